This design comes from an exercise in tuning for small area, a short achievable clock period and few clock cycles per item on the open sky130 flow, not from production work. Where RTL was checked, it was by simulation tests only, not by an equivalence proof against the original. Order is by start time. A run may have started before the one above it ended, and the first run may already hold edits. Some runs may be left out. An edit can pass the tests and still lose a function that they never use. The RTL of run 3 was laid out without a check of its function.

File: flow/design.v
module lim_node (
    input  wire         clk,
    input  wire         rst,         
    input  wire         in_valid,
    output wire         in_ready,
    input  wire [255:0] in_x,        
    input  wire [31:0]  in_thr,      
    input  wire [31:0]  in_kq,       
    output wire         out_valid,
    input  wire         out_ready,
    output wire [255:0] out_y,       
    output wire [31:0]  out_gmin     
);
    localparam [31:0] ONE = 32'h8000_0000;
    localparam [3:0] S_IDLE     = 4'd0,
                     S_RSETUP   = 4'd1,
                     S_DIV      = 4'd2,
                     S_GSETUP   = 4'd3,
                     S_LATERM   = 4'd4,
                     S_REL      = 4'd5,
                     S_YOUT     = 4'd6,
                     S_OUT      = 4'd7;
    reg  [3:0]   state;
    reg  [2:0]   i;               
    reg  [3:0]   j;               
    reg          div_la;          
    reg  [255:0] x;               
    reg  [30:0]  thr;             
    reg  [31:0]  kq;
    reg  [255:0] r;               
    reg  [255:0] y;               
    reg  [31:0]  g_last;          
    reg  [31:0]  gp;              
    reg  [31:0]  lim;             
    reg  [31:0]  g_cur;           
    reg  [31:0]  gmin;
    reg  [32:0]  rem;
    reg  [32:0]  den;
    reg  [34:0]  dvd;             
    reg  [31:0]  quo;
    reg  [5:0]   cnt;             
    wire [31:0] x_i   = x[32*i +: 32];
    wire [31:0] ax_i  = x_i[31] ? (~x_i + 32'd1) : x_i;      
    wire [31:0] r_j   = r[32*j[2:0] +: 32];
    wire signed [31:0] thr_in_s = in_thr;
    wire [30:0] thr_clamped = (thr_in_s < 32'sd256) ? 31'd256 : in_thr[30:0];
    wire [31:0] la_diff = g_last - r_j;
    wire [34:0] la_num  = la_diff * ({1'b0, i} + 4'd1);
    wire [33:0] rem_sh  = {rem, dvd[34]};
    wire        fits    = rem_sh >= {1'b0, den};
    wire [33:0] rem_sub = rem_sh - {1'b0, den};
    wire [31:0] mul_a = (state == S_REL) ? (ONE - gp) : ax_i;
    wire [31:0] mul_b = (state == S_REL) ? kq         : g_cur;
    wire [63:0] prod  = mul_a * mul_b;
    wire [33:0] rel   = {2'b00, gp} + {1'b0, prod[63:31]};
    wire [31:0] g_new = ({2'b00, lim} < rel) ? lim : rel[31:0];
    wire [31:0] y_mag = prod[62:31];
    wire [31:0] y_i   = x_i[31] ? (~y_mag + 32'd1) : y_mag;
    assign in_ready  = (state == S_IDLE);
    assign out_valid = (state == S_OUT);
    assign out_y     = y;
    assign out_gmin  = gmin;
    always @(posedge clk) begin
        if (rst) begin
            state  <= S_IDLE;
            g_last <= ONE;
        end else begin
            case (state)
            S_IDLE: begin
                if (in_valid) begin
                    x     <= in_x;
                    thr   <= thr_clamped;
                    kq    <= in_kq;
                    i     <= 3'd0;
                    state <= S_RSETUP;
                end
            end
            S_RSETUP: begin
                if (ax_i > {1'b0, thr}) begin
                    rem    <= {2'b00, thr};
                    den    <= {1'b0, ax_i};
                    dvd    <= 35'd0;
                    quo    <= 32'd0;
                    cnt    <= 6'd31;
                    div_la <= 1'b0;
                    state  <= S_DIV;
                end else begin
                    r[32*i +: 32] <= ONE;
                    if (i == 3'd7) begin
                        i     <= 3'd0;
                        gp    <= g_last;
                        gmin  <= ONE;
                        state <= S_GSETUP;
                    end else begin
                        i <= i + 3'd1;
                    end
                end
            end
            S_DIV: begin
                rem <= fits ? rem_sub[32:0] : rem_sh[32:0];
                quo <= {quo[30:0], fits};
                dvd <= {dvd[33:0], 1'b0};
                cnt <= cnt - 6'd1;
                if (cnt == 6'd1) begin
                    if (div_la) begin
                        if ((g_last - {quo[30:0], fits}) < lim)
                            lim <= g_last - {quo[30:0], fits};
                        j     <= j + 4'd1;
                        state <= S_LATERM;
                    end else begin
                        r[32*i +: 32] <= {quo[30:0], fits};
                        if (i == 3'd7) begin
                            i     <= 3'd0;
                            gp    <= g_last;
                            gmin  <= ONE;
                            state <= S_GSETUP;
                        end else begin
                            i     <= i + 3'd1;
                            state <= S_RSETUP;
                        end
                    end
                end
            end
            S_GSETUP: begin
                lim   <= r[32*i +: 32];
                j     <= {1'b0, i} + 4'd1;
                state <= S_LATERM;
            end
            S_LATERM: begin
                if (j == 4'd8) begin
                    state <= S_REL;
                end else if (r_j < g_last) begin
                    rem    <= 33'd0;
                    den    <= {29'd0, j + 4'd1};
                    dvd    <= la_num;
                    quo    <= 32'd0;
                    cnt    <= 6'd35;
                    div_la <= 1'b1;
                    state  <= S_DIV;
                end else begin
                    j <= j + 4'd1;
                end
            end
            S_REL: begin
                g_cur <= g_new;
                gp    <= g_new;
                state <= S_YOUT;
            end
            S_YOUT: begin
                y[32*i +: 32] <= y_i;
                if (g_cur < gmin)
                    gmin <= g_cur;
                if (i == 3'd7) begin
                    g_last <= g_cur;
                    state  <= S_OUT;
                end else begin
                    i     <= i + 3'd1;
                    state <= S_GSETUP;
                end
            end
            S_OUT: begin
                if (out_ready)
                    state <= S_IDLE;
            end
            default: state <= S_IDLE;
            endcase
        end
    end
endmodule
File: flow/run.sh
#!/bin/bash
# synth_recipe.tcl (not shown) runs the flow's synth.tcl, then flattens the netlist and writes it again
# the make line also repeats each setting of config.mk as NAME=value (left out here)
make -C /OpenROAD-flow-scripts/flow DESIGN_CONFIG=/design/flow/config.mk WORK_HOME=/design/flow/orfs CLKGATE_MAP_FILE= SYNTH_SCRIPT=/design/flow/synth_recipe.tcl finish
File: flow/config.mk
export PLATFORM = sky130hd
export DESIGN_NAME = lim_node
export DESIGN_NICKNAME = lim_node
export VERILOG_FILES = /design/flow/design.v
export SDC_FILE = /design/flow/constraint.sdc
export NUM_CORES = 4
export LEC_CHECK = 0
export CAP_MARGIN = 20
export CORE_MARGIN = 2
export CORE_UTILIZATION = 40
export SLEW_MARGIN = 20
File: flow/constraint.sdc
create_clock -name core_clock -period 17.0 [get_ports {clk}]
set_input_delay 3.4000 -clock core_clock [delete_from_list [all_inputs] [get_ports {clk}]]
set_output_delay 3.4000 -clock core_clock [all_outputs]
set_load 0.01 [all_outputs]
==> results of run 1 <==
[critical path: cells and delay by family (launching register included)]
family / cells / cell delay (ps)
flip-flops: 1 / 370
buffers and inverters: 6 / 610
multiplexers: 2 / 1010
adder cells (fa/ha/maj): 12 / 5460
XOR/XNOR: 3 / 590
AND/OR/NAND/NOR: 10 / 2100
AO/OA/AOI/OAI: 26 / 5970
[stage by stage]
stage	util [%]	hold slack, ps	cells	area (µm²)	worst slack, ps
2_1_floorplan	-	449.7	9057	96140	521.0
3_3_place_gp	44.84	479.2	12634	107000	415.7
3_5_place_dp	44.89	489.5	12638	107100	78.89
4_1_cts	46.76	500.6	12881	111500	9.551
5_1_grt	46.82	528.5	12895	111700	49.29
6_report	46.82	502.7	12896	111700	736.4
[final cells by class]
type	count	area [µm²]
fillers	21950	126900
multi-input cells	6219	56390
inverters	1222	4589
flip-flops and latches	1139	33850
clock buffers	169	3588
repair buffers	895	8376
clock inverters	74	887.1
diodes	11	27.53
well taps	3167	3963
[per-layer routing]
layer / share of wire [%] / up-vias / track usage (%)
met1: 38 / 37944 / 36.16
met2: 47 / 3762 / 46.83
met3: 9.1 / 828 / 6.144
met5: 0.031 / - / 0
li1: - / 31978 / -
met4: 5.9 / 16 / 14.50
[kinds of logic after synthesis]
group           count (synthesis)
mux                           335
xor+xnor                      246
buf+inv                      1700
simple gates                 2586
fa+ha+maj                    1523
compound gates               1528
flops                        1139
[sequential cells by signal (all words and copies together) (netlist names)]
register / count
r: 256
x: 256
y: 256
dvd: 35
rem: 33
den: 32
g_cur: 32
g_last: 32
gmin: 32
gp: 32
kq: 32
lim: 32
quo: 31
thr: 31
cnt: 6
j: 4
i: 3
state: 3
div_la: 1
[worst max path at each step]
stage | from | end | slack [ps] | cells after the start
finish | i[0] | gp[18] | 740 | 59
global route | i[0] | gp[13] | 50 | 61
CTS | i[0] | gp[12] | 10 | 58
detailed placement | i[0] | gp[27] | 80 | 58
global placement | i[0] | gp[30] | 420 | 58
floorplan | i[2] | r[0] | 520 | 24
[what timing repair did]
action,CTS,global route
setup buffers,0,2
resized for setup,0,16
setup endpoints to repair,0,64
hold endpoints to repair,0,0
[synth_stat cells, types with 40 or more instances]
cell type,n
o21ai_0,358
xor2_1,90
fa_1,959
edfxtp_1,1104
mux2i_1,138
nor2_1,800
nor3_1,82
o21a_1,63
and3_1,71
mux4_2,192
ha_1,564
nand2b_1,40
xnor2_1,149
clkbuf_1,417
a21o_1,131
a31oi_1,80
a21oi_1,251
and2_1,82
buf_1,49
nand4_1,50
nand3_1,83
nor2b_1,52
a22o_1,405
nand2_1,1199
inv_1,1218
==> flow_summary.json, run 1 <==
{
  "status": "finished clean",
  "root_buffer": "clkbuf_16",
  "critical_path_required_ps": 17640,
  "hold_path_end": "g_last[0]",
  "fmax_mhz": 61.49,
  "synth-seq-area-share_pct": 35.21,
  "die_h_um": 494.3,
  "synth-main-ff-cell": "edfxtp_1",
  "clk_pin_slew_worst_paths_ps": 50,
  "holdPathStages": 2,
  "slowest_delay_ps": 750,
  "htree_levels": 4,
  "syn_avg_cell_area_um2": 10.62,
  "overflow": 0,
  "area_growth_syn_to_layout_pct": 16.15,
  "drive_gt1_share_pct": 8.407,
  "synth_mux_area_share_pct": 6.005,
  "synth_top_area_share_pct": 34.48,
  "drc_errors": 0,
  "die_area_um2": 244300,
  "max_slew.worst_pin.slew_ps": 1454,
  "holdCritPathClass": "reg -> reg",
  "setup_viol": 0,
  "cts_hold_buf": 0,
  "r2r-start": "i[0]",
  "synth-async-reset-ratio_pct": 0,
  "synth.distinct_cells": 90,
  "cp.arrival_ps": 16900,
  "period_share_pct": 95.67,
  "ys_ff_latch": 1139,
  "hold_viol_final": 0,
  "clock_sinks": 1139,
  "clock_latency_ps": 850,
  "synth_simple_gate_area_share_pct": 11.53,
  "place_congestion": 0.9796,
  "synth_top_area_cell": "edfxtp_1",
  "r2r-end": "gp[18]",
  "cts_buffers": 136,
  "initial_utilization_pct": 40.31,
  "synth_compound_area_share_pct": 10.99,
  "pin_count": 614,
  "track_usage_pct": 28.75,
  "mappedNetlistNets": 10904,
  "layout_commonest_cell": "inv_1",
  "die_w_um": 494.3,
  "synth_edf_count": 1104,
  "slowest_stage": "o21ai_1",
  "cp-start-kind": "flop",
  "grt_antenna_before_repair": 27,
  "synth_comb_area_leader": "adder cells",
  "grt_pass1_vias": 76154,
  "wire_per_inst_um": 27.57,
  "drtIter0Drc": 7500,
  "yosys_warnings": 1,
  "r2r_setup_slack_ps": 740,
  "tns_ps": 0,
  "path_max_fanout": 16,
  "vias": 74528,
  "worstHoldStart": "g_last[0]",
  "syn_area_um2": 96140,
  "cts_tree": "built",
  "portBuffers": 613,
  "cap_viol_max_count": 0,
  "rsz0062_at_grt": "no",
  "worstSetupEndpointType": "flop",
  "row_count": 179,
  "grt_pass1_wl_um": 516000,
  "path_class": "reg -> reg",
  "r2r_cells": 59,
  "nNetsFinal": 11460,
  "vias_per_cell": 5.779,
  "synthCells": 9057,
  "slew_headroom_pct": 3.089,
  "ant_nets": 0,
  "path_common_cell": "fa_1",
  "firstDrtPassIters": 5,
  "core-area_um2": 238500,
  "synth_fa_ha_area_share_pct": 27.31,
  "skew_ps": 104.6,
  "synth_area_leaders": "edfxtp_1, fa_1, ha_1, inv_1, nand2_1",
  "cts.path.max_buffers": 3,
  "hpwl_um": 273300,
  "synth_xor_area_share_pct": 2.296,
  "detail_route.wirelength_um": 355500,
  "layout_common_cells": "inv_1, nand2_1, edfxtp_1",
  "finalMaxSlewViolations": 0,
  "fin_crit_ps": 16260,
  "grt_max_degree": 193
}
Testbench counts, summed over its fixed seeds: cycles 222,863, blocks 1,600.
Power of run 1 is not shown: default switching activity piles up to over one toggle a cycle in this logic, so the estimate is an artifact.
==> run 2, diff against run 1 <==
==> flow/design.v (replaced) <==
module lim_node (
    input  wire         clk,
    input  wire         rst,         
    input  wire         in_valid,
    output wire         in_ready,
    input  wire [255:0] in_x,        
    input  wire [31:0]  in_thr,      
    input  wire [31:0]  in_kq,       
    output wire         out_valid,
    input  wire         out_ready,
    output wire [255:0] out_y,       
    output wire [31:0]  out_gmin     
);
    localparam [31:0] ONE = 32'h8000_0000;
    localparam [2:0] S_IDLE = 3'd0,
                     S_VIS  = 3'd1,
                     S_DIV  = 3'd2,
                     S_CHA  = 3'd3,
                     S_CHB  = 3'd4;
    wire [30:0] thr_c = (in_thr[31] || in_thr[30:8] == 23'd0) ? 31'd256 : in_thr[30:0];
    reg  [7:0]  loud_c;
    integer k;
    always @* begin
        for (k = 0; k < 8; k = k + 1)
            loud_c[k] = {in_x[32*k +: 31] ^ {31{in_x[32*k+31]}}, in_x[32*k+31]} > {thr_c, 1'b0};
    end
    reg  [30:0] thr_r;
    reg  [32:0] kk_r;                
    reg  [7:0]  loud_r;
    always @(posedge clk) begin
        thr_r  <= thr_c;
        kk_r   <= {1'b0, ONE} - {1'b0, in_kq};
        loud_r <= loud_c;
    end
    reg  [2:0]   state;
    reg  [2:0]   i;                  
    reg  [7:0]   lv;                 
    reg  [31:0]  slot [0:7];         
    reg  [31:0]  xr;                 
    reg          xn;
    reg  [30:0]  u;                  
    reg  [31:0]  g;                  
    reg  [31:0]  gmin;
    reg          ovalid;
    reg          ob;                 
    reg  [2:0]   oi;
    reg  [31:0]  rem;
    reg  [31:0]  quo;
    reg  [2:0]   cnt;
    reg          quo_ok;             
    reg          mv;
    reg  [30:0]  dm;
    reg  [3:0]   mn;
    reg          mp;                 
    reg  [30:0]  dn;
    reg  [3:0]   dv;
    wire go = ~(ovalid & ~out_ready);
    assign in_ready  = (state == S_CHA) && (i == 3'd7);
    assign out_valid = ovalid;
    assign out_gmin  = gmin;
    genvar gi;
    generate for (gi = 0; gi < 8; gi = gi + 1) begin : g_out
        assign out_y[32*gi +: 32] = slot[gi];
    end endgenerate
    function [3:0] top_bit(input [7:0] m);    
        integer t;
        begin
            top_bit = 4'd0;
            for (t = 0; t < 8; t = t + 1)
                if (m[t]) top_bit = {1'b1, t[2:0]};
        end
    endfunction
    function [33:0] la_m(input [2:0] a, input [3:0] b);
        begin
            case ({a, b})
            {3'd1, 4'd2}: la_m = 34'h200000000;
            {3'd1, 4'd3}: la_m = 34'h155555556;
            {3'd1, 4'd4}: la_m = 34'h100000000;
            {3'd1, 4'd5}: la_m = 34'h0cccccccd;
            {3'd1, 4'd6}: la_m = 34'h0aaaaaaab;
            {3'd1, 4'd7}: la_m = 34'h092492493;
            {3'd1, 4'd8}: la_m = 34'h080000000;
            {3'd2, 4'd3}: la_m = 34'h2aaaaaaab;
            {3'd2, 4'd4}: la_m = 34'h200000000;
            {3'd2, 4'd5}: la_m = 34'h19999999a;
            {3'd2, 4'd6}: la_m = 34'h155555556;
            {3'd2, 4'd7}: la_m = 34'h124924925;
            {3'd2, 4'd8}: la_m = 34'h100000000;
            {3'd3, 4'd4}: la_m = 34'h300000000;
            {3'd3, 4'd5}: la_m = 34'h266666667;
            {3'd3, 4'd6}: la_m = 34'h200000000;
            {3'd3, 4'd7}: la_m = 34'h1b6db6db7;
            {3'd3, 4'd8}: la_m = 34'h180000000;
            {3'd4, 4'd5}: la_m = 34'h333333334;
            {3'd4, 4'd6}: la_m = 34'h2aaaaaaab;
            {3'd4, 4'd7}: la_m = 34'h24924924a;
            {3'd4, 4'd8}: la_m = 34'h200000000;
            {3'd5, 4'd6}: la_m = 34'h355555556;
            {3'd5, 4'd7}: la_m = 34'h2db6db6dc;
            {3'd5, 4'd8}: la_m = 34'h280000000;
            {3'd6, 4'd7}: la_m = 34'h36db6db6e;
            {3'd6, 4'd8}: la_m = 34'h300000000;
            {3'd7, 4'd8}: la_m = 34'h380000000;
            default: la_m = 34'd0;
            endcase
        end
    endfunction
    wire        vis = (state == S_VIS);
    wire [34:0] m_a  = vis ? {1'b0, la_m(i + 3'd1, mn)}
                     : ob  ? {{3{xr[31]}}, xr} : {4'b0000, u};
    wire [32:0] m_b  = vis ? {2'b00, dm} : ob ? {1'b0, g} : kk_r;
    wire        m_bi = ~vis & (~ob | xr[31]);
    wire [67:0] m_c  = {3'b000, vis ? u : 31'd0, 3'b000, {31{m_bi}}};
    wire [67:0] m_p;
    booth35 u_mul (.a(m_a), .b(m_b), .c(m_c), .p(m_p));
    wire [34:0] m_r  = m_p[65:31];
    wire [30:0] m_la = m_p[64:34];
    wire [30:0] ulim  = lv[i] ? slot[i][30:0] : 31'd0;
    wire        take_lim = m_r[34] | ({4'b0000, ulim} > m_r);    
    wire [30:0] u_new = take_lim ? ulim : m_r[30:0];
    wire [31:0] g_new = ONE - {1'b0, u_new};
    reg  [31:0] d_rem;
    reg  [3:0]  d_q;
    reg  [32:0] d_t;
    reg  [33:0] d_s;
    integer s;
    always @* begin
        d_rem = rem;
        for (s = 3; s >= 0; s = s - 1) begin
            d_t = {d_rem, 1'b0};
            d_s = {1'b0, d_t} - {2'b00, xr} - {33'd0, xn};
            d_q[s] = ~d_s[33];
            d_rem = d_q[s] ? d_s[31:0] : d_t[31:0];
        end
    end
    wire [30:0] ur_i  = loud_r[i] ? (~quo[31:1] + 31'd1) : 31'd0;    
    wire        use_c = mv && (m_la > ur_i);
    wire [30:0] ul_v  = use_c ? m_la : ur_i;
    wire        newm  = (ur_i > u) && (i != 3'd0);       
    wire [30:0] d_i   = ur_i - u;                        
    wire        more  = mv || newm;
    wire [3:0]  nxt_loud = top_bit(loud_r & ((8'd1 << i) - 8'd1));
    wire [2:0]  ni    = more ? (i - 3'd1) : nxt_loud[2:0];
    wire        ndone = (i == 3'd0) || (!more && !nxt_loud[3]);
    wire        vis_div = loud_r[i] && !quo_ok;          
    wire [2:0]  x_idx = (vis && !vis_div) ? ni : i;
    wire [31:0] x_s   = in_x[32*x_idx +: 32];
    wire [34:0] cmp_l = dn * mn;
    wire [34:0] cmp_r = dm * dv;
    wire better = ~mv || (cmp_l > cmp_r);
    wire [3:0]  first_loud = top_bit(loud_c);
    always @(posedge clk) begin
        if (rst) begin
            state  <= S_IDLE;
            u      <= 31'd0;
            g      <= ONE;
            ovalid <= 1'b0;
            ob     <= 1'b0;
            mp     <= 1'b0;
        end else begin
            if (ovalid && out_ready)
                ovalid <= 1'b0;
            if (go) begin
                ob <= 1'b0;
                if (ob) begin
                    slot[oi] <= m_r[31:0];
                    if (oi == 3'd7)
                        ovalid <= 1'b1;
                end
                if (mp) begin
                    mp <= 1'b0;
                    if (better) begin
                        mv <= 1'b1;
                        dm <= dn;
                        mn <= dv;
                    end
                end
                case (state)
                S_IDLE: begin
                    lv     <= 8'd0;
                    mv     <= 1'b0;
                    quo_ok <= 1'b0;
                    if (in_valid) begin
                        if (first_loud[3]) begin
                            i     <= first_loud[2:0];
                            state <= S_VIS;
                        end else begin
                            i     <= 3'd0;
                            state <= S_CHA;
                        end
                    end
                end
                S_VIS: begin
                    if (vis_div) begin
                        xr    <= x_s ^ {32{x_s[31]}};
                        xn    <= x_s[31];
                        rem   <= {1'b0, thr_r};
                        cnt   <= 3'd7;
                        state <= S_DIV;
                    end else if (!mp) begin
                        if (ul_v != 31'd0) begin
                            slot[i] <= {1'b0, ul_v};
                            lv[i]   <= 1'b1;
                        end
                        if (newm) begin
                            mp <= 1'b1;
                            dn <= d_i;
                            dv <= {1'b0, i} + 4'd1;
                        end
                        quo_ok <= 1'b0;
                        if (ndone) begin
                            i     <= 3'd0;
                            state <= S_CHA;
                        end else begin
                            i <= ni;
                            if (loud_r[ni]) begin
                                xr    <= x_s ^ {32{x_s[31]}};
                                xn    <= x_s[31];
                                rem   <= {1'b0, thr_r};
                                cnt   <= 3'd7;
                                state <= S_DIV;
                            end
                        end
                    end
                end
                S_DIV: begin
                    rem <= d_rem;
                    quo <= {quo[27:0], d_q};
                    cnt <= cnt - 3'd1;
                    if (cnt == 3'd0) begin
                        quo_ok <= 1'b1;
                        state  <= S_VIS;
                    end
                end
                S_CHA: begin
                    u  <= u_new;
                    g  <= g_new;
                    gmin <= (i == 3'd0 || g_new < gmin) ? g_new : gmin;
                    xr <= x_s;
                    ob <= 1'b1;
                    oi <= i;
                    if (i == 3'd7) begin
                        state <= S_IDLE;
                    end else begin
                        state <= S_CHB;
                    end
                end
                S_CHB: begin
                    i     <= i + 3'd1;
                    state <= S_CHA;
                end
                default: state <= S_IDLE;
                endcase
            end
        end
    end
endmodule
module booth35 (
    input  wire [34:0] a,
    input  wire [32:0] b,
    input  wire [67:0] c,
    output wire [67:0] p
);
    wire [34:0] bx = {b[32], b, 1'b0};
    reg  [67:0] acc;
    reg  [2:0]  t;
    reg  [35:0] sel, mr;
    reg         neg;
    integer d;
    always @* begin
        acc = c;
        for (d = 0; d < 17; d = d + 1) begin
            t = bx[2*d +: 3];
            case (t)
                3'b001, 3'b010, 3'b101, 3'b110: sel = {a[34], a};
                3'b011, 3'b100:                 sel = {a, 1'b0};
                default:                        sel = 36'd0;
            endcase
            neg = t[2] & ~(t[1] & t[0]);
            mr  = sel ^ {36{neg}};
            acc = acc + ({32'd0, ~mr[35], mr[34:0]} << (2*d)) + ({67'd0, neg} << (2*d));
        end
        acc = acc - 68'haaaaaaaa800000000;
    end
    assign p = acc;
endmodule
--- a/flow/config.mk
+++ b/flow/config.mk
@@ -9,3 +9,4 @@
 export CORE_MARGIN = 2
 export CORE_UTILIZATION = 40
 export SLEW_MARGIN = 20
+export SYNTH_MEMORY_MAX_BITS = 8192
==> run 2 against run 1 <==
Compared with the run above:
- global-route usage rose by 5.9 points
- utilization fell by 0.82 points
- synthesized cell count rose by 22%
- sequential cell count fell by 522
- count of clock-buffer cells in the layout fell by 76
- critical path depth fell by 12
- largest cell class unchanged
- highest routed layer unchanged
==> flow_summary.json, run 2 <==
{
  "path_max_fanout": 61,
  "yosys_warnings": 2,
  "yosysMostFrequentCell": "nand2_1",
  "nNetsFinal": 13416,
  "tns_ps": 0,
  "synth.distinct_cells": 108,
  "synth-async-reset-ratio_pct": 0,
  "skew_ps": 78.50,
  "core-area_um2": 234700,
  "status": "finished clean",
  "die_w_um": 489.4,
  "drc_errors": 0,
  "ys_ff_latch": 617,
  "row_count": 178,
  "cts_buffers": 72,
  "detail_route.wirelength_um": 427000,
  "fmax_mhz": 60.75,
  "ant_nets": 0,
  "drive_gt1_share_pct": 7.351,
  "syn_area_um2": 94250,
  "synth_top_area_share_pct": 14.85,
  "track_usage_pct": 34.68,
  "grt_max_degree": 72,
  "die_area_um2": 239500,
  "cts_hold_buf": 0,
  "synth_area_leaders": "edfxtp_1, fa_1, ha_1, xnor2_1, nand2_1",
  "dp.cells": 14517,
  "finalNonFillerCells": 14668,
  "layout_common_cells": "nand2_1, inv_1, ha_1",
  "mappedNetlistNets": 13059,
  "vias_per_cell": 6.042,
  "synth_top_area_cell": "edfxtp_1",
  "largest_reg_flops": 256,
  "cts_tree": "built",
  "drtIter0Drc": 9943,
  "cts.path.max_buffers": 3,
  "finalMaxSlewViolations": 0,
  "cap_viol_max_count": 0,
  "clock_sinks": 617,
  "cp.arrival_ps": 16910,
  "synth-main-ff-cell": "edfxtp_1",
  "initial_utilization_pct": 40.15,
  "portBuffers": 613,
  "die_h_um": 489.4,
  "hpwl_um": 338100,
  "wire_per_inst_um": 29.11,
  "place_congestion": 1.077,
  "worstSetupEndpointType": "flop",
  "fin_crit_ps": 16460,
  "holdCritPathClass": "reg -> reg",
  "firstDrtPassIters": 7,
  "max_slew.worst_pin.slew_ps": 1289,
  "setup_viol": 0,
  "cp-start-kind": "flop",
  "largest_register": "slot",
  "slowest_delay_ps": 690,
  "pin_count": 614,
  "layout_commonest_cell": "nand2_1",
  "overflow": 0,
  "grt_pass1_vias": 86558,
  "clk_pin_slew_worst_paths_ps": 60,
  "htree_levels": 3,
  "hold_viol_final": 0,
  "clock_latency_ps": 730,
  "synth_edf_count": 466,
  "rsz0062_at_grt": "no",
  "area_growth_syn_to_layout_pct": 14.57,
  "path_class": "reg -> reg",
  "period_share_pct": 96.84,
  "slew_headroom_pct": 13.76,
  "largest_registers": "slot (256), kk_r (33)",
  "vias": 88624,
  "slowest_stage": "nor4_4",
  "synthTopCellsByCount": "nand2_1, inv_1, ha_1, nor2_1, fa_1",
  "root_buffer": "clkbuf_16",
  "critical_path_required_ps": 17440,
  "grt_pass1_wl_um": 608200,
  "syn_avg_cell_area_um2": 8.497,
  "synthCells": 11092,
  "synth-seq-area-share_pct": 18.05,
  "grt_antenna_before_repair": 13
}
-- run 2: cell types whose count changed after synthesis, moves of 124 or more --
cell,before,now
a21oi_1,251,540
a221oi_1,9,136
a22o_1,405,4
a22oi_1,3,171
edfxtp_1,1104,466
fa_1,959,671
ha_1,564,972
mux4_2,192,68
nand3_1,83,292
o221ai_1,2,202
o31ai_1,22,181
xnor2_1,149,617
xor2_1,90,539
-- run 2: per-layer routing --
metal | GRT usage [%] | vias to the layer above | wire length (µm) | share of wire, %
met4 | 20.71 | 14 | 30650 | 7.2
met3 | 7.238 | 1123 | 41380 | 9.7
li1 | - | 39017 | - | -
met1 | 45.04 | 43404 | 170600 | 40
met5 | 0 | - | 102 | 0.024
met2 | 53.01 | 5066 | 184300 | 43
-- run 2: repair_timing --
action                                  4_1_cts  5_1_grt
setup buffers                                 0        7
resized for setup                             0       11
hold endpoints to repair                      0        0
endpoints found under the setup margin        0      219
-- run 2: stage by stage --
stage | cell area [µm²] | utilization (%) | hold slack (ps) | setup slack, ps
5_1_grt | 108000 | 45.99 | 438.4 | 27.78
3_3_place_gp | 105200 | 44.80 | 423.9 | 532.0
4_1_cts | 107800 | 45.94 | 427.5 | 312.7
2_1_floorplan | 94260 | - | 400.3 | 153.1
3_5_place_dp | 105200 | 44.82 | 408.1 | 374.9
6_report | 108000 | 46.00 | 422.0 | 538.0
-- run 2: kinds of logic after synthesis --
group                    count (synthesis)  synth area share (%)
multiplexers                           314                 4.317
XOR/XNOR                              1158                 10.79
buffers and inverters                 1924                 7.812
flip-flops                             617                 18.05
adder cells (fa/ha/maj)               1643                 27.16
AND/OR/NAND/NOR                       3157                 15.40
AO/OA/AOI/OAI                         2279                 16.47
-- run 2: critical path: cells and delay by family (launching register included) --
family	cells	cell delay (ps)
compound gates	10	3460
xor+xnor	1	380
fa+ha+maj	8	3740
buf+inv	12	2640
flops	1	630
mux	1	330
simple gates	15	4870
-- run 2: area by class of cell --
cell class,instances,area (µm²)
inverter,1206,4527
clock buffer,93,1983
timing repair buffer,1000,9109
sequential,617,17030
clock inverter,41,650.6
fill,22934,126800
antenna,9,22.52
multi-input combinational,8552,70730
tap,3150,3941
-- run 2: worst paths after layout --
path	depth (start not counted)	end	start	slack, ps
hold / removal	0	quo[4]	quo[0]	420
setup / recovery	47	slot[2][26]	state[0]	540
hold reg to reg	0	quo[4]	quo[0]	420
setup reg to reg	47	slot[2][26]	state[0]	540
Testbench counts for the RTL of run 2, summed over its fixed seeds: cycles 40,873, blocks 1,600.
Power of run 2 is left out for the same reason.
==> run 3, diff against run 2 <==
==> flow/design.v (replaced) <==
module lim_node (
    input  wire         clk,
    input  wire         rst,         
    input  wire         in_valid,
    output wire         in_ready,
    input  wire [255:0] in_x,        
    input  wire [31:0]  in_thr,      
    input  wire [31:0]  in_kq,       
    output wire         out_valid,
    input  wire         out_ready,
    output wire [255:0] out_y,       
    output wire [31:0]  out_gmin     
);
    localparam [31:0] ONE = 32'h8000_0000;
    localparam [2:0] S_IDLE = 3'd0,
                     S_D0   = 3'd1,
                     S_VIS  = 3'd2,
                     S_DIV  = 3'd3,
                     S_CA   = 3'd4,
                     S_CB   = 3'd5;
    localparam [1:0] OP_NONE = 2'd0,
                     OP_CH   = 2'd1,
                     OP_OUT  = 2'd2,
                     OP_LA   = 2'd3;
    wire [30:0] thr_c = (in_thr[31] || in_thr[30:8] == 23'd0) ? 31'd256 : in_thr[30:0];
    reg  [7:0]  loud_c;
    integer k;
    always @* begin
        for (k = 0; k < 8; k = k + 1)
            loud_c[k] = {in_x[32*k +: 31] ^ {31{in_x[32*k+31]}}, in_x[32*k+31]} > {thr_c, 1'b0};
    end
    reg  [30:0] thr_r;
    reg  [31:0] kq_r;
    reg  [7:0]  loud_r;
    always @(posedge clk) begin
        thr_r  <= thr_c;
        kq_r   <= in_kq;
        loud_r <= loud_c;
    end
    reg  [2:0]   state;
    reg  [2:0]   i;                  
    reg  [7:0]   lv;                 
    reg  [31:0]  slot [0:7];         
    reg  [31:0]  xr;                 
    reg          xn;
    reg  [30:0]  u;                  
    reg  [31:0]  g;                  
    reg  [31:0]  gmin;
    reg          ovalid;
    reg          o7p;                
    reg  [31:0]  rem;
    reg  [31:0]  quo;
    reg  [3:0]   cnt;
    reg          quo_ok;             
    reg          mv;
    reg  [30:0]  dm;
    reg  [3:0]   mn;
    reg          mp;                 
    reg  [30:0]  dn;
    reg  [3:0]   dv;
    reg          la_ok;              
    reg  [65:0]  ps, pc;
    reg  [1:0]   m2op;
    reg  [2:0]   m2i;
    wire go = ~(ovalid & ~out_ready);
    assign in_ready  = (state == S_CB) && (i == 3'd7);
    assign out_valid = ovalid;
    assign out_gmin  = gmin;
    genvar gi;
    generate for (gi = 0; gi < 8; gi = gi + 1) begin : g_out
        assign out_y[32*gi +: 32] = slot[gi];
    end endgenerate
    function [3:0] top_bit(input [7:0] m);    
        integer t;
        begin
            top_bit = 4'd0;
            for (t = 0; t < 8; t = t + 1)
                if (m[t]) top_bit = {1'b1, t[2:0]};
        end
    endfunction
    function [33:0] la_m(input [2:0] a, input [3:0] b);
        begin
            case ({a, b})
            {3'd1, 4'd2}: la_m = 34'h200000000;
            {3'd1, 4'd3}: la_m = 34'h155555556;
            {3'd1, 4'd4}: la_m = 34'h100000000;
            {3'd1, 4'd5}: la_m = 34'h0cccccccd;
            {3'd1, 4'd6}: la_m = 34'h0aaaaaaab;
            {3'd1, 4'd7}: la_m = 34'h092492493;
            {3'd1, 4'd8}: la_m = 34'h080000000;
            {3'd2, 4'd3}: la_m = 34'h2aaaaaaab;
            {3'd2, 4'd4}: la_m = 34'h200000000;
            {3'd2, 4'd5}: la_m = 34'h19999999a;
            {3'd2, 4'd6}: la_m = 34'h155555556;
            {3'd2, 4'd7}: la_m = 34'h124924925;
            {3'd2, 4'd8}: la_m = 34'h100000000;
            {3'd3, 4'd4}: la_m = 34'h300000000;
            {3'd3, 4'd5}: la_m = 34'h266666667;
            {3'd3, 4'd6}: la_m = 34'h200000000;
            {3'd3, 4'd7}: la_m = 34'h1b6db6db7;
            {3'd3, 4'd8}: la_m = 34'h180000000;
            {3'd4, 4'd5}: la_m = 34'h333333334;
            {3'd4, 4'd6}: la_m = 34'h2aaaaaaab;
            {3'd4, 4'd7}: la_m = 34'h24924924a;
            {3'd4, 4'd8}: la_m = 34'h200000000;
            {3'd5, 4'd6}: la_m = 34'h355555556;
            {3'd5, 4'd7}: la_m = 34'h2db6db6dc;
            {3'd5, 4'd8}: la_m = 34'h280000000;
            {3'd6, 4'd7}: la_m = 34'h36db6db6e;
            {3'd6, 4'd8}: la_m = 34'h300000000;
            {3'd7, 4'd8}: la_m = 34'h380000000;
            default: la_m = 34'd0;
            endcase
        end
    endfunction
    wire [65:0] m_p  = ps + pc;
    wire [34:0] m_r  = m_p[65:31];
    wire [30:0] m_la = m_p[64:34];
    wire [30:0] ulim  = lv[i] ? slot[i][30:0] : 31'd0;
    wire        take_lim = m_r[34] | ({4'b0000, ulim} > m_r);    
    wire [30:0] u_new = take_lim ? ulim : m_r[30:0];
    wire [31:0] g_new = ONE - {1'b0, u_new};
    reg  [31:0] d_rem;
    reg  [1:0]  d_q;
    reg  [32:0] d_t;
    reg  [33:0] d_s;
    integer s;
    always @* begin
        d_rem = rem;
        for (s = 1; s >= 0; s = s - 1) begin
            d_t = {d_rem, 1'b0};
            d_s = {1'b0, d_t} - {2'b00, xr} - {33'd0, xn};
            d_q[s] = ~d_s[33];
            d_rem = d_q[s] ? d_s[31:0] : d_t[31:0];
        end
    end
    wire        qi    = ~loud_r[i];
    wire [30:0] ur_i  = qi ? 31'd0 : (~quo[31:1] + 31'd1);    
    wire        use_c = mv && (m_la > ur_i);
    wire [30:0] ul_v  = use_c ? m_la : ur_i;
    wire        newm  = (ur_i > u) && (i != 3'd0);       
    wire [30:0] d_i   = ur_i - u;                        
    wire        more  = mv || newm;
    wire [3:0]  nxt_loud = top_bit(loud_r & ((8'd1 << i) - 8'd1));
    wire [2:0]  ni    = more ? (i - 3'd1) : nxt_loud[2:0];
    wire        ndone = (i == 3'd0) || (!more && !nxt_loud[3]);
    wire        vis   = (state == S_VIS);
    wire        fin   = vis && (qi || quo_ok) && (!mv || la_ok) && !mp;
    wire        la_now  = vis && !fin && mv && !la_ok && !mp;           
    wire        la_next = fin && !ndone && !loud_r[ni] && !newm;         
    wire        la_div  = (state == S_DIV) && (cnt == 4'd0) && mv && !mp;
    wire [3:0]  top = top_bit(loud_r);
    wire        d0q = (state == S_D0) && !top[3];
    wire [2:0]  x_idx = (state == S_D0) ? top[2:0] : fin ? ni : i;
    wire [31:0] x_s   = in_x[32*x_idx +: 32];
    wire [34:0] cmp_l = dn * mn;
    wire [34:0] cmp_r = dm * dv;
    wire better = ~mv || (cmp_l > cmp_r);
    reg  [1:0]  op1;
    always @* begin
        case (state)
        S_IDLE:  op1 = o7p ? OP_OUT : OP_NONE;
        S_D0:    op1 = d0q ? OP_CH : OP_NONE;
        S_CA:    op1 = OP_CH;
        S_CB:    op1 = (i != 3'd0) ? OP_OUT : OP_NONE;
        default: op1 = (la_now || la_next || la_div) ? OP_LA : OP_NONE;
        endcase
    end
    wire        sel_la  = (state == S_VIS) || (state == S_DIV);
    wire        sel_out = (state == S_IDLE) || (state == S_CB);
    wire [2:0]  la_j = (vis && (qi || quo_ok) && (!mv || la_ok) && !mp) ? (i - 3'd1) : i;
    wire [34:0] m_a = sel_la  ? {1'b0, la_m(la_j + 3'd1, mn)}
                    : sel_out ? {{3{xr[31]}}, xr} : {4'b0000, u};
    wire [32:0] m_b = sel_la  ? {2'b00, dm}
                    : sel_out ? {1'b0, g} : {1'b0, kq_r};
    wire        m_n = ~sel_la & ~sel_out;
    wire [67:0] m_k = sel_la  ? {3'b000, u, 34'd0}
                    : sel_out ? {37'd0, {31{xr[31]}}} : {6'd0, u, {31{1'b1}}};
    wire [67:0] cs_s, cs_c;
    booth_cs u_mul (.a(m_a), .b(m_b), .negb(m_n), .k(m_k), .s(cs_s), .c(cs_c));
    always @(posedge clk) begin
        if (rst) begin
            state  <= S_IDLE;
            u      <= 31'd0;
            g      <= ONE;
            ovalid <= 1'b0;
            o7p    <= 1'b0;
            mp     <= 1'b0;
            m2op   <= OP_NONE;
        end else begin
            if (ovalid && out_ready)
                ovalid <= 1'b0;
            if (go) begin
                ps   <= cs_s[65:0];
                pc   <= cs_c[65:0];
                m2op <= op1;
                m2i  <= (state == S_IDLE) ? 3'd7 : i - 3'd1;
                if (m2op == OP_OUT) begin
                    slot[m2i] <= m_r[31:0];
                    if (m2i == 3'd7)
                        ovalid <= 1'b1;
                end
                if (mp) begin
                    mp <= 1'b0;
                    if (better) begin
                        mv <= 1'b1;
                        dm <= dn;
                        mn <= dv;
                    end
                end
                if (op1 == OP_LA)
                    la_ok <= 1'b1;
                case (state)
                S_IDLE: begin
                    o7p    <= 1'b0;
                    lv     <= 8'd0;
                    mv     <= 1'b0;
                    quo_ok <= 1'b0;
                    la_ok  <= 1'b0;
                    if (in_valid)
                        state <= S_D0;
                end
                S_D0: begin
                    if (top[3]) begin
                        i     <= top[2:0];
                        xr    <= x_s ^ {32{x_s[31]}};
                        xn    <= x_s[31];
                        rem   <= {1'b0, thr_r};
                        cnt   <= 4'd15;
                        state <= S_DIV;
                    end else begin
                        i     <= 3'd0;
                        state <= S_CB;
                    end
                end
                S_DIV: begin
                    rem <= d_rem;
                    quo <= {quo[29:0], d_q};
                    cnt <= cnt - 4'd1;
                    if (cnt == 4'd0) begin
                        quo_ok <= 1'b1;
                        state  <= S_VIS;
                    end
                end
                S_VIS: begin
                    if (fin) begin
                        if (ul_v != 31'd0) begin
                            slot[i] <= {1'b0, ul_v};
                            lv[i]   <= 1'b1;
                        end
                        if (newm) begin
                            mp <= 1'b1;
                            dn <= d_i;
                            dv <= {1'b0, i} + 4'd1;
                        end
                        quo_ok <= 1'b0;
                        la_ok  <= la_next;
                        if (ndone) begin
                            i     <= 3'd0;
                            state <= S_CA;
                        end else begin
                            i <= ni;
                            if (loud_r[ni]) begin
                                xr    <= x_s ^ {32{x_s[31]}};
                                xn    <= x_s[31];
                                rem   <= {1'b0, thr_r};
                                cnt   <= 4'd15;
                                state <= S_DIV;
                            end
                        end
                    end
                end
                S_CA: begin
                    state <= S_CB;
                end
                S_CB: begin
                    u  <= u_new;
                    g  <= g_new;
                    gmin <= (i == 3'd0 || g_new < gmin) ? g_new : gmin;
                    xr <= x_s;
                    if (i == 3'd7) begin
                        o7p   <= 1'b1;
                        state <= S_IDLE;
                    end else begin
                        i     <= i + 3'd1;
                        state <= S_CA;
                    end
                end
                default: state <= S_IDLE;
                endcase
            end
        end
    end
endmodule
module booth_cs (
    input  wire [34:0] a,
    input  wire [32:0] b,
    input  wire        negb,
    input  wire [67:0] k,
    output wire [67:0] s,
    output wire [67:0] c
);
    wire [34:0] bx = {b[32], b, 1'b0};
    wire [35:0] a1 = {a[34], a};
    wire [35:0] a2 = {a, 1'b0};
    wire [2:0]  t0 = bx[2:0];
    wire        o0 = t0[0] ^ t0[1];
    wire        w0 = (t0 == 3'b011) | (t0 == 3'b100);
    wire        n0 = (t0[2] & ~(t0[1] & t0[0])) ^ negb;
    wire [35:0] m0 = ((o0 ? a1 : 36'd0) | (w0 ? a2 : 36'd0)) ^ {36{n0}};
    wire [67:0] r0 = {32'd0, {~m0[35], m0[34:0]}};
    wire [2:0]  t1 = bx[4:2];
    wire        o1 = t1[0] ^ t1[1];
    wire        w1 = (t1 == 3'b011) | (t1 == 3'b100);
    wire        n1 = (t1[2] & ~(t1[1] & t1[0])) ^ negb;
    wire [35:0] m1 = ((o1 ? a1 : 36'd0) | (w1 ? a2 : 36'd0)) ^ {36{n1}};
    wire [67:0] r1 = {30'd0, {~m1[35], m1[34:0]}, 2'd0};
    wire [2:0]  t2 = bx[6:4];
    wire        o2 = t2[0] ^ t2[1];
    wire        w2 = (t2 == 3'b011) | (t2 == 3'b100);
    wire        n2 = (t2[2] & ~(t2[1] & t2[0])) ^ negb;
    wire [35:0] m2 = ((o2 ? a1 : 36'd0) | (w2 ? a2 : 36'd0)) ^ {36{n2}};
    wire [67:0] r2 = {28'd0, {~m2[35], m2[34:0]}, 4'd0};
    wire [2:0]  t3 = bx[8:6];
    wire        o3 = t3[0] ^ t3[1];
    wire        w3 = (t3 == 3'b011) | (t3 == 3'b100);
    wire        n3 = (t3[2] & ~(t3[1] & t3[0])) ^ negb;
    wire [35:0] m3 = ((o3 ? a1 : 36'd0) | (w3 ? a2 : 36'd0)) ^ {36{n3}};
    wire [67:0] r3 = {26'd0, {~m3[35], m3[34:0]}, 6'd0};
    wire [2:0]  t4 = bx[10:8];
    wire        o4 = t4[0] ^ t4[1];
    wire        w4 = (t4 == 3'b011) | (t4 == 3'b100);
    wire        n4 = (t4[2] & ~(t4[1] & t4[0])) ^ negb;
    wire [35:0] m4 = ((o4 ? a1 : 36'd0) | (w4 ? a2 : 36'd0)) ^ {36{n4}};
    wire [67:0] r4 = {24'd0, {~m4[35], m4[34:0]}, 8'd0};
    wire [2:0]  t5 = bx[12:10];
    wire        o5 = t5[0] ^ t5[1];
    wire        w5 = (t5 == 3'b011) | (t5 == 3'b100);
    wire        n5 = (t5[2] & ~(t5[1] & t5[0])) ^ negb;
    wire [35:0] m5 = ((o5 ? a1 : 36'd0) | (w5 ? a2 : 36'd0)) ^ {36{n5}};
    wire [67:0] r5 = {22'd0, {~m5[35], m5[34:0]}, 10'd0};
    wire [2:0]  t6 = bx[14:12];
    wire        o6 = t6[0] ^ t6[1];
    wire        w6 = (t6 == 3'b011) | (t6 == 3'b100);
    wire        n6 = (t6[2] & ~(t6[1] & t6[0])) ^ negb;
    wire [35:0] m6 = ((o6 ? a1 : 36'd0) | (w6 ? a2 : 36'd0)) ^ {36{n6}};
    wire [67:0] r6 = {20'd0, {~m6[35], m6[34:0]}, 12'd0};
    wire [2:0]  t7 = bx[16:14];
    wire        o7 = t7[0] ^ t7[1];
    wire        w7 = (t7 == 3'b011) | (t7 == 3'b100);
    wire        n7 = (t7[2] & ~(t7[1] & t7[0])) ^ negb;
    wire [35:0] m7 = ((o7 ? a1 : 36'd0) | (w7 ? a2 : 36'd0)) ^ {36{n7}};
    wire [67:0] r7 = {18'd0, {~m7[35], m7[34:0]}, 14'd0};
    wire [2:0]  t8 = bx[18:16];
    wire        o8 = t8[0] ^ t8[1];
    wire        w8 = (t8 == 3'b011) | (t8 == 3'b100);
    wire        n8 = (t8[2] & ~(t8[1] & t8[0])) ^ negb;
    wire [35:0] m8 = ((o8 ? a1 : 36'd0) | (w8 ? a2 : 36'd0)) ^ {36{n8}};
    wire [67:0] r8 = {16'd0, {~m8[35], m8[34:0]}, 16'd0};
    wire [2:0]  t9 = bx[20:18];
    wire        o9 = t9[0] ^ t9[1];
    wire        w9 = (t9 == 3'b011) | (t9 == 3'b100);
    wire        n9 = (t9[2] & ~(t9[1] & t9[0])) ^ negb;
    wire [35:0] m9 = ((o9 ? a1 : 36'd0) | (w9 ? a2 : 36'd0)) ^ {36{n9}};
    wire [67:0] r9 = {14'd0, {~m9[35], m9[34:0]}, 18'd0};
    wire [2:0]  t10 = bx[22:20];
    wire        o10 = t10[0] ^ t10[1];
    wire        w10 = (t10 == 3'b011) | (t10 == 3'b100);
    wire        n10 = (t10[2] & ~(t10[1] & t10[0])) ^ negb;
    wire [35:0] m10 = ((o10 ? a1 : 36'd0) | (w10 ? a2 : 36'd0)) ^ {36{n10}};
    wire [67:0] r10 = {12'd0, {~m10[35], m10[34:0]}, 20'd0};
    wire [2:0]  t11 = bx[24:22];
    wire        o11 = t11[0] ^ t11[1];
    wire        w11 = (t11 == 3'b011) | (t11 == 3'b100);
    wire        n11 = (t11[2] & ~(t11[1] & t11[0])) ^ negb;
    wire [35:0] m11 = ((o11 ? a1 : 36'd0) | (w11 ? a2 : 36'd0)) ^ {36{n11}};
    wire [67:0] r11 = {10'd0, {~m11[35], m11[34:0]}, 22'd0};
    wire [2:0]  t12 = bx[26:24];
    wire        o12 = t12[0] ^ t12[1];
    wire        w12 = (t12 == 3'b011) | (t12 == 3'b100);
    wire        n12 = (t12[2] & ~(t12[1] & t12[0])) ^ negb;
    wire [35:0] m12 = ((o12 ? a1 : 36'd0) | (w12 ? a2 : 36'd0)) ^ {36{n12}};
    wire [67:0] r12 = {8'd0, {~m12[35], m12[34:0]}, 24'd0};
    wire [2:0]  t13 = bx[28:26];
    wire        o13 = t13[0] ^ t13[1];
    wire        w13 = (t13 == 3'b011) | (t13 == 3'b100);
    wire        n13 = (t13[2] & ~(t13[1] & t13[0])) ^ negb;
    wire [35:0] m13 = ((o13 ? a1 : 36'd0) | (w13 ? a2 : 36'd0)) ^ {36{n13}};
    wire [67:0] r13 = {6'd0, {~m13[35], m13[34:0]}, 26'd0};
    wire [2:0]  t14 = bx[30:28];
    wire        o14 = t14[0] ^ t14[1];
    wire        w14 = (t14 == 3'b011) | (t14 == 3'b100);
    wire        n14 = (t14[2] & ~(t14[1] & t14[0])) ^ negb;
    wire [35:0] m14 = ((o14 ? a1 : 36'd0) | (w14 ? a2 : 36'd0)) ^ {36{n14}};
    wire [67:0] r14 = {4'd0, {~m14[35], m14[34:0]}, 28'd0};
    wire [2:0]  t15 = bx[32:30];
    wire        o15 = t15[0] ^ t15[1];
    wire        w15 = (t15 == 3'b011) | (t15 == 3'b100);
    wire        n15 = (t15[2] & ~(t15[1] & t15[0])) ^ negb;
    wire [35:0] m15 = ((o15 ? a1 : 36'd0) | (w15 ? a2 : 36'd0)) ^ {36{n15}};
    wire [67:0] r15 = {2'd0, {~m15[35], m15[34:0]}, 30'd0};
    wire [2:0]  t16 = bx[34:32];
    wire        o16 = t16[0] ^ t16[1];
    wire        w16 = (t16 == 3'b011) | (t16 == 3'b100);
    wire        n16 = (t16[2] & ~(t16[1] & t16[0])) ^ negb;
    wire [35:0] m16 = ((o16 ? a1 : 36'd0) | (w16 ? a2 : 36'd0)) ^ {36{n16}};
    wire [67:0] r16 = {{~m16[35], m16[34:0]}, 32'd0};
    wire [67:0] rn = {1'b0, 1'b0, 1'b0, 1'b0, 1'b0, 1'b0, 1'b0, 1'b0, 1'b0, 1'b0, 1'b0, 1'b0, 1'b0, 1'b0, 1'b0, 1'b0, 1'b0, 1'b0, 1'b0, 1'b0, 1'b0, 1'b0, 1'b0, 1'b0, 1'b0, 1'b0, 1'b0, 1'b0, 1'b0, 1'b0, 1'b0, 1'b0, 1'b0, 1'b0, 1'b0, n16, 1'b0, n15, 1'b0, n14, 1'b0, n13, 1'b0, n12, 1'b0, n11, 1'b0, n10, 1'b0, n9, 1'b0, n8, 1'b0, n7, 1'b0, n6, 1'b0, n5, 1'b0, n4, 1'b0, n3, 1'b0, n2, 1'b0, n1, 1'b0, n0};
    wire [67:0] rk = 68'h55555555800000000;
    wire [67:0] l0s0 = r0 ^ r1 ^ r2;
    wire [67:0] l0c0 = {((r0 & r1) | (r0 & r2) | (r1 & r2))} << 1;
    wire [67:0] l0s1 = r3 ^ r4 ^ r5;
    wire [67:0] l0c1 = {((r3 & r4) | (r3 & r5) | (r4 & r5))} << 1;
    wire [67:0] l0s2 = r6 ^ r7 ^ r8;
    wire [67:0] l0c2 = {((r6 & r7) | (r6 & r8) | (r7 & r8))} << 1;
    wire [67:0] l0s3 = r9 ^ r10 ^ r11;
    wire [67:0] l0c3 = {((r9 & r10) | (r9 & r11) | (r10 & r11))} << 1;
    wire [67:0] l0s4 = r12 ^ r13 ^ r14;
    wire [67:0] l0c4 = {((r12 & r13) | (r12 & r14) | (r13 & r14))} << 1;
    wire [67:0] l0s5 = r15 ^ r16 ^ rn;
    wire [67:0] l0c5 = {((r15 & r16) | (r15 & rn) | (r16 & rn))} << 1;
    wire [67:0] l1s0 = l0s0 ^ l0c0 ^ l0s1;
    wire [67:0] l1c0 = {((l0s0 & l0c0) | (l0s0 & l0s1) | (l0c0 & l0s1))} << 1;
    wire [67:0] l1s1 = l0c1 ^ l0s2 ^ l0c2;
    wire [67:0] l1c1 = {((l0c1 & l0s2) | (l0c1 & l0c2) | (l0s2 & l0c2))} << 1;
    wire [67:0] l1s2 = l0s3 ^ l0c3 ^ l0s4;
    wire [67:0] l1c2 = {((l0s3 & l0c3) | (l0s3 & l0s4) | (l0c3 & l0s4))} << 1;
    wire [67:0] l1s3 = l0c4 ^ l0s5 ^ l0c5;
    wire [67:0] l1c3 = {((l0c4 & l0s5) | (l0c4 & l0c5) | (l0s5 & l0c5))} << 1;
    wire [67:0] l2s0 = l1s0 ^ l1c0 ^ l1s1;
    wire [67:0] l2c0 = {((l1s0 & l1c0) | (l1s0 & l1s1) | (l1c0 & l1s1))} << 1;
    wire [67:0] l2s1 = l1c1 ^ l1s2 ^ l1c2;
    wire [67:0] l2c1 = {((l1c1 & l1s2) | (l1c1 & l1c2) | (l1s2 & l1c2))} << 1;
    wire [67:0] l2s2 = l1s3 ^ l1c3 ^ rk;
    wire [67:0] l2c2 = {((l1s3 & l1c3) | (l1s3 & rk) | (l1c3 & rk))} << 1;
    wire [67:0] l3s0 = l2s0 ^ l2c0 ^ l2s1;
    wire [67:0] l3c0 = {((l2s0 & l2c0) | (l2s0 & l2s1) | (l2c0 & l2s1))} << 1;
    wire [67:0] l3s1 = l2c1 ^ l2s2 ^ l2c2;
    wire [67:0] l3c1 = {((l2c1 & l2s2) | (l2c1 & l2c2) | (l2s2 & l2c2))} << 1;
    wire [67:0] l4s0 = l3s0 ^ l3c0 ^ l3s1;
    wire [67:0] l4c0 = {((l3s0 & l3c0) | (l3s0 & l3s1) | (l3c0 & l3s1))} << 1;
    wire [67:0] l5s0 = l4s0 ^ l4c0 ^ l3c1;
    wire [67:0] l5c0 = {((l4s0 & l4c0) | (l4s0 & l3c1) | (l4c0 & l3c1))} << 1;
    wire [67:0] l6s0 = l5s0 ^ l5c0 ^ k;
    wire [67:0] l6c0 = {((l5s0 & l5c0) | (l5s0 & k) | (l5c0 & k))} << 1;
    assign s = l6s0;
    assign c = l6c0;
endmodule
==> run 3 against run 2 <==
Compared with the run above:
- still clean
- utilization down 0.074 points
- cell count decreased by 8.0%
- die area shrank 1.6%
- hold slack got worse by 3.2 ps
- non-clock buffer count down 181
- worst setup slack improved by 4900 ps
- clock skew decreased by 14 ps
- count of clock-buffer cells in the layout is 28 higher
- routed wire length decreased by 10%
- sequential share of layout area rose by 4.1 points
- maximum frequency increased by 43%
- critical path type unchanged
- critical endpoint is now gmin[2]
==> flow_summary.json, run 3 <==
{
  "status": "finished clean",
  "slowest_stage": "o41a_2",
  "ys_ff_latch": 750,
  "post_cts_buffers": 0,
  "die_area_um2": 235600,
  "path_class": "reg -> reg",
  "synthTopCellsByCount": "inv_1, ha_1, nand2_1, fa_1, edfxtp_1",
  "path_max_fanout": 32,
  "hpwl_um": 294800,
  "critical-path-top-delay-family": "compound AO/OA/AOI/OAI gates",
  "finalMaxSlewViolations": 0,
  "cp.arrival_ps": 11880,
  "setup_viol": 0,
  "holdCritPathClass": "reg -> reg",
  "wire_per_inst_um": 28.37,
  "vias": 80142,
  "layout_commonest_cell": "inv_1",
  "fmax_mhz": 86.79,
  "track_usage_pct": 31.64,
  "cts_buffers": 91,
  "synth_area_leaders": "edfxtp_1, fa_1, ha_1, xnor2_1, xor2_1",
  "mappedNetlistNets": 11983,
  "layout_common_cells": "inv_1, ha_1, nand2_1",
  "firstDrtPassIters": 8,
  "largest_registers": "slot (256), pc (65), ps (65)",
  "slowest_delay_ps": 750,
  "worst-path-buf-inv": 2,
  "yosys_warnings": 1,
  "cts_resized": 0,
  "synth_top_area_cell": "edfxtp_1",
  "detail_route.wirelength_um": 382900,
  "portBuffers": 613,
  "synth-main-ff-cell": "edfxtp_1",
  "yosysMostFrequentCell": "inv_1",
  "cap_viol_max_count": 0,
  "synth-seq-area-share_pct": 22.65,
  "cts.path.max_buffers": 3,
  "clock_sinks": 750,
  "synthCells": 10067,
  "drc_errors": 0,
  "worstSetupEndpointType": "flop",
  "nNetsFinal": 12296,
  "r2r-start": "ps[32]",
  "vias_per_cell": 5.939,
  "htree_levels": 3,
  "area_growth_syn_to_layout_pct": 14.00,
  "synth_top_area_share_pct": 19.37,
  "syn_area_um2": 92710,
  "clock_latency_ps": 750,
  "row_count": 176,
  "period_share_pct": 67.78,
  "tns_ps": 0,
  "place_congestion": 1.034,
  "clk_pin_slew_worst_paths_ps": 60,
  "overflow": 0,
  "grt_pass1_vias": 80445,
  "cp-start-kind": "flop",
  "initial_utilization_pct": 40.29,
  "fillCellCount": 21814,
  "timing.final.ws_setup_ps": 5478,
  "place_ws_ps": 5767,
  "synth-async-reset-ratio_pct": 0,
  "die_h_um": 485.4,
  "drive_gt1_share_pct": 6.569,
  "grt_antenna_before_repair": 35,
  "largest_register": "slot",
  "core-area_um2": 230100,
  "slew_headroom_pct": 19.82,
  "max_slew.worst_pin.slew_ps": 1200,
  "largest_reg_flops": 256,
  "skew_ps": 64.51,
  "fin_crit_ps": 11520,
  "synth_edf_count": 598,
  "grt_pass1_wl_um": 553400,
  "critical_path.startpoint": "ps[32]",
  "grt_max_degree": 78,
  "critical_path_required_ps": 17350,
  "hold_viol_final": 0,
  "root_buffer": "clkbuf_16",
  "pin_count": 614,
  "die_w_um": 485.4,
  "syn_avg_cell_area_um2": 9.209,
  "cts_tree": "built",
  "synth.distinct_cells": 93,
  "drtIter0Drc": 8516,
  "worstHoldStart": "quo[0]",
  "ant_nets": 0,
  "rsz0062_at_grt": "no",
  "cts_hold_buf": 0
}
[run 3: changes by cell type in the layout (fill, tap and decap cells not counted), sizes merged, moves of 29 or more]
cell    previous run  this run
nor2             713       506
mux2i            186       375
o221ai           202         6
edfxtp           466       598
a21o             221       186
a221oi           136        45
nand2           1291       895
or3               71        42
buf              396       215
xnor2            617       567
nand3            293        87
o31ai            181        12
ha               972       919
a22oi            171       531
[run 3: worst reg2reg max path, delay by kind of cell (launching register included)]
kind / cells / cell delay (ps)
buffers and inverters: 2 / 440
AND/OR/NAND/NOR: 15 / 3970
adder cells (fa/ha/maj): 4 / 1440
flip-flops: 1 / 360
AO/OA/AOI/OAI: 17 / 4540
XOR/XNOR: 1 / 340
[run 3: worst paths after layout]
check / to / slack [ps] / depth (start not counted)
worst max-delay path: gmin[2] / 5480 / 39
worst min-delay path: quo[2] / 420 / 0
worst max register to register: gmin[2] / 5480 / 39
worst min register to register: quo[2] / 420 / 0
[run 3: per-layer routing]
metal	wire length (µm)	vias up	track usage, %
met4	23370	36	16.61
met3	35420	1042	7.094
met1	147900	39626	39.48
met2	176000	4188	51.06
li1	-	35250	-
met5	215	-	0.08165
[run 3: kinds of logic (layout without fill, tap and decap cells)]
family	Yosys count	after routing	share of synthesized area [%]
buffers and inverters	1807	2198	7.436
and+or+nand+nor	2184	2184	10.87
AOI/OAI and AO/OA	2087	2087	14.76
other	0	10	0
xor gates and xnor gates	1118	1118	10.56
muxes	529	529	6.778
adders and majority gates	1592	1592	26.94
DFF	750	750	22.65
[run 3: cell type report]
cell class	count	area (µm²)	area share (%)
clock inverters	50	613.1	0.5801
diodes	10	25.02	0.02368
multi-input cells	7510	65530	62.00
clock buffers	121	2535	2.398
repair buffers	819	7662	7.250
inverters	1208	4537	4.293
flip-flops and latches	750	21010	19.88
well taps	3026	3786	3.582
[run 3: through the flow]
step / hold slack, ps / util, % / instances / area [µm²]
floorplan: 400.3 / - / 10067 / 92710
global placement: 404.2 / 44.54 / 13312 / 102500
detailed placement: 404.5 / 44.54 / 13312 / 102500
CTS: 419.8 / 45.90 / 13483 / 105600
global route: 430.2 / 45.92 / 13486 / 105700
finish: 418.8 / 45.93 / 13494 / 105700
Power of run 3 is left out for the same reason.
==> run 4, diff against run 3 <==
--- a/flow/design.v
+++ b/flow/design.v
@@ -15,7 +15,7 @@
     localparam [2:0] S_IDLE = 3'd0,
                      S_D0   = 3'd1,
                      S_VIS  = 3'd2,
-                     S_DIV  = 3'd3,
+                     S_P1   = 3'd3,
                      S_CA   = 3'd4,
                      S_CB   = 3'd5;
     localparam [1:0] OP_NONE = 2'd0,
@@ -48,10 +48,15 @@
     reg  [31:0]  gmin;
     reg          ovalid;
     reg          o7p;                
-    reg  [31:0]  rem;
-    reg  [31:0]  quo;
-    reg  [3:0]   cnt;
-    reg          quo_ok;             
+    reg  [7:0]   rm;                 
+    reg          bz0, bz1;           
+    reg          wb0, wb1;           
+    reg  [2:0]   ix0, ix1;
+    reg  [31:0]  rem0, rem1;
+    reg  [31:0]  quo0, quo1;
+    reg  [3:0]   cnt0, cnt1;
+    reg  [31:0]  xr1;
+    reg          xn1;
     reg          mv;
     reg  [30:0]  dm;
     reg  [3:0]   mn;
@@ -120,22 +125,35 @@
     wire        take_lim = m_r[34] | ({4'b0000, ulim} > m_r);    
     wire [30:0] u_new = take_lim ? ulim : m_r[30:0];
     wire [31:0] g_new = ONE - {1'b0, u_new};
-    reg  [31:0] d_rem;
-    reg  [1:0]  d_q;
-    reg  [32:0] d_t;
-    reg  [33:0] d_s;
-    integer s;
-    always @* begin
-        d_rem = rem;
-        for (s = 1; s >= 0; s = s - 1) begin
-            d_t = {d_rem, 1'b0};
-            d_s = {1'b0, d_t} - {2'b00, xr} - {33'd0, xn};
-            d_q[s] = ~d_s[33];
-            d_rem = d_q[s] ? d_s[31:0] : d_t[31:0];
+    function [33:0] dstep2(input [31:0] r, input [31:0] d, input dn);    
+        reg [32:0] t;
+        reg [33:0] df;
+        reg [1:0]  q;
+        integer s;
+        begin
+            for (s = 1; s >= 0; s = s - 1) begin
+                t  = {r, 1'b0};
+                df = {1'b0, t} - {2'b00, d} - {33'd0, dn};
+                q[s] = ~df[33];
+                r  = q[s] ? df[31:0] : t[31:0];
+            end
+            dstep2 = {q, r};
         end
-    end
-    wire        qi    = ~loud_r[i];
-    wire [30:0] ur_i  = qi ? 31'd0 : (~quo[31:1] + 31'd1);    
+    endfunction
+    wire [33:0] dv0 = dstep2(rem0, xr, xn);
+    wire [33:0] dv1 = dstep2(rem1, xr1, xn1);
+    wire        wbs0 = wb0;
+    wire        wbs1 = wb1 & ~wb0;
+    wire        fr0  = ~bz0 & (~wb0 | wbs0);
+    wire        fr1  = ~bz1 & (~wb1 | wbs1);
+    wire [3:0]  top_rm = top_bit(rm);
+    wire        ld0  = (state == S_P1) && (rm != 8'd0) && fr0;
+    wire        ld1  = (state == S_P1) && (rm != 8'd0) && !fr0 && fr1;
+    wire [2:0]  wbi  = wbs0 ? ix0 : ix1;
+    wire [31:0] wbq  = wbs0 ? quo0 : quo1;
+    wire [30:0] wbu  = ~wbq[31:1] + 31'd1;               
+    wire        p1_done = (rm == 8'd0) && !bz0 && !bz1 && !wb0 && !wb1;
+    wire [30:0] ur_i  = ulim;                            
     wire        use_c = mv && (m_la > ur_i);
     wire [30:0] ul_v  = use_c ? m_la : ur_i;
     wire        newm  = (ur_i > u) && (i != 3'd0);       
@@ -145,13 +163,12 @@
     wire [2:0]  ni    = more ? (i - 3'd1) : nxt_loud[2:0];
     wire        ndone = (i == 3'd0) || (!more && !nxt_loud[3]);
     wire        vis   = (state == S_VIS);
-    wire        fin   = vis && (qi || quo_ok) && (!mv || la_ok) && !mp;
+    wire        fin   = vis && (!mv || la_ok) && !mp;
     wire        la_now  = vis && !fin && mv && !la_ok && !mp;           
-    wire        la_next = fin && !ndone && !loud_r[ni] && !newm;         
-    wire        la_div  = (state == S_DIV) && (cnt == 4'd0) && mv && !mp;
+    wire        la_next = fin && !ndone && mv && !newm;                  
     wire [3:0]  top = top_bit(loud_r);
     wire        d0q = (state == S_D0) && !top[3];
-    wire [2:0]  x_idx = (state == S_D0) ? top[2:0] : fin ? ni : i;
+    wire [2:0]  x_idx = (state == S_D0) ? top[2:0] : (state == S_P1) ? top_rm[2:0] : i;
     wire [31:0] x_s   = in_x[32*x_idx +: 32];
     wire [34:0] cmp_l = dn * mn;
     wire [34:0] cmp_r = dm * dv;
@@ -163,12 +180,13 @@
         S_D0:    op1 = d0q ? OP_CH : OP_NONE;
         S_CA:    op1 = OP_CH;
         S_CB:    op1 = (i != 3'd0) ? OP_OUT : OP_NONE;
-        default: op1 = (la_now || la_next || la_div) ? OP_LA : OP_NONE;
+        S_VIS:   op1 = (la_now || la_next) ? OP_LA : OP_NONE;
+        default: op1 = OP_NONE;
         endcase
     end
-    wire        sel_la  = (state == S_VIS) || (state == S_DIV);
+    wire        sel_la  = (state == S_VIS);
     wire        sel_out = (state == S_IDLE) || (state == S_CB);
-    wire [2:0]  la_j = (vis && (qi || quo_ok) && (!mv || la_ok) && !mp) ? (i - 3'd1) : i;
+    wire [2:0]  la_j = fin ? (i - 3'd1) : i;
     wire [34:0] m_a = sel_la  ? {1'b0, la_m(la_j + 3'd1, mn)}
                     : sel_out ? {{3{xr[31]}}, xr} : {4'b0000, u};
     wire [32:0] m_b = sel_la  ? {2'b00, dm}
@@ -215,8 +233,11 @@
                     o7p    <= 1'b0;
                     lv     <= 8'd0;
                     mv     <= 1'b0;
-                    quo_ok <= 1'b0;
                     la_ok  <= 1'b0;
+                    bz0    <= 1'b0;
+                    bz1    <= 1'b0;
+                    wb0    <= 1'b0;
+                    wb1    <= 1'b0;
                     if (in_valid)
                         state <= S_D0;
                 end
@@ -225,22 +246,62 @@
                         i     <= top[2:0];
                         xr    <= x_s ^ {32{x_s[31]}};
                         xn    <= x_s[31];
-                        rem   <= {1'b0, thr_r};
-                        cnt   <= 4'd15;
-                        state <= S_DIV;
+                        rem0  <= {1'b0, thr_r};
+                        cnt0  <= 4'd15;
+                        ix0   <= top[2:0];
+                        bz0   <= 1'b1;
+                        rm    <= loud_r & ~(8'd1 << top[2:0]);
+                        state <= S_P1;
                     end else begin
                         i     <= 3'd0;
                         state <= S_CB;
                     end
                 end
-                S_DIV: begin
-                    rem <= d_rem;
-                    quo <= {quo[29:0], d_q};
-                    cnt <= cnt - 4'd1;
-                    if (cnt == 4'd0) begin
-                        quo_ok <= 1'b1;
-                        state  <= S_VIS;
+                S_P1: begin
+                    if (bz0) begin
+                        rem0 <= dv0[31:0];
+                        quo0 <= {quo0[29:0], dv0[33:32]};
+                        cnt0 <= cnt0 - 4'd1;
+                        if (cnt0 == 4'd0) begin
+                            bz0 <= 1'b0;
+                            wb0 <= 1'b1;
+                        end
+                    end
+                    if (bz1) begin
+                        rem1 <= dv1[31:0];
+                        quo1 <= {quo1[29:0], dv1[33:32]};
+                        cnt1 <= cnt1 - 4'd1;
+                        if (cnt1 == 4'd0) begin
+                            bz1 <= 1'b0;
+                            wb1 <= 1'b1;
+                        end
+                    end
+                    if (wbs0 || wbs1) begin
+                        slot[wbi] <= {1'b0, wbu};
+                        lv[wbi]   <= 1'b1;
+                    end
+                    if (wbs0) wb0 <= 1'b0;
+                    if (wbs1) wb1 <= 1'b0;
+                    if (ld0) begin
+                        xr   <= x_s ^ {32{x_s[31]}};
+                        xn   <= x_s[31];
+                        rem0 <= {1'b0, thr_r};
+                        cnt0 <= 4'd15;
+                        ix0  <= top_rm[2:0];
+                        bz0  <= 1'b1;
+                        rm   <= rm & ~(8'd1 << top_rm[2:0]);
+                    end
+                    if (ld1) begin
+                        xr1  <= x_s ^ {32{x_s[31]}};
+                        xn1  <= x_s[31];
+                        rem1 <= {1'b0, thr_r};
+                        cnt1 <= 4'd15;
+                        ix1  <= top_rm[2:0];
+                        bz1  <= 1'b1;
+                        rm   <= rm & ~(8'd1 << top_rm[2:0]);
                     end
+                    if (p1_done)
+                        state <= S_VIS;
                 end
                 S_VIS: begin
                     if (fin) begin
@@ -253,20 +314,12 @@
                             dn <= d_i;
                             dv <= {1'b0, i} + 4'd1;
                         end
-                        quo_ok <= 1'b0;
                         la_ok  <= la_next;
                         if (ndone) begin
                             i     <= 3'd0;
                             state <= S_CA;
                         end else begin
                             i <= ni;
-                            if (loud_r[ni]) begin
-                                xr    <= x_s ^ {32{x_s[31]}};
-                                xn    <= x_s[31];
-                                rem   <= {1'b0, thr_r};
-                                cnt   <= 4'd15;
-                                state <= S_DIV;
-                            end
                         end
                     end
                 end
--- a/flow/config.mk
+++ b/flow/config.mk
@@ -7,6 +7,7 @@
 export LEC_CHECK = 0
 export CAP_MARGIN = 20
 export CORE_MARGIN = 2
-export CORE_UTILIZATION = 40
+export CORE_UTILIZATION = 60
+export PLACE_DENSITY = 0.72
 export SLEW_MARGIN = 20
 export SYNTH_MEMORY_MAX_BITS = 8192
==> run 4 against run 3 <==
Compared with the run above:
- register-to-register slack improved by 780 ps
- worst setup slack improved by 780 ps
- synthesized cell count increased by 13%
- cell area increased by 8.7%
- critical path depth decreased by 3
- sequential share of layout area increased by 1.5 points
- synthesized area increased by 11%
- hold slack improved by 16 ps
- maximum frequency increased by 7.3%
- non-clock buffer count increased by 29
- routed wire length increased by 2.5%
- critical path type unchanged
- largest cell class unchanged
==> flow_summary.json, run 4 <==
{
  "yosysMostFrequentCell": "inv_1",
  "synthTopCellsByCount": "inv_1, nand2_1, ha_1, edfxtp_1, fa_1",
  "clock_sinks": 867,
  "mappedNetlistNets": 13373,
  "core-area_um2": 169800,
  "register_area_um2": 24520,
  "path_class": "reg -> reg",
  "tns_ps": 0,
  "synth_area_leaders": "edfxtp_1, fa_1, ha_1, xnor2_1, xor2_1",
  "synth-main-ff-cell": "edfxtp_1",
  "clock_latency_ps": 780,
  "overflow": 0,
  "slowest_stage": "a2111oi_0",
  "r2r_setup_slack_ps": 6260,
  "synthCells": 11333,
  "root_buffer": "clkbuf_16",
  "skew_ps": 75.53,
  "die_h_um": 417.9,
  "syn_avg_cell_area_um2": 9.071,
  "drtIter0Drc": 12044,
  "rsz0062_at_grt": "no",
  "layout_commonest_cell": "inv_1",
  "cap_viol_max_count": 0,
  "largest_reg_flops": 256,
  "synth_top_area_share_pct": 20.88,
  "post_cts_buffers": 0,
  "pin_count": 614,
  "cts_hold_buf": 0,
  "fmax_mhz": 93.10,
  "portBuffers": 613,
  "holdCritPathClass": "reg -> reg",
  "status": "finished clean",
  "ys_ff_latch": 867,
  "layout_common_cells": "inv_1, nand2_1, ha_1",
  "htree_levels": 3,
  "path_max_fanout": 24,
  "hold_viol_final": 0,
  "ant_nets": 0,
  "drc_errors": 0,
  "detail_route.wirelength_um": 392500,
  "synth_top_area_cell": "edfxtp_1",
  "firstDrtPassIters": 10,
  "yosys_warnings": 1,
  "die_w_um": 417.9,
  "synth.distinct_cells": 105,
  "cts_resized": 0,
  "wire_per_inst_um": 28.20,
  "max_slew.worst_pin.slew_ps": 1292,
  "synth-seq-area-share_pct": 23.84,
  "r2r-end": "gmin[2]",
  "slowest_delay_ps": 810,
  "finalMaxSlewViolations": 0,
  "row_count": 151,
  "worstSetupEndpointType": "flop",
  "area_growth_syn_to_layout_pct": 11.77,
  "holdPathStages": 0,
  "grt_pass1_vias": 91256,
  "fin_crit_ps": 10740,
  "nNetsFinal": 13652,
  "place_congestion": 1.037,
  "initial_utilization_pct": 60.53,
  "cts.path.max_buffers": 3,
  "r2r_cells": 36,
  "clk_pin_slew_worst_paths_ps": 70,
  "die_area_um2": 174700,
  "cts_buffers": 97,
  "r2r-start": "ps[2]",
  "worstHoldStart": "quo0[0]",
  "multiInputGateArea_um2": 71200,
  "cp-start-kind": "flop",
  "hpwl_um": 290900,
  "hold_path_end": "quo0[2]",
  "grt_pass1_wl_um": 580200,
  "grt_antenna_before_repair": 17,
  "synth_edf_count": 715,
  "cp.arrival_ps": 11140,
  "slew_headroom_pct": 13.65,
  "period_share_pct": 63.18,
  "cts_tree": "built",
  "syn_area_um2": 102800,
  "setup_viol": 0,
  "largest_register": "slot",
  "path_common_cell": "ha_1",
  "vias": 91779,
  "track_usage_pct": 44.18,
  "synth-async-reset-ratio_pct": 0,
  "vias_per_cell": 6.595,
  "grt_max_degree": 83,
  "fillCellCount": 13506,
  "largest_registers": "slot (256), pc (65), ps (65)",
  "critical_path_required_ps": 17400,
  "drive_gt1_share_pct": 6.198
}
-- run 4: changes by cell type after synthesis, moves of 45 or more --
cell	change
edfxtp_1	+117
a31oi_1	+45
clkbuf_1	+74
ha_1	+122
nand2_1	+313
nand3_1	+86
inv_1	+179
nor2_1	+48
nor3_1	+50
xnor2_1	+59
-- run 4: layout make-up --
type	instances	area share (%)
antenna	2	0.004356
inverter	1388	4.540
clock inverter	55	0.4617
clock buffer	129	2.416
tap	2218	2.415
multi-input combinational	8410	61.97
sequential	867	21.34
timing repair buffer	848	6.854
-- run 4: worst max-delay path, delay by kind of cell (launching register included) --
family / cells / cell delay [ps]
AOI/OAI and AO/OA: 15 / 4750
xor gates and xnor gates: 1 / 300
adders and majority gates: 4 / 1390
buffers and inverters: 2 / 610
DFF: 1 / 370
muxes: 2 / 800
and+or+nand+nor: 12 / 2170
-- run 4: layer usage --
metal / wire length (µm) / vias to the layer above / part of all wire (%) / track usage [%]
met5: 149 / - / 0.038 / 0.1389
met4: 28860 / 18 / 7.4 / 26.74
met3: 50010 / 1567 / 13 / 12.19
met2: 168000 / 6512 / 43 / 66.49
met1: 145400 / 44208 / 37 / 56.65
li1: - / 39474 / - / -
-- run 4: logic make-up after synthesis --
family	after synthesis	synth area share, %
xor gates and xnor gates	1215	10.36
buffers and inverters	2056	7.611
other	1	0.003648
muxes	466	5.407
AOI/OAI and AO/OA	2247	14.70
adders and majority gates	1716	25.81
and+or+nand+nor	2765	12.26
DFF	867	23.84
-- run 4: worst max path at each step --
stage,startpoint,endpoint,slack [ps],cells past startpoint
floorplan,ps[23],gmin[0],7500,44
global placement,ps[2],gmin[5],6640,40
detailed placement,ps[16],gmin[6],6460,36
CTS,pc[11],gmin[2],6440,36
global route,ps[23],gmin[2],5570,40
finish,ps[2],gmin[2],6260,36
-- run 4: stage by stage --
step	instance area, µm²	utilization (%)	instances	hold WS (ps)	setup WS [ps]
2_1_floorplan	102800	-	11333	400.3	7502
4_1_cts	114900	67.63	13914	449.9	6444
3_5_place_dp	111600	65.68	13730	411.1	6463
3_3_place_gp	111500	65.68	13729	405.2	6641
5_1_grt	114900	67.65	13917	446.8	5565
6_report	114900	67.65	13917	434.8	6259
Testbench counts for the RTL of run 4, summed over its fixed seeds: cycles 46,924, blocks 1,600.
Power of run 4 is left out for the same reason.
==> run 5, diff against run 4 <==
--- a/flow/design.v
+++ b/flow/design.v
@@ -45,9 +45,12 @@
     reg          xn;
     reg  [30:0]  u;                  
     reg  [31:0]  g;                  
+    reg  [2:0]   gix;
+    reg          gu;                 
     reg  [31:0]  gmin;
     reg          ovalid;
     reg          o7p;                
+    reg          o7g;                
     reg  [7:0]   rm;                 
     reg          bz0, bz1;           
     reg          wb0, wb1;           
@@ -122,9 +125,9 @@
     wire [34:0] m_r  = m_p[65:31];
     wire [30:0] m_la = m_p[64:34];
     wire [30:0] ulim  = lv[i] ? slot[i][30:0] : 31'd0;
-    wire        take_lim = m_r[34] | ({4'b0000, ulim} > m_r);    
+    wire [65:0] t_lim = ps + pc + ~{4'd0, ulim, 31'd0};
+    wire        take_lim = t_lim[65];
     wire [30:0] u_new = take_lim ? ulim : m_r[30:0];
-    wire [31:0] g_new = ONE - {1'b0, u_new};
     function [33:0] dstep2(input [31:0] r, input [31:0] d, input dn);    
         reg [32:0] t;
         reg [33:0] df;
@@ -173,24 +176,26 @@
     wire [34:0] cmp_l = dn * mn;
     wire [34:0] cmp_r = dm * dv;
     wire better = ~mv || (cmp_l > cmp_r);
+    wire        l7 = o7p && ((state == S_IDLE && o7g) || (state == S_D0 && top[3]) ||
+                             (state == S_CB && i == 3'd0));
     reg  [1:0]  op1;
     always @* begin
         case (state)
-        S_IDLE:  op1 = o7p ? OP_OUT : OP_NONE;
-        S_D0:    op1 = d0q ? OP_CH : OP_NONE;
+        S_IDLE:  op1 = l7 ? OP_OUT : OP_NONE;
+        S_D0:    op1 = d0q ? OP_CH : l7 ? OP_OUT : OP_NONE;
         S_CA:    op1 = OP_CH;
-        S_CB:    op1 = (i != 3'd0) ? OP_OUT : OP_NONE;
+        S_CB:    op1 = (i != 3'd0 || l7) ? OP_OUT : OP_NONE;
         S_VIS:   op1 = (la_now || la_next) ? OP_LA : OP_NONE;
         default: op1 = OP_NONE;
         endcase
     end
     wire        sel_la  = (state == S_VIS);
-    wire        sel_out = (state == S_IDLE) || (state == S_CB);
+    wire        sel_out = (state == S_IDLE) || (state == S_CB) || (state == S_D0 && top[3]);
     wire [2:0]  la_j = fin ? (i - 3'd1) : i;
     wire [34:0] m_a = sel_la  ? {1'b0, la_m(la_j + 3'd1, mn)}
-                    : sel_out ? {{3{xr[31]}}, xr} : {4'b0000, u};
-    wire [32:0] m_b = sel_la  ? {2'b00, dm}
-                    : sel_out ? {1'b0, g} : {1'b0, kq_r};
+                    : sel_out ? {3'b000, g} : {3'b000, kq_r};
+    wire [31:0] m_b = sel_la  ? {1'b0, dm}
+                    : sel_out ? xr : {1'b0, u};
     wire        m_n = ~sel_la & ~sel_out;
     wire [67:0] m_k = sel_la  ? {3'b000, u, 34'd0}
                     : sel_out ? {37'd0, {31{xr[31]}}} : {6'd0, u, {31{1'b1}}};
@@ -200,9 +205,10 @@
         if (rst) begin
             state  <= S_IDLE;
             u      <= 31'd0;
-            g      <= ONE;
             ovalid <= 1'b0;
             o7p    <= 1'b0;
+            o7g    <= 1'b0;
+            gu     <= 1'b0;
             mp     <= 1'b0;
             m2op   <= OP_NONE;
         end else begin
@@ -212,7 +218,14 @@
                 ps   <= cs_s[65:0];
                 pc   <= cs_c[65:0];
                 m2op <= op1;
-                m2i  <= (state == S_IDLE) ? 3'd7 : i - 3'd1;
+                m2i  <= l7 ? 3'd7 : i - 3'd1;
+                gu   <= 1'b0;
+                if (gu)
+                    gmin <= (gix == 3'd0 || g < gmin) ? g : gmin;
+                if (l7) begin
+                    o7p <= 1'b0;
+                    o7g <= 1'b0;
+                end
                 if (m2op == OP_OUT) begin
                     slot[m2i] <= m_r[31:0];
                     if (m2i == 3'd7)
@@ -230,7 +243,12 @@
                     la_ok <= 1'b1;
                 case (state)
                 S_IDLE: begin
-                    o7p    <= 1'b0;
+                    if (o7p && !o7g) begin
+                        g   <= ONE - {1'b0, u};
+                        gix <= 3'd7;
+                        gu  <= 1'b1;
+                        o7g <= 1'b1;
+                    end
                     lv     <= 8'd0;
                     mv     <= 1'b0;
                     la_ok  <= 1'b0;
@@ -324,12 +342,15 @@
                     end
                 end
                 S_CA: begin
+                    if (i != 3'd0) begin
+                        g   <= ONE - {1'b0, u};
+                        gix <= i - 3'd1;
+                        gu  <= 1'b1;
+                    end
                     state <= S_CB;
                 end
                 S_CB: begin
                     u  <= u_new;
-                    g  <= g_new;
-                    gmin <= (i == 3'd0 || g_new < gmin) ? g_new : gmin;
                     xr <= x_s;
                     if (i == 3'd7) begin
                         o7p   <= 1'b1;
@@ -347,13 +368,13 @@
 endmodule
 module booth_cs (
     input  wire [34:0] a,
-    input  wire [32:0] b,
+    input  wire [31:0] b,
     input  wire        negb,
     input  wire [67:0] k,
     output wire [67:0] s,
     output wire [67:0] c
 );
-    wire [34:0] bx = {b[32], b, 1'b0};
+    wire [32:0] bx = {b, 1'b0};
     wire [35:0] a1 = {a[34], a};
     wire [35:0] a2 = {a, 1'b0};
     wire [2:0]  t0 = bx[2:0];
@@ -361,105 +382,98 @@
     wire        w0 = (t0 == 3'b011) | (t0 == 3'b100);
     wire        n0 = (t0[2] & ~(t0[1] & t0[0])) ^ negb;
     wire [35:0] m0 = ((o0 ? a1 : 36'd0) | (w0 ? a2 : 36'd0)) ^ {36{n0}};
-    wire [67:0] r0 = {32'd0, {~m0[35], m0[34:0]}};
     wire [2:0]  t1 = bx[4:2];
     wire        o1 = t1[0] ^ t1[1];
     wire        w1 = (t1 == 3'b011) | (t1 == 3'b100);
     wire        n1 = (t1[2] & ~(t1[1] & t1[0])) ^ negb;
     wire [35:0] m1 = ((o1 ? a1 : 36'd0) | (w1 ? a2 : 36'd0)) ^ {36{n1}};
-    wire [67:0] r1 = {30'd0, {~m1[35], m1[34:0]}, 2'd0};
     wire [2:0]  t2 = bx[6:4];
     wire        o2 = t2[0] ^ t2[1];
     wire        w2 = (t2 == 3'b011) | (t2 == 3'b100);
     wire        n2 = (t2[2] & ~(t2[1] & t2[0])) ^ negb;
     wire [35:0] m2 = ((o2 ? a1 : 36'd0) | (w2 ? a2 : 36'd0)) ^ {36{n2}};
-    wire [67:0] r2 = {28'd0, {~m2[35], m2[34:0]}, 4'd0};
     wire [2:0]  t3 = bx[8:6];
     wire        o3 = t3[0] ^ t3[1];
     wire        w3 = (t3 == 3'b011) | (t3 == 3'b100);
     wire        n3 = (t3[2] & ~(t3[1] & t3[0])) ^ negb;
     wire [35:0] m3 = ((o3 ? a1 : 36'd0) | (w3 ? a2 : 36'd0)) ^ {36{n3}};
-    wire [67:0] r3 = {26'd0, {~m3[35], m3[34:0]}, 6'd0};
     wire [2:0]  t4 = bx[10:8];
     wire        o4 = t4[0] ^ t4[1];
     wire        w4 = (t4 == 3'b011) | (t4 == 3'b100);
     wire        n4 = (t4[2] & ~(t4[1] & t4[0])) ^ negb;
     wire [35:0] m4 = ((o4 ? a1 : 36'd0) | (w4 ? a2 : 36'd0)) ^ {36{n4}};
-    wire [67:0] r4 = {24'd0, {~m4[35], m4[34:0]}, 8'd0};
     wire [2:0]  t5 = bx[12:10];
     wire        o5 = t5[0] ^ t5[1];
     wire        w5 = (t5 == 3'b011) | (t5 == 3'b100);
     wire        n5 = (t5[2] & ~(t5[1] & t5[0])) ^ negb;
     wire [35:0] m5 = ((o5 ? a1 : 36'd0) | (w5 ? a2 : 36'd0)) ^ {36{n5}};
-    wire [67:0] r5 = {22'd0, {~m5[35], m5[34:0]}, 10'd0};
     wire [2:0]  t6 = bx[14:12];
     wire        o6 = t6[0] ^ t6[1];
     wire        w6 = (t6 == 3'b011) | (t6 == 3'b100);
     wire        n6 = (t6[2] & ~(t6[1] & t6[0])) ^ negb;
     wire [35:0] m6 = ((o6 ? a1 : 36'd0) | (w6 ? a2 : 36'd0)) ^ {36{n6}};
-    wire [67:0] r6 = {20'd0, {~m6[35], m6[34:0]}, 12'd0};
     wire [2:0]  t7 = bx[16:14];
     wire        o7 = t7[0] ^ t7[1];
     wire        w7 = (t7 == 3'b011) | (t7 == 3'b100);
     wire        n7 = (t7[2] & ~(t7[1] & t7[0])) ^ negb;
     wire [35:0] m7 = ((o7 ? a1 : 36'd0) | (w7 ? a2 : 36'd0)) ^ {36{n7}};
-    wire [67:0] r7 = {18'd0, {~m7[35], m7[34:0]}, 14'd0};
     wire [2:0]  t8 = bx[18:16];
     wire        o8 = t8[0] ^ t8[1];
     wire        w8 = (t8 == 3'b011) | (t8 == 3'b100);
     wire        n8 = (t8[2] & ~(t8[1] & t8[0])) ^ negb;
     wire [35:0] m8 = ((o8 ? a1 : 36'd0) | (w8 ? a2 : 36'd0)) ^ {36{n8}};
-    wire [67:0] r8 = {16'd0, {~m8[35], m8[34:0]}, 16'd0};
     wire [2:0]  t9 = bx[20:18];
     wire        o9 = t9[0] ^ t9[1];
     wire        w9 = (t9 == 3'b011) | (t9 == 3'b100);
     wire        n9 = (t9[2] & ~(t9[1] & t9[0])) ^ negb;
     wire [35:0] m9 = ((o9 ? a1 : 36'd0) | (w9 ? a2 : 36'd0)) ^ {36{n9}};
-    wire [67:0] r9 = {14'd0, {~m9[35], m9[34:0]}, 18'd0};
     wire [2:0]  t10 = bx[22:20];
     wire        o10 = t10[0] ^ t10[1];
     wire        w10 = (t10 == 3'b011) | (t10 == 3'b100);
     wire        n10 = (t10[2] & ~(t10[1] & t10[0])) ^ negb;
     wire [35:0] m10 = ((o10 ? a1 : 36'd0) | (w10 ? a2 : 36'd0)) ^ {36{n10}};
-    wire [67:0] r10 = {12'd0, {~m10[35], m10[34:0]}, 20'd0};
     wire [2:0]  t11 = bx[24:22];
     wire        o11 = t11[0] ^ t11[1];
     wire        w11 = (t11 == 3'b011) | (t11 == 3'b100);
     wire        n11 = (t11[2] & ~(t11[1] & t11[0])) ^ negb;
     wire [35:0] m11 = ((o11 ? a1 : 36'd0) | (w11 ? a2 : 36'd0)) ^ {36{n11}};
-    wire [67:0] r11 = {10'd0, {~m11[35], m11[34:0]}, 22'd0};
     wire [2:0]  t12 = bx[26:24];
     wire        o12 = t12[0] ^ t12[1];
     wire        w12 = (t12 == 3'b011) | (t12 == 3'b100);
     wire        n12 = (t12[2] & ~(t12[1] & t12[0])) ^ negb;
     wire [35:0] m12 = ((o12 ? a1 : 36'd0) | (w12 ? a2 : 36'd0)) ^ {36{n12}};
-    wire [67:0] r12 = {8'd0, {~m12[35], m12[34:0]}, 24'd0};
     wire [2:0]  t13 = bx[28:26];
     wire        o13 = t13[0] ^ t13[1];
     wire        w13 = (t13 == 3'b011) | (t13 == 3'b100);
     wire        n13 = (t13[2] & ~(t13[1] & t13[0])) ^ negb;
     wire [35:0] m13 = ((o13 ? a1 : 36'd0) | (w13 ? a2 : 36'd0)) ^ {36{n13}};
-    wire [67:0] r13 = {6'd0, {~m13[35], m13[34:0]}, 26'd0};
     wire [2:0]  t14 = bx[30:28];
     wire        o14 = t14[0] ^ t14[1];
     wire        w14 = (t14 == 3'b011) | (t14 == 3'b100);
     wire        n14 = (t14[2] & ~(t14[1] & t14[0])) ^ negb;
     wire [35:0] m14 = ((o14 ? a1 : 36'd0) | (w14 ? a2 : 36'd0)) ^ {36{n14}};
-    wire [67:0] r14 = {4'd0, {~m14[35], m14[34:0]}, 28'd0};
     wire [2:0]  t15 = bx[32:30];
     wire        o15 = t15[0] ^ t15[1];
     wire        w15 = (t15 == 3'b011) | (t15 == 3'b100);
     wire        n15 = (t15[2] & ~(t15[1] & t15[0])) ^ negb;
     wire [35:0] m15 = ((o15 ? a1 : 36'd0) | (w15 ? a2 : 36'd0)) ^ {36{n15}};
-    wire [67:0] r15 = {2'd0, {~m15[35], m15[34:0]}, 30'd0};
-    wire [2:0]  t16 = bx[34:32];
-    wire        o16 = t16[0] ^ t16[1];
-    wire        w16 = (t16 == 3'b011) | (t16 == 3'b100);
-    wire        n16 = (t16[2] & ~(t16[1] & t16[0])) ^ negb;
-    wire [35:0] m16 = ((o16 ? a1 : 36'd0) | (w16 ? a2 : 36'd0)) ^ {36{n16}};
-    wire [67:0] r16 = {{~m16[35], m16[34:0]}, 32'd0};
-    wire [67:0] rn = {1'b0, 1'b0, 1'b0, 1'b0, 1'b0, 1'b0, 1'b0, 1'b0, 1'b0, 1'b0, 1'b0, 1'b0, 1'b0, 1'b0, 1'b0, 1'b0, 1'b0, 1'b0, 1'b0, 1'b0, 1'b0, 1'b0, 1'b0, 1'b0, 1'b0, 1'b0, 1'b0, 1'b0, 1'b0, 1'b0, 1'b0, 1'b0, 1'b0, 1'b0, 1'b0, n16, 1'b0, n15, 1'b0, n14, 1'b0, n13, 1'b0, n12, 1'b0, n11, 1'b0, n10, 1'b0, n9, 1'b0, n8, 1'b0, n7, 1'b0, n6, 1'b0, n5, 1'b0, n4, 1'b0, n3, 1'b0, n2, 1'b0, n1, 1'b0, n0};
-    wire [67:0] rk = 68'h55555555800000000;
+    wire [67:0] r0 = {1'b0, 1'b0, 1'b0, 1'b0, 1'b0, 1'b0, 1'b0, 1'b0, 1'b0, 1'b0, 1'b0, 1'b0, 1'b0, 1'b0, 1'b0, 1'b0, 1'b0, 1'b0, 1'b0, 1'b0, 1'b0, 1'b0, 1'b0, 1'b0, 1'b0, 1'b0, 1'b0, 1'b0, 1'b0, 1'b0, 1'b0, 1'b0, ~m0[35], m0[34], m0[33], m0[32], m0[31], m0[30], m0[29], m0[28], m0[27], m0[26], m0[25], m0[24], m0[23], m0[22], m0[21], m0[20], m0[19], m0[18], m0[17], m0[16], m0[15], m0[14], m0[13], m0[12], m0[11], m0[10], m0[9], m0[8], m0[7], m0[6], m0[5], m0[4], m0[3], m0[2], m0[1], m0[0]};
+    wire [67:0] r1 = {1'b0, 1'b0, 1'b0, 1'b0, 1'b0, 1'b0, 1'b0, 1'b0, 1'b0, 1'b0, 1'b0, 1'b0, 1'b0, 1'b0, 1'b0, 1'b0, 1'b0, 1'b0, 1'b0, 1'b0, 1'b0, 1'b0, 1'b0, 1'b0, 1'b0, 1'b0, 1'b0, 1'b0, 1'b0, 1'b0, ~m1[35], m1[34], m1[33], m1[32], m1[31], m1[30], m1[29], m1[28], m1[27], m1[26], m1[25], m1[24], m1[23], m1[22], m1[21], m1[20], m1[19], m1[18], m1[17], m1[16], m1[15], m1[14], m1[13], m1[12], m1[11], m1[10], m1[9], m1[8], m1[7], m1[6], m1[5], m1[4], m1[3], m1[2], m1[1], m1[0], 1'b0, n0};
+    wire [67:0] r2 = {1'b0, 1'b0, 1'b0, 1'b0, 1'b0, 1'b0, 1'b0, 1'b0, 1'b0, 1'b0, 1'b0, 1'b0, 1'b0, 1'b0, 1'b0, 1'b0, 1'b0, 1'b0, 1'b0, 1'b0, 1'b0, 1'b0, 1'b0, 1'b0, 1'b0, 1'b0, 1'b0, 1'b0, ~m2[35], m2[34], m2[33], m2[32], m2[31], m2[30], m2[29], m2[28], m2[27], m2[26], m2[25], m2[24], m2[23], m2[22], m2[21], m2[20], m2[19], m2[18], m2[17], m2[16], m2[15], m2[14], m2[13], m2[12], m2[11], m2[10], m2[9], m2[8], m2[7], m2[6], m2[5], m2[4], m2[3], m2[2], m2[1], m2[0], 1'b0, n1, 1'b0, 1'b0};
+    wire [67:0] r3 = {1'b0, 1'b0, 1'b0, 1'b0, 1'b0, 1'b0, 1'b0, 1'b0, 1'b0, 1'b0, 1'b0, 1'b0, 1'b0, 1'b0, 1'b0, 1'b0, 1'b0, 1'b0, 1'b0, 1'b0, 1'b0, 1'b0, 1'b0, 1'b0, 1'b0, 1'b0, ~m3[35], m3[34], m3[33], m3[32], m3[31], m3[30], m3[29], m3[28], m3[27], m3[26], m3[25], m3[24], m3[23], m3[22], m3[21], m3[20], m3[19], m3[18], m3[17], m3[16], m3[15], m3[14], m3[13], m3[12], m3[11], m3[10], m3[9], m3[8], m3[7], m3[6], m3[5], m3[4], m3[3], m3[2], m3[1], m3[0], 1'b0, n2, 1'b0, 1'b0, 1'b0, 1'b0};
+    wire [67:0] r4 = {1'b0, 1'b0, 1'b0, 1'b0, 1'b0, 1'b0, 1'b0, 1'b0, 1'b0, 1'b0, 1'b0, 1'b0, 1'b0, 1'b0, 1'b0, 1'b0, 1'b0, 1'b0, 1'b0, 1'b0, 1'b0, 1'b0, 1'b0, 1'b0, ~m4[35], m4[34], m4[33], m4[32], m4[31], m4[30], m4[29], m4[28], m4[27], m4[26], m4[25], m4[24], m4[23], m4[22], m4[21], m4[20], m4[19], m4[18], m4[17], m4[16], m4[15], m4[14], m4[13], m4[12], m4[11], m4[10], m4[9], m4[8], m4[7], m4[6], m4[5], m4[4], m4[3], m4[2], m4[1], m4[0], 1'b0, n3, 1'b0, 1'b0, 1'b0, 1'b0, 1'b0, 1'b0};
+    wire [67:0] r5 = {1'b0, 1'b0, 1'b0, 1'b0, 1'b0, 1'b0, 1'b0, 1'b0, 1'b0, 1'b0, 1'b0, 1'b0, 1'b0, 1'b0, 1'b0, 1'b0, 1'b0, 1'b0, 1'b0, 1'b0, 1'b0, 1'b0, ~m5[35], m5[34], m5[33], m5[32], m5[31], m5[30], m5[29], m5[28], m5[27], m5[26], m5[25], m5[24], m5[23], m5[22], m5[21], m5[20], m5[19], m5[18], m5[17], m5[16], m5[15], m5[14], m5[13], m5[12], m5[11], m5[10], m5[9], m5[8], m5[7], m5[6], m5[5], m5[4], m5[3], m5[2], m5[1], m5[0], 1'b0, n4, 1'b0, 1'b0, 1'b0, 1'b0, 1'b0, 1'b0, 1'b0, 1'b0};
+    wire [67:0] r6 = {1'b0, 1'b0, 1'b0, 1'b0, 1'b0, 1'b0, 1'b0, 1'b0, 1'b0, 1'b0, 1'b0, 1'b0, 1'b0, 1'b0, 1'b0, 1'b0, 1'b0, 1'b0, 1'b0, 1'b0, ~m6[35], m6[34], m6[33], m6[32], m6[31], m6[30], m6[29], m6[28], m6[27], m6[26], m6[25], m6[24], m6[23], m6[22], m6[21], m6[20], m6[19], m6[18], m6[17], m6[16], m6[15], m6[14], m6[13], m6[12], m6[11], m6[10], m6[9], m6[8], m6[7], m6[6], m6[5], m6[4], m6[3], m6[2], m6[1], m6[0], 1'b0, n5, 1'b0, 1'b0, 1'b0, 1'b0, 1'b0, 1'b0, 1'b0, 1'b0, 1'b0, 1'b0};
+    wire [67:0] r7 = {1'b0, 1'b0, 1'b0, 1'b0, 1'b0, 1'b0, 1'b0, 1'b0, 1'b0, 1'b0, 1'b0, 1'b0, 1'b0, 1'b0, 1'b0, 1'b0, 1'b0, 1'b0, ~m7[35], m7[34], m7[33], m7[32], m7[31], m7[30], m7[29], m7[28], m7[27], m7[26], m7[25], m7[24], m7[23], m7[22], m7[21], m7[20], m7[19], m7[18], m7[17], m7[16], m7[15], m7[14], m7[13], m7[12], m7[11], m7[10], m7[9], m7[8], m7[7], m7[6], m7[5], m7[4], m7[3], m7[2], m7[1], m7[0], 1'b0, n6, 1'b0, 1'b0, 1'b0, 1'b0, 1'b0, 1'b0, 1'b0, 1'b0, 1'b0, 1'b0, 1'b0, 1'b0};
+    wire [67:0] r8 = {1'b0, 1'b0, 1'b0, 1'b0, 1'b0, 1'b0, 1'b0, 1'b0, 1'b0, 1'b0, 1'b0, 1'b0, 1'b0, 1'b0, 1'b0, 1'b0, ~m8[35], m8[34], m8[33], m8[32], m8[31], m8[30], m8[29], m8[28], m8[27], m8[26], m8[25], m8[24], m8[23], m8[22], m8[21], m8[20], m8[19], m8[18], m8[17], m8[16], m8[15], m8[14], m8[13], m8[12], m8[11], m8[10], m8[9], m8[8], m8[7], m8[6], m8[5], m8[4], m8[3], m8[2], m8[1], m8[0], 1'b0, n7, 1'b0, 1'b0, 1'b0, 1'b0, 1'b0, 1'b0, 1'b0, 1'b0, 1'b0, 1'b0, 1'b0, 1'b0, 1'b0, 1'b0};
+    wire [67:0] r9 = {1'b0, 1'b0, 1'b0, 1'b0, 1'b0, 1'b0, 1'b0, 1'b0, 1'b0, 1'b0, 1'b0, 1'b0, 1'b0, 1'b0, ~m9[35], m9[34], m9[33], m9[32], m9[31], m9[30], m9[29], m9[28], m9[27], m9[26], m9[25], m9[24], m9[23], m9[22], m9[21], m9[20], m9[19], m9[18], m9[17], m9[16], m9[15], m9[14], m9[13], m9[12], m9[11], m9[10], m9[9], m9[8], m9[7], m9[6], m9[5], m9[4], m9[3], m9[2], m9[1], m9[0], 1'b0, n8, 1'b0, 1'b0, 1'b0, 1'b0, 1'b0, 1'b0, 1'b0, 1'b0, 1'b0, 1'b0, 1'b0, 1'b0, 1'b0, 1'b0, 1'b0, 1'b0};
+    wire [67:0] r10 = {1'b0, 1'b0, 1'b0, 1'b0, 1'b0, 1'b0, 1'b0, 1'b0, 1'b0, 1'b0, 1'b0, 1'b0, ~m10[35], m10[34], m10[33], m10[32], m10[31], m10[30], m10[29], m10[28], m10[27], m10[26], m10[25], m10[24], m10[23], m10[22], m10[21], m10[20], m10[19], m10[18], m10[17], m10[16], m10[15], m10[14], m10[13], m10[12], m10[11], m10[10], m10[9], m10[8], m10[7], m10[6], m10[5], m10[4], m10[3], m10[2], m10[1], m10[0], 1'b0, n9, 1'b0, 1'b0, 1'b0, 1'b0, 1'b0, 1'b0, 1'b0, 1'b0, 1'b0, 1'b0, 1'b0, 1'b0, 1'b0, 1'b0, 1'b0, 1'b0, 1'b0, 1'b0};
+    wire [67:0] r11 = {1'b0, 1'b0, 1'b0, 1'b0, 1'b0, 1'b0, 1'b0, 1'b0, 1'b0, 1'b0, ~m11[35], m11[34], m11[33], m11[32], m11[31], m11[30], m11[29], m11[28], m11[27], m11[26], m11[25], m11[24], m11[23], m11[22], m11[21], m11[20], m11[19], m11[18], m11[17], m11[16], m11[15], m11[14], m11[13], m11[12], m11[11], m11[10], m11[9], m11[8], m11[7], m11[6], m11[5], m11[4], m11[3], m11[2], m11[1], m11[0], 1'b0, n10, 1'b0, 1'b0, 1'b0, 1'b0, 1'b0, 1'b0, 1'b0, 1'b0, 1'b0, 1'b0, 1'b0, 1'b0, 1'b0, 1'b0, 1'b0, 1'b0, 1'b0, 1'b0, 1'b0, 1'b0};
+    wire [67:0] r12 = {1'b0, 1'b0, 1'b0, 1'b0, 1'b0, 1'b0, 1'b0, 1'b0, ~m12[35], m12[34], m12[33], m12[32], m12[31], m12[30], m12[29], m12[28], m12[27], m12[26], m12[25], m12[24], m12[23], m12[22], m12[21], m12[20], m12[19], m12[18], m12[17], m12[16], m12[15], m12[14], m12[13], m12[12], m12[11], m12[10], m12[9], m12[8], m12[7], m12[6], m12[5], m12[4], m12[3], m12[2], m12[1], m12[0], 1'b0, n11, 1'b0, 1'b0, 1'b0, 1'b0, 1'b0, 1'b0, 1'b0, 1'b0, 1'b0, 1'b0, 1'b0, 1'b0, 1'b0, 1'b0, 1'b0, 1'b0, 1'b0, 1'b0, 1'b0, 1'b0, 1'b0, 1'b0};
+    wire [67:0] r13 = {1'b0, 1'b0, 1'b0, 1'b0, 1'b0, 1'b0, ~m13[35], m13[34], m13[33], m13[32], m13[31], m13[30], m13[29], m13[28], m13[27], m13[26], m13[25], m13[24], m13[23], m13[22], m13[21], m13[20], m13[19], m13[18], m13[17], m13[16], m13[15], m13[14], m13[13], m13[12], m13[11], m13[10], m13[9], m13[8], m13[7], m13[6], m13[5], m13[4], m13[3], m13[2], m13[1], m13[0], 1'b0, n12, 1'b0, 1'b0, 1'b0, 1'b0, 1'b0, 1'b0, 1'b0, 1'b0, 1'b0, 1'b0, 1'b0, 1'b0, 1'b0, 1'b0, 1'b0, 1'b0, 1'b0, 1'b0, 1'b0, 1'b0, 1'b0, 1'b0, 1'b0, 1'b0};
+    wire [67:0] r14 = {1'b0, 1'b0, 1'b0, 1'b0, ~m14[35], m14[34], m14[33], m14[32], m14[31], m14[30], m14[29], m14[28], m14[27], m14[26], m14[25], m14[24], m14[23], m14[22], m14[21], m14[20], m14[19], m14[18], m14[17], m14[16], m14[15], m14[14], m14[13], m14[12], m14[11], m14[10], m14[9], m14[8], m14[7], m14[6], m14[5], m14[4], m14[3], m14[2], m14[1], m14[0], 1'b0, n13, 1'b0, 1'b0, 1'b0, 1'b0, 1'b0, 1'b0, 1'b0, 1'b0, 1'b0, 1'b0, 1'b0, 1'b0, 1'b0, 1'b0, 1'b0, 1'b0, 1'b0, 1'b0, 1'b0, 1'b0, 1'b0, 1'b0, 1'b0, 1'b0, 1'b0, 1'b0};
+    wire [67:0] r15 = {1'b0, 1'b0, ~m15[35], m15[34], m15[33], m15[32], m15[31], m15[30], m15[29], m15[28], m15[27], m15[26], m15[25], m15[24], m15[23], m15[22], m15[21], m15[20], m15[19], m15[18], m15[17], m15[16], m15[15], m15[14], m15[13], m15[12], m15[11], m15[10], m15[9], m15[8], m15[7], m15[6], m15[5], m15[4], m15[3], m15[2], m15[1], m15[0], 1'b0, n14, 1'b0, 1'b0, 1'b0, 1'b0, 1'b0, 1'b0, 1'b0, 1'b0, 1'b0, 1'b0, 1'b0, 1'b0, 1'b0, 1'b0, 1'b0, 1'b0, 1'b0, 1'b0, 1'b0, 1'b0, 1'b0, 1'b0, 1'b0, 1'b0, 1'b0, 1'b0, 1'b0, 1'b0};
+    wire [67:0] rk = {1'b1, 1'b1, 1'b0, 1'b1, 1'b0, 1'b1, 1'b0, 1'b1, 1'b0, 1'b1, 1'b0, 1'b1, 1'b0, 1'b1, 1'b0, 1'b1, 1'b0, 1'b1, 1'b0, 1'b1, 1'b0, 1'b1, 1'b0, 1'b1, 1'b0, 1'b1, 1'b0, 1'b1, 1'b0, 1'b1, 1'b0, 1'b1, 1'b1, 1'b0, 1'b0, 1'b0, 1'b0, n15, 1'b0, 1'b0, 1'b0, 1'b0, 1'b0, 1'b0, 1'b0, 1'b0, 1'b0, 1'b0, 1'b0, 1'b0, 1'b0, 1'b0, 1'b0, 1'b0, 1'b0, 1'b0, 1'b0, 1'b0, 1'b0, 1'b0, 1'b0, 1'b0, 1'b0, 1'b0, 1'b0, 1'b0, 1'b0, 1'b0};
     wire [67:0] l0s0 = r0 ^ r1 ^ r2;
     wire [67:0] l0c0 = {((r0 & r1) | (r0 & r2) | (r1 & r2))} << 1;
     wire [67:0] l0s1 = r3 ^ r4 ^ r5;
@@ -470,8 +484,8 @@
     wire [67:0] l0c3 = {((r9 & r10) | (r9 & r11) | (r10 & r11))} << 1;
     wire [67:0] l0s4 = r12 ^ r13 ^ r14;
     wire [67:0] l0c4 = {((r12 & r13) | (r12 & r14) | (r13 & r14))} << 1;
-    wire [67:0] l0s5 = r15 ^ r16 ^ rn;
-    wire [67:0] l0c5 = {((r15 & r16) | (r15 & rn) | (r16 & rn))} << 1;
+    wire [67:0] l0s5 = r15 ^ rk ^ k;
+    wire [67:0] l0c5 = {((r15 & rk) | (r15 & k) | (rk & k))} << 1;
     wire [67:0] l1s0 = l0s0 ^ l0c0 ^ l0s1;
     wire [67:0] l1c0 = {((l0s0 & l0c0) | (l0s0 & l0s1) | (l0c0 & l0s1))} << 1;
     wire [67:0] l1s1 = l0c1 ^ l0s2 ^ l0c2;
@@ -484,18 +498,14 @@
     wire [67:0] l2c0 = {((l1s0 & l1c0) | (l1s0 & l1s1) | (l1c0 & l1s1))} << 1;
     wire [67:0] l2s1 = l1c1 ^ l1s2 ^ l1c2;
     wire [67:0] l2c1 = {((l1c1 & l1s2) | (l1c1 & l1c2) | (l1s2 & l1c2))} << 1;
-    wire [67:0] l2s2 = l1s3 ^ l1c3 ^ rk;
-    wire [67:0] l2c2 = {((l1s3 & l1c3) | (l1s3 & rk) | (l1c3 & rk))} << 1;
     wire [67:0] l3s0 = l2s0 ^ l2c0 ^ l2s1;
     wire [67:0] l3c0 = {((l2s0 & l2c0) | (l2s0 & l2s1) | (l2c0 & l2s1))} << 1;
-    wire [67:0] l3s1 = l2c1 ^ l2s2 ^ l2c2;
-    wire [67:0] l3c1 = {((l2c1 & l2s2) | (l2c1 & l2c2) | (l2s2 & l2c2))} << 1;
+    wire [67:0] l3s1 = l2c1 ^ l1s3 ^ l1c3;
+    wire [67:0] l3c1 = {((l2c1 & l1s3) | (l2c1 & l1c3) | (l1s3 & l1c3))} << 1;
     wire [67:0] l4s0 = l3s0 ^ l3c0 ^ l3s1;
     wire [67:0] l4c0 = {((l3s0 & l3c0) | (l3s0 & l3s1) | (l3c0 & l3s1))} << 1;
     wire [67:0] l5s0 = l4s0 ^ l4c0 ^ l3c1;
     wire [67:0] l5c0 = {((l4s0 & l4c0) | (l4s0 & l3c1) | (l4c0 & l3c1))} << 1;
-    wire [67:0] l6s0 = l5s0 ^ l5c0 ^ k;
-    wire [67:0] l6c0 = {((l5s0 & l5c0) | (l5s0 & k) | (l5c0 & k))} << 1;
-    assign s = l6s0;
-    assign c = l6c0;
+    assign s = l5s0;
+    assign c = l5c0;
 endmodule
==> run 5 against run 4 <==
Compared with the run above:
- still clean on timing, DRC and antenna
- via count down 0.76%
- critical path depth is 11 lower
- register-to-register slack improved by 420 ps
- global-route usage grew 2.0 points
- worst setup slack better by 420 ps
- maximum frequency increased by 4.1%
- sequential cell count grew 6
- cell count shrank 2.4%
- hold slack worse by 6.8 ps
- synthesized cell count is 2.6% lower
- cell area down 1.8%
- die area shrank 2.0%
- critical path type unchanged
==> flow_summary.json, run 5 <==
{
  "post-route-util_pct": 67.66,
  "grt_antenna_before_repair": 38,
  "drive_gt1_share_pct": 6.309,
  "period_share_pct": 60.70,
  "vias_per_cell": 6.705,
  "die_w_um": 413.6,
  "synth_edf_count": 750,
  "grt_max_degree": 132,
  "finalMaxSlewViolations": 0,
  "row_count": 150,
  "fillCellCount": 13216,
  "cp-start-kind": "flop",
  "path_max_fanout": 32,
  "die_h_um": 413.6,
  "layout_common_cells": "inv_1, nand2_1, ha_1",
  "area_growth_syn_to_layout_pct": 12.12,
  "post_cts_buffers": 0,
  "htree_levels": 3,
  "worstSetupEndpointType": "flop",
  "worstHoldStart": "quo1[0]",
  "r2r-start": "state[1]",
  "synth_top_area_share_pct": 22.37,
  "die_area_um2": 171100,
  "cts_hold_buf": 0,
  "r2r_cells": 25,
  "syn_avg_cell_area_um2": 9.120,
  "setup_viol": 0,
  "hold_viol_final": 0,
  "yosys_warnings": 1,
  "ant_nets": 0,
  "nNetsFinal": 13244,
  "holdCritPathClass": "reg -> reg",
  "synth_area_leaders": "edfxtp_1, fa_1, ha_1, xnor2_1, inv_1",
  "largest_register": "slot",
  "largest_registers": "slot (256), ps (66), pc (64)",
  "ys_ff_latch": 873,
  "clock_latency_ps": 780,
  "initial_utilization_pct": 60.34,
  "grt_pass1_wl_um": 583500,
  "r2r_setup_slack_ps": 6680,
  "cts_tree": "built",
  "mappedNetlistNets": 13004,
  "slew_headroom_pct": 13.67,
  "synth_top_area_cell": "edfxtp_1",
  "fmax_mhz": 96.91,
  "cts_buffers": 100,
  "pin_count": 614,
  "firstDrtPassIters": 10,
  "synth-main-ff-cell": "edfxtp_1",
  "status": "finished clean",
  "drc_errors": 0,
  "critical_path.startpoint": "state[1]",
  "overflow": 0,
  "yosysMostFrequentCell": "inv_1",
  "r2r-end": "ps[46]",
  "detail_route.wirelength_um": 401900,
  "drtIter0Drc": 13055,
  "place_congestion": 1.088,
  "tns_ps": 0,
  "hpwl_um": 298000,
  "synthTopCellsByCount": "inv_1, nand2_1, ha_1, xnor2_1, edfxtp_1",
  "grt_pass1_vias": 89730,
  "path_class": "reg -> reg",
  "core-area_um2": 166800,
  "critical_path_required_ps": 17470,
  "cts_resized": 0,
  "clock_sinks": 873,
  "clk_pin_slew_worst_paths_ps": 60,
  "max_slew.worst_pin.slew_ps": 1286,
  "portBuffers": 613,
  "synthCells": 11039,
  "hold_path_end": "quo1[2]",
  "layout_commonest_cell": "inv_1",
  "cts.path.max_buffers": 3,
  "rsz0062_at_grt": "no",
  "wire_per_inst_um": 29.59,
  "largest_reg_flops": 256,
  "synth-seq-area-share_pct": 24.82,
  "holdPathStages": 0,
  "root_buffer": "clkbuf_16",
  "synth-async-reset-ratio_pct": 0,
  "synth.distinct_cells": 101,
  "cp.arrival_ps": 10790,
  "track_usage_pct": 46.20,
  "fin_crit_ps": 10320,
  "cap_viol_max_count": 0,
  "skew_ps": 47.11,
  "syn_area_um2": 100700,
  "vias": 91080
}
run 5: cell families after synthesis:
group	count (synthesis)	synth area share (%)
adder cells (fa/ha/maj)	1641	25.15
flip-flops	873	24.82
XOR/XNOR	1185	10.34
buffers and inverters	1910	7.279
other	1	0.003725
AO/OA/AOI/OAI	2284	15.26
AND/OR/NAND/NOR	2785	12.69
multiplexers	360	4.457
run 5: worst max path at each step:
stage / to / slack (ps)
after floorplan: xr[0] / 7290
after global placement: ps[46] / 7000
after detailed placement: ps[20] / 7030
after CTS: ps[46] / 7030
after global routing: ps[29] / 6420
final: ps[46] / 6680
run 5: worst max-delay path, cell delays in order, from the launching register on:
cell      delay (ps)
dfxtp_1          950
nand2_4          360
nor3b_2          800
xnor2_2          180
buf_4            340
clkinv_1         340
buf_4            300
ha_1             210
xor2_1           290
xor2_1           770
nor2_1           190
nor3_1           700
o21bai_2         260
buf_4            520
a22oi_1          200
xor2_1           200
fa_1             540
inv_1             60
fa_1             520
inv_1             50
fa_1             510
inv_1             60
fa_1             440
fa_1             510
inv_1             60
fa_1             560
run 5: through the flow:
step	setup slack, ps	cell area, µm²	hold slack [ps]	cells
5_1_grt	6420	112900	430.0	13574
4_1_cts	7027	112700	421.0	13565
2_1_floorplan	7293	100700	400.3	11039
3_3_place_gp	6995	109300	407.0	13378
3_5_place_dp	7030	109300	405.6	13378
6_report	6681	112900	427.9	13584
run 5: routing by layer:
metal  share of wire (%)  routed length [µm]  GRT usage, %  up-vias
met5               0.063                 252        0.3674        -
li1                    -                   -             -    38782
met2                  44              174900         70.49     6718
met4                  10               40770         36.90       36
met3                  12               48750         13.94     1971
met1                  34              137300         54.05    43573
run 5: final cells by class:
| cell class | count | area, µm² | share of cell area (%) |
|---|---|---|---|
| multi-input cells | 8256 | 69440 | 61.51 |
| repair buffers | 806 | 7592 | 6.726 |
| clock inverters | 55 | 663.1 | 0.5875 |
| clock buffers | 132 | 2735 | 2.423 |
| inverters | 1242 | 4667 | 4.134 |
| diodes | 16 | 40.04 | 0.03547 |
| well taps | 2204 | 2758 | 2.443 |
| flip-flops and latches | 873 | 24990 | 22.14 |
Testbench counts for the RTL of run 5, summed over its fixed seeds: cycles 46,932, blocks 1,600.
Power of run 5 is left out for the same reason.
==> run 6, diff against run 5 <==
--- a/flow/design.v
+++ b/flow/design.v
@@ -56,7 +56,7 @@
     reg          wb0, wb1;           
     reg  [2:0]   ix0, ix1;
     reg  [31:0]  rem0, rem1;
-    reg  [31:0]  quo0, quo1;
+    reg  [32:0]  quo0, quo1;
     reg  [3:0]   cnt0, cnt1;
     reg  [31:0]  xr1;
     reg          xn1;
@@ -128,13 +128,13 @@
     wire [65:0] t_lim = ps + pc + ~{4'd0, ulim, 31'd0};
     wire        take_lim = t_lim[65];
     wire [30:0] u_new = take_lim ? ulim : m_r[30:0];
-    function [33:0] dstep2(input [31:0] r, input [31:0] d, input dn);    
+    function [34:0] dstep2(input [31:0] r, input [31:0] d, input dn);    
         reg [32:0] t;
         reg [33:0] df;
-        reg [1:0]  q;
+        reg [2:0]  q;
         integer s;
         begin
-            for (s = 1; s >= 0; s = s - 1) begin
+            for (s = 2; s >= 0; s = s - 1) begin
                 t  = {r, 1'b0};
                 df = {1'b0, t} - {2'b00, d} - {33'd0, dn};
                 q[s] = ~df[33];
@@ -143,8 +143,8 @@
             dstep2 = {q, r};
         end
     endfunction
-    wire [33:0] dv0 = dstep2(rem0, xr, xn);
-    wire [33:0] dv1 = dstep2(rem1, xr1, xn1);
+    wire [34:0] dv0 = dstep2(rem0, xr, xn);
+    wire [34:0] dv1 = dstep2(rem1, xr1, xn1);
     wire        wbs0 = wb0;
     wire        wbs1 = wb1 & ~wb0;
     wire        fr0  = ~bz0 & (~wb0 | wbs0);
@@ -153,8 +153,8 @@
     wire        ld0  = (state == S_P1) && (rm != 8'd0) && fr0;
     wire        ld1  = (state == S_P1) && (rm != 8'd0) && !fr0 && fr1;
     wire [2:0]  wbi  = wbs0 ? ix0 : ix1;
-    wire [31:0] wbq  = wbs0 ? quo0 : quo1;
-    wire [30:0] wbu  = ~wbq[31:1] + 31'd1;               
+    wire [32:0] wbq  = wbs0 ? quo0 : quo1;
+    wire [30:0] wbu  = ~wbq[32:2] + 31'd1;               
     wire        p1_done = (rm == 8'd0) && !bz0 && !bz1 && !wb0 && !wb1;
     wire [30:0] ur_i  = ulim;                            
     wire        use_c = mv && (m_la > ur_i);
@@ -265,7 +265,7 @@
                         xr    <= x_s ^ {32{x_s[31]}};
                         xn    <= x_s[31];
                         rem0  <= {1'b0, thr_r};
-                        cnt0  <= 4'd15;
+                        cnt0  <= 4'd10;
                         ix0   <= top[2:0];
                         bz0   <= 1'b1;
                         rm    <= loud_r & ~(8'd1 << top[2:0]);
@@ -278,7 +278,7 @@
                 S_P1: begin
                     if (bz0) begin
                         rem0 <= dv0[31:0];
-                        quo0 <= {quo0[29:0], dv0[33:32]};
+                        quo0 <= {quo0[29:0], dv0[34:32]};
                         cnt0 <= cnt0 - 4'd1;
                         if (cnt0 == 4'd0) begin
                             bz0 <= 1'b0;
@@ -287,7 +287,7 @@
                     end
                     if (bz1) begin
                         rem1 <= dv1[31:0];
-                        quo1 <= {quo1[29:0], dv1[33:32]};
+                        quo1 <= {quo1[29:0], dv1[34:32]};
                         cnt1 <= cnt1 - 4'd1;
                         if (cnt1 == 4'd0) begin
                             bz1 <= 1'b0;
@@ -304,7 +304,7 @@
                         xr   <= x_s ^ {32{x_s[31]}};
                         xn   <= x_s[31];
                         rem0 <= {1'b0, thr_r};
-                        cnt0 <= 4'd15;
+                        cnt0 <= 4'd10;
                         ix0  <= top_rm[2:0];
                         bz0  <= 1'b1;
                         rm   <= rm & ~(8'd1 << top_rm[2:0]);
@@ -313,7 +313,7 @@
                         xr1  <= x_s ^ {32{x_s[31]}};
                         xn1  <= x_s[31];
                         rem1 <= {1'b0, thr_r};
-                        cnt1 <= 4'd15;
+                        cnt1 <= 4'd10;
                         ix1  <= top_rm[2:0];
                         bz1  <= 1'b1;
                         rm   <= rm & ~(8'd1 << top_rm[2:0]);
==> run 6 against run 5 <==
Compared with the run above:
- still clean
- hold slack better by 46 ps
- global-route usage shrank 0.12 points
- maximum frequency fell by 11%
- cell area up 5.2%
- routed wire length grew 6.2%
- via count is 7.5% higher
- clock skew up 4.6 ps
- sequential cell count up 2
- synthesized area is 5.7% higher
==> flow_summary.json, run 6 <==
{
  "largest_reg_flops": 256,
  "clock_sinks": 875,
  "tns_ps": 0,
  "register_area_um2": 25050,
  "fmax_mhz": 85.86,
  "track_usage_pct": 46.08,
  "status": "finished clean",
  "post-route-util_pct": 67.34,
  "cp-start-kind": "flop",
  "synthCells": 11782,
  "largest_register": "slot",
  "post_cts_buffers": 0,
  "ys_ff_latch": 875,
  "synth-main-ff-cell": "edfxtp_1",
  "area_growth_syn_to_layout_pct": 11.52,
  "initial_utilization_pct": 60.38,
  "synth-async-reset-ratio_pct": 0,
  "cap_viol_max_count": 0,
  "place_ws_ps": 5599,
  "finalNonFillerCells": 14488,
  "grt_pass1_wl_um": 622200,
  "cts.path.max_buffers": 3,
  "cts_hold_buf": 0,
  "ant_nets": 0,
  "yosys_warnings": 1,
  "core-area_um2": 176300,
  "drtIter0Drc": 14181,
  "layout_common_cells": "inv_1, nand2_1, ha_1",
  "finalMaxSlewViolations": 0,
  "synth_area_leaders": "edfxtp_1, ha_1, fa_1, xnor2_1, inv_1",
  "clk_pin_slew_worst_paths_ps": 60,
  "multiInputGateArea_um2": 74170,
  "syn_area_um2": 106500,
  "timing.final.ws_setup_ps": 5354,
  "cts_resized": 0,
  "slew_headroom_pct": 12.38,
  "fin_crit_ps": 11650,
  "slowest_delay_ps": 710,
  "fillCellCount": 14106,
  "hold_viol_final": 0,
  "pin_count": 614,
  "hpwl_um": 319700,
  "dp.cells": 14272,
  "skew_ps": 51.72,
  "largest_registers": "slot (256), ps (66), pc (64)",
  "synth_top_area_share_pct": 21.21,
  "grt_max_degree": 78,
  "path_common_cell": "ha_1",
  "max_slew.worst_pin.slew_ps": 1306,
  "critical_path_required_ps": 17470,
  "nNetsFinal": 14112,
  "portBuffers": 613,
  "place_congestion": 1.128,
  "die_w_um": 425.2,
  "cts_buffers": 107,
  "slowest_stage": "inv_1",
  "setup_viol": 0,
  "syn_avg_cell_area_um2": 9.035,
  "firstDrtPassIters": 9,
  "path_class": "reg -> reg",
  "holdCritPathClass": "reg -> reg",
  "drc_errors": 0,
  "yosysMostFrequentCell": "inv_1",
  "cp.arrival_ps": 12110,
  "row_count": 154,
  "rsz0062_at_grt": "no",
  "grt_pass1_vias": 97090,
  "synth.distinct_cells": 110,
  "synth_edf_count": 752,
  "clock_latency_ps": 810,
  "vias": 97920,
  "period_share_pct": 68.51,
  "synth-seq-area-share_pct": 23.53,
  "synthTopCellsByCount": "inv_1, nand2_1, ha_1, xnor2_1, edfxtp_1",
  "vias_per_cell": 6.759,
  "layout_commonest_cell": "inv_1",
  "root_buffer": "clkbuf_16",
  "worstSetupEndpointType": "flop",
  "path_max_fanout": 42,
  "die_h_um": 425.2,
  "wire_per_inst_um": 29.46,
  "htree_levels": 3,
  "die_area_um2": 180800,
  "drive_gt1_share_pct": 6.452,
  "overflow": 0,
  "synth_top_area_cell": "edfxtp_1",
  "detail_route.wirelength_um": 426800,
  "mappedNetlistNets": 13853,
  "cts_tree": "built",
  "grt_antenna_before_repair": 37
}
-- run 6: logic make-up (layout without fill, tap and decap cells) --
kind of cell | after synthesis | count (layout) | synth area share, %
flip-flops | 875 | 875 | 23.53
AO/OA/AOI/OAI | 2543 | 2543 | 15.92
buffers and inverters | 2046 | 2400 | 7.388
adder cells (fa/ha/maj) | 1747 | 1747 | 25.05
multiplexers | 472 | 472 | 5.412
other | 1 | 13 | 0.003523
AND/OR/NAND/NOR | 2851 | 2851 | 12.41
XOR/XNOR | 1247 | 1247 | 10.29
-- run 6: path summary, 6_finish.rpt --
kind | cells after the start | slack (ps) | from | endpoint
setup / recovery | 40 | 5350 | xr1[3] | rem1[14]
hold / removal | 0 | 470 | quo0[27] | quo0[30]
setup reg to reg | 40 | 5350 | xr1[3] | rem1[14]
hold reg to reg | 0 | 470 | quo0[27] | quo0[30]
-- run 6: area by class of cell --
type	instances	area share [%]
Antenna cell	12	0.02529
Multi-Input combinational cell	8861	62.47
Timing Repair Buffer	843	6.585
Tap cell	2340	2.466
Clock inverter	49	0.4700
Sequential cell	875	21.10
Inverter	1353	4.282
Clock buffer	155	2.598
-- run 6: through the flow --
| step | hold slack, ps | instance area [µm²] |
|---|---|---|
| final | 474.1 | 118700 |
| after global routing | 493.7 | 118700 |
| after CTS | 469.5 | 118700 |
| after detailed placement | 454.0 | 115000 |
| after global placement | 450.4 | 115000 |
| after floorplan | 400.3 | 106500 |
-- run 6: routing by layer --
layer	GRT usage (%)	routed length, µm	vias up
met1	54.98	147100	46794
li1	-	-	41442
met3	13.72	55650	2054
met5	0.6614	338	-
met2	70.50	184700	7594
met4	33.91	39060	36
-- run 6: critical path, delay by kind of cell, from the launching register on --
kind            cells  cell delay (ps)
fa+ha+maj           6             1790
flops               1              440
simple gates       10             2460
compound gates     17             4320
buf+inv             7             2240
Testbench counts for the RTL of run 6, summed over its fixed seeds: cycles 42,267, blocks 1,600.
Power of run 6 is left out for the same reason.
==> run 7, diff against run 6 <==
==> flow/design.v: back to that of run 5 <==
--- a/flow/config.mk
+++ b/flow/config.mk
@@ -5,9 +5,9 @@
 export SDC_FILE = /design/flow/constraint.sdc
 export NUM_CORES = 4
 export LEC_CHECK = 0
-export CAP_MARGIN = 20
+export CAP_MARGIN = 0
 export CORE_MARGIN = 2
 export CORE_UTILIZATION = 60
 export PLACE_DENSITY = 0.72
-export SLEW_MARGIN = 20
+export SLEW_MARGIN = 0
 export SYNTH_MEMORY_MAX_BITS = 8192
==> run 7 against run 6 <==
Compared with the run above:
- still clean on timing, DRC and antenna
- synthesized area fell by 5.4%
- first-iteration DRC count shrank 6.6%
- utilization increased by 0.36 points
- count of clock-buffer cells in the layout fell by 38
- hold slack worse by 53 ps
- die area fell by 5.4%
- global-route usage grew 0.10 points
- routed wire length down 5.9%
- cell area decreased by 4.9%
- cell count is 6.2% lower
- highest routed layer unchanged
==> flow_summary.json, run 7 <==
{
  "ant_nets": 0,
  "drtIter0Drc": 13246,
  "path_class": "reg -> reg",
  "wl_met2_um": 175100,
  "layout_commonest_cell": "inv_1",
  "cp-start-kind": "flop",
  "yosysMostFrequentCell": "inv_1",
  "wl_met1_um": 136400,
  "post_cts_buffers": 0,
  "cts_hold_buf": 0,
  "die_w_um": 413.6,
  "nNetsFinal": 13241,
  "syn_avg_cell_area_um2": 9.120,
  "clk_pin_slew_worst_paths_ps": 60,
  "die_h_um": 413.6,
  "synthTopCellsByCount": "inv_1, nand2_1, ha_1, xnor2_1, edfxtp_1",
  "setup_viol": 0,
  "fmax_mhz": 94.66,
  "status": "finished clean",
  "tns_ps": 0,
  "cts.path.max_buffers": 3,
  "place_congestion": 1.088,
  "slew_headroom_pct": 2.744,
  "pin_count": 614,
  "hold_viol_final": 0,
  "fin_crit_ps": 10560,
  "track_usage_pct": 46.18,
  "synthCells": 11039,
  "synth-main-ff-cell": "edfxtp_1",
  "area_growth_syn_to_layout_pct": 12.19,
  "max_slew.worst_pin.slew_ps": 1449,
  "largest_registers": "slot (256), ps (66), pc (64)",
  "grt_max_degree": 132,
  "period_share_pct": 62.14,
  "multiInputGateArea_um2": 69380,
  "drive_gt1_share_pct": 6.274,
  "cts_tree": "built",
  "dp.cells": 13378,
  "cts_resized": 0,
  "synth_top_area_share_pct": 22.37,
  "synth_area_leaders": "edfxtp_1, fa_1, ha_1, xnor2_1, inv_1",
  "rsz0062_at_grt": "no",
  "detail_route.wirelength_um": 401600,
  "grt_antenna_before_repair": 36,
  "grt_pass1_wl_um": 583600,
  "syn_area_um2": 100700,
  "vias_per_cell": 6.720,
  "holdCritPathClass": "reg -> reg",
  "synth_edf_count": 750,
  "overflow": 0,
  "fillCellCount": 13166,
  "grt_pass1_vias": 89826,
  "synth_top_area_cell": "edfxtp_1",
  "wl_met3_um": 49760,
  "cap_viol_max_count": 0,
  "initial_utilization_pct": 60.34,
  "synth-async-reset-ratio_pct": 0,
  "synth.distinct_cells": 101,
  "wire_per_inst_um": 29.56,
  "finalMaxSlewViolations": 0,
  "mappedNetlistNets": 13004,
  "portBuffers": 613,
  "top_layer_used": "met5",
  "largest_reg_flops": 256,
  "clock_latency_ps": 830,
  "whs_ps": 421.6,
  "layout_common_cells": "inv_1, nand2_1, ha_1",
  "synth-seq-area-share_pct": 24.82,
  "cp.arrival_ps": 11050,
  "largest_register": "slot",
  "skew_ps": 81.88,
  "yosys_warnings": 1,
  "core-area_um2": 166800,
  "finalNonFillerCells": 13587,
  "drc_errors": 0,
  "root_buffer": "clkbuf_16",
  "vias": 91303,
  "hpwl_um": 297800,
  "clock_sinks": 873,
  "firstDrtPassIters": 12,
  "critical_path_required_ps": 17490,
  "register_area_um2": 24990,
  "ys_ff_latch": 873,
  "row_count": 150,
  "htree_levels": 3,
  "die_area_um2": 171100,
  "worstSetupEndpointType": "flop",
  "path_max_fanout": 32,
  "cts_buffers": 100
}
-- run 7: final timing paths --
path	startpoint	to	slack [ps]	depth (start not counted)
worst max-delay path	state[1]	ps[27]	6440	27
worst max register to register	state[1]	ps[27]	6440	27
worst min-delay path	quo1[0]	quo1[2]	420	0
worst min register to register	quo1[0]	quo1[2]	420	0
-- run 7: kinds of logic after synthesis --
group | count (synthesis) | synth area share (%)
mux | 360 | 4.457
buf+inv | 1910 | 7.279
other cells | 1 | 0.003725
flops | 873 | 24.82
xor+xnor | 1185 | 10.34
fa+ha+maj | 1641 | 25.15
simple gates | 2785 | 12.69
compound gates | 2284 | 15.26
-- run 7: layer usage --
metal  vias up  track usage, %
met5         -          0.2544
met1     43687           54.11
met4        28           36.87
met2      6928           70.77
met3      1912           13.43
li1      38748               -
-- run 7: final cells by class --
class	instances	area share [%]
Timing Repair Buffer	803	6.666
Multi-Input combinational cell	8256	61.42
Inverter	1242	4.132
Tap cell	2204	2.441
Clock buffer	117	2.281
Sequential cell	873	22.12
Antenna cell	19	0.04209
Clock inverter	73	0.8939
-- run 7: worst max-delay path, cell delays in order (launching register included) --
cell,delay (ps)
dfxtp_1,960
nand2_4,350
nor3b_2,800
xnor2_2,180
buf_4,350
clkinv_1,330
buf_4,300
ha_1,200
xor2_1,290
xnor2_2,150
buf_4,310
nand3_1,130
o21ai_0,110
a211oi_1,90
o21ai_0,940
a21boi_2,350
buf_4,550
a22oi_1,210
xnor2_1,230
fa_1,590
inv_1,60
fa_1,510
fa_1,520
inv_1,50
fa_1,480
fa_1,570
inv_1,80
fa_1,480
-- run 7: metrics by stage --
stage	worst slack [ps]	cell area, µm²	utilization, %
5_1_grt	6082	112900	67.68
2_1_floorplan	7293	100700	-
4_1_cts	7024	112900	67.67
6_report	6435	113000	67.70
3_3_place_gp	6995	109300	65.52
3_5_place_dp	7067	109300	65.52
Testbench counts for the RTL of run 7, summed over its fixed seeds: cycles 46,932, blocks 1,600.
Power of run 7 is left out for the same reason.
==> run 8, diff against run 7 <==
--- a/flow/design.v
+++ b/flow/design.v
@@ -43,6 +43,7 @@
     reg  [31:0]  slot [0:7];         
     reg  [31:0]  xr;                 
     reg          xn;
+    reg  [31:0]  x7r;                
     reg  [30:0]  u;                  
     reg  [31:0]  g;                  
     reg  [2:0]   gix;
@@ -71,7 +72,7 @@
     reg  [1:0]   m2op;
     reg  [2:0]   m2i;
     wire go = ~(ovalid & ~out_ready);
-    assign in_ready  = (state == S_CB) && (i == 3'd7);
+    assign in_ready  = (state == S_CB) && (i == 3'd6);
     assign out_valid = ovalid;
     assign out_gmin  = gmin;
     genvar gi;
@@ -176,13 +177,14 @@
     wire [34:0] cmp_l = dn * mn;
     wire [34:0] cmp_r = dm * dv;
     wire better = ~mv || (cmp_l > cmp_r);
-    wire        l7 = o7p && ((state == S_IDLE && o7g) || (state == S_D0 && top[3]) ||
-                             (state == S_CB && i == 3'd0));
+    wire        l7 = o7p && o7g && (state == S_IDLE || state == S_P1 ||
+                                    (state == S_CB && i == 3'd0));
     reg  [1:0]  op1;
     always @* begin
         case (state)
         S_IDLE:  op1 = l7 ? OP_OUT : OP_NONE;
-        S_D0:    op1 = d0q ? OP_CH : l7 ? OP_OUT : OP_NONE;
+        S_D0:    op1 = d0q ? OP_CH : OP_NONE;
+        S_P1:    op1 = l7 ? OP_OUT : OP_NONE;
         S_CA:    op1 = OP_CH;
         S_CB:    op1 = (i != 3'd0 || l7) ? OP_OUT : OP_NONE;
         S_VIS:   op1 = (la_now || la_next) ? OP_LA : OP_NONE;
@@ -190,7 +192,7 @@
         endcase
     end
     wire        sel_la  = (state == S_VIS);
-    wire        sel_out = (state == S_IDLE) || (state == S_CB) || (state == S_D0 && top[3]);
+    wire        sel_out = (state == S_IDLE) || (state == S_CB) || (state == S_P1);
     wire [2:0]  la_j = fin ? (i - 3'd1) : i;
     wire [34:0] m_a = sel_la  ? {1'b0, la_m(la_j + 3'd1, mn)}
                     : sel_out ? {3'b000, g} : {3'b000, kq_r};
@@ -260,14 +262,20 @@
                         state <= S_D0;
                 end
                 S_D0: begin
+                    if (o7p && !o7g) begin
+                        g   <= ONE - {1'b0, u};
+                        gix <= 3'd7;
+                        gu  <= 1'b1;
+                        o7g <= 1'b1;
+                    end
                     if (top[3]) begin
                         i     <= top[2:0];
-                        xr    <= x_s ^ {32{x_s[31]}};
-                        xn    <= x_s[31];
-                        rem0  <= {1'b0, thr_r};
-                        cnt0  <= 4'd15;
-                        ix0   <= top[2:0];
-                        bz0   <= 1'b1;
+                        xr1   <= x_s ^ {32{x_s[31]}};
+                        xn1   <= x_s[31];
+                        rem1  <= {1'b0, thr_r};
+                        cnt1  <= 4'd15;
+                        ix1   <= top[2:0];
+                        bz1   <= 1'b1;
                         rm    <= loud_r & ~(8'd1 << top[2:0]);
                         state <= S_P1;
                     end else begin
@@ -323,10 +331,9 @@
                 end
                 S_VIS: begin
                     if (fin) begin
-                        if (ul_v != 31'd0) begin
-                            slot[i] <= {1'b0, ul_v};
-                            lv[i]   <= 1'b1;
-                        end
+                        slot[i] <= {1'b0, ul_v};
+                        if (use_c)
+                            lv[i] <= 1'b1;
                         if (newm) begin
                             mp <= 1'b1;
                             dn <= d_i;
@@ -351,10 +358,19 @@
                 end
                 S_CB: begin
                     u  <= u_new;
-                    xr <= x_s;
+                    xr <= (i == 3'd7) ? x7r : x_s;
+                    if (i == 3'd6)
+                        x7r <= in_x[255:224];
                     if (i == 3'd7) begin
-                        o7p   <= 1'b1;
-                        state <= S_IDLE;
+                        o7p    <= 1'b1;
+                        lv     <= 8'd0;
+                        mv     <= 1'b0;
+                        la_ok  <= 1'b0;
+                        bz0    <= 1'b0;
+                        bz1    <= 1'b0;
+                        wb0    <= 1'b0;
+                        wb1    <= 1'b0;
+                        state  <= in_valid ? S_D0 : S_IDLE;
                     end else begin
                         i     <= i + 3'd1;
                         state <= S_CA;
--- a/flow/config.mk
+++ b/flow/config.mk
@@ -5,9 +5,9 @@
 export SDC_FILE = /design/flow/constraint.sdc
 export NUM_CORES = 4
 export LEC_CHECK = 0
-export CAP_MARGIN = 0
+export CAP_MARGIN = 20
 export CORE_MARGIN = 2
 export CORE_UTILIZATION = 60
 export PLACE_DENSITY = 0.72
-export SLEW_MARGIN = 0
+export SLEW_MARGIN = 20
 export SYNTH_MEMORY_MAX_BITS = 8192
==> run 8 against run 7 <==
Compared with the run above:
- cell area up 0.91%
- utilization down 0.29 points
- still clean
- routed wire length up 0.23%
==> flow_summary.json, run 8 <==
{
  "slew_headroom_pct": 17.11,
  "fin_crit_ps": 9409,
  "synth-async-reset-ratio_pct": 0,
  "path_class": "reg -> reg",
  "yosys_warnings": 1,
  "path_common_cell": "fa_1",
  "status": "finished clean",
  "clock_latency_ps": 810,
  "max_slew.worst_pin.slew_ps": 1243,
  "grt_pass1_wl_um": 581300,
  "rsz0062_at_grt": "no",
  "syn_avg_cell_area_um2": 9.374,
  "row_count": 151,
  "grt_max_degree": 75,
  "mappedNetlistNets": 12838,
  "core-area_um2": 169100,
  "portBuffers": 613,
  "yosysMostFrequentCell": "inv_1",
  "cap_viol_max_count": 0,
  "post_cts_buffers": 0,
  "synth-main-ff-cell": "edfxtp_1",
  "grt_antenna_before_repair": 32,
  "vias": 89865,
  "worst-path-buf-inv": 9,
  "synth-seq-area-share_pct": 25.46,
  "synth_edf_count": 782,
  "cp-start-kind": "flop",
  "setup_viol": 0,
  "cts_resized": 0,
  "htree_levels": 3,
  "ys_ff_latch": 905,
  "die_h_um": 416.1,
  "layout_commonest_cell": "inv_1",
  "layout_common_cells": "inv_1, ha_1, edfxtp_1",
  "path_max_fanout": 59,
  "detail_route.wirelength_um": 402500,
  "drive_gt1_share_pct": 6.530,
  "worstSetupEndpointType": "flop",
  "track_usage_pct": 45.33,
  "synth_top_area_cell": "edfxtp_1",
  "drc_errors": 0,
  "place_area_um2": 110200,
  "synthCells": 10871,
  "wire_per_inst_um": 29.88,
  "ant_nets": 0,
  "cts.path.max_buffers": 3,
  "largest_reg_flops": 256,
  "pin_count": 614,
  "synth.distinct_cells": 104,
  "drtIter0Drc": 12588,
  "largest_registers": "slot (256), ps (66), pc (64)",
  "place_congestion": 1.066,
  "die_w_um": 416.1,
  "largest_register": "slot",
  "overflow": 0,
  "hold_viol_final": 0,
  "cts_tree": "built",
  "firstDrtPassIters": 9,
  "skew_ps": 76.69,
  "syn_area_um2": 101900,
  "grt_pass1_vias": 88242,
  "vias_per_cell": 6.671,
  "initial_utilization_pct": 60.26,
  "cts_hold_buf": 0,
  "fmax_mhz": 106.3,
  "synth_top_area_share_pct": 23.04,
  "synth_area_leaders": "edfxtp_1, fa_1, ha_1, xnor2_1, inv_1",
  "critical_path_required_ps": 17560,
  "cp.arrival_ps": 9970,
  "nNetsFinal": 13117,
  "critical-path-top-delay-family": "adder cells",
  "area_growth_syn_to_layout_pct": 11.85,
  "hpwl_um": 304300,
  "final_cell_area_um2": 114000,
  "finalMaxSlewViolations": 0,
  "tns_ps": 0,
  "clock_sinks": 905,
  "die_area_um2": 173200,
  "slowest_stage": "a31oi_2",
  "holdCritPathClass": "reg -> reg",
  "synthTopCellsByCount": "inv_1, ha_1, edfxtp_1, xnor2_1, nand2_1",
  "clk_pin_slew_worst_paths_ps": 70,
  "root_buffer": "clkbuf_16",
  "slowest_delay_ps": 900,
  "cts_buffers": 102,
  "period_share_pct": 55.35
}
[run 8: changes by cell type in the layout (fill, tap and decap cells not counted), sizes merged, moves of 39 or more]
cell | previous run | this run
a21o | 203 | 242
a21oi | 525 | 564
a221oi | 8 | 49
a31oi | 112 | 69
and2 | 99 | 191
inv | 1237 | 1401
mux2i | 240 | 341
nand2 | 1182 | 709
nand3 | 258 | 117
nor2 | 523 | 450
nor2b | 107 | 160
o22ai | 7 | 242
xnor2 | 777 | 723
[run 8: layer usage]
| layer | vias to the layer above | global-route usage [%] | wire length (µm) |
|---|---|---|---|
| met5 | - | 0.9725 | 403 |
| met4 | 26 | 30.46 | 33230 |
| met3 | 1504 | 14.75 | 54330 |
| met2 | 6737 | 66.65 | 168600 |
| met1 | 43197 | 56.79 | 146000 |
| li1 | 38401 | - | - |
[run 8: through the flow]
step                      util (%)  hold WS [ps]  worst slack, ps  std cells
after floorplan                  -         400.3             6552      10871
after global placement       65.15         413.1             7937      13261
after detailed placement     65.18         415.8             7834      13263
after CTS                    67.37         429.7             7818      13457
after global routing         67.40         433.8             7156      13466
final                        67.41         430.6             7591      13472
[run 8: layout make-up]
cell class,instances,area [µm²]
multi-input cells,7935,68670
fillers,13538,55110
flip-flops and latches,905,25950
repair buffers,808,7595
inverters,1398,5253
clock buffers,132,2825
well taps,2218,2775
clock inverters,62,870.8
diodes,14,35.03
[run 8: cells by family (layout without fill, tap and decap cells)]
kind of cell    Yosys count  in the layout  share of synthesized area, %
buf+inv                2031           2400                         7.822
flops                   905            905                         25.46
mux                     431            431                         5.055
fa+ha+maj              1643           1643                         24.87
xor+xnor               1153           1153                         9.928
other cells               1             15                      0.003680
compound gates         2525           2525                         16.47
simple gates           2182           2182                         10.39
[run 8: worst paths after layout]
| check | slack, ps | end | from | cells past startpoint |
|---|---|---|---|---|
| setup / recovery | 7590 | ps[20] | state[2] | 28 |
| hold / removal | 430 | quo1[2] | quo1[0] | 0 |
| setup reg to reg | 7590 | ps[20] | state[2] | 28 |
| hold reg to reg | 430 | quo1[2] | quo1[0] | 0 |
Testbench counts for the RTL of run 8, summed over its fixed seeds: cycles 45,340, blocks 1,600.
Power of run 8 is left out for the same reason.
==> run 9, diff against run 8 <==
--- a/flow/design.v
+++ b/flow/design.v
@@ -126,8 +126,7 @@
     wire [34:0] m_r  = m_p[65:31];
     wire [30:0] m_la = m_p[64:34];
     wire [30:0] ulim  = lv[i] ? slot[i][30:0] : 31'd0;
-    wire [65:0] t_lim = ps + pc + ~{4'd0, ulim, 31'd0};
-    wire        take_lim = t_lim[65];
+    wire        take_lim = m_r[34] | ({4'b0000, ulim} > m_r);    
     wire [30:0] u_new = take_lim ? ulim : m_r[30:0];
     function [33:0] dstep2(input [31:0] r, input [31:0] d, input dn);    
         reg [32:0] t;
@@ -196,9 +195,25 @@
     wire [2:0]  la_j = fin ? (i - 3'd1) : i;
     wire [34:0] m_a = sel_la  ? {1'b0, la_m(la_j + 3'd1, mn)}
                     : sel_out ? {3'b000, g} : {3'b000, kq_r};
-    wire [31:0] m_b = sel_la  ? {1'b0, dm}
-                    : sel_out ? xr : {1'b0, u};
-    wire        m_n = ~sel_la & ~sel_out;
+    reg  [31:0] mb;
+    reg         nb;
+    wire [30:0] dm_next = (mp && better) ? dn : dm;
+    reg  [31:0] mb_next;
+    reg         nb_next;
+    always @* begin
+        mb_next = xr;
+        nb_next = 1'b0;
+        case (state)
+        S_IDLE: if (in_valid) begin mb_next = {1'b0, u}; nb_next = 1'b1; end
+        S_P1:   if (p1_done) mb_next = {1'b0, dm_next};
+        S_VIS:  if (fin && ndone) begin mb_next = {1'b0, u}; nb_next = 1'b1; end
+                else mb_next = {1'b0, dm_next};
+        S_CB:   begin mb_next = {1'b0, u_new}; nb_next = 1'b1; end
+        default: ;
+        endcase
+    end
+    wire [31:0] m_b = mb;
+    wire        m_n = nb;
     wire [67:0] m_k = sel_la  ? {3'b000, u, 34'd0}
                     : sel_out ? {37'd0, {31{xr[31]}}} : {6'd0, u, {31{1'b1}}};
     wire [67:0] cs_s, cs_c;
@@ -220,6 +235,8 @@
                 ps   <= cs_s[65:0];
                 pc   <= cs_c[65:0];
                 m2op <= op1;
+                mb   <= mb_next;
+                nb   <= nb_next;
                 m2i  <= l7 ? 3'd7 : i - 3'd1;
                 gu   <= 1'b0;
                 if (gu)
==> run 9 against run 8 <==
Compared with the run above:
- still clean
- count of clock-buffer cells in the layout is 7 higher
- critical path depth is 4 lower
- first-iteration DRC count is 0.53% lower
- sequential cell count is 31 higher
- worst setup slack worse by 430 ps
- critical path type unchanged
==> flow_summary.json, run 9 <==
{
  "synth-main-ff-cell": "edfxtp_1",
  "worstSetupEndpointType": "flop",
  "largest_registers": "slot (256), pc (64), ps (64)",
  "core-area_um2": 169100,
  "root_buffer": "clkbuf_16",
  "die_h_um": 416.2,
  "status": "finished clean",
  "grt.busiest_layer": "met2",
  "synth.distinct_cells": 94,
  "cts_resized": 0,
  "hold_viol_final": 0,
  "wire_per_inst_um": 30.69,
  "synthTopCellsByCount": "inv_1, ha_1, edfxtp_1, xnor2_1, fa_1",
  "portBuffers": 613,
  "cp-start-kind": "flop",
  "slew_headroom_pct": 18.16,
  "overflow": 0,
  "vias_per_cell": 6.747,
  "skew_ps": 130.0,
  "yosysMostFrequentCell": "inv_1",
  "synth-async-reset-ratio_pct": 0,
  "clock_sinks": 936,
  "die_w_um": 416.2,
  "cp.arrival_ps": 10350,
  "period_share_pct": 57.88,
  "htree_levels": 3,
  "use_met2_pct": 68.92,
  "synth_compound_area_share_pct": 16.09,
  "grt_antenna_before_repair": 40,
  "cts_buffers": 107,
  "grt_max_degree": 122,
  "path_max_fanout": 32,
  "max_slew.worst_pin.slew_ps": 1224,
  "holdCritPathClass": "reg -> reg",
  "cts_tree": "built",
  "grt_pass1_wl_um": 592400,
  "vias": 90024,
  "row_count": 151,
  "yosys_warnings": 1,
  "synth_area_leaders": "edfxtp_1, fa_1, ha_1, xnor2_1, inv_1",
  "synthCells": 10731,
  "syn_area_um2": 101900,
  "synth_mux_area_share_pct": 5.688,
  "synth_fa_ha_area_share_pct": 24.81,
  "grt_pass1_vias": 89624,
  "ys_ff_latch": 936,
  "layout_common_cells": "inv_1, ha_1, edfxtp_1",
  "place_congestion": 1.053,
  "mappedNetlistNets": 12694,
  "finalMaxSlewViolations": 0,
  "fillCellCount": 13329,
  "layout_commonest_cell": "inv_1",
  "synth_simple_gate_area_share_pct": 9.591,
  "synth_top_area_share_pct": 23.95,
  "drive_gt1_share_pct": 6.272,
  "track_usage_pct": 46.28,
  "setup_viol": 0,
  "fin_crit_ps": 9840,
  "clock_latency_ps": 830,
  "critical_path_required_ps": 17510,
  "syn_avg_cell_area_um2": 9.499,
  "clk_pin_slew_worst_paths_ps": 70,
  "drc_errors": 0,
  "ant_nets": 0,
  "cts.path.max_buffers": 3,
  "cts_hold_buf": 0,
  "detail_route.wirelength_um": 409400,
  "tns_ps": 0,
  "fmax_mhz": 101.6,
  "post_cts_buffers": 0,
  "path_class": "reg -> reg",
  "rsz0062_at_grt": "no",
  "synth-seq-area-share_pct": 26.36,
  "nNetsFinal": 12969,
  "cap_viol_max_count": 0,
  "synth_top_area_cell": "edfxtp_1",
  "drtIter0Drc": 12521,
  "synth_xor_area_share_pct": 10.11,
  "die_area_um2": 173200,
  "gr-usage-met3_pct": 15.59,
  "met1_usage_pct": 54.23,
  "initial_utilization_pct": 60.28,
  "firstDrtPassIters": 8,
  "largest_register": "slot",
  "area_growth_syn_to_layout_pct": 12.18,
  "largest_reg_flops": 256,
  "hpwl_um": 302600,
  "synth_comb_area_leader": "adder cells",
  "pin_count": 614,
  "synth_edf_count": 813
}
-- run 9: cell count changes after synthesis, sizes merged, moves of 30 or more --
cell    delta
nand2     -95
nor3      +32
nor2b     -49
o221ai    +30
inv       -90
o21a      +35
xor2      +52
mux2      +45
edfxtp    +31
-- run 9: layout make-up --
cell class,instances,area [µm²],area share (%)
multi-input combinational,7825,68230,59.67
sequential,936,26880,23.51
timing repair buffer,825,7742,6.771
inverter,1311,4926,4.308
clock buffer,139,2918,2.552
tap,2218,2775,2.427
clock inverter,61,809.5,0.7079
antenna,27,67.56,0.05909
-- run 9: worst paths after layout --
check,from,end,slack [ps],cells after the start
min reg2reg,quo1[0],quo1[2],420,0
max reg2reg,state[2],ps[46],7160,24
max,state[2],ps[46],7160,24
min,quo1[0],quo1[2],420,0
-- run 9: cell families (layout without fill, tap and decap cells) --
family          Yosys count  in the layout
compound gates         2508           2508
xor+xnor               1176           1176
fa+ha+maj              1639           1639
buf+inv                1970           2336
flops                   936            936
mux                     490            490
other cells               1             28
simple gates           2011           2011
-- run 9: critical path: stages, from the launching register on --
cell and delay, ps:
dfxtp_1 820, or3b_4 520, nor3_2 140, xnor2_1 500, buf_4 350, inv_2 220, ha_1 890, inv_1 400
o31ai_2 560, a21oi_1 120, o21ai_0 620, a21boi_2 260, buf_4 490, a22oi_1 200, xnor2_1 190, fa_1 580
inv_1 60, fa_1 520, inv_1 50, fa_1 500, inv_1 60, fa_1 460, fa_1 530, inv_1 60
fa_1 440
-- run 9: through the flow --
| step | worst slack [ps] | std cells | instance area [µm²] | hold slack (ps) | utilization [%] |
|---|---|---|---|---|---|
| final | 7160 | 13342 | 114400 | 425.0 | 67.63 |
| after CTS | 7418 | 13313 | 114200 | 420.5 | 67.55 |
| after global placement | 7370 | 13112 | 110400 | 413.8 | 65.32 |
| after global routing | 6820 | 13331 | 114300 | 439.6 | 67.61 |
| after floorplan | 5576 | 10731 | 101900 | 400.3 | - |
| after detailed placement | 7351 | 13113 | 110500 | 406.3 | 65.34 |
-- run 9: routing by layer --
metal	vias up	routed length (µm)
met1	43243	140000
met4	32	42470
li1	38140	-
met5	-	483
met2	6667	172900
met3	1942	53590
Testbench counts for the RTL of run 9, summed over its fixed seeds: cycles 45,340, blocks 1,600.
Power of run 9 is left out for the same reason.
==> run 10, diff against run 9 <==
--- a/flow/design.v
+++ b/flow/design.v
@@ -59,6 +59,8 @@
     reg  [31:0]  rem0, rem1;
     reg  [31:0]  quo0, quo1;
     reg  [3:0]   cnt0, cnt1;
+    reg          pr0, pr1;           
+    reg  [33:0]  d30, d31;           
     reg  [31:0]  xr1;
     reg          xn1;
     reg          mv;
@@ -128,23 +130,21 @@
     wire [30:0] ulim  = lv[i] ? slot[i][30:0] : 31'd0;
     wire        take_lim = m_r[34] | ({4'b0000, ulim} > m_r);    
     wire [30:0] u_new = take_lim ? ulim : m_r[30:0];
-    function [33:0] dstep2(input [31:0] r, input [31:0] d, input dn);    
-        reg [32:0] t;
-        reg [33:0] df;
-        reg [1:0]  q;
-        integer s;
+    function [33:0] dstep4(input [31:0] r, input [31:0] d, input dn, input [33:0] d3);    
+        reg [34:0] t, s1, s2, s3;
         begin
-            for (s = 1; s >= 0; s = s - 1) begin
-                t  = {r, 1'b0};
-                df = {1'b0, t} - {2'b00, d} - {33'd0, dn};
-                q[s] = ~df[33];
-                r  = q[s] ? df[31:0] : t[31:0];
-            end
-            dstep2 = {q, r};
+            t  = {1'b0, r, 2'b00};
+            s1 = t - {3'd0, d} - {34'd0, dn};
+            s2 = t - {2'd0, d, dn} - {34'd0, dn};
+            s3 = t - {1'b0, d3};
+            if (!s3[34])      dstep4 = {2'd3, s3[31:0]};
+            else if (!s2[34]) dstep4 = {2'd2, s2[31:0]};
+            else if (!s1[34]) dstep4 = {2'd1, s1[31:0]};
+            else              dstep4 = {2'd0, t[31:0]};
         end
     endfunction
-    wire [33:0] dv0 = dstep2(rem0, xr, xn);
-    wire [33:0] dv1 = dstep2(rem1, xr1, xn1);
+    wire [33:0] dv0 = dstep4(rem0, xr, xn, d30);
+    wire [33:0] dv1 = dstep4(rem1, xr1, xn1, d31);
     wire        wbs0 = wb0;
     wire        wbs1 = wb1 & ~wb0;
     wire        fr0  = ~bz0 & (~wb0 | wbs0);
@@ -291,6 +291,7 @@
                         xn1   <= x_s[31];
                         rem1  <= {1'b0, thr_r};
                         cnt1  <= 4'd15;
+                        pr1   <= 1'b1;
                         ix1   <= top[2:0];
                         bz1   <= 1'b1;
                         rm    <= loud_r & ~(8'd1 << top[2:0]);
@@ -301,7 +302,10 @@
                     end
                 end
                 S_P1: begin
-                    if (bz0) begin
+                    if (bz0 && pr0) begin
+                        d30 <= {1'b0, xr, 1'b0} + {2'd0, xr} + {32'd0, xn, xn};
+                        pr0 <= 1'b0;
+                    end else if (bz0) begin
                         rem0 <= dv0[31:0];
                         quo0 <= {quo0[29:0], dv0[33:32]};
                         cnt0 <= cnt0 - 4'd1;
@@ -310,7 +314,10 @@
                             wb0 <= 1'b1;
                         end
                     end
-                    if (bz1) begin
+                    if (bz1 && pr1) begin
+                        d31 <= {1'b0, xr1, 1'b0} + {2'd0, xr1} + {32'd0, xn1, xn1};
+                        pr1 <= 1'b0;
+                    end else if (bz1) begin
                         rem1 <= dv1[31:0];
                         quo1 <= {quo1[29:0], dv1[33:32]};
                         cnt1 <= cnt1 - 4'd1;
@@ -330,6 +337,7 @@
                         xn   <= x_s[31];
                         rem0 <= {1'b0, thr_r};
                         cnt0 <= 4'd15;
+                        pr0  <= 1'b1;
                         ix0  <= top_rm[2:0];
                         bz0  <= 1'b1;
                         rm   <= rm & ~(8'd1 << top_rm[2:0]);
@@ -339,6 +347,7 @@
                         xn1  <= x_s[31];
                         rem1 <= {1'b0, thr_r};
                         cnt1 <= 4'd15;
+                        pr1  <= 1'b1;
                         ix1  <= top_rm[2:0];
                         bz1  <= 1'b1;
                         rm   <= rm & ~(8'd1 << top_rm[2:0]);
==> run 10 against run 9 <==
Compared with the run above:
- still clean
- utilization grew 0.32 points
- synthesized area increased by 7.5%
- clock skew shrank 44 ps
- routed wire length rose by 4.3%
- global-route usage fell by 1.5 points
- first-iteration DRC count rose by 3.2%
- register-to-register slack gained 640 ps
- critical endpoint is now ps[29]
- highest routed layer unchanged
==> flow_summary.json, run 10 <==
{
  "cts.path.max_buffers": 3,
  "portBuffers": 613,
  "firstDrtPassIters": 10,
  "tns_ps": 0,
  "fin_crit_ps": 9200,
  "syn_area_um2": 109600,
  "path_max_fanout": 32,
  "synth.distinct_cells": 91,
  "yosys_warnings": 1,
  "largest_register": "slot",
  "hold_viol_final": 0,
  "skew_ps": 86.23,
  "nNetsFinal": 14182,
  "worstSetupEndpointType": "flop",
  "place_congestion": 1.041,
  "rsz0062_at_grt": "no",
  "cts_hold_buf": 0,
  "ant_nets": 0,
  "synthCells": 11721,
  "area_growth_syn_to_layout_pct": 12.26,
  "die_area_um2": 186100,
  "setup_viol": 0,
  "synth-seq-area-share_pct": 26.41,
  "hpwl_um": 319400,
  "path_class": "reg -> reg",
  "holdPathStages": 0,
  "detail_route.wirelength_um": 426900,
  "syn_avg_cell_area_um2": 9.353,
  "clock_latency_ps": 850,
  "grt_antenna_before_repair": 62,
  "synth_top_area_share_pct": 24.16,
  "wire_per_inst_um": 29.38,
  "r2r_cells": 27,
  "clk_pin_slew_worst_paths_ps": 70,
  "die_h_um": 431.5,
  "synthTopCellsByCount": "inv_1, ha_1, edfxtp_1, xnor2_1, nand2_1",
  "drive_gt1_share_pct": 5.806,
  "clock_sinks": 1005,
  "cp-start-kind": "flop",
  "synth_top_area_cell": "edfxtp_1",
  "grt_pass1_wl_um": 621800,
  "synth-main-ff-cell": "edfxtp_1",
  "die_w_um": 431.5,
  "mappedNetlistNets": 13879,
  "dp.cells": 14271,
  "ys_ff_latch": 1005,
  "finalNonFillerCells": 14530,
  "pin_count": 614,
  "holdCritPathClass": "reg -> reg",
  "synth_edf_count": 882,
  "status": "finished clean",
  "yosysMostFrequentCell": "inv_1",
  "overflow": 0,
  "vias_per_cell": 6.731,
  "cts_buffers": 116,
  "layout_commonest_cell": "inv_1",
  "root_buffer": "clkbuf_16",
  "fmax_mhz": 108.7,
  "cts_resized": 0,
  "row_count": 156,
  "register_area_um2": 28950,
  "layout_common_cells": "inv_1, ha_1, edfxtp_1",
  "track_usage_pct": 44.82,
  "finalMaxSlewViolations": 0,
  "period_share_pct": 54.12,
  "largest_reg_flops": 256,
  "drtIter0Drc": 12916,
  "max_slew.worst_pin.slew_ps": 1352,
  "core-area_um2": 181100,
  "post-route-util_pct": 67.95,
  "post_cts_buffers": 0,
  "grt_pass1_vias": 96305,
  "slew_headroom_pct": 9.519,
  "cp.arrival_ps": 9780,
  "fillCellCount": 14171,
  "multiInputGateArea_um2": 73570,
  "largest_registers": "slot (256), pc (64), ps (64)",
  "cap_viol_max_count": 0,
  "initial_utilization_pct": 60.52,
  "vias": 97808,
  "cts_tree": "built",
  "grt_max_degree": 79,
  "htree_levels": 3,
  "drc_errors": 0,
  "synth-async-reset-ratio_pct": 0,
  "synth_area_leaders": "edfxtp_1, ha_1, fa_1, xnor2_1, inv_1",
  "critical_path_required_ps": 17580
}
==> run 10: layout make-up <==
| cell class | count | area share, % |
|---|---|---|
| inverter | 1441 | 4.399 |
| clock inverter | 73 | 0.8662 |
| antenna | 35 | 0.07116 |
| multi-input combinational | 8631 | 59.78 |
| tap | 2370 | 2.409 |
| timing repair buffer | 829 | 6.348 |
| clock buffer | 146 | 2.602 |
| sequential | 1005 | 23.53 |
==> run 10: worst max-delay path, stage by stage, from the launching register on <==
cell      delay (ps)
edfxtp_1         930
inv_1            210
o21ai_1          700
nand2_1          330
o21ai_0          340
ha_1             630
inv_1            350
nand2_1          240
nor2_1           260
nand2_1           80
nand2_1           90
a31oi_1           50
a21oi_1          190
nor2_1           120
a31oi_2          180
buf_4            470
a22oi_1          170
xor2_1           230
fa_1             550
inv_1             60
fa_1             540
inv_1             60
fa_1             520
inv_1             60
fa_1             500
fa_1             540
inv_1             70
fa_1             460
==> run 10: routing by layer <==
| layer | track usage [%] | part of all wire [%] | up-vias |
|---|---|---|---|
| met5 | 0 | 0.054 | - |
| met4 | 32.26 | 8.8 | 34 |
| met3 | 12.95 | 13 | 1950 |
| met2 | 67.14 | 43 | 7132 |
| met1 | 55.39 | 35 | 46999 |
| li1 | - | - | 41693 |
==> run 10: per-stage QoR <==
step	setup slack, ps	instance area, µm²	hold slack (ps)
2_1_floorplan	5985	109600	400.3
3_3_place_gp	7780	118500	405.4
3_5_place_dp	7547	118600	406.4
4_1_cts	8064	122900	432.0
5_1_grt	7492	123000	442.2
6_report	7800	123100	422.1
==> run 10: path summary, 6_finish.rpt <==
| check | start | end | slack [ps] |
|---|---|---|---|
| min | quo1[0] | quo1[2] | 420 |
| max | mv | ps[29] | 7800 |
| max reg2reg | mv | ps[29] | 7800 |
| min reg2reg | quo1[0] | quo1[2] | 420 |
==> run 10: kinds of logic (layout without fill, tap and decap cells) <==
kind of cell    count (synthesis)  in the layout  synth area share (%)
compound gates               2927           2927                 17.47
xor+xnor                     1276           1276                 10.21
fa+ha+maj                    1834           1834                 25.29
buf+inv                      2085           2489                 7.177
flops                        1005           1005                 26.41
mux                           237            237                 2.926
other cells                     1             36              0.003421
simple gates                 2356           2356                 10.51
Testbench counts for the RTL of run 10, summed over its fixed seeds: cycles 46,273, blocks 1,600.
Power of run 10 is left out for the same reason.
==> run 11, diff against run 10 <==
==> flow/design.v: back to that of run 8 <==
--- a/flow/config.mk
+++ b/flow/config.mk
@@ -5,6 +5,7 @@
 export SDC_FILE = /design/flow/constraint.sdc
 export NUM_CORES = 4
 export LEC_CHECK = 0
+export ABC_AREA = 1
 export CAP_MARGIN = 20
 export CORE_MARGIN = 2
 export CORE_UTILIZATION = 60
==> run 11 against run 10 <==
Compared with the run above:
- cell area fell by 6.4%
- sequential share of layout area fell by 1.0 points
- cell count increased by 8.3%
- highest routed layer unchanged
- die area fell by 5.5%
- first-iteration DRC count increased by 15%
- clock skew rose by 36 ps
- still clean
- largest cell class unchanged
==> flow_summary.json, run 11 <==
{
  "synth_edf_count": 782,
  "met1_usage_pct": 56.50,
  "largest_reg_flops": 256,
  "firstDrtPassIters": 13,
  "setup_viol": 0,
  "grt_max_degree": 82,
  "grt_pass1_wl_um": 621200,
  "cp-start-kind": "flop",
  "cp.arrival_ps": 9820,
  "cts.path.max_buffers": 3,
  "synth-seq-area-share_pct": 25.07,
  "ant_nets": 0,
  "place_congestion": 1.101,
  "final_cell_area_um2": 115200,
  "yosys_warnings": 1,
  "yosysMostFrequentCell": "nand2_1",
  "grt_pass1_vias": 95480,
  "place_area_um2": 111300,
  "pin_count": 614,
  "initial_utilization_pct": 60.33,
  "row_count": 152,
  "syn_area_um2": 103500,
  "htree_levels": 3,
  "skew_ps": 122.7,
  "overflow": 0,
  "rsz0062_at_grt": "no",
  "cts_buffers": 102,
  "die_w_um": 419.3,
  "portBuffers": 613,
  "mappedNetlistNets": 14987,
  "critical_path_required_ps": 17460,
  "use_met2_pct": 71.15,
  "hold_viol_final": 0,
  "vias": 100502,
  "layout_common_cells": "nand2_1, inv_1, ha_1",
  "fmax_mhz": 106.9,
  "path_max_fanout": 40,
  "synth_top_area_cell": "edfxtp_1",
  "cap_viol_max_count": 0,
  "cts_tree": "built",
  "fin_crit_ps": 9355,
  "synth-main-ff-cell": "edfxtp_1",
  "dp.cells": 15500,
  "slowest_delay_ps": 750,
  "period_share_pct": 55.03,
  "finalMaxSlewViolations": 0,
  "gr-usage-met3_pct": 15.70,
  "finalNonFillerCells": 15740,
  "clock_sinks": 905,
  "track_usage_pct": 48.13,
  "nNetsFinal": 15270,
  "hpwl_um": 331500,
  "layout_commonest_cell": "nand2_1",
  "cts_resized": 0,
  "slowest_stage": "buf_4",
  "clock_latency_ps": 820,
  "clk_pin_slew_worst_paths_ps": 60,
  "ys_ff_latch": 905,
  "largest_register": "slot",
  "drive_gt1_share_pct": 4.682,
  "synthTopCellsByCount": "nand2_1, inv_1, ha_1, xor2_1, nor2_1",
  "grt.busiest_layer": "met2",
  "synth.distinct_cells": 81,
  "drtIter0Drc": 14818,
  "synth_top_area_share_pct": 22.69,
  "synth_area_leaders": "edfxtp_1, fa_1, ha_1, nand2_1, xor2_1",
  "syn_avg_cell_area_um2": 7.949,
  "post_cts_buffers": 0,
  "cts_hold_buf": 0,
  "vias_per_cell": 6.385,
  "root_buffer": "clkbuf_16",
  "wire_per_inst_um": 27.57,
  "tns_ps": 0,
  "largest_registers": "slot (256), ps (66), pc (64)",
  "drc_errors": 0,
  "slew_headroom_pct": 11.06,
  "worstSetupEndpointType": "flop",
  "synthCells": 13020,
  "die_h_um": 419.3,
  "core-area_um2": 171500,
  "max_slew.worst_pin.slew_ps": 1325,
  "detail_route.wirelength_um": 433900,
  "area_growth_syn_to_layout_pct": 11.31,
  "grt_antenna_before_repair": 22,
  "synth-async-reset-ratio_pct": 0,
  "path_class": "reg -> reg",
  "status": "finished clean",
  "holdCritPathClass": "reg -> reg",
  "post-route-util_pct": 67.15,
  "die_area_um2": 175800
}
[run 11: changes by cell type in the layout (fill, tap and decap cells not counted), sizes merged, moves of 144 or more]
cell,delta
ha,-192
mux2i,-144
a22oi,-531
xor2,+462
o22ai,+475
nor2b,-175
and2,-253
a21o,-227
nor2,+446
nand3,+302
nand2,+1532
inv,+820
xnor2,-647
o21ai,+361
[run 11: path summary, 6_finish.rpt]
| check | from | endpoint | slack (ps) | depth (start not counted) |
|---|---|---|---|---|
| min | quo0[0] | quo0[2] | 380 | 0 |
| max | state[1] | ps[20] | 7650 | 29 |
| min reg2reg | quo0[0] | quo0[2] | 380 | 0 |
| max reg2reg | state[1] | ps[20] | 7650 | 29 |
[run 11: layer usage]
metal  vias to the layer above  share of wire, %
li1                      43396                 -
met1                     47076                34
met2                      7925                42
met3                      2089                14
met4                        16                11
met5                         -             0.051
[run 11: cell type report]
type,instances,area (µm²)
tap,2310,2890
clock inverter,59,720.7
multi-input combinational,9242,66720
inverter,2281,8571
sequential,905,25950
clock buffer,133,2831
antenna,39,97.59
timing repair buffer,771,7410
fill,14147,56350
[run 11: kinds of logic after synthesis]
group / after synthesis / synth area share, %
buffers and inverters: 2873 / 10.78
other: 1 / 0.003623
AO/OA/AOI/OAI: 2520 / 14.09
multiplexers: 38 / 0.4050
AND/OR/NAND/NOR: 3949 / 15.80
flip-flops: 905 / 25.07
XOR/XNOR: 1091 / 9.371
adder cells (fa/ha/maj): 1643 / 24.49
[run 11: through the flow]
| stage | setup slack, ps | hold WS, ps |
|---|---|---|
| global route | 7577 | 379.7 |
| detailed placement | 7977 | 404.5 |
| finish | 7645 | 382.6 |
| CTS | 7947 | 374.2 |
| floorplan | 4179 | 400.3 |
| global placement | 8063 | 403.4 |
[run 11: critical path, delay by kind of cell, from the launching register on]
kind | cells | cell delay, ps
compound gates | 1 | 70
xor+xnor | 2 | 820
fa+ha+maj | 7 | 3370
buf+inv | 12 | 2670
flops | 1 | 530
simple gates | 7 | 1480
Testbench counts for the RTL of run 11, summed over its fixed seeds: cycles 45,340, blocks 1,600.
Power of run 11 is left out for the same reason.
==> run 12, diff against run 11 <==
--- a/flow/design.v
+++ b/flow/design.v
@@ -15,7 +15,6 @@
     localparam [2:0] S_IDLE = 3'd0,
                      S_D0   = 3'd1,
                      S_VIS  = 3'd2,
-                     S_P1   = 3'd3,
                      S_CA   = 3'd4,
                      S_CB   = 3'd5;
     localparam [1:0] OP_NONE = 2'd0,
@@ -56,6 +55,7 @@
     reg          bz0, bz1;           
     reg          wb0, wb1;           
     reg  [2:0]   ix0, ix1;
+    reg  [2:0]   wx0, wx1;           
     reg  [31:0]  rem0, rem1;
     reg  [31:0]  quo0, quo1;
     reg  [3:0]   cnt0, cnt1;
@@ -89,35 +89,35 @@
     endfunction
     function [33:0] la_m(input [2:0] a, input [3:0] b);
         begin
-            case ({a, b})
-            {3'd1, 4'd2}: la_m = 34'h200000000;
-            {3'd1, 4'd3}: la_m = 34'h155555556;
-            {3'd1, 4'd4}: la_m = 34'h100000000;
-            {3'd1, 4'd5}: la_m = 34'h0cccccccd;
-            {3'd1, 4'd6}: la_m = 34'h0aaaaaaab;
-            {3'd1, 4'd7}: la_m = 34'h092492493;
-            {3'd1, 4'd8}: la_m = 34'h080000000;
-            {3'd2, 4'd3}: la_m = 34'h2aaaaaaab;
-            {3'd2, 4'd4}: la_m = 34'h200000000;
-            {3'd2, 4'd5}: la_m = 34'h19999999a;
-            {3'd2, 4'd6}: la_m = 34'h155555556;
-            {3'd2, 4'd7}: la_m = 34'h124924925;
-            {3'd2, 4'd8}: la_m = 34'h100000000;
-            {3'd3, 4'd4}: la_m = 34'h300000000;
-            {3'd3, 4'd5}: la_m = 34'h266666667;
-            {3'd3, 4'd6}: la_m = 34'h200000000;
-            {3'd3, 4'd7}: la_m = 34'h1b6db6db7;
-            {3'd3, 4'd8}: la_m = 34'h180000000;
-            {3'd4, 4'd5}: la_m = 34'h333333334;
-            {3'd4, 4'd6}: la_m = 34'h2aaaaaaab;
-            {3'd4, 4'd7}: la_m = 34'h24924924a;
-            {3'd4, 4'd8}: la_m = 34'h200000000;
-            {3'd5, 4'd6}: la_m = 34'h355555556;
-            {3'd5, 4'd7}: la_m = 34'h2db6db6dc;
-            {3'd5, 4'd8}: la_m = 34'h280000000;
-            {3'd6, 4'd7}: la_m = 34'h36db6db6e;
-            {3'd6, 4'd8}: la_m = 34'h300000000;
-            {3'd7, 4'd8}: la_m = 34'h380000000;
+            case ({a, b[2:0]})
+            {3'd1, 3'd2}: la_m = 34'h200000000;
+            {3'd1, 3'd3}: la_m = 34'h155555556;
+            {3'd1, 3'd4}: la_m = 34'h100000000;
+            {3'd1, 3'd5}: la_m = 34'h0cccccccd;
+            {3'd1, 3'd6}: la_m = 34'h0aaaaaaab;
+            {3'd1, 3'd7}: la_m = 34'h092492493;
+            {3'd1, 3'd0}: la_m = 34'h080000000;
+            {3'd2, 3'd3}: la_m = 34'h2aaaaaaab;
+            {3'd2, 3'd4}: la_m = 34'h200000000;
+            {3'd2, 3'd5}: la_m = 34'h19999999a;
+            {3'd2, 3'd6}: la_m = 34'h155555556;
+            {3'd2, 3'd7}: la_m = 34'h124924925;
+            {3'd2, 3'd0}: la_m = 34'h100000000;
+            {3'd3, 3'd4}: la_m = 34'h300000000;
+            {3'd3, 3'd5}: la_m = 34'h266666667;
+            {3'd3, 3'd6}: la_m = 34'h200000000;
+            {3'd3, 3'd7}: la_m = 34'h1b6db6db7;
+            {3'd3, 3'd0}: la_m = 34'h180000000;
+            {3'd4, 3'd5}: la_m = 34'h333333334;
+            {3'd4, 3'd6}: la_m = 34'h2aaaaaaab;
+            {3'd4, 3'd7}: la_m = 34'h24924924a;
+            {3'd4, 3'd0}: la_m = 34'h200000000;
+            {3'd5, 3'd6}: la_m = 34'h355555556;
+            {3'd5, 3'd7}: la_m = 34'h2db6db6dc;
+            {3'd5, 3'd0}: la_m = 34'h280000000;
+            {3'd6, 3'd7}: la_m = 34'h36db6db6e;
+            {3'd6, 3'd0}: la_m = 34'h300000000;
+            {3'd7, 3'd0}: la_m = 34'h380000000;
             default: la_m = 34'd0;
             endcase
         end
@@ -148,15 +148,16 @@
     wire [33:0] dv1 = dstep2(rem1, xr1, xn1);
     wire        wbs0 = wb0;
     wire        wbs1 = wb1 & ~wb0;
-    wire        fr0  = ~bz0 & (~wb0 | wbs0);
-    wire        fr1  = ~bz1 & (~wb1 | wbs1);
+    wire        ls0  = bz0 & (cnt0 == 4'd0);
+    wire        ls1  = bz1 & (cnt1 == 4'd0);
+    wire        fr0  = (~bz0 & (~wb0 | wbs0)) | ls0;
+    wire        fr1  = (~bz1 & (~wb1 | wbs1)) | (ls1 & ~ls0);
     wire [3:0]  top_rm = top_bit(rm);
-    wire        ld0  = (state == S_P1) && (rm != 8'd0) && fr0;
-    wire        ld1  = (state == S_P1) && (rm != 8'd0) && !fr0 && fr1;
-    wire [2:0]  wbi  = wbs0 ? ix0 : ix1;
+    wire        ld0  = (state == S_VIS) && (rm != 8'd0) && fr0;
+    wire        ld1  = (state == S_VIS) && (rm != 8'd0) && !fr0 && fr1;
+    wire [2:0]  wbi  = wbs0 ? wx0 : wx1;
     wire [31:0] wbq  = wbs0 ? quo0 : quo1;
     wire [30:0] wbu  = ~wbq[31:1] + 31'd1;               
-    wire        p1_done = (rm == 8'd0) && !bz0 && !bz1 && !wb0 && !wb1;
     wire [30:0] ur_i  = ulim;                            
     wire        use_c = mv && (m_la > ur_i);
     wire [30:0] ul_v  = use_c ? m_la : ur_i;
@@ -167,32 +168,32 @@
     wire [2:0]  ni    = more ? (i - 3'd1) : nxt_loud[2:0];
     wire        ndone = (i == 3'd0) || (!more && !nxt_loud[3]);
     wire        vis   = (state == S_VIS);
-    wire        fin   = vis && (!mv || la_ok) && !mp;
-    wire        la_now  = vis && !fin && mv && !la_ok && !mp;           
+    wire        rdy   = ~loud_r[i] | lv[i];                 
+    wire        fin   = vis && rdy && (!mv || la_ok) && !mp && !wb0 && !wb1;
+    wire        la_now  = vis && !fin && mv && !mp && !o7p;             
     wire        la_next = fin && !ndone && mv && !newm;                  
     wire [3:0]  top = top_bit(loud_r);
     wire        d0q = (state == S_D0) && !top[3];
-    wire [2:0]  x_idx = (state == S_D0) ? top[2:0] : (state == S_P1) ? top_rm[2:0] : i;
+    wire [2:0]  x_idx = (state == S_D0) ? top[2:0] : (state == S_VIS) ? top_rm[2:0] : i;
     wire [31:0] x_s   = in_x[32*x_idx +: 32];
     wire [34:0] cmp_l = dn * mn;
     wire [34:0] cmp_r = dm * dv;
     wire better = ~mv || (cmp_l > cmp_r);
-    wire        l7 = o7p && o7g && (state == S_IDLE || state == S_P1 ||
+    wire        l7 = o7p && o7g && (state == S_IDLE || state == S_VIS ||
                                     (state == S_CB && i == 3'd0));
     reg  [1:0]  op1;
     always @* begin
         case (state)
         S_IDLE:  op1 = l7 ? OP_OUT : OP_NONE;
         S_D0:    op1 = d0q ? OP_CH : OP_NONE;
-        S_P1:    op1 = l7 ? OP_OUT : OP_NONE;
         S_CA:    op1 = OP_CH;
         S_CB:    op1 = (i != 3'd0 || l7) ? OP_OUT : OP_NONE;
-        S_VIS:   op1 = (la_now || la_next) ? OP_LA : OP_NONE;
+        S_VIS:   op1 = l7 ? OP_OUT : (la_now || la_next) ? OP_LA : OP_NONE;
         default: op1 = OP_NONE;
         endcase
     end
-    wire        sel_la  = (state == S_VIS);
-    wire        sel_out = (state == S_IDLE) || (state == S_CB) || (state == S_P1);
+    wire        sel_la  = (state == S_VIS) && !o7p;
+    wire        sel_out = (state == S_IDLE) || (state == S_CB) || (state == S_VIS && o7p);
     wire [2:0]  la_j = fin ? (i - 3'd1) : i;
     wire [34:0] m_a = sel_la  ? {1'b0, la_m(la_j + 3'd1, mn)}
                     : sel_out ? {3'b000, g} : {3'b000, kq_r};
@@ -241,8 +242,7 @@
                         mn <= dv;
                     end
                 end
-                if (op1 == OP_LA)
-                    la_ok <= 1'b1;
+                la_ok <= (op1 == OP_LA);
                 case (state)
                 S_IDLE: begin
                     if (o7p && !o7g) begin
@@ -277,13 +277,13 @@
                         ix1   <= top[2:0];
                         bz1   <= 1'b1;
                         rm    <= loud_r & ~(8'd1 << top[2:0]);
-                        state <= S_P1;
+                        state <= S_VIS;
                     end else begin
                         i     <= 3'd0;
                         state <= S_CB;
                     end
                 end
-                S_P1: begin
+                S_VIS: begin
                     if (bz0) begin
                         rem0 <= dv0[31:0];
                         quo0 <= {quo0[29:0], dv0[33:32]};
@@ -291,6 +291,7 @@
                         if (cnt0 == 4'd0) begin
                             bz0 <= 1'b0;
                             wb0 <= 1'b1;
+                            wx0 <= ix0;
                         end
                     end
                     if (bz1) begin
@@ -300,6 +301,7 @@
                         if (cnt1 == 4'd0) begin
                             bz1 <= 1'b0;
                             wb1 <= 1'b1;
+                            wx1 <= ix1;
                         end
                     end
                     if (wbs0 || wbs1) begin
@@ -326,10 +328,6 @@
                         bz1  <= 1'b1;
                         rm   <= rm & ~(8'd1 << top_rm[2:0]);
                     end
-                    if (p1_done)
-                        state <= S_VIS;
-                end
-                S_VIS: begin
                     if (fin) begin
                         slot[i] <= {1'b0, ul_v};
                         if (use_c)
@@ -339,7 +337,6 @@
                             dn <= d_i;
                             dv <= {1'b0, i} + 4'd1;
                         end
-                        la_ok  <= la_next;
                         if (ndone) begin
                             i     <= 3'd0;
                             state <= S_CA;
--- a/flow/config.mk
+++ b/flow/config.mk
@@ -5,10 +5,8 @@
 export SDC_FILE = /design/flow/constraint.sdc
 export NUM_CORES = 4
 export LEC_CHECK = 0
-export ABC_AREA = 1
 export CAP_MARGIN = 20
 export CORE_MARGIN = 2
 export CORE_UTILIZATION = 60
 export PLACE_DENSITY = 0.72
 export SLEW_MARGIN = 20
-export SYNTH_MEMORY_MAX_BITS = 8192
==> run 12 against run 11 <==
Compared with the run above:
- critical path depth down 4
- first-iteration DRC count fell by 17%
- global-route usage is 0.86 points lower
- critical path type unchanged
- still clean
- maximum frequency fell by 7.8%
- hold slack improved by 37 ps
- cell area shrank 2.8%
==> flow_summary.json, run 12 <==
{
  "status": "finished clean",
  "cts.path.max_buffers": 3,
  "rsz0062_at_grt": "no",
  "grt_antenna_before_repair": 45,
  "firstDrtPassIters": 12,
  "holdCritPathClass": "reg -> reg",
  "post_cts_buffers": 0,
  "cts_hold_buf": 0,
  "layout_common_cells": "inv_1, ha_1, nand2_1",
  "largest_register": "slot",
  "synth_area_leaders": "edfxtp_1, fa_1, ha_1, xnor2_1, inv_1",
  "nNetsFinal": 12977,
  "root_buffer": "clkbuf_16",
  "critical_path_required_ps": 17550,
  "cp-start-kind": "flop",
  "pin_count": 614,
  "die_w_um": 411.6,
  "synth-seq-area-share_pct": 26.21,
  "gr-usage-met3_pct": 17.35,
  "syn_avg_cell_area_um2": 9.299,
  "wire_per_inst_um": 30.70,
  "synth-async-reset-ratio_pct": 0,
  "grt.busiest_layer": "met2",
  "drive_gt1_share_pct": 6.155,
  "worstSetupEndpointType": "flop",
  "grt_pass1_vias": 88984,
  "path_class": "reg -> reg",
  "slew_headroom_pct": 11.14,
  "initial_utilization_pct": 60.42,
  "largest_registers": "slot (256), ps (66), pc (64)",
  "detail_route.wirelength_um": 408900,
  "fin_crit_ps": 10150,
  "yosysMostFrequentCell": "inv_1",
  "cts_resized": 0,
  "r2r-start": "state[2]",
  "r2r-end": "ps[20]",
  "place_congestion": 1.068,
  "crit_end": "ps[20]",
  "setup_viol": 0,
  "cts_tree": "built",
  "final_cell_area_um2": 112000,
  "die_h_um": 411.6,
  "r2r_setup_slack_ps": 6850,
  "ys_ff_latch": 911,
  "grt_max_degree": 129,
  "core-area_um2": 165000,
  "period_share_pct": 59.68,
  "grt_pass1_wl_um": 589200,
  "max_slew.worst_pin.slew_ps": 1296,
  "row_count": 149,
  "portBuffers": 613,
  "place_area_um2": 108300,
  "track_usage_pct": 47.27,
  "synth_top_area_share_pct": 23.74,
  "synth.distinct_cells": 86,
  "drc_errors": 0,
  "use_met2_pct": 71.36,
  "hpwl_um": 305900,
  "r2r_cells": 25,
  "synthTopCellsByCount": "inv_1, ha_1, nand2_1, edfxtp_1, xnor2_1",
  "area_growth_syn_to_layout_pct": 12.37,
  "ant_nets": 0,
  "die_area_um2": 169400,
  "synth-main-ff-cell": "edfxtp_1",
  "hold_viol_final": 0,
  "finalNonFillerCells": 13321,
  "skew_ps": 58.63,
  "clk_pin_slew_worst_paths_ps": 60,
  "fmax_mhz": 98.56,
  "met1_usage_pct": 53.62,
  "path_max_fanout": 21,
  "htree_levels": 3,
  "drtIter0Drc": 12373,
  "tns_ps": 0,
  "synthCells": 10719,
  "clock_sinks": 911,
  "largest_reg_flops": 256,
  "yosys_warnings": 1,
  "whs_ps": 419.2,
  "vias": 90447,
  "critical_path.startpoint": "state[2]",
  "synth_top_area_cell": "edfxtp_1",
  "vias_per_cell": 6.790,
  "synth_edf_count": 788,
  "mappedNetlistNets": 12687,
  "cap_viol_max_count": 0,
  "fillCellCount": 13096,
  "clock_latency_ps": 790,
  "cp.arrival_ps": 10690,
  "layout_commonest_cell": "inv_1",
  "overflow": 0,
  "syn_area_um2": 99680,
  "cts_buffers": 104,
  "dp.cells": 13088,
  "finalMaxSlewViolations": 0
}
[run 12: metal layers]
| layer | part of all wire [%] | up-vias |
|---|---|---|
| met2 | 43 | 6763 |
| met3 | 13 | 2071 |
| met4 | 11 | 31 |
| li1 | - | 38065 |
| met5 | 0.056 | - |
| met1 | 33 | 43517 |
[run 12: worst min-delay path by stage]
stage,cells after the start,start,slack [ps],end
CTS,0,ix0[2],420,wx0[2]
global route,0,ix0[2],420,wx0[2]
global placement,0,quo0[0],400,quo0[2]
finish,0,ix0[2],420,wx0[2]
detailed placement,0,ix0[0],400,wx0[0]
floorplan,0,quo0[0],400,quo0[2]
[run 12: cell type report]
| cell class | instances | area (µm²) | share of cell area, % |
|---|---|---|---|
| clock buffers | 126 | 2725 | 2.433 |
| multi-input cells | 7957 | 67320 | 60.10 |
| flip-flops and latches | 911 | 26130 | 23.33 |
| well taps | 2189 | 2739 | 2.445 |
| clock inverters | 67 | 785.8 | 0.7015 |
| diodes | 36 | 90.09 | 0.08043 |
| inverters | 1221 | 4588 | 4.096 |
| repair buffers | 814 | 7637 | 6.818 |
[run 12: critical path, cell delays in order, from the launching register on]
cell and delay (ps):
dfxtp_1 410, or2_2 480, nor2_1 820, o2111a_1 580, xnor2_4 150, buf_4 370, inv_2 240, ha_1 250
xor2_1 190, xnor2_2 780, nand2_1 200, a21oi_1 200, a211oi_1 100, a31oi_2 990, buf_4 430, a22oi_1 150
xor2_1 210, fa_1 570, fa_1 440, fa_1 520, fa_1 550, inv_1 60, fa_1 530, inv_1 50
fa_1 540, inv_1 40
[run 12: through the flow]
stage	worst slack, ps	utilization [%]
floorplan	6882	-
global placement	7212	65.66
detailed placement	7059	65.66
CTS	7067	67.79
global route	6491	67.87
finish	6854	67.89
[run 12: cell families (layout without fill, tap and decap cells)]
family                     Yosys count  count (layout)  synth area share, %
buffers and inverters             1851            2228                7.000
muxes                              249             249                3.364
xor gates and xnor gates          1155            1155                10.15
adders and majority gates         1644            1644                25.44
other                                1              37             0.003762
AOI/OAI and AO/OA                 2457            2457                16.15
DFF                                911             911                26.21
and+or+nand+nor                   2451            2451                11.69
Testbench counts for the RTL of run 12, summed over its fixed seeds: cycles 42,645, blocks 1,600.
Power of run 12 is left out for the same reason.
==> run 13, diff against run 12 <==
--- a/flow/design.v
+++ b/flow/design.v
@@ -65,6 +65,8 @@
     reg  [30:0]  dm;
     reg  [3:0]   mn;
     reg          mp;                 
+    reg          mp2;                
+    reg          bt;
     reg  [30:0]  dn;
     reg  [3:0]   dv;
     reg          la_ok;              
@@ -126,8 +128,7 @@
     wire [34:0] m_r  = m_p[65:31];
     wire [30:0] m_la = m_p[64:34];
     wire [30:0] ulim  = lv[i] ? slot[i][30:0] : 31'd0;
-    wire [65:0] t_lim = ps + pc + ~{4'd0, ulim, 31'd0};
-    wire        take_lim = t_lim[65];
+    wire        take_lim = m_r[34] | ({4'b0000, ulim} > m_r);    
     wire [30:0] u_new = take_lim ? ulim : m_r[30:0];
     function [33:0] dstep2(input [31:0] r, input [31:0] d, input dn);    
         reg [32:0] t;
@@ -169,8 +170,8 @@
     wire        ndone = (i == 3'd0) || (!more && !nxt_loud[3]);
     wire        vis   = (state == S_VIS);
     wire        rdy   = ~loud_r[i] | lv[i];                 
-    wire        fin   = vis && rdy && (!mv || la_ok) && !mp && !wb0 && !wb1;
-    wire        la_now  = vis && !fin && mv && !mp && !o7p;             
+    wire        fin   = vis && rdy && (!mv || la_ok) && !mp && !mp2 && !wb0 && !wb1;
+    wire        la_now  = vis && !fin && mv && !mp && !mp2 && !o7p;     
     wire        la_next = fin && !ndone && mv && !newm;                  
     wire [3:0]  top = top_bit(loud_r);
     wire        d0q = (state == S_D0) && !top[3];
@@ -194,8 +195,10 @@
     end
     wire        sel_la  = (state == S_VIS) && !o7p;
     wire        sel_out = (state == S_IDLE) || (state == S_CB) || (state == S_VIS && o7p);
-    wire [2:0]  la_j = fin ? (i - 3'd1) : i;
-    wire [34:0] m_a = sel_la  ? {1'b0, la_m(la_j + 3'd1, mn)}
+    wire [2:0]  i_n  = (state == S_D0) ? top[2:0] : (fin ? (ndone ? 3'd0 : ni) : i);
+    wire [3:0]  mn_n = (mp2 && bt) ? dv : mn;
+    reg  [33:0] ra, rb;
+    wire [34:0] m_a = sel_la  ? {1'b0, fin ? rb : ra}
                     : sel_out ? {3'b000, g} : {3'b000, kq_r};
     wire [31:0] m_b = sel_la  ? {1'b0, dm}
                     : sel_out ? xr : {1'b0, u};
@@ -213,6 +216,7 @@
             o7g    <= 1'b0;
             gu     <= 1'b0;
             mp     <= 1'b0;
+            mp2    <= 1'b0;
             m2op   <= OP_NONE;
         end else begin
             if (ovalid && out_ready)
@@ -234,14 +238,17 @@
                     if (m2i == 3'd7)
                         ovalid <= 1'b1;
                 end
-                if (mp) begin
-                    mp <= 1'b0;
-                    if (better) begin
-                        mv <= 1'b1;
-                        dm <= dn;
-                        mn <= dv;
-                    end
+                ra  <= la_m(i_n + 3'd1, mn_n);
+                rb  <= la_m(i_n, mn_n);
+                mp2 <= mp;
+                bt  <= better;
+                if (mp2 && bt) begin
+                    mv <= 1'b1;
+                    dm <= dn;
+                    mn <= dv;
                 end
+                if (mp)
+                    mp <= 1'b0;
                 la_ok <= (op1 == OP_LA);
                 case (state)
                 S_IDLE: begin
==> run 13 against run 12 <==
Compared with the run above:
- still clean on timing, DRC and antenna
- sequential share of layout area increased by 0.48 points
- global-route usage decreased by 3.0 points
- sequential cell count up 36
- routed wire length is 3.9% lower
- critical endpoint is now ra[32]
==> flow_summary.json, run 13 <==
{
  "ant_nets": 0,
  "overflow": 0,
  "synthTopCellsByCount": "inv_1, nand2_1, ha_1, edfxtp_1, xnor2_1",
  "htree_levels": 3,
  "clk_pin_slew_worst_paths_ps": 60,
  "ys_ff_latch": 947,
  "cts_hold_buf": 0,
  "cts_resized": 0,
  "post-route-util_pct": 67.64,
  "worstSetupEndpointType": "flop",
  "cts.path.max_buffers": 3,
  "skew_ps": 90.92,
  "clock_sinks": 947,
  "vias": 90741,
  "post_cts_buffers": 0,
  "nNetsFinal": 13239,
  "hpwl_um": 297700,
  "r2r-end": "ra[32]",
  "fillCellCount": 13267,
  "initial_utilization_pct": 60.26,
  "critical_path_required_ps": 17590,
  "layout_common_cells": "inv_1, nand2_1, ha_1",
  "portBuffers": 613,
  "holdCritPathClass": "reg -> reg",
  "syn_avg_cell_area_um2": 9.268,
  "mappedNetlistNets": 12950,
  "grt_pass1_wl_um": 574100,
  "row_count": 151,
  "root_buffer": "clkbuf_16",
  "r2r_setup_slack_ps": 8150,
  "pin_count": 614,
  "die_w_um": 415.9,
  "grt_max_degree": 129,
  "synth-main-ff-cell": "edfxtp_1",
  "synth_area_leaders": "edfxtp_1, fa_1, ha_1, xnor2_1, inv_1",
  "cp-start-kind": "flop",
  "period_share_pct": 52.04,
  "yosys_warnings": 1,
  "path_class": "reg -> reg",
  "dp.cells": 13374,
  "largest_registers": "slot (256), pc (64), ps (64)",
  "grt_antenna_before_repair": 21,
  "yosysMostFrequentCell": "inv_1",
  "largest_register": "slot",
  "path_max_fanout": 48,
  "fmax_mhz": 113.0,
  "slew_headroom_pct": 19.78,
  "largest_reg_flops": 256,
  "hold_viol_final": 0,
  "wire_per_inst_um": 28.89,
  "vias_per_cell": 6.672,
  "area_growth_syn_to_layout_pct": 12.24,
  "track_usage_pct": 44.31,
  "synth_top_area_cell": "edfxtp_1",
  "place_congestion": 1.063,
  "crit_end": "ra[32]",
  "cap_viol_max_count": 0,
  "drtIter0Drc": 11890,
  "layout_commonest_cell": "inv_1",
  "status": "finished clean",
  "synth.distinct_cells": 107,
  "rsz0062_at_grt": "no",
  "die_h_um": 415.9,
  "finalMaxSlewViolations": 0,
  "core-area_um2": 168900,
  "tns_ps": 0,
  "clock_latency_ps": 830,
  "r2r-start": "i[0]",
  "finalNonFillerCells": 13601,
  "cts_tree": "built",
  "synth-seq-area-share_pct": 26.72,
  "synth_edf_count": 823,
  "grt_pass1_vias": 90256,
  "r2r_cells": 19,
  "fin_crit_ps": 8847,
  "critical_path.startpoint": "i[0]",
  "detail_route.wirelength_um": 392900,
  "drc_errors": 0,
  "syn_area_um2": 101800,
  "cp.arrival_ps": 9440,
  "synthCells": 10983,
  "synth-async-reset-ratio_pct": 0,
  "drive_gt1_share_pct": 6.256,
  "die_area_um2": 173000,
  "firstDrtPassIters": 10,
  "synth_top_area_share_pct": 24.28,
  "setup_viol": 0,
  "max_slew.worst_pin.slew_ps": 1203,
  "cts_buffers": 111
}
[run 13: cell families after synthesis]
| group | count (synthesis) | synth area share, % |
|---|---|---|
| adders and majority gates | 1643 | 24.89 |
| xor gates and xnor gates | 1146 | 9.942 |
| other | 1 | 0.003684 |
| DFF | 947 | 26.72 |
| buffers and inverters | 1876 | 7.163 |
| AOI/OAI and AO/OA | 2498 | 16.18 |
| muxes | 223 | 3.044 |
| and+or+nand+nor | 2649 | 12.05 |
[run 13: critical path, stage by stage (launching register included)]
cell      delay (ps)
edfxtp_1         960
mux4_2           630
mux2i_4          140
buf_4            520
nor2_1           320
ha_1             490
and3_1           330
nor3b_1          400
nand3_1          140
a311oi_1         560
nor3_1           300
o21ai_2          530
nand2_1          180
a31oi_4          230
buf_4            460
inv_2            490
ha_1             450
xor2_2           730
o21ai_0          290
a32oi_1          310
[run 13: metal layers]
layer,track usage [%],up-vias,wire length (µm)
met5,0,-,317
met4,31.67,16,34900
met3,12.48,1617,47920
met2,66.74,6413,168600
met1,54.77,43799,141200
li1,-,38896,-
[run 13: cell type report]
cell class	count	area (µm²)	share of cell area, %
antenna	18	45.04	0.03943
sequential	947	27200	23.81
clock buffer	132	2888	2.528
timing repair buffer	832	7815	6.841
inverter	1220	4584	4.013
clock inverter	74	754.5	0.6604
multi-input combinational	8160	68180	59.68
tap	2218	2775	2.429
[run 13: how the worst min path moves through the flow]
stage | start | to | slack [ps] | depth (start not counted)
3_3_place_gp | ix0[1] | wx0[1] | 410 | 0
6_report | ix0[1] | wx0[1] | 420 | 0
4_1_cts | ix0[2] | wx0[2] | 420 | 0
3_5_place_dp | ix0[2] | wx0[2] | 410 | 0
5_1_grt | ix0[1] | wx0[1] | 430 | 0
2_1_floorplan | quo0[0] | quo0[2] | 400 | 0
[run 13: metrics by stage]
step / hold WS (ps) / setup slack, ps / area [µm²]
floorplan: 400.3 / 6588 / 101800
global placement: 409.4 / 8404 / 110400
detailed placement: 410.7 / 8373 / 110400
CTS: 424.6 / 8325 / 114100
global route: 427.4 / 7931 / 114200
finish: 423.4 / 8153 / 114200
Testbench counts for the RTL of run 13, summed over its fixed seeds: cycles 42,763, blocks 1,600.
Power of run 13 is left out for the same reason.
==> run 14, diff against run 13 <==
--- a/flow/design.v
+++ b/flow/design.v
@@ -193,16 +193,32 @@
         default: op1 = OP_NONE;
         endcase
     end
-    wire        sel_la  = (state == S_VIS) && !o7p;
-    wire        sel_out = (state == S_IDLE) || (state == S_CB) || (state == S_VIS && o7p);
+    reg         sel_la, sel_out;     
     wire [2:0]  i_n  = (state == S_D0) ? top[2:0] : (fin ? (ndone ? 3'd0 : ni) : i);
     wire [3:0]  mn_n = (mp2 && bt) ? dv : mn;
     reg  [33:0] ra, rb;
     wire [34:0] m_a = sel_la  ? {1'b0, fin ? rb : ra}
                     : sel_out ? {3'b000, g} : {3'b000, kq_r};
-    wire [31:0] m_b = sel_la  ? {1'b0, dm}
-                    : sel_out ? xr : {1'b0, u};
-    wire        m_n = ~sel_la & ~sel_out;
+    reg  [31:0] mb;
+    reg         nb;
+    wire [30:0] dm_n = (mp2 && bt) ? dn : dm;
+    reg  [31:0] mb_n;
+    reg         nb_n;
+    always @* begin
+        mb_n = xr;                                   
+        nb_n = 1'b0;
+        case (state)
+        S_IDLE: if (in_valid) begin mb_n = {1'b0, u}; nb_n = 1'b1; end
+        S_VIS:  if (fin && ndone) begin mb_n = {1'b0, u}; nb_n = 1'b1; end
+                else mb_n = {1'b0, dm_n};
+        S_CB:   begin mb_n = {1'b0, u_new}; nb_n = 1'b1; end
+        default: ;
+        endcase
+    end
+    wire        sl_n = (state == S_VIS) && !(fin && ndone);
+    wire        so_n = ~nb_n & ~sl_n;
+    wire [31:0] m_b = mb;
+    wire        m_n = nb;
     wire [67:0] m_k = sel_la  ? {3'b000, u, 34'd0}
                     : sel_out ? {37'd0, {31{xr[31]}}} : {6'd0, u, {31{1'b1}}};
     wire [67:0] cs_s, cs_c;
@@ -225,6 +241,10 @@
                 ps   <= cs_s[65:0];
                 pc   <= cs_c[65:0];
                 m2op <= op1;
+                mb   <= mb_n;
+                nb   <= nb_n;
+                sel_la  <= sl_n;
+                sel_out <= so_n;
                 m2i  <= l7 ? 3'd7 : i - 3'd1;
                 gu   <= 1'b0;
                 if (gu)
==> run 14 against run 13 <==
Compared with the run above:
- synthesized cell count up 0.96%
- sequential share of layout area grew 0.54 points
- hold slack lost 7.0 ps
- utilization down 0.065 points
- first-iteration DRC count grew 4.5%
- non-clock buffer count decreased by 19
- critical path type is now in -> reg
- global-route usage decreased by 1.2 points
- via count is 0.22% higher
- cell count rose by 0.93%
==> flow_summary.json, run 14 <==
{
  "critical_path_required_ps": 17490,
  "synth_compound_area_share_pct": 16.02,
  "cts_tree": "built",
  "cp.arrival_ps": 9080,
  "synth_top_area_cell": "edfxtp_1",
  "area_growth_syn_to_layout_pct": 11.71,
  "holdCritPathClass": "reg -> reg",
  "max_slew.worst_pin.slew_ps": 1258,
  "track_usage_pct": 43.10,
  "largest_registers": "slot (256), pc (64), ps (64)",
  "synth_fa_ha_area_share_pct": 24.37,
  "layout_commonest_cell": "inv_1",
  "drc_errors": 0,
  "synth_xor_area_share_pct": 10.06,
  "syn_area_um2": 103900,
  "slew_headroom_pct": 15.74,
  "hpwl_um": 296000,
  "pin_count": 614,
  "root_buffer": "clkbuf_16",
  "grt_antenna_before_repair": 32,
  "core-area_um2": 171700,
  "layout_common_cells": "inv_1, ha_1, edfxtp_1",
  "synth_edf_count": 858,
  "syn_avg_cell_area_um2": 9.368,
  "synth-seq-area-share_pct": 27.19,
  "synth_simple_gate_area_share_pct": 11.00,
  "place_congestion": 1.061,
  "synth_comb_area_leader": "adder cells",
  "synth-async-reset-ratio_pct": 0,
  "fin_crit_ps": 8582,
  "clock_latency_ps": 820,
  "largest_register": "slot",
  "cp-start-kind": "input pin",
  "grt_pass1_wl_um": 567400,
  "drive_gt1_share_pct": 6.166,
  "nNetsFinal": 13274,
  "largest_reg_flops": 256,
  "finalMaxSlewViolations": 0,
  "drtIter0Drc": 12422,
  "cts_hold_buf": 0,
  "fmax_mhz": 116.5,
  "vias": 90941,
  "yosysMostFrequentCell": "inv_1",
  "row_count": 152,
  "synth_area_leaders": "edfxtp_1, fa_1, ha_1, xnor2_1, inv_1",
  "place_ws_ps": 7685,
  "htree_levels": 3,
  "ant_nets": 0,
  "mappedNetlistNets": 13053,
  "grt_max_degree": 91,
  "synthCells": 11088,
  "tns_ps": 0,
  "synth_mux_area_share_pct": 4.199,
  "vias_per_cell": 6.624,
  "path_max_fanout": 83,
  "cts_buffers": 107,
  "cap_viol_max_count": 0,
  "worstSetupEndpointType": "flop",
  "post_cts_buffers": 0,
  "ys_ff_latch": 982,
  "clock_sinks": 982,
  "skew_ps": 76.16,
  "wire_per_inst_um": 28.26,
  "status": "finished clean",
  "firstDrtPassIters": 13,
  "initial_utilization_pct": 60.48,
  "setup_viol": 0,
  "die_w_um": 420.1,
  "synth.distinct_cells": 97,
  "cts_resized": 0,
  "die_h_um": 420.1,
  "die_area_um2": 176500,
  "rsz0062_at_grt": "no",
  "period_share_pct": 50.48,
  "yosys_warnings": 1,
  "path_class": "in -> reg",
  "timing.final.ws_setup_ps": 8418,
  "synthTopCellsByCount": "inv_1, ha_1, edfxtp_1, nand2_1, xnor2_1",
  "synth_top_area_share_pct": 24.80,
  "synth-main-ff-cell": "edfxtp_1",
  "post-route-util_pct": 67.57,
  "whs_ps": 416.4,
  "overflow": 0,
  "detail_route.wirelength_um": 388000,
  "grt_pass1_vias": 88091,
  "portBuffers": 613,
  "hold_viol_final": 0,
  "cts.path.max_buffers": 3,
  "clk_pin_slew_worst_paths_ps": 60
}
==> run 14: changes by cell type after synthesis, moves of 58 or more <==
cell      before  now
mux2_2        22   82
nor2_1       518  456
a21oi_1      600  670
mux2i_1      134  192
clkbuf_1     413  496
nand2_1     1057  849
==> run 14: worst paths after layout <==
path	startpoint	endpoint	slack [ps]	depth (start not counted)
max	rst	slot[2][9]	8420	10
min	ix0[0]	wx0[0]	420	0
max reg2reg	i[1]	ps[36]	9080	18
min reg2reg	ix0[0]	wx0[0]	420	0
==> run 14: routing by layer <==
layer	wire length, µm	up-vias	global-route usage, %
met1	143600	43833	55.94
met3	47520	1425	10.87
met4	27680	30	24.76
met2	168900	6358	65.48
met5	314	-	0.5001
li1	-	39295	-
==> run 14: final cells by class <==
cell class | count | area (µm²)
Tap cell | 2310 | 2890
Multi-Input combinational cell | 8173 | 68810
Antenna cell | 17 | 42.54
Clock buffer | 132 | 2925
Timing Repair Buffer | 813 | 7661
Fill cell | 13571 | 55690
Clock inverter | 69 | 824.5
Inverter | 1232 | 4632
Sequential cell | 982 | 28250
==> run 14: through the flow <==
step,area (µm²),instances
after detailed placement,112100,13505
after floorplan,103900,11088
after CTS,115900,13706
after global routing,116000,13714
final,116000,13728
after global placement,112100,13505
==> run 14: logic make-up after synthesis <==
family / Yosys count
fa+ha+maj: 1641
mux: 342
compound gates: 2582
other cells: 1
xor+xnor: 1190
flops: 982
simple gates: 2417
buf+inv: 1933
==> run 14: critical path, cell delays in order <==
cell and delay (ps):
clkdlybuf4s50_1 630, inv_1 830, nand2_1 720, inv_8 690, nand2_2 710, o31ai_1 540, nand2_1 90, buf_4 270
nand2_1 870, o22ai_1 230
Testbench counts for the RTL of run 14, summed over its fixed seeds: cycles 42,763, blocks 1,600.
Power of run 14 is left out for the same reason.
==> run 15, diff against run 14 <==
--- a/flow/design.v
+++ b/flow/design.v
@@ -194,7 +194,7 @@
         endcase
     end
     reg         sel_la, sel_out;     
-    wire [2:0]  i_n  = (state == S_D0) ? top[2:0] : (fin ? (ndone ? 3'd0 : ni) : i);
+    wire [2:0]  i_n  = fin ? (i - 3'd1) : i;
     wire [3:0]  mn_n = (mp2 && bt) ? dv : mn;
     reg  [33:0] ra, rb;
     wire [34:0] m_a = sel_la  ? {1'b0, fin ? rb : ra}
==> run 15 against run 14 <==
Compared with the run above:
- still clean on timing, DRC and antenna
- sequential cell count did not move
- register-to-register slack got worse by 590 ps
- maximum frequency rose by 0.84%
- critical path type is now reg -> reg
==> flow_summary.json, run 15 <==
{
  "status": "finished clean",
  "hpwl_um": 300100,
  "slowest_delay_ps": 920,
  "place_congestion": 1.113,
  "area_growth_syn_to_layout_pct": 12.18,
  "multiInputGateArea_um2": 68470,
  "ant_nets": 0,
  "ys_ff_latch": 982,
  "detail_route.wirelength_um": 391600,
  "drive_gt1_share_pct": 6.385,
  "largest_reg_flops": 256,
  "grt_pass1_wl_um": 573100,
  "register_area_um2": 28250,
  "post_cts_buffers": 0,
  "cap_viol_max_count": 0,
  "yosysMostFrequentCell": "inv_1",
  "drc_errors": 0,
  "layout_common_cells": "inv_1, ha_1, nand2_1",
  "r2r_cells": 23,
  "clock_sinks": 982,
  "rsz0062_at_grt": "no",
  "cp.arrival_ps": 9010,
  "setup_viol": 0,
  "yosys_warnings": 1,
  "synth_top_area_cell": "edfxtp_1",
  "skew_ps": 56.07,
  "synth-seq-area-share_pct": 27.38,
  "track_usage_pct": 43.82,
  "grt_max_degree": 129,
  "largest_register": "slot",
  "synth_top_area_share_pct": 24.97,
  "vias": 90447,
  "path_max_fanout": 51,
  "max_slew.worst_pin.slew_ps": 1291,
  "synth_edf_count": 858,
  "hold_viol_final": 0,
  "drtIter0Drc": 12058,
  "syn_avg_cell_area_um2": 9.390,
  "cts_tree": "built",
  "synthTopCellsByCount": "inv_1, ha_1, nand2_1, edfxtp_1, xnor2_1",
  "slowest_stage": "xnor2_2",
  "cts_buffers": 113,
  "root_buffer": "clkbuf_16",
  "die_h_um": 418.7,
  "row_count": 152,
  "overflow": 0,
  "holdCritPathClass": "reg -> reg",
  "grt_pass1_vias": 87980,
  "vias_per_cell": 6.649,
  "crit_chain": "ha_1 > a21o_1 > a21o_1 > a2111oi_0 > o211ai_1 > a221o_1 > o21ai_2 > o21a_1 > o21bai_1 > xnor2_2 > inv_1 > ha_1 > nand4_1 > nor2_1 > a221oi_1 > o21ai_0 > a31o_2 > a211o_1 > o21ai_4 > buf_4 > mux2i_1 > o21ai_1 > o22ai_1",
  "tns_ps": 0,
  "grt_antenna_before_repair": 29,
  "clock_latency_ps": 810,
  "fmax_mhz": 117.5,
  "synth-main-ff-cell": "edfxtp_1",
  "mappedNetlistNets": 12951,
  "critical_path_required_ps": 17500,
  "synth_area_leaders": "edfxtp_1, fa_1, ha_1, xnor2_1, inv_1",
  "core-area_um2": 171200,
  "portBuffers": 613,
  "worstSetupEndpointType": "flop",
  "syn_area_um2": 103200,
  "htree_levels": 3,
  "largest_registers": "slot (256), pc (64), ps (64)",
  "pin_count": 614,
  "holdPathStages": 0,
  "period_share_pct": 50.06,
  "die_area_um2": 175300,
  "finalMaxSlewViolations": 0,
  "synth.distinct_cells": 99,
  "clk_pin_slew_worst_paths_ps": 60,
  "cts_hold_buf": 0,
  "firstDrtPassIters": 8,
  "synthCells": 10986,
  "nNetsFinal": 13221,
  "die_w_um": 418.7,
  "cp-start-kind": "flop",
  "wire_per_inst_um": 28.78,
  "slew_headroom_pct": 13.84,
  "fin_crit_ps": 8511,
  "path_class": "reg -> reg",
  "cts.path.max_buffers": 3,
  "fillCellCount": 13592,
  "synth-async-reset-ratio_pct": 0,
  "cts_resized": 0,
  "layout_commonest_cell": "inv_1",
  "initial_utilization_pct": 60.27
}
-- run 15: worst max-delay path: cells and delay by family, from the launching register on --
| family | cells | cell delay [ps] |
|---|---|---|
| multiplexers | 1 | 210 |
| AO/OA/AOI/OAI | 15 | 5020 |
| AND/OR/NAND/NOR | 2 | 250 |
| adder cells (fa/ha/maj) | 2 | 700 |
| flip-flops | 1 | 370 |
| buffers and inverters | 2 | 730 |
| XOR/XNOR | 1 | 920 |
-- run 15: worst paths after layout --
check	from	end	slack, ps
setup / recovery	ps[10]	slot[1][5]	8490
hold / removal	ix0[2]	wx0[2]	420
setup reg to reg	ps[10]	slot[1][5]	8490
hold reg to reg	ix0[2]	wx0[2]	420
-- run 15: final cells by class --
cell class	instances	share of cell area (%)
timing repair buffer	830	6.702
clock inverter	63	0.5243
clock buffer	151	2.788
sequential	982	24.41
inverter	1220	3.963
antenna	16	0.03460
tap	2233	2.414
multi-input combinational	8109	59.16
-- run 15: routing by layer --
layer	GRT usage, %	share of wire (%)	routed length (µm)	vias up
met5	0.5001	0.064	250	-
met4	24.85	7.3	28650	22
met3	14.10	13	52310	1409
met2	65.31	43	167100	6229
met1	56.10	37	143300	43748
li1	-	-	-	39039
-- run 15: through the flow --
stage | setup WS (ps) | hold slack (ps) | utilization (%) | instance area [µm²] | cells
global route | 8147 | 425.3 | 67.60 | 115700 | 13596
detailed placement | 8428 | 404.5 | 65.30 | 111800 | 13372
finish | 8489 | 416.3 | 67.61 | 115700 | 13604
CTS | 8744 | 418.5 | 67.54 | 115600 | 13586
global placement | 8635 | 406.5 | 65.28 | 111700 | 13371
floorplan | 4139 | 400.3 | - | 103200 | 10986
-- run 15: cell families (layout without fill, tap and decap cells) --
family	after synthesis	in the layout	synth area share [%]
compound gates	2563	2563	16.19
simple gates	2420	2420	11.05
other cells	1	17	0.003635
fa+ha+maj	1641	1641	24.54
buf+inv	1895	2264	6.986
xor+xnor	1187	1187	10.10
flops	982	982	27.38
mux	297	297	3.756
Testbench counts for the RTL of run 15, summed over its fixed seeds: cycles 42,763, blocks 1,600.
Power of run 15 is left out for the same reason.

[re-timing with driven ports]
How much do the figures lean on ideal ports? The routed layouts below were timed once more, with nothing changed but the port constraints. Step 1, drivers: a clkbuf_16 drives clk and a buf_2 each remaining input, both assumed. Step 2 times the ports against the registers' clock, not the clock port: input delays grow and output delays shrink by t, the midpoint of the rising clock arrivals with the driver on. Slacks: ideal ports / drivers / drivers and shift; pairs: ideal ports / drivers.
run | shift t [ns] | slack for setup (ns) | worst hold slack (ns) | worst register clock-pin slew, ns
run 1 | 0.897 | 0.736 / 0.736 / 0.736 | 0.503 / 0.503 / 0.503 | 0.09 / 0.09
run 2 | 0.776 | 0.538 / 0.538 / 0.538 | 0.422 / 0.422 / 0.422 | 0.08 / 0.08
run 3 | 0.813 | 5.478 / 5.478 / 5.478 | 0.419 / 0.419 / 0.419 | 0.08 / 0.08
run 4 | 0.838 | 6.259 / 6.259 / 6.259 | 0.435 / 0.435 / 0.435 | 0.07 / 0.07
run 5 | 0.855 | 6.681 / 6.681 / 6.681 | 0.428 / 0.428 / 0.428 | 0.07 / 0.07
run 6 | 0.878 | 5.354 / 5.354 / 5.354 | 0.474 / 0.474 / 0.474 | 0.08 / 0.08
run 7 | 0.879 | 6.435 / 6.435 / 6.435 | 0.422 / 0.422 / 0.422 | 0.07 / 0.07
run 8 | 0.881 | 7.591 / 7.591 / 7.591 | 0.431 / 0.431 / 0.431 | 0.08 / 0.08
run 9 | 0.859 | 7.160 / 7.160 / 7.126 | 0.425 / 0.425 / 0.425 | 0.07 / 0.07
run 10 | 0.893 | 7.800 / 7.800 / 7.671 | 0.422 / 0.422 / 0.422 | 0.08 / 0.08
run 11 | 0.861 | 7.645 / 7.645 / 7.645 | 0.383 / 0.383 / 0.383 | 0.08 / 0.08
run 12 | 0.832 | 6.854 / 6.854 / 6.854 | 0.419 / 0.419 / 0.419 | 0.07 / 0.07
run 13 | 0.852 | 8.153 / 8.153 / 8.153 | 0.423 / 0.423 / 0.423 | 0.07 / 0.07
run 14 | 0.857 | 8.418 / 8.350 / 7.493 | 0.416 / 0.416 / 0.416 | 0.07 / 0.07
run 15 | 0.853 | 8.489 / 8.489 / 8.236 | 0.416 / 0.416 / 0.416 | 0.08 / 0.08
After both steps setup and hold are still met in every run listed. For run 14, which loses most, drivers alone change the setup slack by -0.068 ns; drivers and shift together by -0.925 ns.
